From an optimization exercise on the open Yosys and OpenROAD flow, aimed at small area and a short achievable clock period; shortcuts taken in it are not production practice. RTL that was checked went through simulation tests only; none was proved equivalent to the original. The runs stand in the order in which they began. Some may have run side by side, so a run need not build on the results above it, and the first need not be the original design. The series may have gaps, and a smaller design here may also do less where the tests do not look. The RTL of runs 1, 2, 4 and 5 was laid out without a check of its function. Power figures rest on the tool's default switching activity, not on a simulated workload.

**flow/design.v**
```verilog
module fmt_cvt_core (
    input  wire [3:0]  src_fmt,
    input  wire [3:0]  dst_fmt,
    input  wire [1:0]  rmode,      
    input  wire        sat,
    input  wire [1:0]  denorm,     
    input  wire [31:0] x,
    output reg  [31:0] y,
    output reg  [4:0]  flags
);
    localparam F_FP32 = 4'd1, F_FP16 = 4'd2, F_BF16 = 4'd3, F_E4M3 = 4'd4,
               F_E5M2 = 4'd5, F_E3M2 = 4'd6, F_E2M3 = 4'd7, F_E2M1 = 4'd8,
               F_INT8 = 4'd9, F_UINT8 = 4'd10, F_INT4 = 4'd11, F_INT32 = 4'd12;
    reg        s_ok;           
    reg        s_sign;
    reg        s_nan, s_inf;
    reg [31:0] s_sig;          
    reg signed [9:0] s_exp;    
    reg [7:0]  fe;             
    reg [22:0] fm;             
    reg [7:0]  fbias;
    reg        f_isfloat, f_ieee, f_e4m3, f_wide;
    reg [7:0]  fe_max;
    always @* begin
        s_ok = 1'b1; s_sign = 1'b0; s_nan = 1'b0; s_inf = 1'b0;
        s_sig = 32'd0; s_exp = 10'sd0;
        fe = 8'd0; fm = 23'd0; fbias = 8'd0; fe_max = 8'd0;
        f_isfloat = 1'b1; f_ieee = 1'b0; f_e4m3 = 1'b0; f_wide = 1'b0;
        case (src_fmt)
            F_FP32: begin s_sign = x[31]; fe = x[30:23];        fm = x[22:0];             fbias = 8'd127; fe_max = 8'd255; f_ieee = 1'b1; f_wide = 1'b1; end
            F_FP16: begin s_sign = x[15]; fe = {3'd0, x[14:10]}; fm = {x[9:0], 13'd0};     fbias = 8'd15;  fe_max = 8'd31;  f_ieee = 1'b1; f_wide = 1'b1; end
            F_BF16: begin s_sign = x[15]; fe = x[14:7];          fm = {x[6:0], 16'd0};     fbias = 8'd127; fe_max = 8'd255; f_ieee = 1'b1; f_wide = 1'b1; end
            F_E4M3: begin s_sign = x[7];  fe = {4'd0, x[6:3]};   fm = {x[2:0], 20'd0};     fbias = 8'd7;   fe_max = 8'd15;  f_e4m3 = 1'b1; end
            F_E5M2: begin s_sign = x[7];  fe = {3'd0, x[6:2]};   fm = {x[1:0], 21'd0};     fbias = 8'd15;  fe_max = 8'd31;  f_ieee = 1'b1; end
            F_E3M2: begin s_sign = x[5];  fe = {5'd0, x[4:2]};   fm = {x[1:0], 21'd0};     fbias = 8'd3;   fe_max = 8'd7;   end
            F_E2M3: begin s_sign = x[5];  fe = {6'd0, x[4:3]};   fm = {x[2:0], 20'd0};     fbias = 8'd1;   fe_max = 8'd3;   end
            F_E2M1: begin s_sign = x[3];  fe = {6'd0, x[2:1]};   fm = {x[0], 22'd0};       fbias = 8'd1;   fe_max = 8'd3;   end
            F_INT8: begin
                f_isfloat = 1'b0; s_sign = x[7];
                s_sig = x[7] ? {24'd0, -x[7:0]} : {24'd0, x[7:0]};
            end
            F_UINT8: begin
                f_isfloat = 1'b0; s_sig = {24'd0, x[7:0]};
            end
            F_INT4: begin
                f_isfloat = 1'b0; s_sign = x[3];
                s_sig = x[3] ? {28'd0, -x[3:0]} : {28'd0, x[3:0]};
            end
            F_INT32: begin
                f_isfloat = 1'b0; s_sign = x[31];
                s_sig = x[31] ? -x : x;
            end
            default: begin
                f_isfloat = 1'b0; s_ok = 1'b0;
            end
        endcase
        if (f_isfloat) begin
            if (f_ieee && fe == fe_max) begin
                s_nan = (fm != 23'd0);
                s_inf = (fm == 23'd0);
            end else if (f_e4m3 && fe == fe_max && fm[22:20] == 3'b111) begin
                s_nan = 1'b1;
            end else if (fe == 8'd0) begin
                s_sig = (denorm[1] && f_wide) ? 32'd0 : {9'd0, fm};
                s_exp = 10'sd1 - $signed({2'b00, fbias}) - 10'sd23;
            end else begin
                s_sig = {8'd0, 1'b1, fm};
                s_exp = $signed({2'b00, fe}) - $signed({2'b00, fbias}) - 10'sd23;
            end
        end
        if (!f_isfloat && s_sig == 32'd0) s_sign = 1'b0;
    end
    wire s_zero = !s_nan && !s_inf && (s_sig == 32'd0);
    reg [5:0] lz;
    integer i;
    always @* begin
        lz = 6'd32;
        for (i = 0; i < 32; i = i + 1)
            if (s_sig[i]) lz = 6'd31 - i[5:0];
    end
    wire [31:0]       nsig = s_sig << lz[4:0];
    wire signed [9:0] e    = s_exp + 10'sd31 - $signed({4'd0, lz});
    reg        d_ok, d_float, d_ieee, d_e4m3, d_wide;
    reg [4:0]  d_mw;           
    reg [7:0]  d_bias;
    reg [4:0]  d_signpos;      
    reg [33:0] d_maxenc;       
    reg [31:0] d_inf;          
    reg [31:0] d_qnan;         
    reg [32:0] d_posmax, d_negmax;   
    reg [31:0] d_mask;
    always @* begin
        d_ok = 1'b1; d_float = 1'b1; d_ieee = 1'b0; d_e4m3 = 1'b0; d_wide = 1'b0;
        d_mw = 5'd0; d_bias = 8'd0; d_signpos = 5'd0; d_maxenc = 34'd0;
        d_inf = 32'd0; d_qnan = 32'd0;
        d_posmax = 33'd0; d_negmax = 33'd0; d_mask = 32'd0;
        case (dst_fmt)
            F_FP32: begin d_mw = 5'd23; d_bias = 8'd127; d_signpos = 5'd31; d_maxenc = 34'h07F7FFFFF; d_inf = 32'h7F800000; d_qnan = 32'h7FC00000; d_ieee = 1'b1; d_wide = 1'b1; end
            F_FP16: begin d_mw = 5'd10; d_bias = 8'd15;  d_signpos = 5'd15; d_maxenc = 34'h7BFF;      d_inf = 32'h7C00;     d_qnan = 32'h7E00;     d_ieee = 1'b1; d_wide = 1'b1; end
            F_BF16: begin d_mw = 5'd7;  d_bias = 8'd127; d_signpos = 5'd15; d_maxenc = 34'h7F7F;      d_inf = 32'h7F80;     d_qnan = 32'h7FC0;     d_ieee = 1'b1; d_wide = 1'b1; end
            F_E4M3: begin d_mw = 5'd3;  d_bias = 8'd7;   d_signpos = 5'd7;  d_maxenc = 34'h7E;        d_qnan = 32'h7F; d_e4m3 = 1'b1; end
            F_E5M2: begin d_mw = 5'd2;  d_bias = 8'd15;  d_signpos = 5'd7;  d_maxenc = 34'h7B;        d_inf = 32'h7C;       d_qnan = 32'h7E;       d_ieee = 1'b1; end
            F_E3M2: begin d_mw = 5'd2;  d_bias = 8'd3;   d_signpos = 5'd5;  d_maxenc = 34'h1F; end
            F_E2M3: begin d_mw = 5'd3;  d_bias = 8'd1;   d_signpos = 5'd5;  d_maxenc = 34'h1F; end
            F_E2M1: begin d_mw = 5'd1;  d_bias = 8'd1;   d_signpos = 5'd3;  d_maxenc = 34'h7; end
            F_INT8:  begin d_float = 1'b0; d_posmax = 33'd127;  d_negmax = 33'd128;  d_mask = 32'hFF; end
            F_UINT8: begin d_float = 1'b0; d_posmax = 33'd255;  d_negmax = 33'd0;    d_mask = 32'hFF; end
            F_INT4:  begin d_float = 1'b0; d_posmax = 33'd7;    d_negmax = 33'd8;    d_mask = 32'hF; end
            F_INT32: begin d_float = 1'b0; d_posmax = 33'h7FFFFFFF; d_negmax = 33'h80000000; d_mask = 32'hFFFFFFFF; end
            default: begin d_ok = 1'b0; d_float = 1'b0; end
        endcase
    end
    wire signed [9:0] emin = 10'sd1 - $signed({2'b00, d_bias});
    function automatic round_up(input [1:0] m, input sgn, input lsb, input g, input st);
        case (m)
            2'd0: round_up = g & (st | lsb);
            2'd1: round_up = 1'b0;
            2'd2: round_up = sgn & (g | st);
            default: round_up = ~sgn & (g | st);
        endcase
    endfunction
    wire signed [11:0] f_under = $signed({{2{emin[9]}}, emin}) - $signed({{2{e[9]}}, e});
    wire signed [11:0] f_drop_s = 12'sd31 - $signed({7'd0, d_mw}) + (f_under > 0 ? f_under : 12'sd0);
    wire [6:0]  f_drop = (f_drop_s > 12'sd64) ? 7'd64 : f_drop_s[6:0];
    wire signed [11:0] i_drop_s = 12'sd31 - $signed({{2{e[9]}}, e});
    wire [6:0]  i_drop = (i_drop_s > 12'sd64) ? 7'd64 : (i_drop_s < 0 ? 7'd0 : i_drop_s[6:0]);
    wire [6:0]  drop = d_float ? f_drop : i_drop;
    wire [95:0] shw  = {nsig, 64'd0} >> drop;
    wire [31:0] q    = shw[95:64];
    wire        g    = shw[63];
    wire        st   = |shw[62:0];
    wire        up   = round_up(rmode, s_sign, q[0], g, st);
    wire [32:0] qr   = {1'b0, q} + {32'd0, up};
    wire        inexact_r = g | st;
    wire [6:0]  n_drop = 7'd31 - {2'd0, d_mw};
    wire [95:0] shn  = {nsig, 64'd0} >> n_drop;
    wire [31:0] qn   = shn[95:64];
    wire        gn   = shn[63];
    wire        stn  = |shn[62:0];
    wire        upn  = round_up(rmode, s_sign, qn[0], gn, stn);
    wire [31:0] qn_ones = (32'd1 << (d_mw + 5'd1)) - 32'd1;
    wire        carry_n = upn && (qn == qn_ones);
    wire        tiny = (e < emin - 10'sd1) || ((e == emin - 10'sd1) && !carry_n);
    wire signed [9:0] e_cl   = (e > emin) ? e : emin;
    wire signed [9:0] e_base = e_cl + $signed({2'b00, d_bias}) - 10'sd1;
    wire [33:0] enc = ({24'd0, e_base} << d_mw) + {1'b0, qr};
    wire        f_ovf = (enc > d_maxenc);
    wire        f_sub = (enc != 34'd0) && (enc < (34'd1 << d_mw));
    wire [31:0] d_max    = d_maxenc[31:0];
    wire [31:0] d_sbit   = 32'd1 << d_signpos;
    wire [31:0] f_sgn    = s_sign ? d_sbit : 32'd0;
    wire        i_big   = (e > 10'sd31);
    wire        i_clamp = i_big || (s_sign ? (qr > d_negmax) : (qr > d_posmax));
    wire [31:0] i_lim   = s_sign ? (32'd0 - d_negmax[31:0]) : d_posmax[31:0];
    wire [31:0] i_val   = s_sign ? (32'd0 - qr[31:0]) : qr[31:0];
    always @* begin
        y = 32'd0;
        flags = 5'd0;
        if (!s_ok || !d_ok) begin
            y = 32'd0;
        end else if (!d_float) begin
            if (s_nan) begin
                y = 32'd0; flags[0] = 1'b1;
            end else if (s_inf) begin
                y = (s_sign ? (32'd0 - d_negmax[31:0]) : d_posmax[31:0]) & d_mask;
                flags[0] = 1'b1;
            end else if (s_zero) begin
                y = 32'd0;
            end else if (i_clamp) begin
                y = i_lim & d_mask; flags[0] = 1'b1;
            end else begin
                y = i_val & d_mask; flags[4] = inexact_r;
            end
        end else begin
            if (s_nan) begin
                y = d_qnan; flags[0] = 1'b1;
            end else if (s_inf && d_ieee) begin
                y = f_sgn | d_inf;
            end else if (s_zero) begin
                y = f_sgn;
            end else if (s_inf || f_ovf) begin
                flags[2] = 1'b1; flags[4] = 1'b1;
                if (d_e4m3 && !sat)
                    y = d_qnan;
                else if (d_ieee && !sat &&
                         !(rmode == 2'd1 || (rmode == 2'd2 && !s_sign) || (rmode == 2'd3 && s_sign)))
                    y = f_sgn | d_inf;
                else begin
                    y = f_sgn | d_max;
                end
            end else if (f_sub && d_wide && denorm != 2'd0) begin
                y = f_sgn; flags[3] = 1'b1; flags[4] = 1'b1;
            end else begin
                y = f_sgn | enc[31:0];
                flags[4] = inexact_r;
                flags[3] = tiny & inexact_r;
            end
        end
    end
endmodule
module fmt_cvt (
    input  wire        clk,
    input  wire        rst,
    input  wire        in_valid,
    input  wire [3:0]  in_src_fmt,
    input  wire [3:0]  in_dst_fmt,
    input  wire [1:0]  in_round,
    input  wire        in_sat,
    input  wire [1:0]  in_denorm,
    input  wire [31:0] in_data,
    output reg         out_valid,
    output reg  [31:0] out_data,
    output reg  [4:0]  out_flags
);
    reg        s1_valid;
    reg [3:0]  s1_src, s1_dst;
    reg [1:0]  s1_round;
    reg        s1_sat;
    reg [1:0]  s1_denorm;
    reg [31:0] s1_data;
    always @(posedge clk) begin
        if (rst) s1_valid <= 1'b0;
        else     s1_valid <= in_valid;
        s1_src    <= in_src_fmt;
        s1_dst    <= in_dst_fmt;
        s1_round  <= in_round;
        s1_sat    <= in_sat;
        s1_denorm <= in_denorm;
        s1_data   <= in_data;
    end
    wire [31:0] cvt_data;
    wire [4:0]  cvt_flags;
    fmt_cvt_core u_core (
        .src_fmt (s1_src),
        .dst_fmt (s1_dst),
        .rmode   (s1_round),
        .sat     (s1_sat),
        .denorm  (s1_denorm),
        .x       (s1_data),
        .y       (cvt_data),
        .flags   (cvt_flags)
    );
    always @(posedge clk) begin
        if (rst) out_valid <= 1'b0;
        else     out_valid <= s1_valid;
        out_data  <= cvt_data;
        out_flags <= cvt_flags;
    end
endmodule
```
**flow/run.sh**
```bash
#!/bin/bash
# synth_recipe.tcl (not shown) runs the flow's synth.tcl, then flattens the netlist and writes it again
# the make line also repeats each setting of config.mk as NAME=value (left out here)
make -C /OpenROAD-flow-scripts/flow DESIGN_CONFIG=/design/flow/config.mk WORK_HOME=/design/flow/orfs CLKGATE_MAP_FILE= SYNTH_SCRIPT=/design/flow/synth_recipe.tcl finish
```
**flow/config.mk**
```make
export PLATFORM = sky130hd
export DESIGN_NAME = fmt_cvt
export DESIGN_NICKNAME = fmt_cvt
export VERILOG_FILES = /design/flow/design.v
export SDC_FILE = /design/flow/constraint.sdc
export NUM_CORES = 4
export LEC_CHECK = 0
export CAP_MARGIN = 20
export CORE_MARGIN = 2
export CORE_UTILIZATION = 40
export SLEW_MARGIN = 20
```
**flow/constraint.sdc**
```tcl
create_clock -name core_clock -period 24.0 [get_ports {clk}]
set_input_delay 4.8000 -clock core_clock [delete_from_list [all_inputs] [get_ports {clk}]]
set_output_delay 4.8000 -clock core_clock [all_outputs]
set_load 0.01 [all_outputs]
```
==> flow_summary.yaml, run 1 <==
layout:
  multi_input_area_um2: 24000
  drive_gt1_share_pct: 8.02
  regArea_um2: 2130
  num-fill-cells: 7391
  nets: 4317
  fin_cells: 4951
  syn_to_final_growth_pct: 7.51
yosys:
  synth_cell_types: 132
  ys_top_cells_by_area: "ha_1 9.1%, dfxtp_1 7.7%, nor2_1 6.2%"
  async_flop_share_pct: 0
  netlist_area_um2: 27600
  syn_area_per_cell_um2: 6.69
  synth_top_area_share_pct: 9.12
  seq_area_frac_synth_pct: 7.70
  synthFlopType: "dfxtp_1"
  yosysMostFrequentCell: "nor2_1"
  yosysWarnings: 2
  synth_edf_count: 0
  netlist_instances: 4123
  synth-seq-cells: 106
  yosys-top-cells-count: "459 x nor2_1, 430 x nand2_1, 334 x a21oi_1"
  yosys.area.top_type: "ha_1"
sta:
  slew_viol_final: 0
  setup_viol: 0
  hold_violations: 0
  finalCritPeriodShare_pct: 94.2
  clock.fmax_mhz: 44.2
  skew_ns: 0.0237
  max-slew-margin-rel_pct: 21.0
  holdWs_ns: 0.461
  tightest_slew_ns: 1.18
  period_minus_slack_ns: 22.60
  fin_setup_tns_ns: 0
  rsz0062_at_grt: "no"
placed_design:
  io_buffers: 84
  dpl.hpwl_um: 105000
  place_congestion: 1.08
  placed_cells: 4933
worst_setup_path:
  cp-end-kind: "flop"
  critPathKind: "reg -> reg"
  slowest_stage: "or4_4"
  worst-endpoint-arrival_ns: 22.88
  startpoint: "s1_src[0]"
  required_ns: 24.28
  start_kind: "flop"
  slowest_delay_ns: 0.66
  crit_fanout: 25
  regToRegStartpoint: "s1_src[0]"
clock_tree:
  cts.sinks: 106
  path_clk_slew_ns: 0.09
  clk_path_buf_depth: 2
  cts_resized: 0
  post_cts_buffers: 0
  postCtsHoldBufs: 0
  clk_latency_ns: 0.38
  htree_levels: 3
  cts_tree: "built"
  cts-root-buf: "clkbuf_16"
  numCtsBuffers: 9
drt:
  viasPerCell: 6.95
  wl_per_cell_um: 26.9
  num_vias: 34400
  drt_pass1_iterations: 10
  route.detailed.drc: 0
  antenna_left: 0
  first_iter_violations: 5120
  drt-total-wl_um: 133000
global_routing:
  grt_start_max_net_pins: 66
  grt-ovfl-total: 0
  grt_pass1_wl_um: 200000
  grt.total_usage_pct: 36.1
  antenna_found_initial: 1
  grt_pass1_vias: 31600
outcome:
  status: "complete, no violations"
die:
  rows: 96
  start_util_pct: 40.3
  die_area_um2: 71000
  die_w_um: 267
  io_pins: 86
  coreArea_um2: 68500
  die_h_um: 267
job:
  drv_cap: 0
min_path:
  min_from: "s1_valid"
  hold_path_class: "reg -> reg"
## layout make-up
| type | count | share of cell area (%) |
|---|---|---|
| multi-input cells | 3621 | 80.9 |
| flip-flops and latches | 106 | 7.19 |
| repair buffers | 185 | 5.46 |
| well taps | 882 | 3.72 |
| inverters | 139 | 1.79 |
| clock buffers | 9 | 0.760 |
| clock inverters | 7 | 0.207 |
| diodes | 2 | 0.0169 |
## placed cells by master (no fill, tap or decap), types with 37 or more instances in the layout
cell | netlist | layout
nor2_1 | 459 | 456
and3_1 | 41 | 41
nor3_1 | 128 | 127
dfxtp_1 | 106 | 99
nand2b_1 | 38 | 37
xnor2_1 | 103 | 101
o21ai_0 | 255 | 250
nor2b_1 | 40 | 39
o21a_1 | 40 | 40
nand4_1 | 67 | 67
a21o_1 | 81 | 81
clkdlybuf4s50_1 | 0 | 84
o22ai_1 | 64 | 64
o211ai_1 | 43 | 43
a21oi_1 | 334 | 333
nand3_1 | 160 | 160
a31oi_1 | 78 | 78
nor4_1 | 45 | 43
nand2_1 | 430 | 430
inv_1 | 130 | 129
xor2_1 | 54 | 54
buf_4 | 14 | 99
mux2i_1 | 104 | 103
or3_1 | 44 | 44
ha_1 | 201 | 201
and2_1 | 41 | 40
a211oi_1 | 64 | 63
## state kept, by name, summed over array words and instances (netlist names)
register / count
out_data: 32
s1_data: 32
u_core.d_max: 8
u_core.d_qnan: 6
out_flags: 4
s1_src: 4
u_core.d_mask: 3
s1_denorm: 2
s1_round: 2
u_core.d_mw: 2
u_core.d_negmax: 2
out_valid: 1
s1_sat: 1
s1_valid: 1
u_core.d_bias: 1
u_core.d_ieee: 1
u_core.d_inf: 1
u_core.d_ok: 1
u_core.d_posmax: 1
u_core.d_signpos: 1
## path summary, 6_finish.rpt
check | end | slack (ns) | depth (start not counted)
setup / recovery | out_data[20] | 1.40 | 97
hold / removal | out_valid | 0.46 | 1
setup reg to reg | out_data[20] | 1.40 | 97
hold reg to reg | out_valid | 0.46 | 1
## metal layers
layer	track usage, %	up-vias	part of all wire, %
met3	7.53	448	12
met2	54.1	2482	42
met1	50.4	16000	42
li1	-	15500	-
met4	13.8	0	4.4
met5	0	-	0
## stage by stage
stage          instance area [um2]  util, %  worst slack [ns]
2_1_floorplan                27600        -              3.72
3_3_place_gp                 29300     42.7              1.30
3_5_place_dp                 29300     42.7              1.10
4_1_cts                      29500     43.1              1.01
5_1_grt                      29600     43.3            0.0935
6_report                     29600     43.3              1.40
## worst max-delay path, delay by kind of cell (launching register included)
kind	cells	cell delay (ns)
compound gates	51	10.85
simple gates	22	4.94
fa+ha+maj	13	4.14
buf+inv	8	1.22
xor+xnor	3	0.68
flops	1	0.65
## cells by family (layout without fill, tap and decap cells)
family / after synthesis / after routing / share of synthesized area, %
xor gates and xnor gates: 161 / 161 / 5.27
DFF: 106 / 106 / 7.70
AOI/OAI and AO/OA: 1431 / 1431 / 35.7
adders and majority gates: 211 / 211 / 9.71
and+or+nand+nor: 1671 / 1671 / 30.0
muxes: 146 / 146 / 5.70
other: 1 / 3 / 0.0136
buffers and inverters: 396 / 340 / 6.00
Power of run 1 is not shown: default switching activity piles up to over one toggle a cycle in this logic, so the estimate is an artifact.
==> inputs of run 2 (changes only) <==
==> flow/design.v (replaced) <==
module fmt_cvt_dec (
    input  wire [3:0]  src_fmt,
    input  wire [3:0]  dst_fmt,
    input  wire [1:0]  denorm,
    input  wire [31:0] x,
    output reg  [31:0] sig,        
    output wire [5:0]  sh,         
    output wire        sign,
    output wire        s_nan,
    output wire        s_inf,
    output wire        s_zero,
    output wire        rsv,        
    output wire [7:0]  epre,       
    output wire        e_le0,      
    output wire        e_eq0,      
    output wire        ov_big,     
    output wire        ov_eq,      
    output wire        i_big       
);
    reg        sg, isint, ieee, e4m3, wide, ok;
    reg [7:0]  fe;
    reg [22:0] fm;
    reg [7:0]  bias;
    reg [7:0]  femax;
    reg [31:0] xi;
    always @* begin
        sg = 1'b0; isint = 1'b0; ieee = 1'b0; e4m3 = 1'b0; wide = 1'b0; ok = 1'b1;
        fe = 8'd0; fm = 23'd0; bias = 8'd0; femax = 8'd0; xi = 32'd0;
        case (src_fmt)
            4'd1:  begin sg = x[31]; fe = x[30:23];         fm = x[22:0];          bias = 8'd127; femax = 8'd255; ieee = 1'b1; wide = 1'b1; end
            4'd2:  begin sg = x[15]; fe = {3'd0, x[14:10]};  fm = {x[9:0], 13'd0};  bias = 8'd15;  femax = 8'd31;  ieee = 1'b1; wide = 1'b1; end
            4'd3:  begin sg = x[15]; fe = x[14:7];           fm = {x[6:0], 16'd0};  bias = 8'd127; femax = 8'd255; ieee = 1'b1; wide = 1'b1; end
            4'd4:  begin sg = x[7];  fe = {4'd0, x[6:3]};    fm = {x[2:0], 20'd0};  bias = 8'd7;   femax = 8'd15;  e4m3 = 1'b1; end
            4'd5:  begin sg = x[7];  fe = {3'd0, x[6:2]};    fm = {x[1:0], 21'd0};  bias = 8'd15;  femax = 8'd31;  ieee = 1'b1; end
            4'd6:  begin sg = x[5];  fe = {5'd0, x[4:2]};    fm = {x[1:0], 21'd0};  bias = 8'd3;   end
            4'd7:  begin sg = x[5];  fe = {6'd0, x[4:3]};    fm = {x[2:0], 20'd0};  bias = 8'd1;   end
            4'd8:  begin sg = x[3];  fe = {6'd0, x[2:1]};    fm = {x[0], 22'd0};    bias = 8'd1;   end
            4'd9:  begin isint = 1'b1; xi = {{24{x[7]}}, x[7:0]}; end
            4'd10: begin isint = 1'b1; xi = {24'd0, x[7:0]}; end
            4'd11: begin isint = 1'b1; xi = {{28{x[3]}}, x[3:0]}; end
            4'd12: begin isint = 1'b1; xi = x; end
            default: ok = 1'b0;
        endcase
    end
    wire fe_zero = (fe == 8'd0);
    wire fm_zero = (fm == 23'd0);
    wire fe_top  = (fe == femax);
    wire flush_in = denorm[1] & wide & fe_zero;
    assign s_nan  = !isint & ((ieee & fe_top & !fm_zero) | (e4m3 & fe_top & (&fm[22:20])));
    assign s_inf  = !isint & ieee & fe_top & fm_zero;
    assign s_zero = isint ? (xi == 32'd0) : (fe_zero & (fm_zero | flush_in));
    assign sign   = isint ? xi[31] : sg;
    wire [31:0] xa = xi[31] ? (32'd0 - xi) : xi;
    always @* begin
        if (isint)         sig = xa;
        else if (flush_in) sig = 32'd0;
        else               sig = {!fe_zero, fm, 8'd0};
    end
    wire signed [9:0] e31 = isint ? 10'sd31
                          : $signed({2'b00, (fe_zero ? 8'd1 : fe)}) - $signed({2'b00, bias});
    reg [4:0] lz;
    integer i;
    always @* begin
        lz = 5'd31;
        for (i = 0; i < 32; i = i + 1)
            if (sig[i]) lz = 5'd31 - i[4:0];
    end
    reg        dfl, dok;
    reg [4:0]  mw;
    reg [7:0]  dbias, emax;
    always @* begin
        dfl = 1'b1; dok = 1'b1; mw = 5'd0; dbias = 8'd0; emax = 8'd0;
        case (dst_fmt)
            4'd1: begin mw = 5'd23; dbias = 8'd127; emax = 8'd254; end
            4'd2: begin mw = 5'd10; dbias = 8'd15;  emax = 8'd30;  end
            4'd3: begin mw = 5'd7;  dbias = 8'd127; emax = 8'd254; end
            4'd4: begin mw = 5'd3;  dbias = 8'd7;   emax = 8'd15;  end
            4'd5: begin mw = 5'd2;  dbias = 8'd15;  emax = 8'd30;  end
            4'd6: begin mw = 5'd2;  dbias = 8'd3;   emax = 8'd7;   end
            4'd7: begin mw = 5'd3;  dbias = 8'd1;   emax = 8'd3;   end
            4'd8: begin mw = 5'd1;  dbias = 8'd1;   emax = 8'd3;   end
            4'd9, 4'd10, 4'd11, 4'd12: dfl = 1'b0;
            default: begin dfl = 1'b0; dok = 1'b0; end
        endcase
    end
    assign rsv = !ok | !dok;
    wire signed [10:0] ebd = $signed({e31[9], e31}) - $signed({6'd0, lz}) + $signed({3'd0, dbias});
    assign e_le0  = (ebd <= 11'sd0);
    assign e_eq0  = (ebd == 11'sd0);
    assign epre   = e_le0 ? 8'd0 : ebd[7:0];
    assign ov_big = (ebd > $signed({3'd0, emax}));
    assign ov_eq  = (ebd == $signed({3'd0, emax}));
    assign i_big  = (e31 > 10'sd31);
    wire signed [10:0] cx  = dfl ? (11'sd55 - $signed({6'd0, mw}) - $signed({3'd0, dbias})) : 11'sd54;
    wire signed [10:0] tsx = cx - $signed({e31[9], e31});
    wire [5:0]         tn  = 6'd54 - {1'b0, mw} - {1'b0, lz};
    wire [5:0]         tsc = (tsx > 11'sd57) ? 6'd57 : (tsx < 11'sd0 ? 6'd0 : tsx[5:0]);
    assign sh = (dfl & !e_le0) ? tn : tsc;
endmodule
module fmt_cvt_rnd (
    input  wire [3:0]  dst_fmt,
    input  wire [1:0]  rmode,
    input  wire        sat,
    input  wire        den_nz,     
    input  wire [31:0] sig,
    input  wire [5:0]  sh,
    input  wire        sign,
    input  wire        s_nan,
    input  wire        s_inf,
    input  wire        s_zero,
    input  wire        rsv,
    input  wire [7:0]  epre,
    input  wire        e_le0,
    input  wire        e_eq0,
    input  wire        ov_big,
    input  wire        ov_eq,
    input  wire        i_big,
    output reg  [31:0] y,
    output reg  [4:0]  flags
);
    reg        dfl, dieee, de4m3, dwide;
    reg [4:0]  mw;
    reg [31:0] qnan, inf, dmax, sbit;
    always @* begin
        dfl = 1'b1; dieee = 1'b0; de4m3 = 1'b0; dwide = 1'b0;
        mw = 5'd0; qnan = 32'd0; inf = 32'd0; dmax = 32'd0; sbit = 32'd0;
        case (dst_fmt)
            4'd1: begin mw = 5'd23; qnan = 32'h7FC00000; inf = 32'h7F800000; dmax = 32'h7F7FFFFF; sbit = 32'h80000000; dieee = 1'b1; dwide = 1'b1; end
            4'd2: begin mw = 5'd10; qnan = 32'h7E00; inf = 32'h7C00; dmax = 32'h7BFF; sbit = 32'h8000; dieee = 1'b1; dwide = 1'b1; end
            4'd3: begin mw = 5'd7;  qnan = 32'h7FC0; inf = 32'h7F80; dmax = 32'h7F7F; sbit = 32'h8000; dieee = 1'b1; dwide = 1'b1; end
            4'd4: begin mw = 5'd3;  qnan = 32'h7F; dmax = 32'h7E; sbit = 32'h80; de4m3 = 1'b1; end
            4'd5: begin mw = 5'd2;  qnan = 32'h7E; inf = 32'h7C; dmax = 32'h7B; sbit = 32'h80; dieee = 1'b1; end
            4'd6: begin mw = 5'd2;  dmax = 32'h1F; sbit = 32'h20; end
            4'd7: begin mw = 5'd3;  dmax = 32'h1F; sbit = 32'h20; end
            4'd8: begin mw = 5'd1;  dmax = 32'h7;  sbit = 32'h8;  end
            default: dfl = 1'b0;
        endcase
    end
    reg [56:0] t;
    reg        st2;
    always @* begin
        t = {sig, 25'd0}; st2 = 1'b0;
        if (sh[5]) begin st2 = st2 | (|t[31:0]); t = t >> 32; end
        if (sh[4]) begin st2 = st2 | (|t[15:0]); t = t >> 16; end
        if (sh[3]) begin st2 = st2 | (|t[7:0]);  t = t >> 8;  end
        if (sh[2]) begin st2 = st2 | (|t[3:0]);  t = t >> 4;  end
        if (sh[1]) begin st2 = st2 | (|t[1:0]);  t = t >> 2;  end
        if (sh[0]) begin st2 = st2 | t[0];       t = t >> 1;  end
    end
    wire [31:0] q   = t[33:2];
    wire        g   = t[1];
    wire        g2  = t[0];
    wire        st  = g2 | st2;
    wire        lsb = q[0];
    reg up, upn;
    always @* begin
        case (rmode)
            2'd0: begin up = g & (st | lsb); upn = g2; end
            2'd1: begin up = 1'b0;           upn = 1'b0; end
            2'd2: begin up = sign & (g | st);  upn = sign & st; end
            default: begin up = !sign & (g | st); upn = !sign & st; end
        endcase
    end
    wire inexact = g | st;
    wire        n = !dfl & sign;
    reg  [31:0] a;
    integer k;
    always @* begin
        for (k = 0; k < 32; k = k + 1) begin
            if (k < 23) a[k] = (q[k] ^ n) | (dfl & (k >= mw));
            else        a[k] = (q[k] ^ n) & !dfl;
        end
    end
    wire [32:0] yy = {n, a} + {32'd0, up ^ n};
    wire       c     = yy[23];
    wire [7:0] ef    = epre + {7'd0, c};
    wire       ovf   = ov_big | (ov_eq & (c | (de4m3 & (&yy[2:0]))));
    wire       qnz   = (|q) | up;
    wire       fsub  = e_le0 & !c & qnz;
    wire       alln  = &a[22:0];
    wire       carry_n = alln & g & upn;
    wire       tiny  = (e_le0 & !e_eq0) | (e_eq0 & !carry_n);
    wire [31:0] fsgn = sign ? sbit : 32'd0;
    wire       tz    = (rmode == 2'd1) | (rmode == 2'd2 & !sign) | (rmode == 2'd3 & sign);
    reg [31:0] fenc;
    always @* begin
        case (dst_fmt)
            4'd1: fenc = {1'b0, ef[7:0], yy[22:0]};
            4'd2: fenc = {17'd0, ef[4:0], yy[9:0]};
            4'd3: fenc = {17'd0, ef[7:0], yy[6:0]};
            4'd4: fenc = {25'd0, ef[3:0], yy[2:0]};
            4'd5: fenc = {25'd0, ef[4:0], yy[1:0]};
            4'd6: fenc = {27'd0, ef[2:0], yy[1:0]};
            4'd7: fenc = {27'd0, ef[1:0], yy[2:0]};
            default: fenc = {29'd0, ef[1:0], yy[0]};
        endcase
    end
    reg        pclamp, nclamp;
    reg [31:0] ilim, imask;
    always @* begin
        case (dst_fmt)
            4'd9:    begin pclamp = |yy[32:7];  nclamp = yy[32] & !(&yy[31:7]); ilim = sign ? 32'h80 : 32'h7F;             imask = 32'hFF; end
            4'd10:   begin pclamp = |yy[32:8];  nclamp = yy[32];                ilim = sign ? 32'h00 : 32'hFF;             imask = 32'hFF; end
            4'd11:   begin pclamp = |yy[32:3];  nclamp = yy[32] & !(&yy[31:3]); ilim = sign ? 32'h8 : 32'h7;               imask = 32'hF;  end
            default: begin pclamp = |yy[32:31]; nclamp = yy[32] & !yy[31];      ilim = sign ? 32'h80000000 : 32'h7FFFFFFF; imask = 32'hFFFFFFFF; end
        endcase
    end
    wire iclamp = s_inf | i_big | (sign ? nclamp : pclamp);
    always @* begin
        y = 32'd0; flags = 5'd0;
        if (rsv) begin
            y = 32'd0;
        end else if (!dfl) begin
            if (s_nan) begin
                flags[0] = 1'b1;
            end else if (iclamp) begin
                y = ilim; flags[0] = 1'b1;
            end else begin
                y = yy[31:0] & imask; flags[4] = inexact;
            end
        end else begin
            if (s_nan) begin
                y = qnan; flags[0] = 1'b1;
            end else if (s_inf & dieee) begin
                y = fsgn | inf;
            end else if (s_zero) begin
                y = fsgn;
            end else if (s_inf | ovf) begin
                flags[2] = 1'b1; flags[4] = 1'b1;
                if (de4m3 & !sat)               y = qnan;
                else if (dieee & !sat & !tz)    y = fsgn | inf;
                else                            y = fsgn | dmax;
            end else if (fsub & dwide & den_nz) begin
                y = fsgn; flags[3] = 1'b1; flags[4] = 1'b1;
            end else begin
                y = fsgn | fenc;
                flags[4] = inexact;
                flags[3] = tiny & inexact;
            end
        end
    end
endmodule
module fmt_cvt (
    input  wire        clk,
    input  wire        rst,
    input  wire        in_valid,
    input  wire [3:0]  in_src_fmt,
    input  wire [3:0]  in_dst_fmt,
    input  wire [1:0]  in_round,
    input  wire        in_sat,
    input  wire [1:0]  in_denorm,
    input  wire [31:0] in_data,
    output reg         out_valid,
    output reg  [31:0] out_data,
    output reg  [4:0]  out_flags
);
    reg        s1_valid;
    reg [3:0]  s1_src, s1_dst;
    reg [1:0]  s1_round;
    reg        s1_sat;
    reg [1:0]  s1_denorm;
    reg [31:0] s1_data;
    always @(posedge clk) begin
        if (rst) s1_valid <= 1'b0;
        else     s1_valid <= in_valid;
        s1_src    <= in_src_fmt;
        s1_dst    <= in_dst_fmt;
        s1_round  <= in_round;
        s1_sat    <= in_sat;
        s1_denorm <= in_denorm;
        s1_data   <= in_data;
    end
    wire [31:0] a_sig;
    wire [5:0]  a_sh;
    wire [7:0]  a_epre;
    wire        a_sign, a_nan, a_inf, a_zero, a_rsv, a_le0, a_eq0, a_ovb, a_ove, a_ibig;
    fmt_cvt_dec u_dec (
        .src_fmt (s1_src),
        .dst_fmt (s1_dst),
        .denorm  (s1_denorm),
        .x       (s1_data),
        .sig     (a_sig),
        .sh      (a_sh),
        .sign    (a_sign),
        .s_nan   (a_nan),
        .s_inf   (a_inf),
        .s_zero  (a_zero),
        .rsv     (a_rsv),
        .epre    (a_epre),
        .e_le0   (a_le0),
        .e_eq0   (a_eq0),
        .ov_big  (a_ovb),
        .ov_eq   (a_ove),
        .i_big   (a_ibig)
    );
    reg        s2_valid;
    reg [3:0]  s2_dst;
    reg [1:0]  s2_round;
    reg        s2_sat, s2_dnz;
    reg [31:0] s2_sig;
    reg [5:0]  s2_sh;
    reg [7:0]  s2_epre;
    reg        s2_sign, s2_nan, s2_inf, s2_zero, s2_rsv, s2_le0, s2_eq0, s2_ovb, s2_ove, s2_ibig;
    always @(posedge clk) begin
        if (rst) s2_valid <= 1'b0;
        else     s2_valid <= s1_valid;
        s2_dst   <= s1_dst;
        s2_round <= s1_round;
        s2_sat   <= s1_sat;
        s2_dnz   <= |s1_denorm;
        s2_sig   <= a_sig;
        s2_sh    <= a_sh;
        s2_epre  <= a_epre;
        s2_sign  <= a_sign;
        s2_nan   <= a_nan;
        s2_inf   <= a_inf;
        s2_zero  <= a_zero;
        s2_rsv   <= a_rsv;
        s2_le0   <= a_le0;
        s2_eq0   <= a_eq0;
        s2_ovb   <= a_ovb;
        s2_ove   <= a_ove;
        s2_ibig  <= a_ibig;
    end
    wire [31:0] cvt_data;
    wire [4:0]  cvt_flags;
    fmt_cvt_rnd u_rnd (
        .dst_fmt (s2_dst),
        .rmode   (s2_round),
        .sat     (s2_sat),
        .den_nz  (s2_dnz),
        .sig     (s2_sig),
        .sh      (s2_sh),
        .sign    (s2_sign),
        .s_nan   (s2_nan),
        .s_inf   (s2_inf),
        .s_zero  (s2_zero),
        .rsv     (s2_rsv),
        .epre    (s2_epre),
        .e_le0   (s2_le0),
        .e_eq0   (s2_eq0),
        .ov_big  (s2_ovb),
        .ov_eq   (s2_ove),
        .i_big   (s2_ibig),
        .y       (cvt_data),
        .flags   (cvt_flags)
    );
    always @(posedge clk) begin
        if (rst) out_valid <= 1'b0;
        else     out_valid <= s2_valid;
        out_data  <= cvt_data;
        out_flags <= cvt_flags;
    end
endmodule
==> run 2 against run 1 <==
Against the previous run:
- setup slack improved by 14 ns
- first-iteration DRC count down 58%
- non-clock buffer count down 78
- sequential share of layout area grew 12 points
- final cell count fell by 46%
- flip-flop and latch count increased by 73
- global-route usage decreased by 8.1 points
- critical path depth shrank 60
- worst hold slack got worse by 0.13 ns
- synthesized cell count fell by 48%
==> flow_summary.yaml, run 2 <==
outcome:
  status: "complete, no violations"
worst_setup_path:
  required_ns: 24.38
  path_common_cell: "inv_1"
  cp-end-kind: "flop"
  start_kind: "flop"
  worst-endpoint-arrival_ns: 8.53
  crit_fanout: 41
  slowest_delay_ns: 0.45
  critPathKind: "reg -> reg"
  slowest_stage: "a211oi_1"
clock_tree:
  post_cts_buffers: 0
  cts-root-buf: "clkbuf_16"
  postCtsHoldBufs: 0
  htree_levels: 4
  numCtsBuffers: 17
  clk_latency_ns: 0.47
  clk_path_buf_depth: 2
  cts_tree: "built"
  path_clk_slew_ns: 0.07
  cts_resized: 0
  cts.sinks: 179
min_path:
  hold_path_class: "reg -> reg"
power_and_ir_drop:
  p_leak_nw: 7.11
  p_per_area_nw_per_um2: 102
  ir_drop_mv: 0.0622
layout:
  num-fill-cells: 4182
  multi_input_area_um2: 12000
  final_common_cell: "dfxtp_1"
  nets: 2269
  drive_gt1_share_pct: 7.32
  syn_to_final_growth_pct: 10.4
  most-common-layout-cells: "174 x dfxtp_1, 171 x nand2_1, 162 x nor2_1, 146 x a21oi_1, 124 x o21ai_0"
  regArea_um2: 3590
sta:
  finalCritPeriodShare_pct: 33.9
  rsz0062_at_grt: "no"
  setup_slack_ns: 15.85
  tightest_slew_ns: 1.04
  clock.fmax_mhz: 123
  max-slew-margin-rel_pct: 30.1
  skew_ns: 0.0146
  fin_setup_tns_ns: 0
  setup_viol: 0
  slew_viol_final: 0
  hold_violations: 0
  period_minus_slack_ns: 8.15
die:
  die_w_um: 208
  start_util_pct: 40.7
  io_pins: 86
  rows: 74
  die_area_um2: 43200
  die_h_um: 208
  coreArea_um2: 40900
yosys:
  yosys.area.top_type: "dfxtp_1"
  yosysWarnings: 3
  netlist_area_um2: 16600
  synth_top_area_share_pct: 21.5
  ys_top_cells_by_area: "dfxtp_1 22%, mux2i_1 5.5%, ha_1 5.1%"
  netlist_instances: 2158
  syn_area_per_cell_um2: 7.71
  yosysMostFrequentCell: "dfxtp_1"
  synth_cell_types: 101
  synthFlopType: "dfxtp_1"
  synth-seq-cells: 179
  async_flop_share_pct: 0
  seq_area_frac_synth_pct: 21.5
  synth_edf_count: 0
  yosys-top-cells-count: "179 x dfxtp_1, 171 x nand2_1, 162 x nor2_1"
drt:
  wl_per_cell_um: 23.2
  antenna_left: 0
  num_vias: 17700
  first_iter_violations: 2168
  viasPerCell: 6.58
  drt-total-wl_um: 62500
  route.detailed.drc: 0
  drt_pass1_iterations: 6
placed_design:
  dpl.hpwl_um: 47500
  io_buffers: 84
  place_congestion: 1.00
  post-place-ws_ns: 16.05
global_routing:
  antenna_found_initial: 1
  grt_pass1_wl_um: 96000
  grt_pass1_vias: 16400
  grt-ovfl-total: 0
  grt.total_usage_pct: 28.0
  grt_start_max_net_pins: 73
job:
  drv_cap: 0
-- run 2: kinds of logic after synthesis --
logic type / share of synthesized area [%]
buf+inv: 6.11
xor+xnor: 4.79
simple gates: 23.4
compound gates: 27.5
flops: 21.5
other cells: 0.0225
fa+ha+maj: 6.20
mux: 10.4
-- run 2: area by class of cell --
class                   instances  share of cell area (%)
clock inverters                15                    1.27
multi-input cells            1733                    65.6
flip-flops and latches        179                    19.5
repair buffers                107                    5.52
well taps                     532                    3.62
clock buffers                  17                    2.32
inverters                     106                    2.17
diodes                          1                  0.0136
-- run 2: power by group --
group          switching [mW]  internal [mW]  leakage (nW)  total, mW
Sequential             0.0380          0.338          1.49      0.375
Clock                   0.138          0.162         0.313      0.300
Combinational           0.755          0.438          5.31       1.19
-- run 2: per-stage QoR --
stage / power [mW] / instances / instance area [um2] / util, % / hold slack (ns)
global placement: 1.53 / 2657 / 17700 / 43.3 / 0.310
CTS: 1.84 / 2689 / 18400 / 44.9 / 0.331
finish: 1.87 / 2690 / 18400 / 44.9 / 0.330
floorplan: 1.21 / 2158 / 16600 / - / 0.310
detailed placement: 1.53 / 2657 / 17700 / 43.3 / 0.314
global route: 1.97 / 2689 / 18400 / 44.9 / 0.337
-- run 2: metal layers --
| layer | vias up | routed length (um) | track usage (%) |
|---|---|---|---|
| li1 | 8051 | - | - |
| met1 | 8356 | 26600 | 38.8 |
| met2 | 1095 | 26800 | 42.1 |
| met3 | 196 | 6530 | 5.46 |
| met4 | 0 | 2480 | 12.0 |
| met5 | - | 0 | 0 |
-- run 2: worst max-delay path: cells and delay by family, from the launching register on --
kind / cells / cell delay [ns]
AND/OR/NAND/NOR: 8 / 2.22
buffers and inverters: 5 / 0.47
AO/OA/AOI/OAI: 18 / 3.74
adder cells (fa/ha/maj): 4 / 1.07
flip-flops: 1 / 0.30
XOR/XNOR: 2 / 0.24
-- run 2: worst paths after layout --
check | start | end | slack (ns) | depth (start not counted)
worst max register to register | s1_src[1] | s2_sh[1] | 15.85 | 37
worst min register to register | s1_sat | s2_sat | 0.33 | 0
worst min-delay path | s1_sat | s2_sat | 0.33 | 0
worst max-delay path | s1_src[1] | s2_sh[1] | 15.85 | 37
==> inputs of run 3 (changes only) <==
==> flow/design.v (replaced) <==
module fmt_cvt_pand #(parameter N = 32, parameter L = 5) (
    input  wire [N-1:0] a,
    output wire [N-1:0] p
);
    wire [N-1:0] lv [0:L];
    assign lv[0] = a;
    genvar l, i;
    generate
        for (l = 0; l < L; l = l + 1) begin : g_l
            for (i = 0; i < N; i = i + 1) begin : g_i
                if ((i >> l) & 1)
                    assign lv[l+1][i] = lv[l][i] & lv[l][((i >> l) << l) - 1];
                else
                    assign lv[l+1][i] = lv[l][i];
            end
        end
    endgenerate
    assign p = lv[L];
endmodule
module fmt_cvt_dec (
    input  wire [3:0]  src_fmt,
    input  wire [3:0]  dst_fmt,
    input  wire [1:0]  denorm,
    input  wire [31:0] x,
    output wire [31:0] sig,        
    output wire [5:0]  sh,         
    output wire        sign,
    output wire        s_nan,
    output wire        s_inf,
    output wire        s_zero,
    output wire        rsv,        
    output wire [7:0]  epre,       
    output wire        e_le0,      
    output wire        e_eq0,      
    output wire        ov_big,     
    output wire        ov_eq,      
    output wire        i_big       
);
    wire s1 = src_fmt == 4'd1, s2 = src_fmt == 4'd2, s3 = src_fmt == 4'd3, s4 = src_fmt == 4'd4;
    wire s5 = src_fmt == 4'd5, s6 = src_fmt == 4'd6, s7 = src_fmt == 4'd7, s8 = src_fmt == 4'd8;
    wire s9 = src_fmt == 4'd9, s10 = src_fmt == 4'd10, s11 = src_fmt == 4'd11, s12 = src_fmt == 4'd12;
    wire isint = s9 | s10 | s11 | s12;
    wire ok    = s1 | s2 | s3 | s4 | s5 | s6 | s7 | s8 | isint;
    wire wide  = s1 | s2 | s3;
    wire ieee  = s1 | s2 | s3 | s5;
    wire [7:0] fe = ({8{s1}} & x[30:23]) | ({8{s2}} & {3'd0, x[14:10]}) | ({8{s3}} & x[14:7])
                  | ({8{s4}} & {4'd0, x[6:3]}) | ({8{s5}} & {3'd0, x[6:2]}) | ({8{s6}} & {5'd0, x[4:2]})
                  | ({8{s7}} & {6'd0, x[4:3]}) | ({8{s8}} & {6'd0, x[2:1]});
    wire [22:0] mm = ({23{s1}} & 23'h7FFFFF) | ({23{s2}} & 23'h3FF) | ({23{s3}} & 23'h7F)
                   | ({23{s4 | s7}} & 23'h7) | ({23{s5 | s6}} & 23'h3) | ({23{s8}} & 23'h1);
    wire [23:0] hp = ({24{s1}} & 24'h800000) | ({24{s2}} & 24'h400) | ({24{s3}} & 24'h80)
                   | ({24{s4 | s7}} & 24'h8) | ({24{s5 | s6}} & 24'h4) | ({24{s8}} & 24'h2);
    wire [22:0] fm = x[22:0] & mm;
    wire fe_zero = (fe == 8'd0);
    wire fm_zero = (fm == 23'd0);
    wire fe_top  = (s1 & (&x[30:23])) | (s2 & (&x[14:10])) | (s3 & (&x[14:7]))
                 | (s4 & (&x[6:3])) | (s5 & (&x[6:2]));
    wire flush_in = denorm[1] & wide & fe_zero;
    assign s_nan  = (ieee & fe_top & !fm_zero) | (s4 & fe_top & (&x[2:0]));
    assign s_inf  = ieee & fe_top & fm_zero;
    wire [31:0] xi = ({32{s9}} & {{24{x[7]}}, x[7:0]}) | ({32{s10}} & {24'd0, x[7:0]})
                   | ({32{s11}} & {{28{x[3]}}, x[3:0]}) | ({32{s12}} & x);
    assign s_zero = isint ? (xi == 32'd0) : (fe_zero & (fm_zero | flush_in));
    assign sign   = isint ? xi[31] : ((s1 & x[31]) | ((s2 | s3) & x[15]) | ((s4 | s5) & x[7])
                                     | ((s6 | s7) & x[5]) | (s8 & x[3]));
    wire [31:0] nz;    
    fmt_cvt_pand #(32) u_nz (.a(~xi), .p(nz));
    wire [31:0] xa = xi ^ ({32{xi[31]}} & {~nz[30:0], 1'b0});
    wire [31:0] sigf = {9'd0, fm} | ({8'd0, hp} & {32{!fe_zero}});
    assign sig = isint ? xa : (flush_in ? 32'd0 : sigf);
    reg [4:0] lz;
    integer i;
    always @* begin
        lz = 5'd31;
        for (i = 0; i < 32; i = i + 1)
            if (sig[i]) lz = 5'd31 - i[4:0];
    end
    wire d1 = dst_fmt == 4'd1, d2 = dst_fmt == 4'd2, d3 = dst_fmt == 4'd3, d4 = dst_fmt == 4'd4;
    wire d5 = dst_fmt == 4'd5, d6 = dst_fmt == 4'd6, d7 = dst_fmt == 4'd7, d8 = dst_fmt == 4'd8;
    wire dfl = d1 | d2 | d3 | d4 | d5 | d6 | d7 | d8;
    wire dok = dfl | (dst_fmt >= 4'd9 && dst_fmt <= 4'd12);
    wire [4:0] mw    = ({5{d1}} & 5'd23) | ({5{d2}} & 5'd10) | ({5{d3}} & 5'd7) | ({5{d4 | d7}} & 5'd3)
                     | ({5{d5 | d6}} & 5'd2) | ({5{d8}} & 5'd1);
    wire [7:0] dbias = ({8{d1 | d3}} & 8'd127) | ({8{d2 | d5}} & 8'd15) | ({8{d4}} & 8'd7)
                     | ({8{d6}} & 8'd3) | ({8{d7 | d8}} & 8'd1);
    wire [7:0] emax  = ({8{d1 | d3}} & 8'd254) | ({8{d2 | d5}} & 8'd30) | ({8{d4}} & 8'd15)
                     | ({8{d6}} & 8'd7) | ({8{d7 | d8}} & 8'd3);
    assign rsv = !ok | !dok;
    wire signed [9:0] ks = ({10{s1}} & -10'sd119) | ({10{s2}} & 10'sd6) | ({10{s3}} & -10'sd103)
                         | ({10{s4}} & 10'sd21) | ({10{s5}} & 10'sd14) | ({10{s6}} & 10'sd26)
                         | ({10{s7}} & 10'sd27) | ({10{s8}} & 10'sd29) | ({10{isint}} & 10'sd31);
    wire [7:0] fe1 = {fe[7:1], fe[0] | fe_zero};
    wire signed [9:0] e31 = $signed({2'b00, isint ? 8'd0 : fe1}) + ks;
    wire signed [10:0] xb  = $signed({e31[9], e31}) + $signed({3'd0, dbias});
    wire signed [10:0] xm  = xb - $signed({3'd0, emax});
    wire signed [10:0] ebd = xb - $signed({6'd0, lz});
    assign e_le0  = (xb <= $signed({6'd0, lz}));
    assign e_eq0  = (xb == $signed({6'd0, lz}));
    assign epre   = e_le0 ? 8'd0 : ebd[7:0];
    assign ov_big = (xm > $signed({6'd0, lz}));
    assign ov_eq  = (xm == $signed({6'd0, lz}));
    assign i_big  = (s1 | s3) & (fe > 8'd158);    
    wire signed [10:0] cx  = dfl ? (11'sd56 - $signed({6'd0, mw}) - $signed({3'd0, dbias})) : 11'sd55;
    wire signed [10:0] tsx = cx - $signed({e31[9], e31});
    wire [5:0]         tn  = 6'd55 - {1'b0, mw} - {1'b0, lz};
    wire [5:0]         tsc = (tsx > 11'sd58) ? 6'd58 : (tsx < 11'sd0 ? 6'd0 : tsx[5:0]);
    assign sh = (dfl & !e_le0) ? tn : tsc;
endmodule
module fmt_cvt_rnd (
    input  wire [3:0]  dst_fmt,
    input  wire [1:0]  rmode,
    input  wire        sat,
    input  wire        den_nz,     
    input  wire [31:0] sig,
    input  wire [5:0]  sh,
    input  wire        sign,
    input  wire        s_nan,
    input  wire        s_inf,
    input  wire        s_zero,
    input  wire        rsv,
    input  wire [7:0]  epre,
    input  wire        e_le0,
    input  wire        e_eq0,
    input  wire        ov_big,
    input  wire        ov_eq,
    input  wire        i_big,
    output reg  [31:0] y,
    output reg  [4:0]  flags
);
    wire d1 = dst_fmt == 4'd1, d2 = dst_fmt == 4'd2, d3 = dst_fmt == 4'd3, d4 = dst_fmt == 4'd4;
    wire d5 = dst_fmt == 4'd5, d6 = dst_fmt == 4'd6, d7 = dst_fmt == 4'd7, d8 = dst_fmt == 4'd8;
    wire d9 = dst_fmt == 4'd9, d10 = dst_fmt == 4'd10, d11 = dst_fmt == 4'd11;
    wire dfl   = d1 | d2 | d3 | d4 | d5 | d6 | d7 | d8;
    wire dieee = d1 | d2 | d3 | d5;
    wire de4m3 = d4;
    wire dwide = d1 | d2 | d3;
    wire [22:0] mm   = ({23{d1}} & 23'h7FFFFF) | ({23{d2}} & 23'h3FF) | ({23{d3}} & 23'h7F)
                     | ({23{d4 | d7}} & 23'h7) | ({23{d5 | d6}} & 23'h3) | ({23{d8}} & 23'h1);
    wire [31:0] qnan = ({32{d1}} & 32'h7FC00000) | ({32{d2}} & 32'h7E00) | ({32{d3}} & 32'h7FC0)
                     | ({32{d4}} & 32'h7F) | ({32{d5}} & 32'h7E);
    wire [31:0] inf  = ({32{d1}} & 32'h7F800000) | ({32{d2}} & 32'h7C00) | ({32{d3}} & 32'h7F80)
                     | ({32{d5}} & 32'h7C);
    wire [31:0] dmax = ({32{d1}} & 32'h7F7FFFFF) | ({32{d2}} & 32'h7BFF) | ({32{d3}} & 32'h7F7F)
                     | ({32{d4}} & 32'h7E) | ({32{d5}} & 32'h7B) | ({32{d6 | d7}} & 32'h1F) | ({32{d8}} & 32'h7);
    wire [31:0] sbit = ({32{d1}} & 32'h80000000) | ({32{d2 | d3}} & 32'h8000) | ({32{d4 | d5}} & 32'h80)
                     | ({32{d6 | d7}} & 32'h20) | ({32{d8}} & 32'h8);
    reg [57:0] t;
    reg        st2;
    always @* begin
        t = {sig, 26'd0}; st2 = 1'b0;
        if (sh[5]) begin st2 = st2 | (|t[31:0]); t = t >> 32; end
        if (sh[4]) begin st2 = st2 | (|t[15:0]); t = t >> 16; end
        if (sh[3]) begin st2 = st2 | (|t[7:0]);  t = t >> 8;  end
        if (sh[2]) begin st2 = st2 | (|t[3:0]);  t = t >> 4;  end
        if (sh[1]) begin st2 = st2 | (|t[1:0]);  t = t >> 2;  end
        if (sh[0]) begin st2 = st2 | t[0];       t = t >> 1;  end
    end
    wire [31:0] q   = t[33:2];
    wire        g   = t[1];
    wire        g2  = t[0];
    wire        st  = g2 | st2;
    wire        lsb = q[0];
    reg up, upn;
    always @* begin
        case (rmode)
            2'd0: begin up = g & (st | lsb); upn = g2; end
            2'd1: begin up = 1'b0;           upn = 1'b0; end
            2'd2: begin up = sign & (g | st);  upn = sign & st; end
            default: begin up = !sign & (g | st); upn = !sign & st; end
        endcase
    end
    wire inexact = g | st;
    wire        n = !dfl & sign;
    wire [31:0] a = ({32{dfl}} & {9'd0, q[22:0] | ~mm}) | ({32{!dfl}} & (q ^ {32{n}}));
    wire        cin = up ^ n;
    wire [31:0] pa;
    fmt_cvt_pand #(32) u_pa (.a(a), .p(pa));
    wire [32:0] yy = {n, a} ^ ({pa, 1'b1} & {33{cin}});
    wire       c     = yy[23];
    wire [7:0] pe;
    fmt_cvt_pand #(8, 3) u_pe (.a(epre), .p(pe));
    wire [7:0] ef    = epre ^ ({pe[6:0], 1'b1} & {8{c}});
    wire       ovf   = ov_big | (ov_eq & (c | (de4m3 & (&yy[2:0]))));
    wire       qnz   = (|q) | up;
    wire       fsub  = e_le0 & !c & qnz;
    wire       carry_n = pa[22] & g & upn;
    wire       tiny  = (e_le0 & !e_eq0) | (e_eq0 & !carry_n);
    wire [31:0] fsgn = sign ? sbit : 32'd0;
    wire       tz    = (rmode == 2'd1) | (rmode == 2'd2 & !sign) | (rmode == 2'd3 & sign);
    wire [31:0] fenc = ({32{d1}} & {1'b0, ef[7:0], yy[22:0]}) | ({32{d2}} & {17'd0, ef[4:0], yy[9:0]})
                     | ({32{d3}} & {17'd0, ef[7:0], yy[6:0]}) | ({32{d4}} & {25'd0, ef[3:0], yy[2:0]})
                     | ({32{d5}} & {25'd0, ef[4:0], yy[1:0]}) | ({32{d6}} & {27'd0, ef[2:0], yy[1:0]})
                     | ({32{d7}} & {27'd0, ef[1:0], yy[2:0]}) | ({32{d8}} & {29'd0, ef[1:0], yy[0]});
    wire pclamp = d9 ? |yy[32:7] : d10 ? |yy[32:8] : d11 ? |yy[32:3] : |yy[32:31];
    wire nclamp = d9 ? yy[32] & !(&yy[31:7]) : d10 ? yy[32] : d11 ? yy[32] & !(&yy[31:3]) : yy[32] & !yy[31];
    wire [31:0] imask = (d9 | d10) ? 32'hFF : d11 ? 32'hF : 32'hFFFFFFFF;
    wire [31:0] ilim  = d9 ? (sign ? 32'h80 : 32'h7F) : d10 ? (sign ? 32'h00 : 32'hFF)
                      : d11 ? (sign ? 32'h8 : 32'h7) : (sign ? 32'h80000000 : 32'h7FFFFFFF);
    wire iclamp = s_inf | i_big | (sign ? nclamp : pclamp);
    always @* begin
        y = 32'd0; flags = 5'd0;
        if (rsv) begin
            y = 32'd0;
        end else if (!dfl) begin
            if (s_nan) begin
                flags[0] = 1'b1;
            end else if (iclamp) begin
                y = ilim; flags[0] = 1'b1;
            end else begin
                y = yy[31:0] & imask; flags[4] = inexact;
            end
        end else begin
            if (s_nan) begin
                y = qnan; flags[0] = 1'b1;
            end else if (s_inf & dieee) begin
                y = fsgn | inf;
            end else if (s_zero) begin
                y = fsgn;
            end else if (s_inf | ovf) begin
                flags[2] = 1'b1; flags[4] = 1'b1;
                if (de4m3 & !sat)               y = qnan;
                else if (dieee & !sat & !tz)    y = fsgn | inf;
                else                            y = fsgn | dmax;
            end else if (fsub & dwide & den_nz) begin
                y = fsgn; flags[3] = 1'b1; flags[4] = 1'b1;
            end else begin
                y = fsgn | fenc;
                flags[4] = inexact;
                flags[3] = tiny & inexact;
            end
        end
    end
endmodule
module fmt_cvt (
    input  wire        clk,
    input  wire        rst,
    input  wire        in_valid,
    input  wire [3:0]  in_src_fmt,
    input  wire [3:0]  in_dst_fmt,
    input  wire [1:0]  in_round,
    input  wire        in_sat,
    input  wire [1:0]  in_denorm,
    input  wire [31:0] in_data,
    output reg         out_valid,
    output reg  [31:0] out_data,
    output reg  [4:0]  out_flags
);
    reg        s1_valid;
    reg [3:0]  s1_src, s1_dst;
    reg [1:0]  s1_round;
    reg        s1_sat;
    reg [1:0]  s1_denorm;
    reg [31:0] s1_data;
    always @(posedge clk) begin
        if (rst) s1_valid <= 1'b0;
        else     s1_valid <= in_valid;
        s1_src    <= in_src_fmt;
        s1_dst    <= in_dst_fmt;
        s1_round  <= in_round;
        s1_sat    <= in_sat;
        s1_denorm <= in_denorm;
        s1_data   <= in_data;
    end
    wire [31:0] a_sig;
    wire [5:0]  a_sh;
    wire [7:0]  a_epre;
    wire        a_sign, a_nan, a_inf, a_zero, a_rsv, a_le0, a_eq0, a_ovb, a_ove, a_ibig;
    fmt_cvt_dec u_dec (
        .src_fmt (s1_src),
        .dst_fmt (s1_dst),
        .denorm  (s1_denorm),
        .x       (s1_data),
        .sig     (a_sig),
        .sh      (a_sh),
        .sign    (a_sign),
        .s_nan   (a_nan),
        .s_inf   (a_inf),
        .s_zero  (a_zero),
        .rsv     (a_rsv),
        .epre    (a_epre),
        .e_le0   (a_le0),
        .e_eq0   (a_eq0),
        .ov_big  (a_ovb),
        .ov_eq   (a_ove),
        .i_big   (a_ibig)
    );
    reg        s2_valid;
    reg [3:0]  s2_dst;
    reg [1:0]  s2_round;
    reg        s2_sat, s2_dnz;
    reg [31:0] s2_sig;
    reg [5:0]  s2_sh;
    reg [7:0]  s2_epre;
    reg        s2_sign, s2_nan, s2_inf, s2_zero, s2_rsv, s2_le0, s2_eq0, s2_ovb, s2_ove, s2_ibig;
    always @(posedge clk) begin
        if (rst) s2_valid <= 1'b0;
        else     s2_valid <= s1_valid;
        s2_dst   <= s1_dst;
        s2_round <= s1_round;
        s2_sat   <= s1_sat;
        s2_dnz   <= |s1_denorm;
        s2_sig   <= a_sig;
        s2_sh    <= a_sh;
        s2_epre  <= a_epre;
        s2_sign  <= a_sign;
        s2_nan   <= a_nan;
        s2_inf   <= a_inf;
        s2_zero  <= a_zero;
        s2_rsv   <= a_rsv;
        s2_le0   <= a_le0;
        s2_eq0   <= a_eq0;
        s2_ovb   <= a_ovb;
        s2_ove   <= a_ove;
        s2_ibig  <= a_ibig;
    end
    wire [31:0] cvt_data;
    wire [4:0]  cvt_flags;
    fmt_cvt_rnd u_rnd (
        .dst_fmt (s2_dst),
        .rmode   (s2_round),
        .sat     (s2_sat),
        .den_nz  (s2_dnz),
        .sig     (s2_sig),
        .sh      (s2_sh),
        .sign    (s2_sign),
        .s_nan   (s2_nan),
        .s_inf   (s2_inf),
        .s_zero  (s2_zero),
        .rsv     (s2_rsv),
        .epre    (s2_epre),
        .e_le0   (s2_le0),
        .e_eq0   (s2_eq0),
        .ov_big  (s2_ovb),
        .ov_eq   (s2_ove),
        .i_big   (s2_ibig),
        .y       (cvt_data),
        .flags   (cvt_flags)
    );
    always @(posedge clk) begin
        if (rst) out_valid <= 1'b0;
        else     out_valid <= s2_valid;
        out_data  <= cvt_data;
        out_flags <= cvt_flags;
    end
endmodule
--- a/flow/config.mk
+++ b/flow/config.mk
@@ -5,6 +5,7 @@
 export SDC_FILE = /design/flow/constraint.sdc
 export NUM_CORES = 4
 export LEC_CHECK = 0
+export ABC_AREA = 1
 export CAP_MARGIN = 20
 export CORE_MARGIN = 2
 export CORE_UTILIZATION = 40
==> run 3 against run 2 <==
Against the previous run:
- worst hold slack got worse by 0.0036 ns
- via count fell by 12%
- flip-flop and latch count fell by 31
- critical path depth fell by 2
- die area fell by 15%
- total power fell by 5.1%
- critical path type unchanged
- largest power group unchanged
==> flow_summary.yaml, run 3 <==
outcome:
  status: "complete, no violations"
sta:
  setup_viol: 0
  finalCritPeriodShare_pct: 30.2
  clock.fmax_mhz: 138
  setup_slack_ns: 16.75
  slew_viol_final: 0
  hold_violations: 0
  rsz0062_at_grt: "no"
  period_minus_slack_ns: 7.25
  max-slew-margin-rel_pct: 34.6
  tightest_slew_ns: 0.978
  fin_setup_tns_ns: 0
  skew_ns: 0.0103
worst_setup_path:
  crit_fanout: 24
  reg2reg_depth: 35
  rrSetupSlack_ns: 16.75
  slowest_delay_ns: 0.52
  critPathKind: "reg -> reg"
  slowest_stage: "a2111oi_0"
  regToRegStartpoint: "s1_src[0]"
  path_common_cell: "nand2_1"
  worst-endpoint-arrival_ns: 7.62
  r2r_end: "s2_sh[2]"
  start_kind: "flop"
  required_ns: 24.37
  cp-end-kind: "flop"
global_routing:
  grt_pass1_vias: 14700
  antenna_found_initial: 0
  grt_pass1_wl_um: 76700
  grt.total_usage_pct: 26.6
  grt-ovfl-total: 0
  grt_start_max_net_pins: 49
yosys:
  netlist_area_um2: 14000
  yosys-top-cells-count: "629 x nand2_1, 292 x inv_1, 235 x nand3_1"
  synth_cell_types: 66
  ys_top_cells_by_area: "dfxtp_1 21%, nand2_1 17%, nand3_1 8.4%"
  synth_edf_count: 0
  synth_top_area_share_pct: 21.1
  synth-seq-cells: 148
  yosys.area.top_type: "dfxtp_1"
  async_flop_share_pct: 0
  synthFlopType: "dfxtp_1"
  seq_area_frac_synth_pct: 21.1
  yosysWarnings: 5
  netlist_instances: 2401
  syn_area_per_cell_um2: 5.84
  yosysMostFrequentCell: "nand2_1"
drt:
  viasPerCell: 5.42
  drt_pass1_iterations: 5
  first_iter_violations: 1378
  drt-total-wl_um: 48100
  route.detailed.drc: 0
  wl_per_cell_um: 16.6
  num_vias: 15700
  antenna_left: 0
clock_tree:
  cts.sinks: 148
  cts_resized: 0
  path_clk_slew_ns: 0.06
  cts-root-buf: "clkbuf_16"
  post_cts_buffers: 0
  numCtsBuffers: 17
  cts_tree: "built"
  clk_latency_ns: 0.45
  htree_levels: 4
  clk_path_buf_depth: 2
  postCtsHoldBufs: 0
placed_design:
  post-place-ws_ns: 16.85
  placed_cells: 2860
  io_buffers: 84
  dpl.hpwl_um: 38800
  place_congestion: 0.977
  place_area_um2: 15000
die:
  die_h_um: 191
  die_area_um2: 36600
  start_util_pct: 40.6
  rows: 68
  die_w_um: 191
  coreArea_um2: 34500
  io_pins: 86
power_and_ir_drop:
  p_leak_nw: 7.68
  ir_drop_mv: 0.0687
  p_per_area_nw_per_um2: 113
layout:
  final_common_cell: "nand2_1"
  nets: 2540
  num-fill-cells: 3790
  syn_to_final_growth_pct: 11.5
  drive_gt1_share_pct: 4.64
  most-common-layout-cells: "628 x nand2_1, 292 x inv_1, 235 x nand3_1, 223 x nor2_1, 154 x a21oi_1"
  fin_cells: 2892
  final_area_um2: 15600
  diodes: 0
min_path:
  hold_path_class: "reg -> reg"
  min_from: "s1_round[1]"
  min_to: "s2_round[1]"
  hold_depth: 0
job:
  drv_cap: 0
[run 3: worst max path at each step]
stage                          from  endpoint  slack, ns  cells after the start
after global routing      s1_src[0]  s2_sh[2]      15.79                     35
final                     s1_src[0]  s2_sh[2]      16.75                     35
after global placement    s1_src[1]  s2_sh[2]      17.14                     35
after floorplan           s1_src[0]  s2_sh[2]      18.55                     34
after detailed placement  s1_src[0]  s2_sh[2]      16.85                     35
after CTS                 s1_src[0]  s2_sh[2]      16.83                     37
[run 3: area by class of cell]
class | count | area (um2) | share of cell area (%)
multi-input combinational | 1840 | 9380 | 60.0
sequential | 148 | 2960 | 18.9
inverter | 322 | 1210 | 7.76
timing repair buffer | 95 | 923 | 5.90
tap | 455 | 569 | 3.64
clock buffer | 17 | 425 | 2.72
clock inverter | 15 | 163 | 1.04
[run 3: critical path: cells and delay by family (launching register included)]
kind / cells / cell delay (ns)
AOI/OAI and AO/OA: 7 / 1.70
adders and majority gates: 1 / 0.31
buffers and inverters: 6 / 1.07
DFF: 1 / 0.40
and+or+nand+nor: 21 / 3.67
[run 3: where the power goes]
part | total (mW) | switching [mW] | internal [mW]
combinational | 1.20 | 0.807 | 0.390
clock | 0.263 | 0.117 | 0.147
sequential | 0.312 | 0.0251 | 0.287
total | 1.77 | 0.949 | 0.824
[run 3: cell families after synthesis]
logic type               Yosys count  synth area share, %
other                              1               0.0267
XOR/XNOR                          55                 3.49
flip-flops                       148                 21.1
multiplexers                       8                0.571
AND/OR/NAND/NOR                 1198                 36.2
adder cells (fa/ha/maj)           68                 6.39
buffers and inverters            413                 12.1
AO/OA/AOI/OAI                    510                 20.2
[run 3: per-layer routing]
| metal | global-route usage [%] | vias up | share of wire (%) |
|---|---|---|---|
| met2 | 43.9 | 510 | 46 |
| li1 | - | 7951 | - |
| met1 | 35.0 | 7095 | 46 |
| met4 | 10.6 | 0 | 3.4 |
| met5 | 0 | - | 0 |
| met3 | 3.41 | 106 | 4.9 |
[run 3: metrics by stage]
step	hold slack (ns)	power [mW]	utilization [%]
6_report	0.326	1.77	45.3
5_1_grt	0.336	1.95	45.3
4_1_cts	0.327	1.76	45.3
3_5_place_dp	0.312	1.49	43.6
3_3_place_gp	0.313	1.49	43.6
2_1_floorplan	0.310	1.21	-
==> inputs of run 4 (changes only) <==
--- a/flow/design.v
+++ b/flow/design.v
@@ -83,8 +83,6 @@
                      | ({5{d5 | d6}} & 5'd2) | ({5{d8}} & 5'd1);
     wire [7:0] dbias = ({8{d1 | d3}} & 8'd127) | ({8{d2 | d5}} & 8'd15) | ({8{d4}} & 8'd7)
                      | ({8{d6}} & 8'd3) | ({8{d7 | d8}} & 8'd1);
-    wire [7:0] emax  = ({8{d1 | d3}} & 8'd254) | ({8{d2 | d5}} & 8'd30) | ({8{d4}} & 8'd15)
-                     | ({8{d6}} & 8'd7) | ({8{d7 | d8}} & 8'd3);
     assign rsv = !ok | !dok;
     wire signed [9:0] ks = ({10{s1}} & -10'sd119) | ({10{s2}} & 10'sd6) | ({10{s3}} & -10'sd103)
                          | ({10{s4}} & 10'sd21) | ({10{s5}} & 10'sd14) | ({10{s6}} & 10'sd26)
@@ -92,13 +90,15 @@
     wire [7:0] fe1 = {fe[7:1], fe[0] | fe_zero};
     wire signed [9:0] e31 = $signed({2'b00, isint ? 8'd0 : fe1}) + ks;
     wire signed [10:0] xb  = $signed({e31[9], e31}) + $signed({3'd0, dbias});
-    wire signed [10:0] xm  = xb - $signed({3'd0, emax});
     wire signed [10:0] ebd = xb - $signed({6'd0, lz});
-    assign e_le0  = (xb <= $signed({6'd0, lz}));
-    assign e_eq0  = (xb == $signed({6'd0, lz}));
+    wire        eneg = ebd[10];
+    assign e_eq0  = (ebd == 11'sd0);
+    assign e_le0  = eneg | e_eq0;
     assign epre   = e_le0 ? 8'd0 : ebd[7:0];
-    assign ov_big = (xm > $signed({6'd0, lz}));
-    assign ov_eq  = (xm == $signed({6'd0, lz}));
+    wire   hi5 = |ebd[9:5], hi4 = hi5 | ebd[4], hi3 = hi4 | ebd[3], hi2 = hi3 | ebd[2];
+    assign ov_big = !eneg & (((d2 | d5) & (hi5 | (&ebd[4:0]))) | (d4 & hi4) | (d6 & hi3) | ((d7 | d8) & hi2));
+    assign ov_eq  = ((d1 | d3) & (ebd == 11'sd254)) | ((d2 | d5) & (ebd == 11'sd30)) | (d4 & (ebd == 11'sd15))
+                  | (d6 & (ebd == 11'sd7)) | ((d7 | d8) & (ebd == 11'sd3));
     assign i_big  = (s1 | s3) & (fe > 8'd158);    
     wire signed [10:0] cx  = dfl ? (11'sd56 - $signed({6'd0, mw}) - $signed({3'd0, dbias})) : 11'sd55;
     wire signed [10:0] tsx = cx - $signed({e31[9], e31});
@@ -136,12 +136,6 @@
     wire dwide = d1 | d2 | d3;
     wire [22:0] mm   = ({23{d1}} & 23'h7FFFFF) | ({23{d2}} & 23'h3FF) | ({23{d3}} & 23'h7F)
                      | ({23{d4 | d7}} & 23'h7) | ({23{d5 | d6}} & 23'h3) | ({23{d8}} & 23'h1);
-    wire [31:0] qnan = ({32{d1}} & 32'h7FC00000) | ({32{d2}} & 32'h7E00) | ({32{d3}} & 32'h7FC0)
-                     | ({32{d4}} & 32'h7F) | ({32{d5}} & 32'h7E);
-    wire [31:0] inf  = ({32{d1}} & 32'h7F800000) | ({32{d2}} & 32'h7C00) | ({32{d3}} & 32'h7F80)
-                     | ({32{d5}} & 32'h7C);
-    wire [31:0] dmax = ({32{d1}} & 32'h7F7FFFFF) | ({32{d2}} & 32'h7BFF) | ({32{d3}} & 32'h7F7F)
-                     | ({32{d4}} & 32'h7E) | ({32{d5}} & 32'h7B) | ({32{d6 | d7}} & 32'h1F) | ({32{d8}} & 32'h7);
     wire [31:0] sbit = ({32{d1}} & 32'h80000000) | ({32{d2 | d3}} & 32'h8000) | ({32{d4 | d5}} & 32'h80)
                      | ({32{d6 | d7}} & 32'h20) | ({32{d8}} & 32'h8);
     reg [57:0] t;
@@ -185,49 +179,54 @@
     wire       fsub  = e_le0 & !c & qnz;
     wire       carry_n = pa[22] & g & upn;
     wire       tiny  = (e_le0 & !e_eq0) | (e_eq0 & !carry_n);
-    wire [31:0] fsgn = sign ? sbit : 32'd0;
     wire       tz    = (rmode == 2'd1) | (rmode == 2'd2 & !sign) | (rmode == 2'd3 & sign);
-    wire [31:0] fenc = ({32{d1}} & {1'b0, ef[7:0], yy[22:0]}) | ({32{d2}} & {17'd0, ef[4:0], yy[9:0]})
-                     | ({32{d3}} & {17'd0, ef[7:0], yy[6:0]}) | ({32{d4}} & {25'd0, ef[3:0], yy[2:0]})
-                     | ({32{d5}} & {25'd0, ef[4:0], yy[1:0]}) | ({32{d6}} & {27'd0, ef[2:0], yy[1:0]})
-                     | ({32{d7}} & {27'd0, ef[1:0], yy[2:0]}) | ({32{d8}} & {29'd0, ef[1:0], yy[0]});
+    wire [31:0] mant = {9'd0, mm};
+    wire [31:0] expf = ({32{d1}} & 32'h7F800000) | ({32{d2}} & 32'h7C00) | ({32{d3}} & 32'h7F80)
+                     | ({32{d4}} & 32'h78) | ({32{d5}} & 32'h7C) | ({32{d6}} & 32'h1C)
+                     | ({32{d7}} & 32'h18) | ({32{d8}} & 32'h6);
+    wire [31:0] elsb = ({32{d1}} & 32'h00800000) | ({32{d2}} & 32'h400) | ({32{d3}} & 32'h80)
+                     | ({32{d5}} & 32'h4);                        
+    wire [31:0] nanm = ({32{d1}} & 32'h00400000) | ({32{d2}} & 32'h200) | ({32{d3}} & 32'h40)
+                     | ({32{d4}} & 32'h7) | ({32{d5}} & 32'h2);
+    wire [31:0] imsk = ({32{d9 | d10}} & 32'hFF) | ({32{d11}} & 32'hF) | ({32{!(d9 | d10 | d11)}} & 32'hFFFFFFFF);
+    wire [31:0] isgn = ({32{d9}} & 32'h80) | ({32{d11}} & 32'h8) | ({32{!(d9 | d10 | d11)}} & 32'h80000000);
+    wire [31:0] epl  = ({32{d1}} & {1'b0, ef[7:0], 23'd0}) | ({32{d2}} & {17'd0, ef[4:0], 10'd0})
+                     | ({32{d3}} & {17'd0, ef[7:0], 7'd0}) | ({32{d4}} & {25'd0, ef[3:0], 3'd0})
+                     | ({32{d5}} & {25'd0, ef[4:0], 2'd0}) | ({32{d6}} & {27'd0, ef[2:0], 2'd0})
+                     | ({32{d7}} & {27'd0, ef[1:0], 3'd0}) | ({32{d8}} & {29'd0, ef[1:0], 1'd0});
     wire pclamp = d9 ? |yy[32:7] : d10 ? |yy[32:8] : d11 ? |yy[32:3] : |yy[32:31];
     wire nclamp = d9 ? yy[32] & !(&yy[31:7]) : d10 ? yy[32] : d11 ? yy[32] & !(&yy[31:3]) : yy[32] & !yy[31];
-    wire [31:0] imask = (d9 | d10) ? 32'hFF : d11 ? 32'hF : 32'hFFFFFFFF;
-    wire [31:0] ilim  = d9 ? (sign ? 32'h80 : 32'h7F) : d10 ? (sign ? 32'h00 : 32'hFF)
-                      : d11 ? (sign ? 32'h8 : 32'h7) : (sign ? 32'h80000000 : 32'h7FFFFFFF);
     wire iclamp = s_inf | i_big | (sign ? nclamp : pclamp);
+    wire f_nan  = dfl & s_nan;
+    wire f_inf  = dfl & !s_nan & s_inf & dieee;
+    wire f_zero = dfl & !s_nan & !(s_inf & dieee) & s_zero;
+    wire f_ovf  = dfl & !s_nan & !(s_inf & dieee) & !s_zero & (s_inf | ovf);
+    wire f_fl   = dfl & !s_nan & !s_inf & !s_zero & !ovf & fsub & dwide & den_nz;
+    wire f_norm = dfl & !s_nan & !s_inf & !s_zero & !ovf & !(fsub & dwide & den_nz);
+    wire o_qnan = f_ovf & de4m3 & !sat;
+    wire o_inf  = f_ovf & !(de4m3 & !sat) & dieee & !sat & !tz;
+    wire o_max  = f_ovf & !(de4m3 & !sat) & !(dieee & !sat & !tz);
+    wire i_nan  = !dfl & s_nan;
+    wire i_clmp = !dfl & !s_nan & iclamp;
+    wire i_norm = !dfl & !s_nan & !iclamp;
+    wire [31:0] ysel = ({32{f_norm}} & mant) | ({32{i_norm}} & imsk);
+    wire [31:0] yv = (yy[31:0] & ysel)
+                   | ({32{f_norm}} & epl)
+                   | ({32{(f_norm | f_zero | f_fl | f_inf | o_inf | o_max) & sign}} & sbit)
+                   | ({32{f_inf | o_inf | f_nan | o_qnan}} & expf)
+                   | ({32{o_max}} & ((expf & ~elsb) | (mant & ~{31'd0, de4m3})))
+                   | ({32{f_nan | o_qnan}} & nanm)
+                   | ({32{i_clmp & !sign}} & imsk & ~isgn)
+                   | ({32{i_clmp & sign}} & isgn);
+    wire has_nan = d1 | d2 | d3 | d4 | d5;
     always @* begin
-        y = 32'd0; flags = 5'd0;
-        if (rsv) begin
-            y = 32'd0;
-        end else if (!dfl) begin
-            if (s_nan) begin
-                flags[0] = 1'b1;
-            end else if (iclamp) begin
-                y = ilim; flags[0] = 1'b1;
-            end else begin
-                y = yy[31:0] & imask; flags[4] = inexact;
-            end
-        end else begin
-            if (s_nan) begin
-                y = qnan; flags[0] = 1'b1;
-            end else if (s_inf & dieee) begin
-                y = fsgn | inf;
-            end else if (s_zero) begin
-                y = fsgn;
-            end else if (s_inf | ovf) begin
-                flags[2] = 1'b1; flags[4] = 1'b1;
-                if (de4m3 & !sat)               y = qnan;
-                else if (dieee & !sat & !tz)    y = fsgn | inf;
-                else                            y = fsgn | dmax;
-            end else if (fsub & dwide & den_nz) begin
-                y = fsgn; flags[3] = 1'b1; flags[4] = 1'b1;
-            end else begin
-                y = fsgn | fenc;
-                flags[4] = inexact;
-                flags[3] = tiny & inexact;
-            end
+        y = (rsv | (f_nan & !has_nan)) ? 32'd0 : yv;
+        flags = 5'd0;
+        if (!rsv) begin
+            flags[0] = f_nan | i_nan | i_clmp;
+            flags[2] = f_ovf;
+            flags[3] = f_fl | (f_norm & tiny & inexact);
+            flags[4] = f_ovf | f_fl | ((f_norm | i_norm) & inexact);
         end
     end
 endmodule
==> run 4 against run 3 <==
Against the previous run:
- sequential share of layout area shrank 0.17 points
- sequential power about the same
- utilization fell by 0.54 points
- combinational power hardly changed
- still clean
- critical endpoint is now s2_sh[4]
- final area up 1.0%
- global-route usage is 0.56 points lower
- highest routed layer unchanged
==> flow_summary.yaml, run 4 <==
worst_setup_path:
  cp-end-kind: "flop"
  worst-endpoint-arrival_ns: 8.65
  crit_buf_inv: 8
  required_ns: 24.32
  path_common_cell: "nor2_1"
  slowest_stage: "fa_1"
  cp.depth: 41
  cpLargestDelayFamily: "simple AND/OR/NAND/NOR gates"
  crit_fanout: 21
  regToRegStartpoint: "s1_src[1]"
  start_kind: "flop"
  critPathKind: "reg -> reg"
  rrSetupSlack_ns: 15.67
  startpoint: "s1_src[1]"
  reg2reg_depth: 41
  slowest_delay_ns: 0.66
sta:
  slew_viol_final: 0
  clock.fmax_mhz: 120
  holdWs_ns: 0.325
  skew_ns: 0.00906
  tightest_slew_ns: 0.980
  hold_violations: 0
  setup_viol: 0
  period_minus_slack_ns: 8.33
  rsz0062_at_grt: "no"
  max-slew-margin-rel_pct: 33.9
  finalCritPeriodShare_pct: 34.7
  fin_setup_tns_ns: 0
drt:
  route.detailed.drc: 0
  num_vias: 15500
  wl_met1_um: 22000
  drt_pass1_iterations: 6
  antenna_left: 0
  viasPerCell: 5.48
  first_iter_violations: 1460
  wl_met2_um: 21700
  wl_per_cell_um: 16.7
  maxUsedRoutingLayer: "met4"
  drt-total-wl_um: 47400
  wl_met3_um: 2570
layout:
  final_area_um2: 15800
  drive_gt1_share_pct: 7.83
  most-common-layout-cells: "568 x nand2_1, 451 x nand3_1, 268 x inv_1, 252 x nor2_1, 146 x dfxtp_1"
  diodes: 0
  final_util_pct: 44.7
  syn_to_final_growth_pct: 11.1
  fin_cells: 2835
  nets: 2467
  final_common_cell: "nand2_1"
yosys:
  yosys-top-cells-count: "568 x nand2_1, 451 x nand3_1, 268 x inv_1"
  async_flop_share_pct: 0
  seq_area_frac_synth_pct: 20.8
  synthFlopType: "dfxtp_1"
  synth-seq-cells: 148
  netlist_instances: 2332
  netlist_area_um2: 14200
  ys_top_cells_by_area: "dfxtp_1 21%, nand3_1 16%, nand2_1 15%"
  synth_edf_count: 0
  synth_top_area_share_pct: 20.8
  yosys.area.top_type: "dfxtp_1"
  synth_cell_types: 69
  yosysWarnings: 5
  syn_area_per_cell_um2: 6.10
  yosysMostFrequentCell: "nand2_1"
global_routing:
  grt_pass1_vias: 14300
  grt-ovfl-total: 0
  antenna_found_initial: 0
  grt_pass1_wl_um: 75900
  grt_start_max_net_pins: 53
  grt.total_usage_pct: 26.0
outcome:
  status: "complete, no violations"
job:
  drv_cap: 0
die:
  die_area_um2: 37100
  start_util_pct: 40.3
  io_pins: 86
  coreArea_um2: 35300
  die_h_um: 193
  rows: 69
  die_w_um: 193
clock_tree:
  path_clk_slew_ns: 0.07
  clk_latency_ns: 0.44
  cts_tree: "built"
  clk_path_buf_depth: 2
  htree_levels: 4
  cts.sinks: 148
  cts-root-buf: "clkbuf_16"
  numCtsBuffers: 17
  cts_resized: 0
  postCtsHoldBufs: 0
  post_cts_buffers: 0
power_and_ir_drop:
  p_leak_nw: 7.82
  ir_drop_mv: 0.0666
  p_per_area_nw_per_um2: 113
min_path:
  hold_path_class: "reg -> reg"
  min_from: "s1_sat"
  hold_depth: 0
placed_design:
  placed_cells: 2804
  place_congestion: 0.931
  dpl.hpwl_um: 37900
  io_buffers: 84
  place_area_um2: 15100
[run 4: cell types whose count changed after synthesis, moves of 10 or more]
cell / delta
a21oi_1: -67
a21oi_2: +12
a31oi_1: -10
clkbuf_1: -23
ha_1: -14
inv_1: -24
nand2_1: -61
nand2_2: +17
nand3_1: +216
nand3_2: +29
nor2_1: +29
o211ai_1: -10
o21ai_0: -77
o21ai_1: -99
[run 4: path summary, 6_finish.rpt]
check                  end
hold reg to reg     s2_sat
setup / recovery  s2_sh[4]
setup reg to reg  s2_sh[4]
hold / removal      s2_sat
[run 4: layout make-up]
| cell class | count | area (um2) |
|---|---|---|
| Clock inverter | 11 | 199 |
| Clock buffer | 20 | 447 |
| Multi-Input combinational cell | 1810 | 9600 |
| Tap cell | 461 | 577 |
| Inverter | 293 | 1100 |
| Timing Repair Buffer | 92 | 901 |
| Fill cell | 3740 | 19500 |
| Sequential cell | 148 | 2970 |
[run 4: metal layers]
layer  global-route usage, %  vias up
met5                       0        -
met4                    8.60        0
met3                    3.13       74
met2                    42.7      532
met1                    35.4     7148
li1                        -     7784
[run 4: cell families after synthesis]
kind of cell	after synthesis	share of synthesized area [%]
compound gates	260	11.3
other cells	1	0.0264
buf+inv	374	11.7
fa+ha+maj	57	5.49
xor+xnor	44	2.71
simple gates	1448	47.9
flops	148	20.8
[run 4: report_power, final]
part / internal, mW / leakage [nW] / total, mW / switching [mW]
logic: 0.369 / 6.28 / 1.18 / 0.813
clock network: 0.187 / 0.303 / 0.292 / 0.105
registers: 0.285 / 1.23 / 0.313 / 0.0280
[run 4: metrics by stage]
| stage | total power [mW] | setup WS, ns |
|---|---|---|
| finish | 1.79 | 15.67 |
| global placement | 1.48 | 15.94 |
| global route | 1.95 | 14.93 |
| detailed placement | 1.48 | 15.69 |
| CTS | 1.78 | 15.61 |
| floorplan | 1.23 | 17.66 |
==> inputs of run 5 (changes only) <==
==> flow/flow/run.sh (new file) <==
#!/bin/bash
# Standard layout, with repair_timing aiming for more setup slack than the
# clock needs so the cells on the long paths get sized for speed.
set -euo pipefail
bash standard.sh SETUP_SLACK_MARGIN=18 finish > make_finish.log 2>&1
==> flow/standard.sh (new file) <==
#!/bin/bash
# synth_recipe.tcl (not shown) runs the flow's synth.tcl, then flattens the netlist and writes it again
# the make line also repeats each setting of config.mk as NAME=value (left out here)
make -C /OpenROAD-flow-scripts/flow DESIGN_CONFIG=/design/flow/config.mk WORK_HOME=/design/flow/orfs CLKGATE_MAP_FILE= SYNTH_SCRIPT=/design/flow/synth_recipe.tcl "${@:-finish}"
removed: flow/run.sh
==> run 5 against run 4 <==
Against the previous run:
- worst hold slack better by 0.0057 ns
- critical endpoint is now s2_sh[0]
- non-clock buffer count up 84
- final area grew 8.2%
- global-route usage increased by 1.1 points
- sequential share of layout area shrank 1.3 points
- utilization up 3.7 points
- routed wire length is 4.7% higher
==> flow_summary.yaml, run 5 <==
outcome:
  status: "complete, no violations"
layout:
  most-common-layout-cells: "531 x nand2_1, 443 x nand3_1, 248 x inv_1, 219 x nor2_1, 142 x dfxtp_1"
  diodes: 0
  nets: 2551
  final_common_cell: "nand2_1"
  num-fill-cells: 3686
  drive_gt1_share_pct: 17.2
  syn_to_final_growth_pct: 20.2
sta:
  fin_setup_tns_ns: 0
  period_minus_slack_ns: 6.27
  setup_viol: 0
  finalCritPeriodShare_pct: 26.1
  rsz0062_at_grt: "yes"
  slew_viol_final: 0
  tightest_slew_ns: 0.910
  hold_violations: 0
  clock.fmax_mhz: 159
  skew_ns: 0.0116
  max-slew-margin-rel_pct: 39.3
worst_setup_path:
  worst-endpoint-arrival_ns: 6.64
  start_kind: "flop"
  cp-end-kind: "flop"
  slowest_stage: "fa_1"
  path_common_cell: "nor2_4"
  required_ns: 24.37
  critPathKind: "reg -> reg"
  crit_fanout: 6
  slowest_delay_ns: 0.48
  rrSetupSlack_ns: 17.73
placed_design:
  place_congestion: 0.982
  io_buffers: 84
  dpl.hpwl_um: 38200
clock_tree:
  cts_tree: "built"
  path_clk_slew_ns: 0.07
  clk_latency_ns: 0.45
  clk_path_buf_depth: 2
  htree_levels: 4
  cts.sinks: 148
  numCtsBuffers: 17
  cts-root-buf: "clkbuf_16"
  postCtsHoldBufs: 0
die:
  rows: 69
  coreArea_um2: 35300
  io_pins: 86
  die_h_um: 193
  start_util_pct: 40.3
  die_area_um2: 37100
  die_w_um: 193
drt:
  drt-total-wl_um: 49600
  wl_per_cell_um: 17.0
  first_iter_violations: 1573
  drt_pass1_iterations: 6
  antenna_left: 0
  route.detailed.drc: 0
  num_vias: 16000
  viasPerCell: 5.47
yosys:
  synth_cell_types: 69
  yosys.area.top_type: "dfxtp_1"
  synth_top_area_share_pct: 20.8
  netlist_instances: 2332
  seq_area_frac_synth_pct: 20.8
  synth_xor_area_share_pct: 2.71
  yosysMostFrequentCell: "nand2_1"
  synthSimpleGateAreaFrac_pct: 47.9
  synth.mux.area_fraction_pct: 0
  yosys.area_share.adder_pct: 5.49
  synth_edf_count: 0
  yosys-top-cells-count: "568 x nand2_1, 451 x nand3_1, 268 x inv_1"
  yosysWarnings: 5
  synth_comb_area_leader: "simple AND/OR/NAND/NOR gates"
  async_flop_share_pct: 0
  synthFlopType: "dfxtp_1"
  synth_compound_area_share_pct: 11.3
  netlist_area_um2: 14200
  syn_area_per_cell_um2: 6.10
  synth-seq-cells: 148
  ys_top_cells_by_area: "dfxtp_1 21%, nand3_1 16%, nand2_1 15%"
global_routing:
  grt-ovfl-total: 0
  grt.total_usage_pct: 27.2
  antenna_found_initial: 1
  grt_start_max_net_pins: 53
  grt_pass1_vias: 15100
  grt_pass1_wl_um: 79300
job:
  drv_cap: 0
power_and_ir_drop:
  power_mw: 1.85
  ir_drop_mv: 0.0647
  p_per_area_nw_per_um2: 109
  p_leak_nw: 8.47
min_path:
  hold_path_class: "reg -> reg"
## run 5: cell count changes in the layout (fill, tap and decap cells not counted), sizes merged
| cell | change |
|---|---|
| dlygate4sd2 | +37 |
| clkdlybuf4s50 | -37 |
| inv | +1 |
| bufinv | -5 |
| clkinv | +3 |
| buf | +84 |
| clkinvlp | +2 |
## run 5: logic make-up after synthesis
logic type	after synthesis
compound gates	260
xor+xnor	44
flops	148
fa+ha+maj	57
buf+inv	374
other cells	1
simple gates	1448
## run 5: metrics by stage
step | cells | area, um2 | setup slack (ns) | utilization [%] | hold WS [ns]
floorplan | 2332 | 14300 | 18.00 | - | 0.310
global placement | 2806 | 15200 | 16.74 | 43.1 | 0.312
detailed placement | 2806 | 15200 | 16.62 | 43.1 | 0.318
CTS | 2890 | 16600 | 17.71 | 46.9 | 0.333
global route | 2920 | 17100 | 17.38 | 48.4 | 0.334
finish | 2920 | 17100 | 17.73 | 48.4 | 0.331
## run 5: path summary, 6_finish.rpt
| path | to | cells after the start | start |
|---|---|---|---|
| setup reg to reg | s2_sh[0] | 46 | s1_src[1] |
| hold reg to reg | s2_sat | 0 | s1_sat |
| setup / recovery | s2_sh[0] | 46 | s1_src[1] |
| hold / removal | s2_sat | 0 | s1_sat |
## run 5: what timing repair did
action	in CTS	in global routing
endpoints found under the setup margin	55	49
endpoints found under the hold margin	0	0
gates resized for setup	182	85
pin swaps	50	47
setup buffers	50	30
cloned	2	0
## run 5: final cells by class
cell class                      count  area (um2)  area share [%]
Timing Repair Buffer              176        1520            8.88
Sequential cell                   148        2980            17.4
Tap cell                          461         577            3.37
Inverter                          293        1150            6.74
Clock buffer                       20         457            2.67
Multi-Input combinational cell   1810       10300            60.3
Clock inverter                     12        97.6           0.571
## run 5: worst max-delay path: cells and delay by family (launching register included)
kind                     cells  cell delay [ns]
AO/OA/AOI/OAI               10             1.34
XOR/XNOR                     2             0.29
adder cells (fa/ha/maj)      2             0.78
buffers and inverters        9             0.91
flip-flops                   1             0.42
AND/OR/NAND/NOR             23             2.43
## run 5: where the power goes
part | internal, mW | switching, mW | leakage, nW
Sequential | 0.285 | 0.0285 | 1.23
Combinational | 0.423 | 0.867 | 6.97
Clock | 0.139 | 0.112 | 0.264
Total | 0.847 | 1.01 | 8.47
## run 5: metal layers
metal / wire length [um] / track usage, %
met1: 22000 / 35.9
met3: 3180 / 4.00
met2: 22700 / 44.6
met4: 1770 / 10.4
met5: 8 / 0
==> inputs of run 6 (changes only) <==
--- a/flow/design.v
+++ b/flow/design.v
@@ -17,6 +17,35 @@
     endgenerate
     assign p = lv[L];
 endmodule
+module fmt_cvt_lzc (
+    input  wire [31:0] a,
+    output wire [5:0]  n
+);
+    wire [15:0] v1; wire [15:0] z1;
+    wire [7:0]  v2; wire [15:0] z2;
+    wire [3:0]  v3; wire [11:0] z3;
+    wire [1:0]  v4; wire [7:0]  z4;
+    genvar g;
+    generate
+        for (g = 0; g < 16; g = g + 1) begin : g1
+            assign v1[g] = a[2*g+1] | a[2*g];
+            assign z1[g] = !a[2*g+1];
+        end
+        for (g = 0; g < 8; g = g + 1) begin : g2
+            assign v2[g] = v1[2*g+1] | v1[2*g];
+            assign z2[2*g+1:2*g] = v1[2*g+1] ? {1'b0, z1[2*g+1]} : {1'b1, z1[2*g]};
+        end
+        for (g = 0; g < 4; g = g + 1) begin : g3
+            assign v3[g] = v2[2*g+1] | v2[2*g];
+            assign z3[3*g+2:3*g] = v2[2*g+1] ? {1'b0, z2[4*g+3:4*g+2]} : {1'b1, z2[4*g+1:4*g]};
+        end
+        for (g = 0; g < 2; g = g + 1) begin : g4
+            assign v4[g] = v3[2*g+1] | v3[2*g];
+            assign z4[4*g+3:4*g] = v3[2*g+1] ? {1'b0, z3[6*g+5:6*g+3]} : {1'b1, z3[6*g+2:6*g]};
+        end
+    endgenerate
+    assign n = v4[1] ? {2'b00, z4[7:4]} : (v4[0] ? {2'b01, z4[3:0]} : 6'd32);
+endmodule
 module fmt_cvt_dec (
     input  wire [3:0]  src_fmt,
     input  wire [3:0]  dst_fmt,
@@ -58,23 +87,20 @@
     wire flush_in = denorm[1] & wide & fe_zero;
     assign s_nan  = (ieee & fe_top & !fm_zero) | (s4 & fe_top & (&x[2:0]));
     assign s_inf  = ieee & fe_top & fm_zero;
-    wire [31:0] xi = ({32{s9}} & {{24{x[7]}}, x[7:0]}) | ({32{s10}} & {24'd0, x[7:0]})
-                   | ({32{s11}} & {{28{x[3]}}, x[3:0]}) | ({32{s12}} & x);
-    assign s_zero = isint ? (xi == 32'd0) : (fe_zero & (fm_zero | flush_in));
-    assign sign   = isint ? xi[31] : ((s1 & x[31]) | ((s2 | s3) & x[15]) | ((s4 | s5) & x[7])
-                                     | ((s6 | s7) & x[5]) | (s8 & x[3]));
+    wire [31:0] iw = ({32{s9 | s10}} & 32'hFF) | ({32{s11}} & 32'hF) | ({32{s12}} & 32'hFFFFFFFF);
+    wire        ineg = (s9 & x[7]) | (s11 & x[3]) | (s12 & x[31]);
     wire [31:0] nz;    
-    fmt_cvt_pand #(32) u_nz (.a(~xi), .p(nz));
-    wire [31:0] xa = xi ^ ({32{xi[31]}} & {~nz[30:0], 1'b0});
+    fmt_cvt_pand #(32) u_nz (.a(~x), .p(nz));
+    wire [31:0] xa = (x ^ ({32{ineg}} & {~nz[30:0], 1'b0})) & iw;
+    assign s_zero = isint ? ((x & iw) == 32'd0) : (fe_zero & (fm_zero | flush_in));
+    assign sign   = isint ? ineg : ((s1 & x[31]) | ((s2 | s3) & x[15]) | ((s4 | s5) & x[7])
+                                     | ((s6 | s7) & x[5]) | (s8 & x[3]));
     wire [31:0] sigf = {9'd0, fm} | ({8'd0, hp} & {32{!fe_zero}});
     assign sig = isint ? xa : (flush_in ? 32'd0 : sigf);
-    reg [4:0] lz;
-    integer i;
-    always @* begin
-        lz = 5'd31;
-        for (i = 0; i < 32; i = i + 1)
-            if (sig[i]) lz = 5'd31 - i[4:0];
-    end
+    wire [31:0] u   = isint ? ((x ^ {32{ineg}}) & iw) : (flush_in ? 32'd0 : sigf);
+    wire        pw2 = ineg & !(|(~x[31:1] & x[30:0] & iw[31:1]));
+    wire [5:0]  lzu;
+    fmt_cvt_lzc u_lzc (.a(u), .n(lzu));
     wire d1 = dst_fmt == 4'd1, d2 = dst_fmt == 4'd2, d3 = dst_fmt == 4'd3, d4 = dst_fmt == 4'd4;
     wire d5 = dst_fmt == 4'd5, d6 = dst_fmt == 4'd6, d7 = dst_fmt == 4'd7, d8 = dst_fmt == 4'd8;
     wire dfl = d1 | d2 | d3 | d4 | d5 | d6 | d7 | d8;
@@ -89,11 +115,11 @@
                          | ({10{s7}} & 10'sd27) | ({10{s8}} & 10'sd29) | ({10{isint}} & 10'sd31);
     wire [7:0] fe1 = {fe[7:1], fe[0] | fe_zero};
     wire signed [9:0] e31 = $signed({2'b00, isint ? 8'd0 : fe1}) + ks;
-    wire signed [10:0] xb  = $signed({e31[9], e31}) + $signed({3'd0, dbias});
-    wire signed [10:0] ebd = xb - $signed({6'd0, lz});
+    wire signed [10:0] xb  = $signed({e31[9], e31}) + $signed({3'd0, dbias}) + $signed({10'd0, pw2});
+    wire signed [10:0] ebd = xb - $signed({5'd0, lzu});
     wire        eneg = ebd[10];
-    assign e_eq0  = (ebd == 11'sd0);
-    assign e_le0  = eneg | e_eq0;
+    assign e_eq0  = (xb == $signed({5'd0, lzu}));
+    assign e_le0  = (xb <= $signed({5'd0, lzu}));
     assign epre   = e_le0 ? 8'd0 : ebd[7:0];
     wire   hi5 = |ebd[9:5], hi4 = hi5 | ebd[4], hi3 = hi4 | ebd[3], hi2 = hi3 | ebd[2];
     assign ov_big = !eneg & (((d2 | d5) & (hi5 | (&ebd[4:0]))) | (d4 & hi4) | (d6 & hi3) | ((d7 | d8) & hi2));
@@ -102,7 +128,7 @@
     assign i_big  = (s1 | s3) & (fe > 8'd158);    
     wire signed [10:0] cx  = dfl ? (11'sd56 - $signed({6'd0, mw}) - $signed({3'd0, dbias})) : 11'sd55;
     wire signed [10:0] tsx = cx - $signed({e31[9], e31});
-    wire [5:0]         tn  = 6'd55 - {1'b0, mw} - {1'b0, lz};
+    wire [5:0]         tn  = 6'd55 + {5'd0, pw2} - {1'b0, mw} - lzu;
     wire [5:0]         tsc = (tsx > 11'sd58) ? 6'd58 : (tsx < 11'sd0 ? 6'd0 : tsx[5:0]);
     assign sh = (dfl & !e_le0) ? tn : tsc;
 endmodule
==> run 6 against run 5 <==
Against the previous run:
- non-clock buffer count shrank 39
- largest power group unchanged
- final cell count grew 2.5%
- still clean on timing, DRC and antenna
- clock-buffer cell count shrank 3
- sequential power shrank 2%
- register-to-register slack gained 0.53 ns
- first-iteration DRC count grew 7.5%
- routed wire length grew 8.0%
- via count grew 4.3%
- die area grew 0.90%
- maximum frequency grew 7.5%
- synthesized cell count grew 5.1%
- clock power grew 5%
==> flow_summary.yaml, run 6 <==
yosys:
  synthFlopType: "dfxtp_1"
  synth_cell_types: 73
  async_flop_share_pct: 0
  yosys.area.top_type: "dfxtp_1"
  seq_area_frac_synth_pct: 20.6
  syn_area_per_cell_um2: 5.85
  synthSimpleGateAreaFrac_pct: 46.4
  synth.mux.area_fraction_pct: 0
  synth_edf_count: 0
  yosysWarnings: 4
  yosysMostFrequentCell: "nand2_1"
  yosys.area_share.adder_pct: 5.25
  synth_compound_area_share_pct: 12.8
  netlist_area_um2: 14300
  netlist_instances: 2452
  synth_xor_area_share_pct: 3.35
  yosys-top-cells-count: "553 x nand2_1, 466 x nand3_1, 317 x nor2_1"
  ys_top_cells_by_area: "dfxtp_1 21%, nand3_1 16%, nand2_1 14%"
  synth_comb_area_leader: "simple AND/OR/NAND/NOR gates"
  synth_top_area_share_pct: 20.6
  synth-seq-cells: 148
drt:
  num_vias: 16700
  drt-total-wl_um: 53600
  route.detailed.drc: 0
  first_iter_violations: 1691
  viasPerCell: 5.56
  drt_pass1_iterations: 6
  wl_per_cell_um: 17.9
  antenna_left: 0
power_and_ir_drop:
  power_frac_comb_pct: 67.7
  p_per_area_nw_per_um2: 105
  swShare_pct: 54.1
  internal_power_uw: 810
  pwr-share-clk_pct: 14.9
  ir_drop_mv: 0.0686
  p_leak_nw: 8.15
  switchingPower_uw: 954
  pwr-share-seq_pct: 17.4
clock_tree:
  clk_latency_ns: 0.45
  clk_path_buf_depth: 2
  numCtsBuffers: 17
  htree_levels: 4
  cts-root-buf: "clkbuf_16"
  cts.sinks: 148
  path_clk_slew_ns: 0.06
  cts_tree: "built"
layout:
  final_common_cell: "nand2_1"
  drive_gt1_share_pct: 10.5
  diodes: 0
  most-common-layout-cells: "547 x nand2_1, 465 x nand3_1, 301 x nor2_1, 259 x inv_1, 144 x dfxtp_1"
  final_area_um2: 16800
  final_util_pct: 47.3
  nets: 2624
  syn_to_final_growth_pct: 17.0
global_routing:
  grt_pass1_wl_um: 83800
  grt-ovfl-total: 0
  grt_start_max_net_pins: 54
  grt.total_usage_pct: 28.0
  grt_pass1_vias: 15600
  antenna_found_initial: 1
worst_setup_path:
  startpoint: "out_data[12]"
  rrSetupSlack_ns: 18.26
  reg2reg_depth: 36
  cp-end-kind: "output pin"
  crit_chain: "dlygate4sd2_1"
  worst-endpoint-arrival_ns: 1.03
  cpLargestDelayFamily: "flip-flops"
  critPathKind: "reg -> out"
  required_ns: 19.20
  slowest_stage: "dfxtp_1"
  crit_fanout: 1
  regToRegStartpoint: "s1_src[0]"
  crit_buf_inv: 1
  slowest_delay_ns: 0.30
  r2r_end: "s2_ovb"
  start_kind: "flop"
  cp-endpoint: "out_data[12]"
  cp.depth: 1
min_path:
  hold_depth: 0
  hold_path_class: "reg -> reg"
sta:
  skew_ns: 0.0151
  fin_setup_tns_ns: 0
  setup_viol: 0
  max-slew-margin-rel_pct: 31.8
  period_minus_slack_ns: 5.83
  hold_violations: 0
  clock.fmax_mhz: 171
  slew_viol_final: 0
  tightest_slew_ns: 1.02
  rsz0062_at_grt: "no"
  finalCritPeriodShare_pct: 24.3
die:
  coreArea_um2: 35500
  io_pins: 86
  die_w_um: 193
  die_h_um: 193
  rows: 69
  start_util_pct: 40.4
  die_area_um2: 37400
outcome:
  status: "complete, no violations"
job:
  drv_cap: 0
placed_design:
  place_area_um2: 15300
  io_buffers: 84
  place_congestion: 0.980
  dpl.hpwl_um: 41800
[run 6: worst min-delay path by stage]
stage / slack (ns) / endpoint / startpoint
2_1_floorplan: 0.31 / s2_round[0] / s1_round[0]
3_3_place_gp: 0.32 / s2_sat / s1_sat
3_5_place_dp: 0.32 / s2_sat / s1_sat
4_1_cts: 0.34 / s2_sat / s1_sat
5_1_grt: 0.34 / s2_sat / s1_sat
6_report: 0.33 / s2_sat / s1_sat
[run 6: cell families after synthesis]
| logic type | after synthesis |
|---|---|
| other | 1 |
| buffers and inverters | 389 |
| AO/OA/AOI/OAI | 314 |
| XOR/XNOR | 54 |
| AND/OR/NAND/NOR | 1490 |
| flip-flops | 148 |
| adder cells (fa/ha/maj) | 56 |
[run 6: timing repair]
| item | CTS | global route |
|---|---|---|
| setup buffers | 12 | 27 |
| pin swaps | 8 | 33 |
| gates cloned | 2 | 4 |
| gates resized for setup | 79 | 106 |
| endpoints found under the setup margin | 54 | 16 |
| hold buffers | 0 | 0 |
[run 6: area by class of cell]
type,count,area [um2]
clock buffers,17,425
fillers,3782,18700
repair inverters,2,10.0
inverters,297,1150
flip-flops and latches,148,2980
repair buffers,137,1250
well taps,461,577
multi-input cells,1917,10200
clock inverters,15,145
[run 6: per-stage QoR]
step	total power [mW]	hold slack [ns]	worst slack (ns)	instances
floorplan	1.18	0.310	18.55	2452
global placement	1.43	0.316	17.03	2917
detailed placement	1.44	0.321	16.81	2917
CTS	1.71	0.336	17.91	2963
global route	1.93	0.340	17.85	2994
finish	1.76	0.334	18.17	2994
[run 6: power by group through the flow]
| stage | sequential, mW | combinational, mW | clock [mW] |
|---|---|---|---|
| CTS | 0.305 | 1.14 | 0.269 |
| detailed placement | 0.311 | 1.13 | 0 |
| floorplan | 0.307 | 0.870 | 0 |
| global route | 0.310 | 1.35 | 0.278 |
| finish | 0.306 | 1.19 | 0.263 |
| global placement | 0.311 | 1.12 | 0 |
[run 6: metal layers]
layer  vias up  GRT usage, %  share of wire [%]
met5         -             0              0.024
met4         2          11.2                4.0
met3       130          4.08                6.1
met2       605          46.2                 46
met1      7643          36.6                 44
li1       8277             -                  -
==> inputs of run 7 (changes only) <==
--- a/flow/design.v
+++ b/flow/design.v
@@ -54,6 +54,7 @@
     output wire [31:0] sig,        
     output wire [5:0]  sh,         
     output wire        sign,
+    output wire        cmp,        
     output wire        s_nan,
     output wire        s_inf,
     output wire        s_zero,
@@ -89,18 +90,14 @@
     assign s_inf  = ieee & fe_top & fm_zero;
     wire [31:0] iw = ({32{s9 | s10}} & 32'hFF) | ({32{s11}} & 32'hF) | ({32{s12}} & 32'hFFFFFFFF);
     wire        ineg = (s9 & x[7]) | (s11 & x[3]) | (s12 & x[31]);
-    wire [31:0] nz;    
-    fmt_cvt_pand #(32) u_nz (.a(~x), .p(nz));
-    wire [31:0] xa = (x ^ ({32{ineg}} & {~nz[30:0], 1'b0})) & iw;
+    assign cmp    = ineg;
     assign s_zero = isint ? ((x & iw) == 32'd0) : (fe_zero & (fm_zero | flush_in));
     assign sign   = isint ? ineg : ((s1 & x[31]) | ((s2 | s3) & x[15]) | ((s4 | s5) & x[7])
                                      | ((s6 | s7) & x[5]) | (s8 & x[3]));
     wire [31:0] sigf = {9'd0, fm} | ({8'd0, hp} & {32{!fe_zero}});
-    assign sig = isint ? xa : (flush_in ? 32'd0 : sigf);
-    wire [31:0] u   = isint ? ((x ^ {32{ineg}}) & iw) : (flush_in ? 32'd0 : sigf);
-    wire        pw2 = ineg & !(|(~x[31:1] & x[30:0] & iw[31:1]));
+    assign sig = isint ? ((x ^ {32{ineg}}) & iw) : (flush_in ? 32'd0 : sigf);
     wire [5:0]  lzu;
-    fmt_cvt_lzc u_lzc (.a(u), .n(lzu));
+    fmt_cvt_lzc u_lzc (.a(sig), .n(lzu));
     wire d1 = dst_fmt == 4'd1, d2 = dst_fmt == 4'd2, d3 = dst_fmt == 4'd3, d4 = dst_fmt == 4'd4;
     wire d5 = dst_fmt == 4'd5, d6 = dst_fmt == 4'd6, d7 = dst_fmt == 4'd7, d8 = dst_fmt == 4'd8;
     wire dfl = d1 | d2 | d3 | d4 | d5 | d6 | d7 | d8;
@@ -113,23 +110,24 @@
     wire signed [9:0] ks = ({10{s1}} & -10'sd119) | ({10{s2}} & 10'sd6) | ({10{s3}} & -10'sd103)
                          | ({10{s4}} & 10'sd21) | ({10{s5}} & 10'sd14) | ({10{s6}} & 10'sd26)
                          | ({10{s7}} & 10'sd27) | ({10{s8}} & 10'sd29) | ({10{isint}} & 10'sd31);
-    wire [7:0] fe1 = {fe[7:1], fe[0] | fe_zero};
-    wire signed [9:0] e31 = $signed({2'b00, isint ? 8'd0 : fe1}) + ks;
-    wire signed [10:0] xb  = $signed({e31[9], e31}) + $signed({3'd0, dbias}) + $signed({10'd0, pw2});
-    wire signed [10:0] ebd = xb - $signed({5'd0, lzu});
-    wire        eneg = ebd[10];
-    assign e_eq0  = (xb == $signed({5'd0, lzu}));
-    assign e_le0  = (xb <= $signed({5'd0, lzu}));
+    wire [7:0] fe1 = isint ? 8'd0 : {fe[7:1], fe[0] | fe_zero};
+    wire [7:0] dbf = dfl ? dbias : 8'd0;
+    wire signed [9:0] xb  = $signed({2'b00, fe1}) + ks + $signed({2'b00, dbf});
+    wire signed [9:0] ebd = xb - $signed({4'd0, lzu});
+    wire        eneg = ebd[9];
+    assign e_eq0  = (ebd == 10'sd0);
+    assign e_le0  = eneg | e_eq0;
     assign epre   = e_le0 ? 8'd0 : ebd[7:0];
-    wire   hi5 = |ebd[9:5], hi4 = hi5 | ebd[4], hi3 = hi4 | ebd[3], hi2 = hi3 | ebd[2];
+    wire   hi5 = |ebd[8:5], hi4 = hi5 | ebd[4], hi3 = hi4 | ebd[3], hi2 = hi3 | ebd[2];
     assign ov_big = !eneg & (((d2 | d5) & (hi5 | (&ebd[4:0]))) | (d4 & hi4) | (d6 & hi3) | ((d7 | d8) & hi2));
-    assign ov_eq  = ((d1 | d3) & (ebd == 11'sd254)) | ((d2 | d5) & (ebd == 11'sd30)) | (d4 & (ebd == 11'sd15))
-                  | (d6 & (ebd == 11'sd7)) | ((d7 | d8) & (ebd == 11'sd3));
+    assign ov_eq  = ((d1 | d3) & (ebd == 10'sd254)) | ((d2 | d5) & (ebd == 10'sd30)) | (d4 & (ebd == 10'sd15))
+                  | (d6 & (ebd == 10'sd7)) | ((d7 | d8) & (ebd == 10'sd3));
     assign i_big  = (s1 | s3) & (fe > 8'd158);    
-    wire signed [10:0] cx  = dfl ? (11'sd56 - $signed({6'd0, mw}) - $signed({3'd0, dbias})) : 11'sd55;
-    wire signed [10:0] tsx = cx - $signed({e31[9], e31});
-    wire [5:0]         tn  = 6'd55 + {5'd0, pw2} - {1'b0, mw} - lzu;
-    wire [5:0]         tsc = (tsx > 11'sd58) ? 6'd58 : (tsx < 11'sd0 ? 6'd0 : tsx[5:0]);
+    wire [5:0]  cz  = ({6{d1}} & 6'd33) | ({6{d2}} & 6'd46) | ({6{d3}} & 6'd49) | ({6{d4 | d7}} & 6'd53)
+                    | ({6{d5 | d6}} & 6'd54) | ({6{d8}} & 6'd55) | ({6{!dfl}} & 6'd55);
+    wire signed [10:0] tsx = $signed({5'd0, cz}) - $signed({xb[9], xb});
+    wire [5:0]  tn  = cz - 6'd1 - lzu;
+    wire [5:0]  tsc = (tsx > 11'sd58) ? 6'd58 : (tsx < 11'sd0 ? 6'd0 : tsx[5:0]);
     assign sh = (dfl & !e_le0) ? tn : tsc;
 endmodule
 module fmt_cvt_rnd (
@@ -140,6 +138,7 @@
     input  wire [31:0] sig,
     input  wire [5:0]  sh,
     input  wire        sign,
+    input  wire        cmp,
     input  wire        s_nan,
     input  wire        s_inf,
     input  wire        s_zero,
@@ -165,30 +164,34 @@
     wire [31:0] sbit = ({32{d1}} & 32'h80000000) | ({32{d2 | d3}} & 32'h8000) | ({32{d4 | d5}} & 32'h80)
                      | ({32{d6 | d7}} & 32'h20) | ({32{d8}} & 32'h8);
     reg [57:0] t;
-    reg        st2;
+    reg        st2, an2;
     always @* begin
-        t = {sig, 26'd0}; st2 = 1'b0;
-        if (sh[5]) begin st2 = st2 | (|t[31:0]); t = t >> 32; end
-        if (sh[4]) begin st2 = st2 | (|t[15:0]); t = t >> 16; end
-        if (sh[3]) begin st2 = st2 | (|t[7:0]);  t = t >> 8;  end
-        if (sh[2]) begin st2 = st2 | (|t[3:0]);  t = t >> 4;  end
-        if (sh[1]) begin st2 = st2 | (|t[1:0]);  t = t >> 2;  end
-        if (sh[0]) begin st2 = st2 | t[0];       t = t >> 1;  end
+        t = {sig, {26{cmp}}}; st2 = 1'b0; an2 = 1'b1;
+        if (sh[5]) begin st2 = st2 | (|t[31:0]); an2 = an2 & (&t[31:0]); t = t >> 32; end
+        if (sh[4]) begin st2 = st2 | (|t[15:0]); an2 = an2 & (&t[15:0]); t = t >> 16; end
+        if (sh[3]) begin st2 = st2 | (|t[7:0]);  an2 = an2 & (&t[7:0]);  t = t >> 8;  end
+        if (sh[2]) begin st2 = st2 | (|t[3:0]);  an2 = an2 & (&t[3:0]);  t = t >> 4;  end
+        if (sh[1]) begin st2 = st2 | (|t[1:0]);  an2 = an2 & (&t[1:0]);  t = t >> 2;  end
+        if (sh[0]) begin st2 = st2 | t[0];       an2 = an2 & t[0];       t = t >> 1;  end
     end
     wire [31:0] q   = t[33:2];
-    wire        g   = t[1];
+    wire        gu  = t[1];
     wire        g2  = t[0];
-    wire        st  = g2 | st2;
+    wire        a1  = cmp & g2 & an2;
+    wire        g   = gu ^ a1;
+    wire        st  = cmp ? !(g2 & an2) : (g2 | st2);
+    wire        inc0 = a1 & gu;               
     wire        lsb = q[0];
-    reg up, upn;
+    reg up0, upn;
     always @* begin
         case (rmode)
-            2'd0: begin up = g & (st | lsb); upn = g2; end
-            2'd1: begin up = 1'b0;           upn = 1'b0; end
-            2'd2: begin up = sign & (g | st);  upn = sign & st; end
-            default: begin up = !sign & (g | st); upn = !sign & st; end
+            2'd0: begin up0 = g & (st | lsb); upn = g2; end
+            2'd1: begin up0 = 1'b0;           upn = 1'b0; end
+            2'd2: begin up0 = sign & (g | st);  upn = sign & st; end
+            default: begin up0 = !sign & (g | st); upn = !sign & st; end
         endcase
     end
+    wire up = up0 | inc0;
     wire inexact = g | st;
     wire        n = !dfl & sign;
     wire [31:0] a = ({32{dfl}} & {9'd0, q[22:0] | ~mm}) | ({32{!dfl}} & (q ^ {32{n}}));
@@ -289,7 +292,7 @@
     wire [31:0] a_sig;
     wire [5:0]  a_sh;
     wire [7:0]  a_epre;
-    wire        a_sign, a_nan, a_inf, a_zero, a_rsv, a_le0, a_eq0, a_ovb, a_ove, a_ibig;
+    wire        a_sign, a_cmp, a_nan, a_inf, a_zero, a_rsv, a_le0, a_eq0, a_ovb, a_ove, a_ibig;
     fmt_cvt_dec u_dec (
         .src_fmt (s1_src),
         .dst_fmt (s1_dst),
@@ -298,6 +301,7 @@
         .sig     (a_sig),
         .sh      (a_sh),
         .sign    (a_sign),
+        .cmp     (a_cmp),
         .s_nan   (a_nan),
         .s_inf   (a_inf),
         .s_zero  (a_zero),
@@ -316,7 +320,7 @@
     reg [31:0] s2_sig;
     reg [5:0]  s2_sh;
     reg [7:0]  s2_epre;
-    reg        s2_sign, s2_nan, s2_inf, s2_zero, s2_rsv, s2_le0, s2_eq0, s2_ovb, s2_ove, s2_ibig;
+    reg        s2_sign, s2_cmp, s2_nan, s2_inf, s2_zero, s2_rsv, s2_le0, s2_eq0, s2_ovb, s2_ove, s2_ibig;
     always @(posedge clk) begin
         if (rst) s2_valid <= 1'b0;
         else     s2_valid <= s1_valid;
@@ -328,6 +332,7 @@
         s2_sh    <= a_sh;
         s2_epre  <= a_epre;
         s2_sign  <= a_sign;
+        s2_cmp   <= a_cmp;
         s2_nan   <= a_nan;
         s2_inf   <= a_inf;
         s2_zero  <= a_zero;
@@ -348,6 +353,7 @@
         .sig     (s2_sig),
         .sh      (s2_sh),
         .sign    (s2_sign),
+        .cmp     (s2_cmp),
         .s_nan   (s2_nan),
         .s_inf   (s2_inf),
         .s_zero  (s2_zero),
==> run 7 against run 6 <==
Against the previous run:
- still clean on timing, DRC and antenna
- combinational power increased by 5%
- routed wire length decreased by 6.9%
- worst hold slack got worse by 0.0051 ns
- sequential share of layout area increased by 0.91 points
- clock skew decreased by 0.0026 ns
- global-route usage increased by 0.69 points
- flip-flop and latch count increased by 1
- utilization increased by 2.0 points
- maximum frequency decreased by 1.7%
- largest cell class unchanged
==> flow_summary.yaml, run 7 <==
power_and_ir_drop:
  swShare_pct: 54.2
  power_frac_comb_pct: 68.9
  p_leak_nw: 8.02
  power_mw: 1.82
  ir_drop_mv: 0.0541
  p_per_area_nw_per_um2: 113
  pwr-share-clk_pct: 14.3
  internal_power_uw: 832
  pwr-share-seq_pct: 16.8
  switchingPower_uw: 984
placed_design:
  dpl.hpwl_um: 38500
  place_congestion: 0.968
  io_buffers: 84
  placed_cells: 2710
yosys:
  synth-seq-cells: 149
  synth_top_area_share_pct: 22.5
  synth_cell_types: 65
  seq_area_frac_synth_pct: 22.5
  yosysMostFrequentCell: "nand2_1"
  synth_edf_count: 0
  yosys.area.top_type: "dfxtp_1"
  yosysWarnings: 4
  synthFlopType: "dfxtp_1"
  syn_area_per_cell_um2: 5.88
  async_flop_share_pct: 0
  netlist_area_um2: 13300
  netlist_instances: 2255
  yosys-top-cells-count: "602 x nand2_1, 417 x nand3_1, 265 x inv_1"
  ys_top_cells_by_area: "dfxtp_1 22%, nand2_1 17%, nand3_1 16%"
drt:
  antenna_left: 0
  wl_per_cell_um: 17.7
  viasPerCell: 5.60
  first_iter_violations: 1652
  drt_pass1_iterations: 6
  drt-total-wl_um: 49900
  route.detailed.drc: 0
  num_vias: 15800
layout:
  most-common-layout-cells: "592 x nand2_1, 410 x nand3_1, 250 x inv_1, 218 x nor2_1, 145 x dfxtp_1"
  nets: 2453
  syn_to_final_growth_pct: 21.2
  drive_gt1_share_pct: 12.2
  fin_cells: 2818
  diodes: 0
  final_common_cell: "nand2_1"
  num-fill-cells: 3421
worst_setup_path:
  slowest_stage: "nor4_4"
  r2r_end: "s2_sh[5]"
  rrSetupSlack_ns: 18.07
  regToRegStartpoint: "s1_src[1]"
  worst-endpoint-arrival_ns: 6.26
  slowest_delay_ns: 0.41
  critPathKind: "reg -> reg"
  crit_fanout: 8
  path_common_cell: "inv_2"
  startpoint: "s1_src[1]"
  required_ns: 24.32
  cp-end-kind: "flop"
  start_kind: "flop"
  reg2reg_depth: 41
global_routing:
  antenna_found_initial: 0
  grt-ovfl-total: 0
  grt_pass1_wl_um: 76800
  grt.total_usage_pct: 28.7
  grt_pass1_vias: 14400
  grt_start_max_net_pins: 49
sta:
  rsz0062_at_grt: "yes"
  setup_viol: 0
  clock.fmax_mhz: 169
  fin_setup_tns_ns: 0
  tightest_slew_ns: 1.01
  finalCritPeriodShare_pct: 24.7
  skew_ns: 0.0124
  max-slew-margin-rel_pct: 32.3
  hold_violations: 0
  period_minus_slack_ns: 5.93
  slew_viol_final: 0
clock_tree:
  clk_path_buf_depth: 2
  htree_levels: 4
  path_clk_slew_ns: 0.06
  numCtsBuffers: 17
  postCtsHoldBufs: 0
  cts.sinks: 149
  cts_tree: "built"
  clk_latency_ns: 0.44
  cts-root-buf: "clkbuf_16"
die:
  die_area_um2: 34600
  die_h_um: 186
  die_w_um: 186
  coreArea_um2: 32600
  rows: 66
  start_util_pct: 40.7
  io_pins: 86
min_path:
  min_to: "s2_sat"
  hold_depth: 0
  hold_path_class: "reg -> reg"
  min_from: "s1_sat"
job:
  drv_cap: 0
outcome:
  status: "complete, no violations"
## run 7: cell types whose count changed in the layout (fill, tap and decap cells not counted), sizes merged, moves of 12 or more
cell and change:
o21ai -48, a32oi +16, inv -21, nand2 +62, o22ai +12, xor2 -13
nor2 -90, ha -17, buf +31, a21oi -16, nand3 -51
## run 7: final cells by class
type,instances,area (um2),area share [%]
inverter,276,1060,6.62
timing repair buffer,168,1520,9.43
tap,442,553,3.44
sequential,149,3000,18.6
multi-input combinational,1750,9370,58.3
timing repair inverter,2,12.5,0.0778
clock inverter,12,123,0.763
clock buffer,19,443,2.76
## run 7: how the worst max path moves through the flow
stage / end / slack, ns
finish: s2_sh[5] / 18.07
global route: s2_sh[0] / 17.70
CTS: s2_sh[0] / 18.00
detailed placement: s2_sh[0] / 16.00
global placement: s2_sh[0] / 16.11
floorplan: s2_sh[0] / 18.15
## run 7: layer usage
layer  vias up  global-route usage, %  part of all wire, %
met1      7272                   40.2                   45
met5         -                      0                    0
met3       135                   3.54                  7.6
met2       713                   44.9                   44
li1       7664                      -                    -
met4         0                   10.5                  3.4
## run 7: logic make-up (layout without fill, tap and decap cells)
| logic type | Yosys count | after routing | synth area share, % |
|---|---|---|---|
| compound gates | 260 | 260 | 11.9 |
| simple gates | 1408 | 1412 | 47.4 |
| fa+ha+maj | 41 | 41 | 4.38 |
| flops | 149 | 149 | 22.5 |
| other cells | 2 | 3 | 0.0566 |
| buf+inv | 361 | 477 | 11.6 |
| xor+xnor | 34 | 34 | 2.25 |
## run 7: timing repair
item / CTS / global route
pin swaps: 6 / 41
cloned: 3 / 4
gates resized for setup: 101 / 88
setup buffers: 11 / 59
endpoints found under the setup margin: 86 / 51
## run 7: power by group through the flow
stage	clock network (mW)	registers (mW)	logic, mW
2_1_floorplan	0	0.310	0.853
3_3_place_gp	0	0.309	1.13
3_5_place_dp	0	0.310	1.14
4_1_cts	0.264	0.304	1.15
5_1_grt	0.274	0.308	1.39
6_report	0.260	0.305	1.25
## run 7: through the flow
stage / worst slack (ns) / util (%) / hold WS, ns / instance area (um2)
floorplan: 18.15 / - / 0.310 / 13300
global placement: 16.11 / 43.7 / 0.313 / 14300
detailed placement: 16.00 / 43.7 / 0.313 / 14300
CTS: 18.00 / 46.7 / 0.328 / 15200
global route: 17.70 / 49.3 / 0.333 / 16100
finish: 18.07 / 49.3 / 0.329 / 16100
## run 7: critical path: cells and delay by family, from the launching register on
family,cells,cell delay [ns]
AO/OA/AOI/OAI,10,1.57
AND/OR/NAND/NOR,16,1.96
flip-flops,1,0.40
adder cells (fa/ha/maj),1,0.41
XOR/XNOR,1,0.21
buffers and inverters,13,1.22
==> inputs of run 8 (changes only) <==
--- a/flow/design.v
+++ b/flow/design.v
@@ -59,11 +59,9 @@
     output wire        s_inf,
     output wire        s_zero,
     output wire        rsv,        
-    output wire [7:0]  epre,       
+    output wire signed [9:0] xb,   
+    output wire [5:0]  lz,         
     output wire        e_le0,      
-    output wire        e_eq0,      
-    output wire        ov_big,     
-    output wire        ov_eq,      
     output wire        i_big       
 );
     wire s1 = src_fmt == 4'd1, s2 = src_fmt == 4'd2, s3 = src_fmt == 4'd3, s4 = src_fmt == 4'd4;
@@ -95,9 +93,10 @@
     assign sign   = isint ? ineg : ((s1 & x[31]) | ((s2 | s3) & x[15]) | ((s4 | s5) & x[7])
                                      | ((s6 | s7) & x[5]) | (s8 & x[3]));
     wire [31:0] sigf = {9'd0, fm} | ({8'd0, hp} & {32{!fe_zero}});
-    assign sig = isint ? ((x ^ {32{ineg}}) & iw) : (flush_in ? 32'd0 : sigf);
+    assign sig = isint ? ((x ^ {32{ineg}}) & iw) : sigf;
     wire [5:0]  lzu;
     fmt_cvt_lzc u_lzc (.a(sig), .n(lzu));
+    assign lz = lzu;
     wire d1 = dst_fmt == 4'd1, d2 = dst_fmt == 4'd2, d3 = dst_fmt == 4'd3, d4 = dst_fmt == 4'd4;
     wire d5 = dst_fmt == 4'd5, d6 = dst_fmt == 4'd6, d7 = dst_fmt == 4'd7, d8 = dst_fmt == 4'd8;
     wire dfl = d1 | d2 | d3 | d4 | d5 | d6 | d7 | d8;
@@ -112,16 +111,8 @@
                          | ({10{s7}} & 10'sd27) | ({10{s8}} & 10'sd29) | ({10{isint}} & 10'sd31);
     wire [7:0] fe1 = isint ? 8'd0 : {fe[7:1], fe[0] | fe_zero};
     wire [7:0] dbf = dfl ? dbias : 8'd0;
-    wire signed [9:0] xb  = $signed({2'b00, fe1}) + ks + $signed({2'b00, dbf});
-    wire signed [9:0] ebd = xb - $signed({4'd0, lzu});
-    wire        eneg = ebd[9];
-    assign e_eq0  = (ebd == 10'sd0);
-    assign e_le0  = eneg | e_eq0;
-    assign epre   = e_le0 ? 8'd0 : ebd[7:0];
-    wire   hi5 = |ebd[8:5], hi4 = hi5 | ebd[4], hi3 = hi4 | ebd[3], hi2 = hi3 | ebd[2];
-    assign ov_big = !eneg & (((d2 | d5) & (hi5 | (&ebd[4:0]))) | (d4 & hi4) | (d6 & hi3) | ((d7 | d8) & hi2));
-    assign ov_eq  = ((d1 | d3) & (ebd == 10'sd254)) | ((d2 | d5) & (ebd == 10'sd30)) | (d4 & (ebd == 10'sd15))
-                  | (d6 & (ebd == 10'sd7)) | ((d7 | d8) & (ebd == 10'sd3));
+    assign xb = $signed({2'b00, fe1}) + ks + $signed({2'b00, dbf});
+    assign e_le0 = (xb <= $signed({4'd0, lzu}));
     assign i_big  = (s1 | s3) & (fe > 8'd158);    
     wire [5:0]  cz  = ({6{d1}} & 6'd33) | ({6{d2}} & 6'd46) | ({6{d3}} & 6'd49) | ({6{d4 | d7}} & 6'd53)
                     | ({6{d5 | d6}} & 6'd54) | ({6{d8}} & 6'd55) | ({6{!dfl}} & 6'd55);
@@ -143,11 +134,9 @@
     input  wire        s_inf,
     input  wire        s_zero,
     input  wire        rsv,
-    input  wire [7:0]  epre,
+    input  wire signed [9:0] xb,
+    input  wire [5:0]  lz,
     input  wire        e_le0,
-    input  wire        e_eq0,
-    input  wire        ov_big,
-    input  wire        ov_eq,
     input  wire        i_big,
     output reg  [31:0] y,
     output reg  [4:0]  flags
@@ -163,6 +152,14 @@
                      | ({23{d4 | d7}} & 23'h7) | ({23{d5 | d6}} & 23'h3) | ({23{d8}} & 23'h1);
     wire [31:0] sbit = ({32{d1}} & 32'h80000000) | ({32{d2 | d3}} & 32'h8000) | ({32{d4 | d5}} & 32'h80)
                      | ({32{d6 | d7}} & 32'h20) | ({32{d8}} & 32'h8);
+    wire signed [9:0] ebd = xb - $signed({4'd0, lz});
+    wire        eneg = ebd[9];
+    wire        e_eq0 = (ebd == 10'sd0);
+    wire [7:0]  epre  = e_le0 ? 8'd0 : ebd[7:0];
+    wire   hi5 = |ebd[8:5], hi4 = hi5 | ebd[4], hi3 = hi4 | ebd[3], hi2 = hi3 | ebd[2];
+    wire   ov_big = !eneg & (((d2 | d5) & (hi5 | (&ebd[4:0]))) | (d4 & hi4) | (d6 & hi3) | ((d7 | d8) & hi2));
+    wire   ov_eq  = ((d1 | d3) & (ebd == 10'sd254)) | ((d2 | d5) & (ebd == 10'sd30)) | (d4 & (ebd == 10'sd15))
+                  | (d6 & (ebd == 10'sd7)) | ((d7 | d8) & (ebd == 10'sd3));
     reg [57:0] t;
     reg        st2, an2;
     always @* begin
@@ -191,8 +188,8 @@
             default: begin up0 = !sign & (g | st); upn = !sign & st; end
         endcase
     end
-    wire up = up0 | inc0;
-    wire inexact = g | st;
+    wire up = (up0 | inc0) & !s_zero;
+    wire inexact = (g | st) & !s_zero;
     wire        n = !dfl & sign;
     wire [31:0] a = ({32{dfl}} & {9'd0, q[22:0] | ~mm}) | ({32{!dfl}} & (q ^ {32{n}}));
     wire        cin = up ^ n;
@@ -291,8 +288,9 @@
     end
     wire [31:0] a_sig;
     wire [5:0]  a_sh;
-    wire [7:0]  a_epre;
-    wire        a_sign, a_cmp, a_nan, a_inf, a_zero, a_rsv, a_le0, a_eq0, a_ovb, a_ove, a_ibig;
+    wire signed [9:0] a_xb;
+    wire [5:0]  a_lz;
+    wire        a_sign, a_cmp, a_nan, a_inf, a_zero, a_rsv, a_le0, a_ibig;
     fmt_cvt_dec u_dec (
         .src_fmt (s1_src),
         .dst_fmt (s1_dst),
@@ -306,11 +304,9 @@
         .s_inf   (a_inf),
         .s_zero  (a_zero),
         .rsv     (a_rsv),
-        .epre    (a_epre),
+        .xb      (a_xb),
+        .lz      (a_lz),
         .e_le0   (a_le0),
-        .e_eq0   (a_eq0),
-        .ov_big  (a_ovb),
-        .ov_eq   (a_ove),
         .i_big   (a_ibig)
     );
     reg        s2_valid;
@@ -319,8 +315,9 @@
     reg        s2_sat, s2_dnz;
     reg [31:0] s2_sig;
     reg [5:0]  s2_sh;
-    reg [7:0]  s2_epre;
-    reg        s2_sign, s2_cmp, s2_nan, s2_inf, s2_zero, s2_rsv, s2_le0, s2_eq0, s2_ovb, s2_ove, s2_ibig;
+    reg signed [9:0] s2_xb;
+    reg [5:0]  s2_lz;
+    reg        s2_sign, s2_cmp, s2_nan, s2_inf, s2_zero, s2_rsv, s2_le0, s2_ibig;
     always @(posedge clk) begin
         if (rst) s2_valid <= 1'b0;
         else     s2_valid <= s1_valid;
@@ -330,7 +327,8 @@
         s2_dnz   <= |s1_denorm;
         s2_sig   <= a_sig;
         s2_sh    <= a_sh;
-        s2_epre  <= a_epre;
+        s2_xb    <= a_xb;
+        s2_lz    <= a_lz;
         s2_sign  <= a_sign;
         s2_cmp   <= a_cmp;
         s2_nan   <= a_nan;
@@ -338,9 +336,6 @@
         s2_zero  <= a_zero;
         s2_rsv   <= a_rsv;
         s2_le0   <= a_le0;
-        s2_eq0   <= a_eq0;
-        s2_ovb   <= a_ovb;
-        s2_ove   <= a_ove;
         s2_ibig  <= a_ibig;
     end
     wire [31:0] cvt_data;
@@ -358,11 +353,9 @@
         .s_inf   (s2_inf),
         .s_zero  (s2_zero),
         .rsv     (s2_rsv),
-        .epre    (s2_epre),
+        .xb      (s2_xb),
+        .lz      (s2_lz),
         .e_le0   (s2_le0),
-        .e_eq0   (s2_eq0),
-        .ov_big  (s2_ovb),
-        .ov_eq   (s2_ove),
         .i_big   (s2_ibig),
         .y       (cvt_data),
         .flags   (cvt_flags)
==> run 8 against run 7 <==
Against the previous run:
- still clean on timing, DRC and antenna
- combinational power decreased by 3%
- final cell count is 0.43% higher
- final area down 4.2%
- non-clock buffer count fell by 59
- critical endpoint is now out_data[3]
- highest routed layer unchanged
==> flow_summary.yaml, run 8 <==
outcome:
  status: "complete, no violations"
sta:
  period_minus_slack_ns: 5.91
  skew_ns: 0.00760
  fin_setup_tns_ns: 0
  slew_viol_final: 0
  max-slew-margin-rel_pct: 37.1
  setup_slack_ns: 18.09
  clock.fmax_mhz: 169
  rsz0062_at_grt: "no"
  tightest_slew_ns: 0.941
  setup_viol: 0
  hold_violations: 0
  finalCritPeriodShare_pct: 24.6
yosys:
  seq_area_frac_synth_pct: 22.7
  synth_edf_count: 0
  yosysMostFrequentCell: "nand2_1"
  async_flop_share_pct: 0
  yosys.area.top_type: "dfxtp_1"
  ys_top_cells_by_area: "dfxtp_1 23%, nand2_1 17%, nand3_1 16%"
  synth_top_area_share_pct: 22.7
  netlist_instances: 2320
  netlist_area_um2: 13600
  syn_area_per_cell_um2: 5.86
  yosysWarnings: 4
  synth_cell_types: 59
  yosys-top-cells-count: "612 x nand2_1, 438 x nand3_1, 278 x inv_1"
  synth-seq-cells: 154
  synthFlopType: "dfxtp_1"
placed_design:
  dpl.hpwl_um: 40900
  io_buffers: 84
  post-place-ws_ns: 17.35
  place_congestion: 1.07
die:
  rows: 67
  die_w_um: 188
  io_pins: 86
  start_util_pct: 40.6
  die_h_um: 188
  die_area_um2: 35500
  coreArea_um2: 33500
clock_tree:
  path_clk_slew_ns: 0.07
  clk_latency_ns: 0.46
  cts_tree: "built"
  htree_levels: 4
  postCtsHoldBufs: 0
  cts-root-buf: "clkbuf_16"
  numCtsBuffers: 17
  cts.sinks: 154
  clk_path_buf_depth: 2
global_routing:
  grt.total_usage_pct: 29.0
  antenna_found_initial: 0
  grt_start_max_net_pins: 48
  grt_pass1_wl_um: 81300
  grt_pass1_vias: 14800
  grt-ovfl-total: 0
layout:
  num-fill-cells: 3692
  most-common-layout-cells: "611 x nand2_1, 437 x nand3_1, 275 x inv_1, 242 x nor2_1, 153 x dfxtp_1"
  regArea_um2: 3090
  final_common_cell: "nand2_1"
  drive_gt1_share_pct: 6.68
  syn_to_final_growth_pct: 13.2
  multi_input_area_um2: 9000
  nets: 2464
  diodes: 0
worst_setup_path:
  crit_fanout: 1
  crit_buf_inv: 1
  slowest_stage: "dfxtp_1"
  cp-end-kind: "output pin"
  slowest_delay_ns: 0.37
  cpLargestDelayFamily: "flip-flops"
  worst-endpoint-arrival_ns: 1.11
  start_kind: "flop"
  critPathKind: "reg -> out"
  crit_chain: "dlygate4sd2_1"
  required_ns: 19.20
power_and_ir_drop:
  p_per_area_nw_per_um2: 118
  p_leak_nw: 7.82
  ir_drop_mv: 0.0645
drt:
  first_iter_violations: 1722
  drt-total-wl_um: 51500
  viasPerCell: 5.52
  num_vias: 15600
  drt_pass1_iterations: 6
  wl_per_cell_um: 18.2
  route.detailed.drc: 0
  antenna_left: 0
job:
  drv_cap: 0
min_path:
  hold_path_class: "reg -> reg"
==> run 8: logic make-up after synthesis <==
family                     Yosys count  share of synthesized area, %
adders and majority gates           47                          4.82
buffers and inverters              377                          12.2
other                                2                        0.0552
DFF                                154                          22.7
AOI/OAI and AO/OA                  266                          11.5
xor gates and xnor gates            25                          1.61
and+or+nand+nor                   1449                          47.2
==> run 8: per-layer routing <==
metal | global-route usage, % | wire length [um] | share of wire [%]
met1 | 39.6 | 23800 | 46
met2 | 47.5 | 23300 | 45
met3 | 3.95 | 2930 | 5.7
met4 | 9.28 | 1500 | 2.9
met5 | 0 | 0 | 0
==> run 8: power by group <==
group | switching [mW] | internal, mW | total [mW] | leakage, nW
Sequential | 0.0320 | 0.293 | 0.325 | 1.28
Clock | 0.131 | 0.140 | 0.271 | 0.293
Combinational | 0.845 | 0.369 | 1.21 | 6.25
==> run 8: final cells by class <==
type / instances / share of cell area (%)
flip-flops and latches: 154 / 20.1
well taps: 448 / 3.64
clock inverters: 15 / 1.11
multi-input cells: 1792 / 58.5
clock buffers: 17 / 2.76
inverters: 295 / 7.40
repair buffers: 109 / 6.55
==> run 8: what timing repair did <==
action / CTS / global route
gates resized for setup: 42 / 45
setup buffers: 0 / 16
pin swaps: 0 / 2
endpoints found under the setup margin: 73 / 41
gates cloned: 0 / 2
==> run 8: final timing paths <==
kind / from / end / slack, ns / cells past startpoint
max reg2reg: s2_sh[3] / out_data[13] / 18.39 / 35
min: s1_sat / s2_sat / 0.33 / 0
min reg2reg: s1_sat / s2_sat / 0.33 / 0
max: out_data[3] / out_data[3] / 18.09 / 1
==> run 8: stage by stage <==
| step | cells | utilization, % | power [mW] | cell area, um2 | hold WS, ns |
|---|---|---|---|---|---|
| finish | 2830 | 45.9 | 1.81 | 15400 | 0.331 |
| global route | 2830 | 45.9 | 1.99 | 15400 | 0.344 |
| CTS | 2812 | 45.0 | 1.77 | 15100 | 0.335 |
| detailed placement | 2780 | 43.3 | 1.50 | 14500 | 0.319 |
| global placement | 2780 | 43.3 | 1.50 | 14500 | 0.311 |
| floorplan | 2321 | - | 1.21 | 13600 | 0.310 |
==> inputs of run 9 (changes only) <==
--- a/flow/design.v
+++ b/flow/design.v
@@ -109,9 +109,10 @@
     wire signed [9:0] ks = ({10{s1}} & -10'sd119) | ({10{s2}} & 10'sd6) | ({10{s3}} & -10'sd103)
                          | ({10{s4}} & 10'sd21) | ({10{s5}} & 10'sd14) | ({10{s6}} & 10'sd26)
                          | ({10{s7}} & 10'sd27) | ({10{s8}} & 10'sd29) | ({10{isint}} & 10'sd31);
-    wire [7:0] fe1 = isint ? 8'd0 : {fe[7:1], fe[0] | fe_zero};
     wire [7:0] dbf = dfl ? dbias : 8'd0;
-    assign xb = $signed({2'b00, fe1}) + ks + $signed({2'b00, dbf});
+    wire signed [9:0] kx = ks + $signed({2'b00, dbf});    
+    wire [7:0] fe1 = isint ? 8'd0 : {fe[7:1], fe[0] | fe_zero};
+    assign xb = $signed({2'b00, fe1}) + kx;
     assign e_le0 = (xb <= $signed({4'd0, lzu}));
     assign i_big  = (s1 | s3) & (fe > 8'd158);    
     wire [5:0]  cz  = ({6{d1}} & 6'd33) | ({6{d2}} & 6'd46) | ({6{d3}} & 6'd49) | ({6{d4 | d7}} & 6'd53)
==> flow/run.sh (new file) <==
#!/bin/bash
# synth_recipe.tcl (not shown) runs the flow's synth.tcl, then flattens the netlist and writes it again
# the make line also repeats each setting of config.mk as NAME=value (left out here)
make -C /OpenROAD-flow-scripts/flow DESIGN_CONFIG=/design/flow/config.mk WORK_HOME=/design/flow/orfs CLKGATE_MAP_FILE= SYNTH_SCRIPT=/design/flow/synth_recipe.tcl finish
removed: flow/flow/run.sh
removed: flow/standard.sh
==> run 9 against run 8 <==
Against the previous run:
- maximum frequency fell by 14%
- first-iteration DRC count is 4.4% lower
- final cell count down 0.64%
- clock power is 3% lower
- non-clock buffer count shrank 16
- synthesized cell count up 0.13%
- still clean
- total power shrank 2.1%
- combinational power about the same
- via count decreased by 2.1%
- die area is 1.9% lower
- global-route usage fell by 1.5 points
- utilization about the same
==> flow_summary.yaml, run 9 <==
power_and_ir_drop:
  p_per_area_nw_per_um2: 118
  ir_drop_mv: 0.0658
  p_leak_nw: 7.62
worst_setup_path:
  slowest_stage: "dfxtp_1"
  r2r_end: "out_data[14]"
  rrSetupSlack_ns: 17.10
  crit_fanout: 45
  required_ns: 24.39
  path_common_cell: "nand2_1"
  start_kind: "flop"
  regToRegStartpoint: "s2_sh[5]"
  reg2reg_depth: 34
  slowest_delay_ns: 0.91
  cp-end-kind: "flop"
  critPathKind: "reg -> reg"
  worst-endpoint-arrival_ns: 7.29
  startpoint: "s2_sh[5]"
clock_tree:
  path_clk_slew_ns: 0.06
  clk_path_buf_depth: 2
  postCtsHoldBufs: 0
  numCtsBuffers: 17
  cts_resized: 0
  cts.sinks: 154
  cts_tree: "built"
  clk_latency_ns: 0.45
  post_cts_buffers: 0
  htree_levels: 4
  cts-root-buf: "clkbuf_16"
yosys:
  netlist_area_um2: 13300
  yosysMostFrequentCell: "nand2_1"
  synth_edf_count: 0
  yosys.area.top_type: "dfxtp_1"
  yosysWarnings: 4
  synth_cell_types: 57
  yosys-top-cells-count: "654 x nand2_1, 430 x nand3_1, 289 x inv_1"
  synthFlopType: "dfxtp_1"
  synth_top_area_share_pct: 23.1
  synth-seq-cells: 154
  seq_area_frac_synth_pct: 23.1
  syn_area_per_cell_um2: 5.74
  netlist_instances: 2323
  ys_top_cells_by_area: "dfxtp_1 23%, nand2_1 18%, nand3_1 16%"
  async_flop_share_pct: 0
die:
  rows: 66
  die_w_um: 187
  start_util_pct: 40.8
  die_h_um: 187
  coreArea_um2: 32700
  io_pins: 86
  die_area_um2: 34800
global_routing:
  grt_pass1_vias: 14300
  grt-ovfl-total: 0
  grt_pass1_wl_um: 76500
  grt_start_max_net_pins: 46
  grt.total_usage_pct: 27.6
  antenna_found_initial: 0
layout:
  diodes: 0
  final_common_cell: "nand2_1"
  most-common-layout-cells: "654 x nand2_1, 430 x nand3_1, 289 x inv_1, 253 x nor2_1, 154 x dfxtp_1"
  nets: 2452
  syn_to_final_growth_pct: 12.4
  drive_gt1_share_pct: 3.42
  final_util_pct: 45.9
sta:
  tightest_slew_ns: 1.01
  slew_viol_final: 0
  finalCritPeriodShare_pct: 28.8
  max-slew-margin-rel_pct: 32.5
  rsz0062_at_grt: "no"
  skew_ns: 0.00921
  fin_setup_tns_ns: 0
  period_minus_slack_ns: 6.90
  clock.fmax_mhz: 145
  setup_slack_ns: 17.10
  hold_violations: 0
  setup_viol: 0
min_path:
  hold_path_class: "reg -> reg"
  hold_depth: 0
  min_from: "s1_sat"
  min_to: "s2_sat"
placed_design:
  io_buffers: 84
  place_congestion: 0.980
  post-place-ws_ns: 17.27
  dpl.hpwl_um: 39600
drt:
  drt_pass1_iterations: 6
  antenna_left: 0
  route.detailed.drc: 0
  first_iter_violations: 1646
  viasPerCell: 5.44
  wl_per_cell_um: 17.1
  num_vias: 15300
  drt-total-wl_um: 48200
outcome:
  status: "complete, no violations"
job:
  drv_cap: 0
-- run 9: changes by cell type in the layout (fill, tap and decap cells not counted), sizes merged, moves of 11 or more --
cell / change
dlygate4sd2: -37
nand3: -16
clkdlybuf4s50: +37
o21ai: -11
nand2: +25
buf: -15
-- run 9: worst max path at each step --
| stage | slack, ns | endpoint |
|---|---|---|
| 2_1_floorplan | 18.87 | out_data[0] |
| 3_3_place_gp | 17.32 | out_data[19] |
| 3_5_place_dp | 17.27 | out_data[25] |
| 4_1_cts | 17.24 | out_data[25] |
| 5_1_grt | 16.22 | out_data[14] |
| 6_report | 17.10 | out_data[14] |
-- run 9: worst max-delay path: cells and delay by family, from the launching register on --
family | cells | cell delay [ns]
AO/OA/AOI/OAI | 1 | 0.07
XOR/XNOR | 1 | 0.49
adder cells (fa/ha/maj) | 1 | 0.32
buffers and inverters | 4 | 0.68
flip-flops | 1 | 0.91
AND/OR/NAND/NOR | 27 | 4.33
-- run 9: cells by family (layout without fill, tap and decap cells) --
| group | Yosys count | after routing | share of synthesized area (%) |
|---|---|---|---|
| AO/OA/AOI/OAI | 249 | 249 | 10.9 |
| AND/OR/NAND/NOR | 1463 | 1463 | 47.5 |
| XOR/XNOR | 29 | 29 | 1.96 |
| other | 2 | 3 | 0.0563 |
| flip-flops | 154 | 154 | 23.1 |
| buffers and inverters | 379 | 425 | 11.5 |
| adder cells (fa/ha/maj) | 47 | 47 | 4.91 |
-- run 9: power breakdown --
part	internal, mW	switching, mW	total [mW]
sequential	0.293	0.0300	0.323
combinational	0.365	0.823	1.19
clock	0.148	0.114	0.262
-- run 9: cell type report --
cell class | count | area, um2
Fill cell | 3608 | 17700
Clock inverter | 13 | 131
Timing Repair Buffer | 93 | 928
Sequential cell | 154 | 3080
Inverter | 300 | 1130
Clock buffer | 19 | 443
Tap cell | 442 | 553
Multi-Input combinational cell | 1791 | 8740
-- run 9: metrics by stage --
stage,power (mW),hold slack (ns),std cells,area (um2)
finish,1.77,0.332,2812,15000
global route,1.94,0.341,2812,15000
CTS,1.76,0.333,2812,15000
detailed placement,1.49,0.317,2780,14400
global placement,1.48,0.314,2779,14400
floorplan,1.18,0.310,2324,13300
-- run 9: per-layer routing --
layer | part of all wire [%] | vias up | GRT usage [%]
li1 | - | 7678 | -
met3 | 6.0 | 100 | 3.95
met5 | 0 | - | 0
met2 | 45 | 576 | 44.2
met4 | 3.5 | 0 | 10.9
met1 | 46 | 6940 | 37.3
==> inputs of run 10 (changes only) <==
==> flow/flow/run.sh (new file) <==
#!/bin/bash
# Standard layout, with repair_timing aiming for more setup slack than the
# clock needs so the cells on the long paths get sized for speed, and plain
# buffers (not delay cells) on the ports.
set -euo pipefail
bash standard.sh SETUP_SLACK_MARGIN=18 "BUFFER_PORTS_ARGS=-buffer_cell sky130_fd_sc_hd__buf_1" finish > make_finish.log 2>&1
==> flow/standard.sh (new file) <==
#!/bin/bash
# synth_recipe.tcl (not shown) runs the flow's synth.tcl, then flattens the netlist and writes it again
# the make line also repeats each setting of config.mk as NAME=value (left out here)
make -C /OpenROAD-flow-scripts/flow DESIGN_CONFIG=/design/flow/config.mk WORK_HOME=/design/flow/orfs CLKGATE_MAP_FILE= SYNTH_SCRIPT=/design/flow/synth_recipe.tcl "${@:-finish}"
removed: flow/run.sh
==> run 10 against run 9 <==
Against the previous run:
- still clean
- clock skew fell by 0.0012 ns
- non-clock buffer count rose by 14
- setup slack improved by 1.1 ns
- utilization fell by 0.69 points
- first-iteration DRC count fell by 3.3%
- clock power rose by 2%
- worst hold slack got worse by 0.011 ns
- total power barely moved
- synthesized area did not move
- clock-buffer cell count fell by 1
- synthesized cell count did not move
- critical path type is now reg -> out
- critical endpoint is now out_data[12]
- largest power group unchanged
==> flow_summary.yaml, run 10 <==
outcome:
  status: "complete, no violations"
layout:
  drive_gt1_share_pct: 5.28
  most-common-layout-cells: "653 x nand2_1, 428 x nand3_1, 287 x inv_1, 245 x nor2_1, 153 x dfxtp_1"
  final_util_pct: 45.2
  fin_cells: 2828
  num-fill-cells: 3599
  nets: 2468
  diodes: 0
  final_common_cell: "nand2_1"
  syn_to_final_growth_pct: 10.7
drt:
  wl_per_cell_um: 17.2
  maxUsedRoutingLayer: "met4"
  viasPerCell: 5.44
  route.detailed.drc: 0
  wl_met3_um: 2810
  wl_met2_um: 22400
  wl_met1_um: 22500
  first_iter_violations: 1591
  num_vias: 15400
  drt_pass1_iterations: 6
  drt-total-wl_um: 48700
  antenna_left: 0
sta:
  setup_viol: 0
  slew_viol_final: 0
  hold_violations: 0
  clock.fmax_mhz: 174
  max-slew-margin-rel_pct: 47.9
  fin_setup_tns_ns: 0
  skew_ns: 0.00806
  rsz0062_at_grt: "no"
  tightest_slew_ns: 0.778
  finalCritPeriodShare_pct: 24.0
  period_minus_slack_ns: 5.76
min_path:
  hold_path_class: "reg -> reg"
placed_design:
  io_buffers: 84
  dpl.hpwl_um: 39400
  place_congestion: 0.996
  placed_cells: 2781
yosys:
  ys_top_cells_by_area: "dfxtp_1 23%, nand2_1 18%, nand3_1 16%"
  async_flop_share_pct: 0
  syn_area_per_cell_um2: 5.74
  synth_edf_count: 0
  yosys.area.top_type: "dfxtp_1"
  yosys-top-cells-count: "654 x nand2_1, 430 x nand3_1, 289 x inv_1"
  synth_top_area_share_pct: 23.1
  seq_area_frac_synth_pct: 23.1
  synthFlopType: "dfxtp_1"
  yosysWarnings: 4
  synth_cell_types: 57
  synth-seq-cells: 154
  netlist_area_um2: 13300
  netlist_instances: 2323
  yosysMostFrequentCell: "nand2_1"
die:
  io_pins: 86
  start_util_pct: 40.8
  die_h_um: 187
  die_area_um2: 34800
  die_w_um: 187
  rows: 66
  coreArea_um2: 32700
worst_setup_path:
  crit_buf_inv: 1
  crit_fanout: 1
  start_kind: "flop"
  required_ns: 19.20
  critPathKind: "reg -> out"
  r2r_end: "s2_sh[3]"
  regToRegStartpoint: "s1_src[0]"
  cp.depth: 1
  worst-endpoint-arrival_ns: 0.96
  reg2reg_depth: 31
  crit_chain: "buf_1"
  slowest_stage: "dfxtp_1"
  cpLargestDelayFamily: "flip-flops"
  rrSetupSlack_ns: 18.35
  startpoint: "out_data[12]"
  cp-end-kind: "output pin"
  slowest_delay_ns: 0.36
  cp-endpoint: "out_data[12]"
power_and_ir_drop:
  p_leak_nw: 7.52
  p_per_area_nw_per_um2: 120
  ir_drop_mv: 0.0643
global_routing:
  grt_pass1_vias: 14400
  grt.total_usage_pct: 27.7
  antenna_found_initial: 0
  grt_pass1_wl_um: 77800
  grt_start_max_net_pins: 48
  grt-ovfl-total: 0
clock_tree:
  htree_levels: 4
  cts.sinks: 154
  path_clk_slew_ns: 0.07
  cts_tree: "built"
  cts-root-buf: "clkbuf_16"
  clk_path_buf_depth: 2
  numCtsBuffers: 17
  clk_latency_ns: 0.44
job:
  drv_cap: 0
run 10: cell types whose count changed in the layout (fill, tap and decap cells not counted), moves of 3 or more:
cell             previous run  this run
nor4_2                      0         3
o22ai_2                     0         4
nor2_2                      6        13
buf_1                       0        84
o22ai_1                    16        12
nor4_1                     15        12
buf_6                       0         3
nor2_1                    253       245
buf_4                       8        20
o21ai_1                     5         8
o21ai_0                    77        74
clkdlybuf4s50_1            84         0
run 10: routing by layer:
| layer | vias up | GRT usage (%) |
|---|---|---|
| met3 | 65 | 3.29 |
| met5 | - | 0 |
| met1 | 7054 | 38.2 |
| met4 | 0 | 7.36 |
| met2 | 569 | 45.5 |
| li1 | 7710 | - |
run 10: kinds of logic after synthesis:
group                    count (synthesis)  synth area share [%]
AO/OA/AOI/OAI                          249                  10.9
other                                    2                0.0563
buffers and inverters                  379                  11.5
flip-flops                             154                  23.1
AND/OR/NAND/NOR                       1463                  47.5
XOR/XNOR                                29                  1.96
adder cells (fa/ha/maj)                 47                  4.91
run 10: cell type report:
type / count / area, um2 / share of cell area (%)
tap: 442 / 553 / 3.74
inverter: 300 / 1150 / 7.76
clock buffer: 18 / 439 / 2.97
timing repair buffer: 107 / 499 / 3.38
clock inverter: 14 / 150 / 1.02
multi-input combinational: 1793 / 8900 / 60.2
sequential: 154 / 3090 / 20.9
run 10: power breakdown:
group	total (mW)	internal, mW	switching [mW]	leakage, nW
registers	0.321	0.294	0.0273	1.28
logic	1.19	0.350	0.836	5.94
clock network	0.267	0.150	0.117	0.294
run 10: stage by stage:
| step | worst slack [ns] | hold slack [ns] | power, mW | area [um2] |
|---|---|---|---|---|
| detailed placement | 17.12 | 0.315 | 1.46 | 13900 |
| global placement | 17.19 | 0.315 | 1.46 | 13900 |
| global route | 17.98 | 0.325 | 1.95 | 14800 |
| finish | 18.24 | 0.321 | 1.77 | 14800 |
| floorplan | 18.87 | 0.310 | 1.18 | 13300 |
| CTS | 17.98 | 0.325 | 1.74 | 14500 |
run 10: how the worst min path moves through the flow:
stage,startpoint,end,slack (ns),depth (start not counted)
2_1_floorplan,s1_round[0],s2_round[0],0.31,0
3_3_place_gp,s1_round[1],s2_round[1],0.32,0
3_5_place_dp,s1_round[0],s2_round[0],0.31,0
4_1_cts,s1_round[0],s2_round[0],0.32,0
5_1_grt,s1_round[0],s2_round[0],0.33,0
6_report,s1_round[0],s2_round[0],0.32,0
run 10: timing repair:
action	CTS	global route
resized for setup	12	38
cloned	0	2
setup endpoints to repair	40	40
pin swaps	1	3
setup buffers	1	12
hold buffers	0	0
==> inputs of run 11 (changes only) <==
--- a/flow/design.v
+++ b/flow/design.v
@@ -192,19 +192,21 @@
     wire up = (up0 | inc0) & !s_zero;
     wire inexact = (g | st) & !s_zero;
     wire        n = !dfl & sign;
-    wire [31:0] a = ({32{dfl}} & {9'd0, q[22:0] | ~mm}) | ({32{!dfl}} & (q ^ {32{n}}));
+    wire [31:0] a = q ^ {32{n}};
     wire        cin = up ^ n;
     wire [31:0] pa;
     fmt_cvt_pand #(32) u_pa (.a(a), .p(pa));
     wire [32:0] yy = {n, a} ^ ({pa, 1'b1} & {33{cin}});
-    wire       c     = yy[23];
+    wire       alln  = (d1 & pa[22]) | (d2 & pa[9]) | (d3 & pa[6]) | ((d4 | d7) & pa[2])
+                     | ((d5 | d6) & pa[1]) | (d8 & pa[0]);
+    wire       c     = alln & cin;
     wire [7:0] pe;
     fmt_cvt_pand #(8, 3) u_pe (.a(epre), .p(pe));
     wire [7:0] ef    = epre ^ ({pe[6:0], 1'b1} & {8{c}});
     wire       ovf   = ov_big | (ov_eq & (c | (de4m3 & (&yy[2:0]))));
     wire       qnz   = (|q) | up;
     wire       fsub  = e_le0 & !c & qnz;
-    wire       carry_n = pa[22] & g & upn;
+    wire       carry_n = alln & g & upn;
     wire       tiny  = (e_le0 & !e_eq0) | (e_eq0 & !carry_n);
     wire       tz    = (rmode == 2'd1) | (rmode == 2'd2 & !sign) | (rmode == 2'd3 & sign);
     wire [31:0] mant = {9'd0, mm};
==> run 11 against run 10 <==
Against the previous run:
- still clean
- final cell count is 1.5% lower
- sequential share of layout area is 0.36 points higher
- utilization is 0.65 points lower
- critical endpoint is now out_data[9]
- largest cell class unchanged
- highest routed layer unchanged
==> flow_summary.yaml, run 11 <==
placed_design:
  placed_cells: 2743
  io_buffers: 84
  dpl.hpwl_um: 37100
  place_congestion: 0.994
yosys:
  yosys.area.top_type: "dfxtp_1"
  yosysWarnings: 4
  netlist_area_um2: 13300
  yosys-top-cells-count: "642 x nand2_1, 393 x nand3_1, 281 x inv_1"
  synth_cell_types: 53
  async_flop_share_pct: 0
  syn_area_per_cell_um2: 5.81
  yosysMostFrequentCell: "nand2_1"
  synth-seq-cells: 154
  synth_top_area_share_pct: 23.2
  ys_top_cells_by_area: "dfxtp_1 23%, nand2_1 18%, nand3_1 15%"
  synthFlopType: "dfxtp_1"
  synth_edf_count: 0
  seq_area_frac_synth_pct: 23.2
  netlist_instances: 2286
sta:
  max-slew-margin-rel_pct: 32.8
  clock.fmax_mhz: 174
  skew_ns: 0.0104
  slew_viol_final: 0
  period_minus_slack_ns: 5.75
  setup_viol: 0
  fin_setup_tns_ns: 0
  tightest_slew_ns: 1.01
  rsz0062_at_grt: "no"
  hold_violations: 0
  finalCritPeriodShare_pct: 23.9
clock_tree:
  cts-root-buf: "clkbuf_16"
  postCtsHoldBufs: 0
  htree_levels: 4
  clk_latency_ns: 0.46
  cts_tree: "built"
  numCtsBuffers: 17
  path_clk_slew_ns: 0.07
  cts.sinks: 154
  clk_path_buf_depth: 2
layout:
  syn_to_final_growth_pct: 9.46
  fin_cells: 2786
  regArea_um2: 3090
  final_common_cell: "nand2_1"
  multi_input_area_um2: 8690
  nets: 2426
  drive_gt1_share_pct: 5.50
  diodes: 0
  num-fill-cells: 3578
  most-common-layout-cells: "641 x nand2_1, 392 x nand3_1, 279 x inv_1, 244 x nor2_1, 153 x dfxtp_1"
drt:
  drt_pass1_iterations: 6
  viasPerCell: 5.44
  wl_per_cell_um: 16.7
  num_vias: 15100
  route.detailed.drc: 0
  first_iter_violations: 1467
  antenna_left: 0
  drt-total-wl_um: 46600
global_routing:
  antenna_found_initial: 0
  grt_pass1_wl_um: 74300
  grt_pass1_vias: 14000
  grt_start_max_net_pins: 49
  grt.total_usage_pct: 27.4
  grt-ovfl-total: 0
power_and_ir_drop:
  pwr-share-clk_pct: 14.8
  ir_drop_mv: 0.0673
  power_frac_comb_pct: 67.3
  swShare_pct: 55.9
  switchingPower_mw: 1.01
  power_mw: 1.80
  internal_power_uw: 792
  pwr-share-seq_pct: 17.9
  p_leak_nw: 7.32
  p_per_area_nw_per_um2: 124
min_path:
  min_to: "s2_round[0]"
  min_from: "s1_round[0]"
  hold_depth: 0
  hold_path_class: "reg -> reg"
worst_setup_path:
  cp-end-kind: "output pin"
  critPathKind: "reg -> out"
  regToRegStartpoint: "s1_src[1]"
  slowest_delay_ns: 0.33
  crit_chain: "buf_1"
  required_ns: 19.20
  slowest_stage: "dfxtp_1"
  cpLargestDelayFamily: "flip-flops"
  reg2reg_depth: 31
  r2r_end: "s2_sh[3]"
  startpoint: "out_data[9]"
  rrSetupSlack_ns: 18.45
  crit_fanout: 1
  start_kind: "flop"
  crit_buf_inv: 1
  worst-endpoint-arrival_ns: 0.95
die:
  start_util_pct: 40.7
  io_pins: 86
  die_h_um: 186
  die_area_um2: 34700
  die_w_um: 186
  coreArea_um2: 32600
  rows: 66
job:
  drv_cap: 0
outcome:
  status: "complete, no violations"
## run 11: changes by cell type in the layout (fill, tap and decap cells not counted), moves of 6 or more
cell and delta:
buf_4 -6, inv_1 -8, inv_2 +12, inv_8 +6, nand2_1 -12, nand3_1 -36, nand4_1 -7, nor3_1 -7
o211ai_1 +9, o21ai_1 +9, o22ai_1 +8
## run 11: power by group through the flow
stage / Sequential [mW] / Clock [mW] / Combinational (mW)
final: 0.322 / 0.266 / 1.21
after global routing: 0.325 / 0.284 / 1.36
after CTS: 0.323 / 0.273 / 1.17
after detailed placement: 0.328 / 0 / 1.16
after global placement: 0.328 / 0 / 1.16
after floorplan: 0.321 / 0 / 0.896
## run 11: stage by stage
| stage | cell area, um2 | setup slack (ns) | hold slack [ns] | utilization [%] |
|---|---|---|---|---|
| 3_3_place_gp | 13700 | 17.28 | 0.313 | 42.1 |
| 6_report | 14500 | 18.25 | 0.328 | 44.5 |
| 2_1_floorplan | 13300 | 18.87 | 0.310 | - |
| 5_1_grt | 14500 | 17.97 | 0.327 | 44.5 |
| 3_5_place_dp | 13700 | 17.23 | 0.312 | 42.1 |
| 4_1_cts | 14300 | 18.03 | 0.326 | 43.9 |
## run 11: cell families (layout without fill, tap and decap cells)
logic type                 count (synthesis)  after routing  synth area share, %
AOI/OAI and AO/OA                        265            265                 11.4
xor gates and xnor gates                  31             31                 2.05
adders and majority gates                 47             47                 4.94
buffers and inverters                    381            436                 12.2
DFF                                      154            154                 23.2
other                                      2              3               0.0566
and+or+nand+nor                         1406           1408                 46.1
## run 11: worst max path at each step
stage / slack [ns] / cells past startpoint / endpoint
after floorplan: 18.87 / 0 / out_data[0]
after global placement: 17.28 / 38 / out_data[14]
final: 18.25 / 1 / out_data[9]
after detailed placement: 17.23 / 38 / out_data[14]
after CTS: 18.03 / 29 / s2_sh[3]
after global routing: 17.97 / 30 / s2_sh[3]
## run 11: layout make-up
cell class | instances | share of cell area, %
sequential | 154 | 21.2
multi-input combinational | 1754 | 59.8
clock inverter | 15 | 1.15
timing repair buffer | 101 | 3.13
inverter | 303 | 7.97
tap | 442 | 3.81
clock buffer | 17 | 2.93
## run 11: what timing repair did
| item | in CTS | in global routing |
|---|---|---|
| gates resized for setup | 5 | 32 |
| hold endpoints to repair | 0 | 0 |
| setup endpoints to repair | 36 | 40 |
| pin swaps | 0 | 5 |
| setup buffers | 0 | 9 |
| gates cloned | 0 | 2 |
## run 11: per-layer routing
layer,vias up,wire length [um],track usage (%)
met2,557,21400,45.4
met3,81,2750,3.60
li1,7552,-,-
met1,6955,21300,37.1
met4,0,1130,8.09
met5,-,0,0

==> re-timing with driven ports <==
How much do the figures lean on ideal ports? The routed layouts below were timed once more, with nothing changed but the port constraints. Step 1 assumes that a clkbuf_16 drives the clock port and a buf_2 every other input. Step 2 also shifts input and output timing later by t, the mid clock arrival at the registers, as if the neighbouring blocks saw the same clock. Three values: ideal, step 1, step 2; two values: the first two.
run	shift t [ns]	setup slack, ns	clock arrival spread, ns	pins driven straight from the clock port
run 1	0.410	1.396 / 1.396 / 1.396	0.023 / 0.024	1
run 2	0.514	15.853 / 15.853 / 15.853	0.015 / 0.015	1
run 3	0.492	16.751 / 16.751 / 16.751	0.010 / 0.011	1
run 4	0.489	15.670 / 15.670 / 15.670	0.009 / 0.009	1
run 5	0.499	17.728 / 17.728 / 17.728	0.012 / 0.013	1
run 6	0.496	18.166 / 18.114 / 18.257	0.016 / 0.016	1
run 7	0.485	18.067 / 18.067 / 18.067	0.013 / 0.013	1
run 8	0.504	18.090 / 18.040 / 18.387	0.008 / 0.008	1
run 9	0.496	17.100 / 17.100 / 17.100	0.010 / 0.010	1
run 10	0.491	18.242 / 18.189 / 18.347	0.010 / 0.009	1
run 11	0.502	18.254 / 18.203 / 18.448	0.010 / 0.010	1
After both steps setup and hold are still met in every run listed.
